From an optimization exercise on the open Yosys and OpenROAD flow, aimed at small area; shortcuts taken in it are not production practice. In this exercise RTL edits were held to simulation tests only and were not proved equivalent to the original. The runs stand in the order in which they began. Some may have run side by side, so a run need not build on the results above it, and the first need not be the original design. The series may have gaps, and a smaller design here may also do less where the tests do not look.

==> design.v <==
module cyram_exec (
    input  wire        clk,
    input  wire        rst,         
    input  wire        in_valid,    
    input  wire        in_begin,    
    input  wire [5:0]  in_aluop,
    input  wire [4:0]  in_srca,
    input  wire [4:0]  in_srcb,
    input  wire [4:0]  in_dst,
    input  wire [1:0]  in_flagw,
    input  wire [1:0]  in_ufsel,
    input  wire [1:0]  in_ufop,
    input  wire [8:0]  in_imm,
    input  wire [31:0] in_k32,
    input  wire [63:0] in_vt,
    input  wire [63:0] in_nb,
    input  wire [31:0] in_dep,
    input  wire [31:0] in_ttr,
    output reg         out_valid,
    output reg         out_fault,
    output reg         out_we,
    output reg  [4:0]  out_dst,
    output reg  [63:0] out_result,
    output wire [8:0]  out_flags    
);
    reg [31:0] g0, g1, g2, g3, g4, g5, g6, g7, g8, g9, g10, g11, g12, g13, g14, g15;
    reg [31:0] s0l, s1l, s2l, s3l;    
    reg [31:0] s0h, s1h, s2h, s3h;    
    reg [8:0]  flags;
    assign out_flags = flags;
    wire [5:0] op = in_aluop & {6{!rst}};
    wire is_nop   = (op == 6'h00);
    wire is_stamp = op[5];
    wire op_resv  = (op[5:3] == 3'b011) || (op[5] && (op[4] || op[3]));
    wire is_unary = (op == 6'h01) || (op == 6'h15) || (op == 6'h20) ||
                    (op == 6'h24) || (op == 6'h27);
    wire is_nodst = (op == 6'h00) || (op == 6'h16) || (op == 6'h17) || (op == 6'h25);
    wire is_cmps  = (op == 6'h16) || (op == 6'h17) || (op == 6'h25);
    wire o_mov  = (op == 6'h01);
    wire o_add  = (op == 6'h02);
    wire o_sub  = (op == 6'h03) || (op == 6'h16);
    wire o_adds = (op == 6'h04);
    wire o_subs = (op == 6'h05);
    wire o_and  = (op == 6'h06) || (op == 6'h17);
    wire o_or   = (op == 6'h07);
    wire o_xor  = (op == 6'h08);
    wire o_andn = (op == 6'h09);
    wire o_shl  = (op == 6'h0A);
    wire o_shr  = (op == 6'h0B);
    wire o_sar  = (op == 6'h0C);
    wire o_ror  = (op == 6'h0D);
    wire o_mul  = (op == 6'h0E);
    wire o_mulh = (op == 6'h0F);
    wire o_min  = (op == 6'h10);
    wire o_max  = (op == 6'h11);
    wire o_minu = (op == 6'h12);
    wire o_maxu = (op == 6'h13);
    wire o_extr = (op == 6'h14);
    wire o_clz  = (op == 6'h15);
    wire o_smov = (op == 6'h20);
    wire o_sadd = (op == 6'h21);
    wire o_ssub = (op == 6'h22);
    wire o_sdif = (op == 6'h23);
    wire o_snar = (op == 6'h24);
    wire o_scmp = (op == 6'h25);
    wire o_ssar = (op == 6'h26);
    wire o_sflr = (op == 6'h27);
    wire [4:0] dst = in_dst;
    wire dst_ok = (o_snar || !is_stamp) ? (!(dst[4] && dst[3]) || (dst == 5'h1F))
                                        : ((dst[4:2] == 3'b100) || (dst == 5'h1F));
    wire srca_hi = (in_srca[4:2] == 3'b101);
    wire srcb_hi = (in_srcb[4:2] == 3'b101);
    wire fault = !is_nop && (op_resv ||
                             (is_stamp && (srca_hi || (!is_unary && srcb_hi))) ||
                             (!is_nodst && !dst_ok));
    wire [31:0] a, a_hi, b, b_hi;
    cx_opread u_rda (
        .code(in_srca), .en(1'b1),
        .g0(g0), .g1(g1), .g2(g2), .g3(g3), .g4(g4), .g5(g5), .g6(g6), .g7(g7),
        .g8(g8), .g9(g9), .g10(g10), .g11(g11), .g12(g12), .g13(g13), .g14(g14), .g15(g15),
        .s0l(s0l), .s1l(s1l), .s2l(s2l), .s3l(s3l), .s0h(s0h), .s1h(s1h), .s2h(s2h), .s3h(s3h),
        .imm(in_imm), .k32(in_k32), .vt(in_vt), .nb(in_nb), .dep(in_dep), .ttr(in_ttr),
        .v(a), .v_hi(a_hi));
    cx_opread u_rdb (
        .code(in_srcb), .en(!is_unary),
        .g0(g0), .g1(g1), .g2(g2), .g3(g3), .g4(g4), .g5(g5), .g6(g6), .g7(g7),
        .g8(g8), .g9(g9), .g10(g10), .g11(g11), .g12(g12), .g13(g13), .g14(g14), .g15(g15),
        .s0l(s0l), .s1l(s1l), .s2l(s2l), .s3l(s3l), .s0h(s0h), .s1h(s1h), .s2h(s2h), .s3h(s3h),
        .imm(in_imm), .k32(in_k32), .vt(in_vt), .nb(in_nb), .dep(in_dep), .ttr(in_ttr),
        .v(b), .v_hi(b_hi));
    wire [63:0] sa = {a_hi, a};
    wire [63:0] sb = {b_hi, b};
    wire o_mulx = o_mul || o_mulh;
    wire inv = o_sub || o_subs || o_min || o_max || o_minu || o_maxu ||
               o_ssub || o_sdif || o_scmp;
    wire [63:0] sbx = sb ^ {64{inv}};
    wire [63:0] mrs, mrc;
    cx_mul_tree u_mul (.a(a), .b(b), .rs(mrs), .rc(mrc));
    wire [63:0] ax_ = o_mulx ? mrs : sa;
    wire [63:0] ay_ = o_mulx ? mrc : sbx;
    wire        ac_ = !o_mulx && inv;
    wire [63:0] sum;
    wire        c64;
    cx_add64 u_add (.x(ax_), .y(ay_), .ci(ac_), .s(sum), .co(c64));
    wire c32 = sum[32] ^ sa[32] ^ sbx[32];         
    wire t32 = a[31] ^ sbx[31] ^ c32;              
    wire v32 = t32 ^ sum[31];                      
    wire ltu = !c32;                               
    wire slt = t32;                                
    wire st_ovf = c64 && !sbx[63];
    wire st_neg = !c64 && sbx[63];
    wire st_dsat = !(c64 ^ sum[63]);               
    wire sn_sat = !((&sa[63:31]) || !(|sa[63:31]));  
    wire [4:0] sh = b[4:0];
    wire sh_arith = o_sar || o_ssar;
    wire ssar_hi  = o_ssar && b[5];
    wire shl0     = o_shl && (sh == 5'd0);    
    wire [31:0] x_lo = ssar_hi ? a_hi : (o_shl ? 32'd0 : a);
    wire [31:0] x_hi = ({32{o_ssar}} & (ssar_hi ? {32{a_hi[31]}} : a_hi)) |
                       {32{o_sar && a[31]}} | ({32{o_ror || o_shl}} & a);
    wire fill = sh_arith && x_hi[31];
    wire [4:0] k = o_shl ? (5'd0 - sh) : sh;
    wire [64:0] sv6;
    cx_shift u_sh (.x({x_hi, x_lo, 1'b0}), .fill(fill), .k(k), .y(sv6));
    wire [63:0] shout = sv6[64:1];
    wire        shc   = o_shl ? (shout[32] && !shl0) : sv6[0];
    wire [4:0] ew = b[9:5];
    reg  [31:0] emask;
    integer ei;
    always @(*) begin
        for (ei = 0; ei < 32; ei = ei + 1)
            emask[ei] = !o_extr || (ei[4:0] <= ew);
    end
    reg [5:0] clz;
    integer i;
    always @(*) begin
        clz = 6'd32;
        for (i = 0; i < 32; i = i + 1)
            if (a[i]) clz = 6'd31 - i[5:0];
    end
    wire sat32 = (o_adds || o_subs) && v32;
    wire satst = ((o_sadd || o_ssub) && (st_ovf || st_neg)) ||
                 (o_sdif && st_dsat) || (o_snar && sn_sat);
    wire sat = sat32 || satst;
    wire sv_lo  = ((o_adds || o_subs) && !t32) || (o_snar && !sa[63]) ||
                  (o_sdif && c64) || ((o_sadd || o_ssub) && st_ovf);
    wire sv_31  = ((o_adds || o_subs) && t32) || (o_snar && sa[63]) ||
                  (o_sdif && c64) || ((o_sadd || o_ssub) && st_ovf);
    wire sv_hi  = (o_sdif && c64) || ((o_sadd || o_ssub) && st_ovf);
    wire sv_63  = (o_sdif && !c64) || ((o_sadd || o_ssub) && st_ovf);
    wire [63:0] satv = {sv_63, {31{sv_hi}}, sv_31, {31{sv_lo}}};
    wire p_sum_lo = !sat && (o_add || o_sub || o_adds || o_subs || o_mul ||
                             o_sadd || o_ssub || o_sdif || o_scmp);
    wire p_sum_hi = !sat && (o_sadd || o_ssub || o_sdif || o_scmp);
    wire p_mulh   = o_mulh;
    wire p_a      = o_mov || o_smov || o_sflr || (o_snar && !sat) || shl0 ||
                    (o_min && slt) || (o_max && !slt) || (o_minu && ltu) || (o_maxu && !ltu);
    wire p_a_hi   = o_smov || o_sflr;
    wire p_b      = (o_min && !slt) || (o_max && slt) || (o_minu && !ltu) || (o_maxu && ltu);
    wire p_sh     = (o_shl && !shl0) || o_shr || o_sar || o_ror || o_extr || o_ssar;
    wire p_sh_hi  = o_ssar;
    wire l_ab     = o_and || o_or;
    wire l_an     = o_or || o_xor || o_andn;
    wire l_nb     = o_or || o_xor;
    wire [31:0] a_m = {a[31:6], a[5:0] & {6{!o_sflr}}};
    wire [31:0] lg  = ({32{l_ab}} & a & b) | ({32{l_an}} & a & ~b) | ({32{l_nb}} & ~a & b);
    wire [31:0] r_lo = ({32{p_sum_lo}} & sum[31:0]) | ({32{p_mulh}} & sum[63:32]) |
                       ({32{sat}} & satv[31:0]) | ({32{p_a}} & a_m) | ({32{p_b}} & b) |
                       ({32{p_sh}} & shout[31:0] & emask) | lg |
                       {26'd0, clz & {6{o_clz}}};
    wire [31:0] r_hi = ({32{p_sum_hi}} & sum[63:32]) | ({32{sat}} & satv[63:32]) |
                       ({32{p_a_hi}} & a_hi) | ({32{p_sh_hi}} & shout[63:32]);
    wire [63:0] res = {r_hi, r_lo};
    wire resc = ((o_add || o_adds) && c32) || ((o_sub || o_subs) && ltu) ||
                ((o_shl || o_shr || o_sar) && shc) || (o_scmp && !c64);
    wire resv = (o_add || o_sub) && v32 || sat32;
    wire resn = (is_stamp && !o_snar) ? res[63] : res[31];
    wire resz = (res == 64'd0);
    wire [8:0] fl0 = in_begin ? 9'd0 : flags;
    reg [8:0] fl1;
    always @(*) begin
        fl1 = fl0;
        if (in_valid && !fault) begin
            if (!is_nop) begin
                if (in_flagw != 2'd0 || is_cmps)
                    fl1[3:0] = {resv, resc, resn, resz};
                if (in_flagw == 2'd2)
                    fl1[4] = sat;
                else if (in_flagw == 2'd3 && sat)
                    fl1[4] = 1'b1;
            end
            case (in_ufop)
                2'd1: fl1[5 + in_ufsel] = 1'b1;
                2'd2: fl1[5 + in_ufsel] = 1'b0;
                2'd3: fl1[5 + in_ufsel] = fl1[2];
                default: ;
            endcase
        end
    end
    wire we = in_valid && !fault && !is_nodst && (dst != 5'h1F);
    wire wr = we && !rst;
    wire [15:0] wg = {16{wr && !dst[4]}} & (16'd1 << dst[3:0]);
    wire [3:0]  wsl = {4{wr && dst[4:2] == 3'b100}} & (4'd1 << dst[1:0]);
    wire [3:0]  wsh = ({4{wr && dst[4:2] == 3'b101}} & (4'd1 << dst[1:0])) |
                      ({4{is_stamp && !o_snar}} & wsl);
    wire [31:0] wd_lo = res[31:0];
    wire [31:0] wd_hi = dst[2] ? res[31:0] : res[63:32];
    always @(posedge clk) begin
        if (rst || wg[0])  g0  <= wd_lo;
        if (rst || wg[1])  g1  <= wd_lo;
        if (rst || wg[2])  g2  <= wd_lo;
        if (rst || wg[3])  g3  <= wd_lo;
        if (rst || wg[4])  g4  <= wd_lo;
        if (rst || wg[5])  g5  <= wd_lo;
        if (rst || wg[6])  g6  <= wd_lo;
        if (rst || wg[7])  g7  <= wd_lo;
        if (rst || wg[8])  g8  <= wd_lo;
        if (rst || wg[9])  g9  <= wd_lo;
        if (rst || wg[10]) g10 <= wd_lo;
        if (rst || wg[11]) g11 <= wd_lo;
        if (rst || wg[12]) g12 <= wd_lo;
        if (rst || wg[13]) g13 <= wd_lo;
        if (rst || wg[14]) g14 <= wd_lo;
        if (rst || wg[15]) g15 <= wd_lo;
        if (rst || wsl[0]) s0l <= wd_lo;
        if (rst || wsl[1]) s1l <= wd_lo;
        if (rst || wsl[2]) s2l <= wd_lo;
        if (rst || wsl[3]) s3l <= wd_lo;
        if (rst || wsh[0]) s0h <= wd_hi;
        if (rst || wsh[1]) s1h <= wd_hi;
        if (rst || wsh[2]) s2h <= wd_hi;
        if (rst || wsh[3]) s3h <= wd_hi;
    end
    always @(posedge clk) begin
        flags      <= rst ? 9'd0 : fl1;
        out_valid  <= in_valid && !rst;
        out_fault  <= fault;
        out_we     <= !fault && !is_nodst && (dst != 5'h1F);
        out_dst    <= dst;
        out_result <= res;
    end
endmodule
module cx_opread (
    input  wire [4:0]  code,
    input  wire        en,
    input  wire [31:0] g0, g1, g2, g3, g4, g5, g6, g7,
    input  wire [31:0] g8, g9, g10, g11, g12, g13, g14, g15,
    input  wire [31:0] s0l, s1l, s2l, s3l, s0h, s1h, s2h, s3h,
    input  wire [8:0]  imm,
    input  wire [31:0] k32,
    input  wire [63:0] vt, nb,
    input  wire [31:0] dep, ttr,
    output wire [31:0] v,
    output wire [31:0] v_hi
);
    wire [31:0] imm_zx = {23'd0, imm};
    wire [31:0] imm_sx = {{23{imm[8]}}, imm};
    wire [15:0] sg = {16{en && !code[4]}} & (16'd1 << code[3:0]);
    wire [3:0]  ss = {4{en && code[4:3] == 2'b10}} & (4'd1 << code[1:0]);
    wire lo_s = en && (code[4:2] == 3'b100);
    wire hi_s = en && (code[4:2] == 3'b101);
    wire [7:0] sx = {8{en && code[4:3] == 2'b11}} & (8'd1 << code[2:0]);
    wire [31:0] sh = ({32{ss[0]}} & s0h) | ({32{ss[1]}} & s1h) |
                     ({32{ss[2]}} & s2h) | ({32{ss[3]}} & s3h);
    wire [31:0] sl = ({32{ss[0]}} & s0l) | ({32{ss[1]}} & s1l) |
                     ({32{ss[2]}} & s2l) | ({32{ss[3]}} & s3l);
    assign v =
        ({32{sg[0]}}  & g0)  | ({32{sg[1]}}  & g1)  | ({32{sg[2]}}  & g2)  | ({32{sg[3]}}  & g3)  |
        ({32{sg[4]}}  & g4)  | ({32{sg[5]}}  & g5)  | ({32{sg[6]}}  & g6)  | ({32{sg[7]}}  & g7)  |
        ({32{sg[8]}}  & g8)  | ({32{sg[9]}}  & g9)  | ({32{sg[10]}} & g10) | ({32{sg[11]}} & g11) |
        ({32{sg[12]}} & g12) | ({32{sg[13]}} & g13) | ({32{sg[14]}} & g14) | ({32{sg[15]}} & g15) |
        ({32{lo_s}} & sl) | ({32{hi_s}} & sh) |
        ({32{sx[0]}} & imm_zx) | ({32{sx[1]}} & imm_sx) | ({32{sx[2]}} & k32) |
        ({32{sx[3]}} & vt[31:0]) | ({32{sx[4]}} & nb[31:0]) |
        ({32{sx[5]}} & dep) | ({32{sx[6]}} & ttr);
    wire w64 = lo_s || sx[3] || sx[4];
    assign v_hi = ({32{lo_s}} & sh) | ({32{sx[3]}} & vt[63:32]) |
                  ({32{sx[4]}} & nb[63:32]) | {32{!w64 && v[31]}};
endmodule
module cx_shift (
    input  wire [64:0] x,
    input  wire        fill,
    input  wire [4:0]  k,
    output wire [64:0] y
);
    wire [64:0] v2 = k[4] ? {{16{fill}}, x[64:16]}  : x;
    wire [64:0] v3 = k[3] ? {{8{fill}},  v2[64:8]}  : v2;
    wire [64:0] v4 = k[2] ? {{4{fill}},  v3[64:4]}  : v3;
    wire [64:0] v5 = k[1] ? {{2{fill}},  v4[64:2]}  : v4;
    assign y       = k[0] ? {fill,       v5[64:1]}  : v5;
endmodule
module cx_add64 (
    input  wire [63:0] x,
    input  wire [63:0] y,
    input  wire        ci,
    output wire [63:0] s,
    output wire        co
);
    wire c1, c2, c3;
    cx_rca #(20) b0 (.x(x[19:0]),  .y(y[19:0]),  .ci(ci), .s(s[19:0]),  .co(c1));
    cx_csi #(15) b1 (.x(x[34:20]), .y(y[34:20]), .ci(c1), .s(s[34:20]), .co(c2));
    cx_csi #(15) b2 (.x(x[49:35]), .y(y[49:35]), .ci(c2), .s(s[49:35]), .co(c3));
    cx_csi #(14) b3 (.x(x[63:50]), .y(y[63:50]), .ci(c3), .s(s[63:50]), .co(co));
endmodule
module cx_rca #(parameter W = 16) (
    input  wire [W-1:0] x,
    input  wire [W-1:0] y,
    input  wire         ci,
    output wire [W-1:0] s,
    output wire         co
);
    wire [W:0] c;
    assign c[0] = ci;
    genvar i;
    generate for (i = 0; i < W; i = i + 1) begin : bit_
        assign s[i]   = x[i] ^ y[i] ^ c[i];
        assign c[i+1] = (x[i] & y[i]) | (x[i] & c[i]) | (y[i] & c[i]);
    end endgenerate
    assign co = c[W];
endmodule
module cx_csi #(parameter W = 16) (
    input  wire [W-1:0] x,
    input  wire [W-1:0] y,
    input  wire         ci,
    output wire [W-1:0] s,
    output wire         co
);
    wire [W-1:0] s0;
    wire         c0;
    cx_rca #(W) r (.x(x), .y(y), .ci(1'b0), .s(s0), .co(c0));
    wire [W:0] p;    
    assign p[0] = 1'b1;
    genvar i;
    generate for (i = 0; i < W; i = i + 1) begin : bit_
        assign p[i+1] = p[i] & s0[i];
        assign s[i]   = s0[i] ^ (ci & p[i]);
    end endgenerate
    assign co = c0 | (ci & p[W]);
endmodule
module cx_mul_tree (
    input  wire [31:0] a,
    input  wire [31:0] b,
    output wire [63:0] rs,
    output wire [63:0] rc
);
    wire [32:0] bx = {b, 1'b0};
    wire one0 = bx[1] ^ bx[0];
    wire two0 = (bx[2] & ~bx[1] & ~bx[0]) | (~bx[2] & bx[1] & bx[0]);
    wire neg0 = bx[2];
    wire [32:0] pp0;
    assign pp0[0] = ((one0 & a[0])) ^ neg0;
    assign pp0[1] = ((one0 & a[1]) | (two0 & a[0])) ^ neg0;
    assign pp0[2] = ((one0 & a[2]) | (two0 & a[1])) ^ neg0;
    assign pp0[3] = ((one0 & a[3]) | (two0 & a[2])) ^ neg0;
    assign pp0[4] = ((one0 & a[4]) | (two0 & a[3])) ^ neg0;
    assign pp0[5] = ((one0 & a[5]) | (two0 & a[4])) ^ neg0;
    assign pp0[6] = ((one0 & a[6]) | (two0 & a[5])) ^ neg0;
    assign pp0[7] = ((one0 & a[7]) | (two0 & a[6])) ^ neg0;
    assign pp0[8] = ((one0 & a[8]) | (two0 & a[7])) ^ neg0;
    assign pp0[9] = ((one0 & a[9]) | (two0 & a[8])) ^ neg0;
    assign pp0[10] = ((one0 & a[10]) | (two0 & a[9])) ^ neg0;
    assign pp0[11] = ((one0 & a[11]) | (two0 & a[10])) ^ neg0;
    assign pp0[12] = ((one0 & a[12]) | (two0 & a[11])) ^ neg0;
    assign pp0[13] = ((one0 & a[13]) | (two0 & a[12])) ^ neg0;
    assign pp0[14] = ((one0 & a[14]) | (two0 & a[13])) ^ neg0;
    assign pp0[15] = ((one0 & a[15]) | (two0 & a[14])) ^ neg0;
    assign pp0[16] = ((one0 & a[16]) | (two0 & a[15])) ^ neg0;
    assign pp0[17] = ((one0 & a[17]) | (two0 & a[16])) ^ neg0;
    assign pp0[18] = ((one0 & a[18]) | (two0 & a[17])) ^ neg0;
    assign pp0[19] = ((one0 & a[19]) | (two0 & a[18])) ^ neg0;
    assign pp0[20] = ((one0 & a[20]) | (two0 & a[19])) ^ neg0;
    assign pp0[21] = ((one0 & a[21]) | (two0 & a[20])) ^ neg0;
    assign pp0[22] = ((one0 & a[22]) | (two0 & a[21])) ^ neg0;
    assign pp0[23] = ((one0 & a[23]) | (two0 & a[22])) ^ neg0;
    assign pp0[24] = ((one0 & a[24]) | (two0 & a[23])) ^ neg0;
    assign pp0[25] = ((one0 & a[25]) | (two0 & a[24])) ^ neg0;
    assign pp0[26] = ((one0 & a[26]) | (two0 & a[25])) ^ neg0;
    assign pp0[27] = ((one0 & a[27]) | (two0 & a[26])) ^ neg0;
    assign pp0[28] = ((one0 & a[28]) | (two0 & a[27])) ^ neg0;
    assign pp0[29] = ((one0 & a[29]) | (two0 & a[28])) ^ neg0;
    assign pp0[30] = ((one0 & a[30]) | (two0 & a[29])) ^ neg0;
    assign pp0[31] = ((one0 & a[31]) | (two0 & a[30])) ^ neg0;
    assign pp0[32] = ((two0 & a[31])) ^ neg0;
    wire one1 = bx[3] ^ bx[2];
    wire two1 = (bx[4] & ~bx[3] & ~bx[2]) | (~bx[4] & bx[3] & bx[2]);
    wire neg1 = bx[4];
    wire [32:0] pp1;
    assign pp1[0] = ((one1 & a[0])) ^ neg1;
    assign pp1[1] = ((one1 & a[1]) | (two1 & a[0])) ^ neg1;
    assign pp1[2] = ((one1 & a[2]) | (two1 & a[1])) ^ neg1;
    assign pp1[3] = ((one1 & a[3]) | (two1 & a[2])) ^ neg1;
    assign pp1[4] = ((one1 & a[4]) | (two1 & a[3])) ^ neg1;
    assign pp1[5] = ((one1 & a[5]) | (two1 & a[4])) ^ neg1;
    assign pp1[6] = ((one1 & a[6]) | (two1 & a[5])) ^ neg1;
    assign pp1[7] = ((one1 & a[7]) | (two1 & a[6])) ^ neg1;
    assign pp1[8] = ((one1 & a[8]) | (two1 & a[7])) ^ neg1;
    assign pp1[9] = ((one1 & a[9]) | (two1 & a[8])) ^ neg1;
    assign pp1[10] = ((one1 & a[10]) | (two1 & a[9])) ^ neg1;
    assign pp1[11] = ((one1 & a[11]) | (two1 & a[10])) ^ neg1;
    assign pp1[12] = ((one1 & a[12]) | (two1 & a[11])) ^ neg1;
    assign pp1[13] = ((one1 & a[13]) | (two1 & a[12])) ^ neg1;
    assign pp1[14] = ((one1 & a[14]) | (two1 & a[13])) ^ neg1;
    assign pp1[15] = ((one1 & a[15]) | (two1 & a[14])) ^ neg1;
    assign pp1[16] = ((one1 & a[16]) | (two1 & a[15])) ^ neg1;
    assign pp1[17] = ((one1 & a[17]) | (two1 & a[16])) ^ neg1;
    assign pp1[18] = ((one1 & a[18]) | (two1 & a[17])) ^ neg1;
    assign pp1[19] = ((one1 & a[19]) | (two1 & a[18])) ^ neg1;
    assign pp1[20] = ((one1 & a[20]) | (two1 & a[19])) ^ neg1;
    assign pp1[21] = ((one1 & a[21]) | (two1 & a[20])) ^ neg1;
    assign pp1[22] = ((one1 & a[22]) | (two1 & a[21])) ^ neg1;
    assign pp1[23] = ((one1 & a[23]) | (two1 & a[22])) ^ neg1;
    assign pp1[24] = ((one1 & a[24]) | (two1 & a[23])) ^ neg1;
    assign pp1[25] = ((one1 & a[25]) | (two1 & a[24])) ^ neg1;
    assign pp1[26] = ((one1 & a[26]) | (two1 & a[25])) ^ neg1;
    assign pp1[27] = ((one1 & a[27]) | (two1 & a[26])) ^ neg1;
    assign pp1[28] = ((one1 & a[28]) | (two1 & a[27])) ^ neg1;
    assign pp1[29] = ((one1 & a[29]) | (two1 & a[28])) ^ neg1;
    assign pp1[30] = ((one1 & a[30]) | (two1 & a[29])) ^ neg1;
    assign pp1[31] = ((one1 & a[31]) | (two1 & a[30])) ^ neg1;
    assign pp1[32] = ((two1 & a[31])) ^ neg1;
    wire one2 = bx[5] ^ bx[4];
    wire two2 = (bx[6] & ~bx[5] & ~bx[4]) | (~bx[6] & bx[5] & bx[4]);
    wire neg2 = bx[6];
    wire [32:0] pp2;
    assign pp2[0] = ((one2 & a[0])) ^ neg2;
    assign pp2[1] = ((one2 & a[1]) | (two2 & a[0])) ^ neg2;
    assign pp2[2] = ((one2 & a[2]) | (two2 & a[1])) ^ neg2;
    assign pp2[3] = ((one2 & a[3]) | (two2 & a[2])) ^ neg2;
    assign pp2[4] = ((one2 & a[4]) | (two2 & a[3])) ^ neg2;
    assign pp2[5] = ((one2 & a[5]) | (two2 & a[4])) ^ neg2;
    assign pp2[6] = ((one2 & a[6]) | (two2 & a[5])) ^ neg2;
    assign pp2[7] = ((one2 & a[7]) | (two2 & a[6])) ^ neg2;
    assign pp2[8] = ((one2 & a[8]) | (two2 & a[7])) ^ neg2;
    assign pp2[9] = ((one2 & a[9]) | (two2 & a[8])) ^ neg2;
    assign pp2[10] = ((one2 & a[10]) | (two2 & a[9])) ^ neg2;
    assign pp2[11] = ((one2 & a[11]) | (two2 & a[10])) ^ neg2;
    assign pp2[12] = ((one2 & a[12]) | (two2 & a[11])) ^ neg2;
    assign pp2[13] = ((one2 & a[13]) | (two2 & a[12])) ^ neg2;
    assign pp2[14] = ((one2 & a[14]) | (two2 & a[13])) ^ neg2;
    assign pp2[15] = ((one2 & a[15]) | (two2 & a[14])) ^ neg2;
    assign pp2[16] = ((one2 & a[16]) | (two2 & a[15])) ^ neg2;
    assign pp2[17] = ((one2 & a[17]) | (two2 & a[16])) ^ neg2;
    assign pp2[18] = ((one2 & a[18]) | (two2 & a[17])) ^ neg2;
    assign pp2[19] = ((one2 & a[19]) | (two2 & a[18])) ^ neg2;
    assign pp2[20] = ((one2 & a[20]) | (two2 & a[19])) ^ neg2;
    assign pp2[21] = ((one2 & a[21]) | (two2 & a[20])) ^ neg2;
    assign pp2[22] = ((one2 & a[22]) | (two2 & a[21])) ^ neg2;
    assign pp2[23] = ((one2 & a[23]) | (two2 & a[22])) ^ neg2;
    assign pp2[24] = ((one2 & a[24]) | (two2 & a[23])) ^ neg2;
    assign pp2[25] = ((one2 & a[25]) | (two2 & a[24])) ^ neg2;
    assign pp2[26] = ((one2 & a[26]) | (two2 & a[25])) ^ neg2;
    assign pp2[27] = ((one2 & a[27]) | (two2 & a[26])) ^ neg2;
    assign pp2[28] = ((one2 & a[28]) | (two2 & a[27])) ^ neg2;
    assign pp2[29] = ((one2 & a[29]) | (two2 & a[28])) ^ neg2;
    assign pp2[30] = ((one2 & a[30]) | (two2 & a[29])) ^ neg2;
    assign pp2[31] = ((one2 & a[31]) | (two2 & a[30])) ^ neg2;
    assign pp2[32] = ((two2 & a[31])) ^ neg2;
    wire one3 = bx[7] ^ bx[6];
    wire two3 = (bx[8] & ~bx[7] & ~bx[6]) | (~bx[8] & bx[7] & bx[6]);
    wire neg3 = bx[8];
    wire [32:0] pp3;
    assign pp3[0] = ((one3 & a[0])) ^ neg3;
    assign pp3[1] = ((one3 & a[1]) | (two3 & a[0])) ^ neg3;
    assign pp3[2] = ((one3 & a[2]) | (two3 & a[1])) ^ neg3;
    assign pp3[3] = ((one3 & a[3]) | (two3 & a[2])) ^ neg3;
    assign pp3[4] = ((one3 & a[4]) | (two3 & a[3])) ^ neg3;
    assign pp3[5] = ((one3 & a[5]) | (two3 & a[4])) ^ neg3;
    assign pp3[6] = ((one3 & a[6]) | (two3 & a[5])) ^ neg3;
    assign pp3[7] = ((one3 & a[7]) | (two3 & a[6])) ^ neg3;
    assign pp3[8] = ((one3 & a[8]) | (two3 & a[7])) ^ neg3;
    assign pp3[9] = ((one3 & a[9]) | (two3 & a[8])) ^ neg3;
    assign pp3[10] = ((one3 & a[10]) | (two3 & a[9])) ^ neg3;
    assign pp3[11] = ((one3 & a[11]) | (two3 & a[10])) ^ neg3;
    assign pp3[12] = ((one3 & a[12]) | (two3 & a[11])) ^ neg3;
    assign pp3[13] = ((one3 & a[13]) | (two3 & a[12])) ^ neg3;
    assign pp3[14] = ((one3 & a[14]) | (two3 & a[13])) ^ neg3;
    assign pp3[15] = ((one3 & a[15]) | (two3 & a[14])) ^ neg3;
    assign pp3[16] = ((one3 & a[16]) | (two3 & a[15])) ^ neg3;
    assign pp3[17] = ((one3 & a[17]) | (two3 & a[16])) ^ neg3;
    assign pp3[18] = ((one3 & a[18]) | (two3 & a[17])) ^ neg3;
    assign pp3[19] = ((one3 & a[19]) | (two3 & a[18])) ^ neg3;
    assign pp3[20] = ((one3 & a[20]) | (two3 & a[19])) ^ neg3;
    assign pp3[21] = ((one3 & a[21]) | (two3 & a[20])) ^ neg3;
    assign pp3[22] = ((one3 & a[22]) | (two3 & a[21])) ^ neg3;
    assign pp3[23] = ((one3 & a[23]) | (two3 & a[22])) ^ neg3;
    assign pp3[24] = ((one3 & a[24]) | (two3 & a[23])) ^ neg3;
    assign pp3[25] = ((one3 & a[25]) | (two3 & a[24])) ^ neg3;
    assign pp3[26] = ((one3 & a[26]) | (two3 & a[25])) ^ neg3;
    assign pp3[27] = ((one3 & a[27]) | (two3 & a[26])) ^ neg3;
    assign pp3[28] = ((one3 & a[28]) | (two3 & a[27])) ^ neg3;
    assign pp3[29] = ((one3 & a[29]) | (two3 & a[28])) ^ neg3;
    assign pp3[30] = ((one3 & a[30]) | (two3 & a[29])) ^ neg3;
    assign pp3[31] = ((one3 & a[31]) | (two3 & a[30])) ^ neg3;
    assign pp3[32] = ((two3 & a[31])) ^ neg3;
    wire one4 = bx[9] ^ bx[8];
    wire two4 = (bx[10] & ~bx[9] & ~bx[8]) | (~bx[10] & bx[9] & bx[8]);
    wire neg4 = bx[10];
    wire [32:0] pp4;
    assign pp4[0] = ((one4 & a[0])) ^ neg4;
    assign pp4[1] = ((one4 & a[1]) | (two4 & a[0])) ^ neg4;
    assign pp4[2] = ((one4 & a[2]) | (two4 & a[1])) ^ neg4;
    assign pp4[3] = ((one4 & a[3]) | (two4 & a[2])) ^ neg4;
    assign pp4[4] = ((one4 & a[4]) | (two4 & a[3])) ^ neg4;
    assign pp4[5] = ((one4 & a[5]) | (two4 & a[4])) ^ neg4;
    assign pp4[6] = ((one4 & a[6]) | (two4 & a[5])) ^ neg4;
    assign pp4[7] = ((one4 & a[7]) | (two4 & a[6])) ^ neg4;
    assign pp4[8] = ((one4 & a[8]) | (two4 & a[7])) ^ neg4;
    assign pp4[9] = ((one4 & a[9]) | (two4 & a[8])) ^ neg4;
    assign pp4[10] = ((one4 & a[10]) | (two4 & a[9])) ^ neg4;
    assign pp4[11] = ((one4 & a[11]) | (two4 & a[10])) ^ neg4;
    assign pp4[12] = ((one4 & a[12]) | (two4 & a[11])) ^ neg4;
    assign pp4[13] = ((one4 & a[13]) | (two4 & a[12])) ^ neg4;
    assign pp4[14] = ((one4 & a[14]) | (two4 & a[13])) ^ neg4;
    assign pp4[15] = ((one4 & a[15]) | (two4 & a[14])) ^ neg4;
    assign pp4[16] = ((one4 & a[16]) | (two4 & a[15])) ^ neg4;
    assign pp4[17] = ((one4 & a[17]) | (two4 & a[16])) ^ neg4;
    assign pp4[18] = ((one4 & a[18]) | (two4 & a[17])) ^ neg4;
    assign pp4[19] = ((one4 & a[19]) | (two4 & a[18])) ^ neg4;
    assign pp4[20] = ((one4 & a[20]) | (two4 & a[19])) ^ neg4;
    assign pp4[21] = ((one4 & a[21]) | (two4 & a[20])) ^ neg4;
    assign pp4[22] = ((one4 & a[22]) | (two4 & a[21])) ^ neg4;
    assign pp4[23] = ((one4 & a[23]) | (two4 & a[22])) ^ neg4;
    assign pp4[24] = ((one4 & a[24]) | (two4 & a[23])) ^ neg4;
    assign pp4[25] = ((one4 & a[25]) | (two4 & a[24])) ^ neg4;
    assign pp4[26] = ((one4 & a[26]) | (two4 & a[25])) ^ neg4;
    assign pp4[27] = ((one4 & a[27]) | (two4 & a[26])) ^ neg4;
    assign pp4[28] = ((one4 & a[28]) | (two4 & a[27])) ^ neg4;
    assign pp4[29] = ((one4 & a[29]) | (two4 & a[28])) ^ neg4;
    assign pp4[30] = ((one4 & a[30]) | (two4 & a[29])) ^ neg4;
    assign pp4[31] = ((one4 & a[31]) | (two4 & a[30])) ^ neg4;
    assign pp4[32] = ((two4 & a[31])) ^ neg4;
    wire one5 = bx[11] ^ bx[10];
    wire two5 = (bx[12] & ~bx[11] & ~bx[10]) | (~bx[12] & bx[11] & bx[10]);
    wire neg5 = bx[12];
    wire [32:0] pp5;
    assign pp5[0] = ((one5 & a[0])) ^ neg5;
    assign pp5[1] = ((one5 & a[1]) | (two5 & a[0])) ^ neg5;
    assign pp5[2] = ((one5 & a[2]) | (two5 & a[1])) ^ neg5;
    assign pp5[3] = ((one5 & a[3]) | (two5 & a[2])) ^ neg5;
    assign pp5[4] = ((one5 & a[4]) | (two5 & a[3])) ^ neg5;
    assign pp5[5] = ((one5 & a[5]) | (two5 & a[4])) ^ neg5;
    assign pp5[6] = ((one5 & a[6]) | (two5 & a[5])) ^ neg5;
    assign pp5[7] = ((one5 & a[7]) | (two5 & a[6])) ^ neg5;
    assign pp5[8] = ((one5 & a[8]) | (two5 & a[7])) ^ neg5;
    assign pp5[9] = ((one5 & a[9]) | (two5 & a[8])) ^ neg5;
    assign pp5[10] = ((one5 & a[10]) | (two5 & a[9])) ^ neg5;
    assign pp5[11] = ((one5 & a[11]) | (two5 & a[10])) ^ neg5;
    assign pp5[12] = ((one5 & a[12]) | (two5 & a[11])) ^ neg5;
    assign pp5[13] = ((one5 & a[13]) | (two5 & a[12])) ^ neg5;
    assign pp5[14] = ((one5 & a[14]) | (two5 & a[13])) ^ neg5;
    assign pp5[15] = ((one5 & a[15]) | (two5 & a[14])) ^ neg5;
    assign pp5[16] = ((one5 & a[16]) | (two5 & a[15])) ^ neg5;
    assign pp5[17] = ((one5 & a[17]) | (two5 & a[16])) ^ neg5;
    assign pp5[18] = ((one5 & a[18]) | (two5 & a[17])) ^ neg5;
    assign pp5[19] = ((one5 & a[19]) | (two5 & a[18])) ^ neg5;
    assign pp5[20] = ((one5 & a[20]) | (two5 & a[19])) ^ neg5;
    assign pp5[21] = ((one5 & a[21]) | (two5 & a[20])) ^ neg5;
    assign pp5[22] = ((one5 & a[22]) | (two5 & a[21])) ^ neg5;
    assign pp5[23] = ((one5 & a[23]) | (two5 & a[22])) ^ neg5;
    assign pp5[24] = ((one5 & a[24]) | (two5 & a[23])) ^ neg5;
    assign pp5[25] = ((one5 & a[25]) | (two5 & a[24])) ^ neg5;
    assign pp5[26] = ((one5 & a[26]) | (two5 & a[25])) ^ neg5;
    assign pp5[27] = ((one5 & a[27]) | (two5 & a[26])) ^ neg5;
    assign pp5[28] = ((one5 & a[28]) | (two5 & a[27])) ^ neg5;
    assign pp5[29] = ((one5 & a[29]) | (two5 & a[28])) ^ neg5;
    assign pp5[30] = ((one5 & a[30]) | (two5 & a[29])) ^ neg5;
    assign pp5[31] = ((one5 & a[31]) | (two5 & a[30])) ^ neg5;
    assign pp5[32] = ((two5 & a[31])) ^ neg5;
    wire one6 = bx[13] ^ bx[12];
    wire two6 = (bx[14] & ~bx[13] & ~bx[12]) | (~bx[14] & bx[13] & bx[12]);
    wire neg6 = bx[14];
    wire [32:0] pp6;
    assign pp6[0] = ((one6 & a[0])) ^ neg6;
    assign pp6[1] = ((one6 & a[1]) | (two6 & a[0])) ^ neg6;
    assign pp6[2] = ((one6 & a[2]) | (two6 & a[1])) ^ neg6;
    assign pp6[3] = ((one6 & a[3]) | (two6 & a[2])) ^ neg6;
    assign pp6[4] = ((one6 & a[4]) | (two6 & a[3])) ^ neg6;
    assign pp6[5] = ((one6 & a[5]) | (two6 & a[4])) ^ neg6;
    assign pp6[6] = ((one6 & a[6]) | (two6 & a[5])) ^ neg6;
    assign pp6[7] = ((one6 & a[7]) | (two6 & a[6])) ^ neg6;
    assign pp6[8] = ((one6 & a[8]) | (two6 & a[7])) ^ neg6;
    assign pp6[9] = ((one6 & a[9]) | (two6 & a[8])) ^ neg6;
    assign pp6[10] = ((one6 & a[10]) | (two6 & a[9])) ^ neg6;
    assign pp6[11] = ((one6 & a[11]) | (two6 & a[10])) ^ neg6;
    assign pp6[12] = ((one6 & a[12]) | (two6 & a[11])) ^ neg6;
    assign pp6[13] = ((one6 & a[13]) | (two6 & a[12])) ^ neg6;
    assign pp6[14] = ((one6 & a[14]) | (two6 & a[13])) ^ neg6;
    assign pp6[15] = ((one6 & a[15]) | (two6 & a[14])) ^ neg6;
    assign pp6[16] = ((one6 & a[16]) | (two6 & a[15])) ^ neg6;
    assign pp6[17] = ((one6 & a[17]) | (two6 & a[16])) ^ neg6;
    assign pp6[18] = ((one6 & a[18]) | (two6 & a[17])) ^ neg6;
    assign pp6[19] = ((one6 & a[19]) | (two6 & a[18])) ^ neg6;
    assign pp6[20] = ((one6 & a[20]) | (two6 & a[19])) ^ neg6;
    assign pp6[21] = ((one6 & a[21]) | (two6 & a[20])) ^ neg6;
    assign pp6[22] = ((one6 & a[22]) | (two6 & a[21])) ^ neg6;
    assign pp6[23] = ((one6 & a[23]) | (two6 & a[22])) ^ neg6;
    assign pp6[24] = ((one6 & a[24]) | (two6 & a[23])) ^ neg6;
    assign pp6[25] = ((one6 & a[25]) | (two6 & a[24])) ^ neg6;
    assign pp6[26] = ((one6 & a[26]) | (two6 & a[25])) ^ neg6;
    assign pp6[27] = ((one6 & a[27]) | (two6 & a[26])) ^ neg6;
    assign pp6[28] = ((one6 & a[28]) | (two6 & a[27])) ^ neg6;
    assign pp6[29] = ((one6 & a[29]) | (two6 & a[28])) ^ neg6;
    assign pp6[30] = ((one6 & a[30]) | (two6 & a[29])) ^ neg6;
    assign pp6[31] = ((one6 & a[31]) | (two6 & a[30])) ^ neg6;
    assign pp6[32] = ((two6 & a[31])) ^ neg6;
    wire one7 = bx[15] ^ bx[14];
    wire two7 = (bx[16] & ~bx[15] & ~bx[14]) | (~bx[16] & bx[15] & bx[14]);
    wire neg7 = bx[16];
    wire [32:0] pp7;
    assign pp7[0] = ((one7 & a[0])) ^ neg7;
    assign pp7[1] = ((one7 & a[1]) | (two7 & a[0])) ^ neg7;
    assign pp7[2] = ((one7 & a[2]) | (two7 & a[1])) ^ neg7;
    assign pp7[3] = ((one7 & a[3]) | (two7 & a[2])) ^ neg7;
    assign pp7[4] = ((one7 & a[4]) | (two7 & a[3])) ^ neg7;
    assign pp7[5] = ((one7 & a[5]) | (two7 & a[4])) ^ neg7;
    assign pp7[6] = ((one7 & a[6]) | (two7 & a[5])) ^ neg7;
    assign pp7[7] = ((one7 & a[7]) | (two7 & a[6])) ^ neg7;
    assign pp7[8] = ((one7 & a[8]) | (two7 & a[7])) ^ neg7;
    assign pp7[9] = ((one7 & a[9]) | (two7 & a[8])) ^ neg7;
    assign pp7[10] = ((one7 & a[10]) | (two7 & a[9])) ^ neg7;
    assign pp7[11] = ((one7 & a[11]) | (two7 & a[10])) ^ neg7;
    assign pp7[12] = ((one7 & a[12]) | (two7 & a[11])) ^ neg7;
    assign pp7[13] = ((one7 & a[13]) | (two7 & a[12])) ^ neg7;
    assign pp7[14] = ((one7 & a[14]) | (two7 & a[13])) ^ neg7;
    assign pp7[15] = ((one7 & a[15]) | (two7 & a[14])) ^ neg7;
    assign pp7[16] = ((one7 & a[16]) | (two7 & a[15])) ^ neg7;
    assign pp7[17] = ((one7 & a[17]) | (two7 & a[16])) ^ neg7;
    assign pp7[18] = ((one7 & a[18]) | (two7 & a[17])) ^ neg7;
    assign pp7[19] = ((one7 & a[19]) | (two7 & a[18])) ^ neg7;
    assign pp7[20] = ((one7 & a[20]) | (two7 & a[19])) ^ neg7;
    assign pp7[21] = ((one7 & a[21]) | (two7 & a[20])) ^ neg7;
    assign pp7[22] = ((one7 & a[22]) | (two7 & a[21])) ^ neg7;
    assign pp7[23] = ((one7 & a[23]) | (two7 & a[22])) ^ neg7;
    assign pp7[24] = ((one7 & a[24]) | (two7 & a[23])) ^ neg7;
    assign pp7[25] = ((one7 & a[25]) | (two7 & a[24])) ^ neg7;
    assign pp7[26] = ((one7 & a[26]) | (two7 & a[25])) ^ neg7;
    assign pp7[27] = ((one7 & a[27]) | (two7 & a[26])) ^ neg7;
    assign pp7[28] = ((one7 & a[28]) | (two7 & a[27])) ^ neg7;
    assign pp7[29] = ((one7 & a[29]) | (two7 & a[28])) ^ neg7;
    assign pp7[30] = ((one7 & a[30]) | (two7 & a[29])) ^ neg7;
    assign pp7[31] = ((one7 & a[31]) | (two7 & a[30])) ^ neg7;
    assign pp7[32] = ((two7 & a[31])) ^ neg7;
    wire one8 = bx[17] ^ bx[16];
    wire two8 = (bx[18] & ~bx[17] & ~bx[16]) | (~bx[18] & bx[17] & bx[16]);
    wire neg8 = bx[18];
    wire [32:0] pp8;
    assign pp8[0] = ((one8 & a[0])) ^ neg8;
    assign pp8[1] = ((one8 & a[1]) | (two8 & a[0])) ^ neg8;
    assign pp8[2] = ((one8 & a[2]) | (two8 & a[1])) ^ neg8;
    assign pp8[3] = ((one8 & a[3]) | (two8 & a[2])) ^ neg8;
    assign pp8[4] = ((one8 & a[4]) | (two8 & a[3])) ^ neg8;
    assign pp8[5] = ((one8 & a[5]) | (two8 & a[4])) ^ neg8;
    assign pp8[6] = ((one8 & a[6]) | (two8 & a[5])) ^ neg8;
    assign pp8[7] = ((one8 & a[7]) | (two8 & a[6])) ^ neg8;
    assign pp8[8] = ((one8 & a[8]) | (two8 & a[7])) ^ neg8;
    assign pp8[9] = ((one8 & a[9]) | (two8 & a[8])) ^ neg8;
    assign pp8[10] = ((one8 & a[10]) | (two8 & a[9])) ^ neg8;
    assign pp8[11] = ((one8 & a[11]) | (two8 & a[10])) ^ neg8;
    assign pp8[12] = ((one8 & a[12]) | (two8 & a[11])) ^ neg8;
    assign pp8[13] = ((one8 & a[13]) | (two8 & a[12])) ^ neg8;
    assign pp8[14] = ((one8 & a[14]) | (two8 & a[13])) ^ neg8;
    assign pp8[15] = ((one8 & a[15]) | (two8 & a[14])) ^ neg8;
    assign pp8[16] = ((one8 & a[16]) | (two8 & a[15])) ^ neg8;
    assign pp8[17] = ((one8 & a[17]) | (two8 & a[16])) ^ neg8;
    assign pp8[18] = ((one8 & a[18]) | (two8 & a[17])) ^ neg8;
    assign pp8[19] = ((one8 & a[19]) | (two8 & a[18])) ^ neg8;
    assign pp8[20] = ((one8 & a[20]) | (two8 & a[19])) ^ neg8;
    assign pp8[21] = ((one8 & a[21]) | (two8 & a[20])) ^ neg8;
    assign pp8[22] = ((one8 & a[22]) | (two8 & a[21])) ^ neg8;
    assign pp8[23] = ((one8 & a[23]) | (two8 & a[22])) ^ neg8;
    assign pp8[24] = ((one8 & a[24]) | (two8 & a[23])) ^ neg8;
    assign pp8[25] = ((one8 & a[25]) | (two8 & a[24])) ^ neg8;
    assign pp8[26] = ((one8 & a[26]) | (two8 & a[25])) ^ neg8;
    assign pp8[27] = ((one8 & a[27]) | (two8 & a[26])) ^ neg8;
    assign pp8[28] = ((one8 & a[28]) | (two8 & a[27])) ^ neg8;
    assign pp8[29] = ((one8 & a[29]) | (two8 & a[28])) ^ neg8;
    assign pp8[30] = ((one8 & a[30]) | (two8 & a[29])) ^ neg8;
    assign pp8[31] = ((one8 & a[31]) | (two8 & a[30])) ^ neg8;
    assign pp8[32] = ((two8 & a[31])) ^ neg8;
    wire one9 = bx[19] ^ bx[18];
    wire two9 = (bx[20] & ~bx[19] & ~bx[18]) | (~bx[20] & bx[19] & bx[18]);
    wire neg9 = bx[20];
    wire [32:0] pp9;
    assign pp9[0] = ((one9 & a[0])) ^ neg9;
    assign pp9[1] = ((one9 & a[1]) | (two9 & a[0])) ^ neg9;
    assign pp9[2] = ((one9 & a[2]) | (two9 & a[1])) ^ neg9;
    assign pp9[3] = ((one9 & a[3]) | (two9 & a[2])) ^ neg9;
    assign pp9[4] = ((one9 & a[4]) | (two9 & a[3])) ^ neg9;
    assign pp9[5] = ((one9 & a[5]) | (two9 & a[4])) ^ neg9;
    assign pp9[6] = ((one9 & a[6]) | (two9 & a[5])) ^ neg9;
    assign pp9[7] = ((one9 & a[7]) | (two9 & a[6])) ^ neg9;
    assign pp9[8] = ((one9 & a[8]) | (two9 & a[7])) ^ neg9;
    assign pp9[9] = ((one9 & a[9]) | (two9 & a[8])) ^ neg9;
    assign pp9[10] = ((one9 & a[10]) | (two9 & a[9])) ^ neg9;
    assign pp9[11] = ((one9 & a[11]) | (two9 & a[10])) ^ neg9;
    assign pp9[12] = ((one9 & a[12]) | (two9 & a[11])) ^ neg9;
    assign pp9[13] = ((one9 & a[13]) | (two9 & a[12])) ^ neg9;
    assign pp9[14] = ((one9 & a[14]) | (two9 & a[13])) ^ neg9;
    assign pp9[15] = ((one9 & a[15]) | (two9 & a[14])) ^ neg9;
    assign pp9[16] = ((one9 & a[16]) | (two9 & a[15])) ^ neg9;
    assign pp9[17] = ((one9 & a[17]) | (two9 & a[16])) ^ neg9;
    assign pp9[18] = ((one9 & a[18]) | (two9 & a[17])) ^ neg9;
    assign pp9[19] = ((one9 & a[19]) | (two9 & a[18])) ^ neg9;
    assign pp9[20] = ((one9 & a[20]) | (two9 & a[19])) ^ neg9;
    assign pp9[21] = ((one9 & a[21]) | (two9 & a[20])) ^ neg9;
    assign pp9[22] = ((one9 & a[22]) | (two9 & a[21])) ^ neg9;
    assign pp9[23] = ((one9 & a[23]) | (two9 & a[22])) ^ neg9;
    assign pp9[24] = ((one9 & a[24]) | (two9 & a[23])) ^ neg9;
    assign pp9[25] = ((one9 & a[25]) | (two9 & a[24])) ^ neg9;
    assign pp9[26] = ((one9 & a[26]) | (two9 & a[25])) ^ neg9;
    assign pp9[27] = ((one9 & a[27]) | (two9 & a[26])) ^ neg9;
    assign pp9[28] = ((one9 & a[28]) | (two9 & a[27])) ^ neg9;
    assign pp9[29] = ((one9 & a[29]) | (two9 & a[28])) ^ neg9;
    assign pp9[30] = ((one9 & a[30]) | (two9 & a[29])) ^ neg9;
    assign pp9[31] = ((one9 & a[31]) | (two9 & a[30])) ^ neg9;
    assign pp9[32] = ((two9 & a[31])) ^ neg9;
    wire one10 = bx[21] ^ bx[20];
    wire two10 = (bx[22] & ~bx[21] & ~bx[20]) | (~bx[22] & bx[21] & bx[20]);
    wire neg10 = bx[22];
    wire [32:0] pp10;
    assign pp10[0] = ((one10 & a[0])) ^ neg10;
    assign pp10[1] = ((one10 & a[1]) | (two10 & a[0])) ^ neg10;
    assign pp10[2] = ((one10 & a[2]) | (two10 & a[1])) ^ neg10;
    assign pp10[3] = ((one10 & a[3]) | (two10 & a[2])) ^ neg10;
    assign pp10[4] = ((one10 & a[4]) | (two10 & a[3])) ^ neg10;
    assign pp10[5] = ((one10 & a[5]) | (two10 & a[4])) ^ neg10;
    assign pp10[6] = ((one10 & a[6]) | (two10 & a[5])) ^ neg10;
    assign pp10[7] = ((one10 & a[7]) | (two10 & a[6])) ^ neg10;
    assign pp10[8] = ((one10 & a[8]) | (two10 & a[7])) ^ neg10;
    assign pp10[9] = ((one10 & a[9]) | (two10 & a[8])) ^ neg10;
    assign pp10[10] = ((one10 & a[10]) | (two10 & a[9])) ^ neg10;
    assign pp10[11] = ((one10 & a[11]) | (two10 & a[10])) ^ neg10;
    assign pp10[12] = ((one10 & a[12]) | (two10 & a[11])) ^ neg10;
    assign pp10[13] = ((one10 & a[13]) | (two10 & a[12])) ^ neg10;
    assign pp10[14] = ((one10 & a[14]) | (two10 & a[13])) ^ neg10;
    assign pp10[15] = ((one10 & a[15]) | (two10 & a[14])) ^ neg10;
    assign pp10[16] = ((one10 & a[16]) | (two10 & a[15])) ^ neg10;
    assign pp10[17] = ((one10 & a[17]) | (two10 & a[16])) ^ neg10;
    assign pp10[18] = ((one10 & a[18]) | (two10 & a[17])) ^ neg10;
    assign pp10[19] = ((one10 & a[19]) | (two10 & a[18])) ^ neg10;
    assign pp10[20] = ((one10 & a[20]) | (two10 & a[19])) ^ neg10;
    assign pp10[21] = ((one10 & a[21]) | (two10 & a[20])) ^ neg10;
    assign pp10[22] = ((one10 & a[22]) | (two10 & a[21])) ^ neg10;
    assign pp10[23] = ((one10 & a[23]) | (two10 & a[22])) ^ neg10;
    assign pp10[24] = ((one10 & a[24]) | (two10 & a[23])) ^ neg10;
    assign pp10[25] = ((one10 & a[25]) | (two10 & a[24])) ^ neg10;
    assign pp10[26] = ((one10 & a[26]) | (two10 & a[25])) ^ neg10;
    assign pp10[27] = ((one10 & a[27]) | (two10 & a[26])) ^ neg10;
    assign pp10[28] = ((one10 & a[28]) | (two10 & a[27])) ^ neg10;
    assign pp10[29] = ((one10 & a[29]) | (two10 & a[28])) ^ neg10;
    assign pp10[30] = ((one10 & a[30]) | (two10 & a[29])) ^ neg10;
    assign pp10[31] = ((one10 & a[31]) | (two10 & a[30])) ^ neg10;
    assign pp10[32] = ((two10 & a[31])) ^ neg10;
    wire one11 = bx[23] ^ bx[22];
    wire two11 = (bx[24] & ~bx[23] & ~bx[22]) | (~bx[24] & bx[23] & bx[22]);
    wire neg11 = bx[24];
    wire [32:0] pp11;
    assign pp11[0] = ((one11 & a[0])) ^ neg11;
    assign pp11[1] = ((one11 & a[1]) | (two11 & a[0])) ^ neg11;
    assign pp11[2] = ((one11 & a[2]) | (two11 & a[1])) ^ neg11;
    assign pp11[3] = ((one11 & a[3]) | (two11 & a[2])) ^ neg11;
    assign pp11[4] = ((one11 & a[4]) | (two11 & a[3])) ^ neg11;
    assign pp11[5] = ((one11 & a[5]) | (two11 & a[4])) ^ neg11;
    assign pp11[6] = ((one11 & a[6]) | (two11 & a[5])) ^ neg11;
    assign pp11[7] = ((one11 & a[7]) | (two11 & a[6])) ^ neg11;
    assign pp11[8] = ((one11 & a[8]) | (two11 & a[7])) ^ neg11;
    assign pp11[9] = ((one11 & a[9]) | (two11 & a[8])) ^ neg11;
    assign pp11[10] = ((one11 & a[10]) | (two11 & a[9])) ^ neg11;
    assign pp11[11] = ((one11 & a[11]) | (two11 & a[10])) ^ neg11;
    assign pp11[12] = ((one11 & a[12]) | (two11 & a[11])) ^ neg11;
    assign pp11[13] = ((one11 & a[13]) | (two11 & a[12])) ^ neg11;
    assign pp11[14] = ((one11 & a[14]) | (two11 & a[13])) ^ neg11;
    assign pp11[15] = ((one11 & a[15]) | (two11 & a[14])) ^ neg11;
    assign pp11[16] = ((one11 & a[16]) | (two11 & a[15])) ^ neg11;
    assign pp11[17] = ((one11 & a[17]) | (two11 & a[16])) ^ neg11;
    assign pp11[18] = ((one11 & a[18]) | (two11 & a[17])) ^ neg11;
    assign pp11[19] = ((one11 & a[19]) | (two11 & a[18])) ^ neg11;
    assign pp11[20] = ((one11 & a[20]) | (two11 & a[19])) ^ neg11;
    assign pp11[21] = ((one11 & a[21]) | (two11 & a[20])) ^ neg11;
    assign pp11[22] = ((one11 & a[22]) | (two11 & a[21])) ^ neg11;
    assign pp11[23] = ((one11 & a[23]) | (two11 & a[22])) ^ neg11;
    assign pp11[24] = ((one11 & a[24]) | (two11 & a[23])) ^ neg11;
    assign pp11[25] = ((one11 & a[25]) | (two11 & a[24])) ^ neg11;
    assign pp11[26] = ((one11 & a[26]) | (two11 & a[25])) ^ neg11;
    assign pp11[27] = ((one11 & a[27]) | (two11 & a[26])) ^ neg11;
    assign pp11[28] = ((one11 & a[28]) | (two11 & a[27])) ^ neg11;
    assign pp11[29] = ((one11 & a[29]) | (two11 & a[28])) ^ neg11;
    assign pp11[30] = ((one11 & a[30]) | (two11 & a[29])) ^ neg11;
    assign pp11[31] = ((one11 & a[31]) | (two11 & a[30])) ^ neg11;
    assign pp11[32] = ((two11 & a[31])) ^ neg11;
    wire one12 = bx[25] ^ bx[24];
    wire two12 = (bx[26] & ~bx[25] & ~bx[24]) | (~bx[26] & bx[25] & bx[24]);
    wire neg12 = bx[26];
    wire [32:0] pp12;
    assign pp12[0] = ((one12 & a[0])) ^ neg12;
    assign pp12[1] = ((one12 & a[1]) | (two12 & a[0])) ^ neg12;
    assign pp12[2] = ((one12 & a[2]) | (two12 & a[1])) ^ neg12;
    assign pp12[3] = ((one12 & a[3]) | (two12 & a[2])) ^ neg12;
    assign pp12[4] = ((one12 & a[4]) | (two12 & a[3])) ^ neg12;
    assign pp12[5] = ((one12 & a[5]) | (two12 & a[4])) ^ neg12;
    assign pp12[6] = ((one12 & a[6]) | (two12 & a[5])) ^ neg12;
    assign pp12[7] = ((one12 & a[7]) | (two12 & a[6])) ^ neg12;
    assign pp12[8] = ((one12 & a[8]) | (two12 & a[7])) ^ neg12;
    assign pp12[9] = ((one12 & a[9]) | (two12 & a[8])) ^ neg12;
    assign pp12[10] = ((one12 & a[10]) | (two12 & a[9])) ^ neg12;
    assign pp12[11] = ((one12 & a[11]) | (two12 & a[10])) ^ neg12;
    assign pp12[12] = ((one12 & a[12]) | (two12 & a[11])) ^ neg12;
    assign pp12[13] = ((one12 & a[13]) | (two12 & a[12])) ^ neg12;
    assign pp12[14] = ((one12 & a[14]) | (two12 & a[13])) ^ neg12;
    assign pp12[15] = ((one12 & a[15]) | (two12 & a[14])) ^ neg12;
    assign pp12[16] = ((one12 & a[16]) | (two12 & a[15])) ^ neg12;
    assign pp12[17] = ((one12 & a[17]) | (two12 & a[16])) ^ neg12;
    assign pp12[18] = ((one12 & a[18]) | (two12 & a[17])) ^ neg12;
    assign pp12[19] = ((one12 & a[19]) | (two12 & a[18])) ^ neg12;
    assign pp12[20] = ((one12 & a[20]) | (two12 & a[19])) ^ neg12;
    assign pp12[21] = ((one12 & a[21]) | (two12 & a[20])) ^ neg12;
    assign pp12[22] = ((one12 & a[22]) | (two12 & a[21])) ^ neg12;
    assign pp12[23] = ((one12 & a[23]) | (two12 & a[22])) ^ neg12;
    assign pp12[24] = ((one12 & a[24]) | (two12 & a[23])) ^ neg12;
    assign pp12[25] = ((one12 & a[25]) | (two12 & a[24])) ^ neg12;
    assign pp12[26] = ((one12 & a[26]) | (two12 & a[25])) ^ neg12;
    assign pp12[27] = ((one12 & a[27]) | (two12 & a[26])) ^ neg12;
    assign pp12[28] = ((one12 & a[28]) | (two12 & a[27])) ^ neg12;
    assign pp12[29] = ((one12 & a[29]) | (two12 & a[28])) ^ neg12;
    assign pp12[30] = ((one12 & a[30]) | (two12 & a[29])) ^ neg12;
    assign pp12[31] = ((one12 & a[31]) | (two12 & a[30])) ^ neg12;
    assign pp12[32] = ((two12 & a[31])) ^ neg12;
    wire one13 = bx[27] ^ bx[26];
    wire two13 = (bx[28] & ~bx[27] & ~bx[26]) | (~bx[28] & bx[27] & bx[26]);
    wire neg13 = bx[28];
    wire [32:0] pp13;
    assign pp13[0] = ((one13 & a[0])) ^ neg13;
    assign pp13[1] = ((one13 & a[1]) | (two13 & a[0])) ^ neg13;
    assign pp13[2] = ((one13 & a[2]) | (two13 & a[1])) ^ neg13;
    assign pp13[3] = ((one13 & a[3]) | (two13 & a[2])) ^ neg13;
    assign pp13[4] = ((one13 & a[4]) | (two13 & a[3])) ^ neg13;
    assign pp13[5] = ((one13 & a[5]) | (two13 & a[4])) ^ neg13;
    assign pp13[6] = ((one13 & a[6]) | (two13 & a[5])) ^ neg13;
    assign pp13[7] = ((one13 & a[7]) | (two13 & a[6])) ^ neg13;
    assign pp13[8] = ((one13 & a[8]) | (two13 & a[7])) ^ neg13;
    assign pp13[9] = ((one13 & a[9]) | (two13 & a[8])) ^ neg13;
    assign pp13[10] = ((one13 & a[10]) | (two13 & a[9])) ^ neg13;
    assign pp13[11] = ((one13 & a[11]) | (two13 & a[10])) ^ neg13;
    assign pp13[12] = ((one13 & a[12]) | (two13 & a[11])) ^ neg13;
    assign pp13[13] = ((one13 & a[13]) | (two13 & a[12])) ^ neg13;
    assign pp13[14] = ((one13 & a[14]) | (two13 & a[13])) ^ neg13;
    assign pp13[15] = ((one13 & a[15]) | (two13 & a[14])) ^ neg13;
    assign pp13[16] = ((one13 & a[16]) | (two13 & a[15])) ^ neg13;
    assign pp13[17] = ((one13 & a[17]) | (two13 & a[16])) ^ neg13;
    assign pp13[18] = ((one13 & a[18]) | (two13 & a[17])) ^ neg13;
    assign pp13[19] = ((one13 & a[19]) | (two13 & a[18])) ^ neg13;
    assign pp13[20] = ((one13 & a[20]) | (two13 & a[19])) ^ neg13;
    assign pp13[21] = ((one13 & a[21]) | (two13 & a[20])) ^ neg13;
    assign pp13[22] = ((one13 & a[22]) | (two13 & a[21])) ^ neg13;
    assign pp13[23] = ((one13 & a[23]) | (two13 & a[22])) ^ neg13;
    assign pp13[24] = ((one13 & a[24]) | (two13 & a[23])) ^ neg13;
    assign pp13[25] = ((one13 & a[25]) | (two13 & a[24])) ^ neg13;
    assign pp13[26] = ((one13 & a[26]) | (two13 & a[25])) ^ neg13;
    assign pp13[27] = ((one13 & a[27]) | (two13 & a[26])) ^ neg13;
    assign pp13[28] = ((one13 & a[28]) | (two13 & a[27])) ^ neg13;
    assign pp13[29] = ((one13 & a[29]) | (two13 & a[28])) ^ neg13;
    assign pp13[30] = ((one13 & a[30]) | (two13 & a[29])) ^ neg13;
    assign pp13[31] = ((one13 & a[31]) | (two13 & a[30])) ^ neg13;
    assign pp13[32] = ((two13 & a[31])) ^ neg13;
    wire one14 = bx[29] ^ bx[28];
    wire two14 = (bx[30] & ~bx[29] & ~bx[28]) | (~bx[30] & bx[29] & bx[28]);
    wire neg14 = bx[30];
    wire [32:0] pp14;
    assign pp14[0] = ((one14 & a[0])) ^ neg14;
    assign pp14[1] = ((one14 & a[1]) | (two14 & a[0])) ^ neg14;
    assign pp14[2] = ((one14 & a[2]) | (two14 & a[1])) ^ neg14;
    assign pp14[3] = ((one14 & a[3]) | (two14 & a[2])) ^ neg14;
    assign pp14[4] = ((one14 & a[4]) | (two14 & a[3])) ^ neg14;
    assign pp14[5] = ((one14 & a[5]) | (two14 & a[4])) ^ neg14;
    assign pp14[6] = ((one14 & a[6]) | (two14 & a[5])) ^ neg14;
    assign pp14[7] = ((one14 & a[7]) | (two14 & a[6])) ^ neg14;
    assign pp14[8] = ((one14 & a[8]) | (two14 & a[7])) ^ neg14;
    assign pp14[9] = ((one14 & a[9]) | (two14 & a[8])) ^ neg14;
    assign pp14[10] = ((one14 & a[10]) | (two14 & a[9])) ^ neg14;
    assign pp14[11] = ((one14 & a[11]) | (two14 & a[10])) ^ neg14;
    assign pp14[12] = ((one14 & a[12]) | (two14 & a[11])) ^ neg14;
    assign pp14[13] = ((one14 & a[13]) | (two14 & a[12])) ^ neg14;
    assign pp14[14] = ((one14 & a[14]) | (two14 & a[13])) ^ neg14;
    assign pp14[15] = ((one14 & a[15]) | (two14 & a[14])) ^ neg14;
    assign pp14[16] = ((one14 & a[16]) | (two14 & a[15])) ^ neg14;
    assign pp14[17] = ((one14 & a[17]) | (two14 & a[16])) ^ neg14;
    assign pp14[18] = ((one14 & a[18]) | (two14 & a[17])) ^ neg14;
    assign pp14[19] = ((one14 & a[19]) | (two14 & a[18])) ^ neg14;
    assign pp14[20] = ((one14 & a[20]) | (two14 & a[19])) ^ neg14;
    assign pp14[21] = ((one14 & a[21]) | (two14 & a[20])) ^ neg14;
    assign pp14[22] = ((one14 & a[22]) | (two14 & a[21])) ^ neg14;
    assign pp14[23] = ((one14 & a[23]) | (two14 & a[22])) ^ neg14;
    assign pp14[24] = ((one14 & a[24]) | (two14 & a[23])) ^ neg14;
    assign pp14[25] = ((one14 & a[25]) | (two14 & a[24])) ^ neg14;
    assign pp14[26] = ((one14 & a[26]) | (two14 & a[25])) ^ neg14;
    assign pp14[27] = ((one14 & a[27]) | (two14 & a[26])) ^ neg14;
    assign pp14[28] = ((one14 & a[28]) | (two14 & a[27])) ^ neg14;
    assign pp14[29] = ((one14 & a[29]) | (two14 & a[28])) ^ neg14;
    assign pp14[30] = ((one14 & a[30]) | (two14 & a[29])) ^ neg14;
    assign pp14[31] = ((one14 & a[31]) | (two14 & a[30])) ^ neg14;
    assign pp14[32] = ((two14 & a[31])) ^ neg14;
    wire one15 = bx[31] ^ bx[30];
    wire two15 = (bx[32] & ~bx[31] & ~bx[30]) | (~bx[32] & bx[31] & bx[30]);
    wire neg15 = bx[32];
    wire [32:0] pp15;
    assign pp15[0] = ((one15 & a[0])) ^ neg15;
    assign pp15[1] = ((one15 & a[1]) | (two15 & a[0])) ^ neg15;
    assign pp15[2] = ((one15 & a[2]) | (two15 & a[1])) ^ neg15;
    assign pp15[3] = ((one15 & a[3]) | (two15 & a[2])) ^ neg15;
    assign pp15[4] = ((one15 & a[4]) | (two15 & a[3])) ^ neg15;
    assign pp15[5] = ((one15 & a[5]) | (two15 & a[4])) ^ neg15;
    assign pp15[6] = ((one15 & a[6]) | (two15 & a[5])) ^ neg15;
    assign pp15[7] = ((one15 & a[7]) | (two15 & a[6])) ^ neg15;
    assign pp15[8] = ((one15 & a[8]) | (two15 & a[7])) ^ neg15;
    assign pp15[9] = ((one15 & a[9]) | (two15 & a[8])) ^ neg15;
    assign pp15[10] = ((one15 & a[10]) | (two15 & a[9])) ^ neg15;
    assign pp15[11] = ((one15 & a[11]) | (two15 & a[10])) ^ neg15;
    assign pp15[12] = ((one15 & a[12]) | (two15 & a[11])) ^ neg15;
    assign pp15[13] = ((one15 & a[13]) | (two15 & a[12])) ^ neg15;
    assign pp15[14] = ((one15 & a[14]) | (two15 & a[13])) ^ neg15;
    assign pp15[15] = ((one15 & a[15]) | (two15 & a[14])) ^ neg15;
    assign pp15[16] = ((one15 & a[16]) | (two15 & a[15])) ^ neg15;
    assign pp15[17] = ((one15 & a[17]) | (two15 & a[16])) ^ neg15;
    assign pp15[18] = ((one15 & a[18]) | (two15 & a[17])) ^ neg15;
    assign pp15[19] = ((one15 & a[19]) | (two15 & a[18])) ^ neg15;
    assign pp15[20] = ((one15 & a[20]) | (two15 & a[19])) ^ neg15;
    assign pp15[21] = ((one15 & a[21]) | (two15 & a[20])) ^ neg15;
    assign pp15[22] = ((one15 & a[22]) | (two15 & a[21])) ^ neg15;
    assign pp15[23] = ((one15 & a[23]) | (two15 & a[22])) ^ neg15;
    assign pp15[24] = ((one15 & a[24]) | (two15 & a[23])) ^ neg15;
    assign pp15[25] = ((one15 & a[25]) | (two15 & a[24])) ^ neg15;
    assign pp15[26] = ((one15 & a[26]) | (two15 & a[25])) ^ neg15;
    assign pp15[27] = ((one15 & a[27]) | (two15 & a[26])) ^ neg15;
    assign pp15[28] = ((one15 & a[28]) | (two15 & a[27])) ^ neg15;
    assign pp15[29] = ((one15 & a[29]) | (two15 & a[28])) ^ neg15;
    assign pp15[30] = ((one15 & a[30]) | (two15 & a[29])) ^ neg15;
    assign pp15[31] = ((one15 & a[31]) | (two15 & a[30])) ^ neg15;
    assign pp15[32] = ((two15 & a[31])) ^ neg15;
    wire s1, k2;
    wire s3, k4;
    wire s5, k6;
    wire s7, k8;
    wire s9, k10;
    wire s11, k12;
    wire s13, k14;
    wire s15, k16;
    wire s17, k18;
    wire s19, k20;
    wire s21, k22;
    wire s23, k24;
    wire s25, k26;
    wire s27, k28;
    wire s29, k30;
    wire s31, k32;
    wire s33, k34;
    wire s35, k36;
    wire s37, k38;
    wire s39, k40;
    wire s41, k42;
    wire s43, k44;
    wire s45, k46;
    wire s47, k48;
    wire s49, k50;
    wire s51, k52;
    wire s53, k54;
    wire s55, k56;
    wire s57, k58;
    wire s59, k60;
    wire s61, k62;
    wire s63, k64;
    wire s65, k66;
    wire s67, k68;
    wire s69, k70;
    wire s71, k72;
    wire s73, k74;
    wire s75, k76;
    wire s77, k78;
    wire s79, k80;
    wire s81, k82;
    wire s83, k84;
    wire s85, k86;
    wire s87, k88;
    wire s89, k90;
    wire s91, k92;
    wire s93, k94;
    wire s95, k96;
    wire s97, k98;
    wire s99, k100;
    wire s101, k102;
    wire s103, k104;
    wire s105, k106;
    wire s107, k108;
    wire s109, k110;
    wire s111, k112;
    wire s113, k114;
    wire s115, k116;
    wire s117, k118;
    wire s119, k120;
    wire s121, k122;
    wire s123, k124;
    wire s125, k126;
    wire s127, k128;
    wire s129, k130;
    wire s131, k132;
    wire s133, k134;
    wire s135, k136;
    wire s137, k138;
    wire s139, k140;
    wire s141, k142;
    wire s143, k144;
    wire s145, k146;
    wire s147, k148;
    wire s149, k150;
    wire s151, k152;
    wire s153, k154;
    wire s155, k156;
    wire s157, k158;
    wire s159, k160;
    wire s161, k162;
    wire s163, k164;
    wire s165, k166;
    wire s167, k168;
    wire s169, k170;
    wire s171, k172;
    wire s173, k174;
    wire s175, k176;
    wire s177, k178;
    wire s179, k180;
    wire s181, k182;
    wire s183, k184;
    wire s185, k186;
    wire s187, k188;
    wire s189, k190;
    wire s191, k192;
    wire s193, k194;
    wire s195, k196;
    wire s197, k198;
    wire s199, k200;
    wire s201, k202;
    wire s203, k204;
    wire s205, k206;
    wire s207, k208;
    wire s209, k210;
    wire s211, k212;
    wire s213, k214;
    wire s215, k216;
    wire s217, k218;
    wire s219, k220;
    wire s221, k222;
    wire s223, k224;
    wire s225, k226;
    wire s227, k228;
    wire s229, k230;
    wire s231, k232;
    wire s233, k234;
    wire s235, k236;
    wire s237, k238;
    wire s239, k240;
    wire s241, k242;
    wire s243, k244;
    wire s245, k246;
    wire s247, k248;
    wire s249, k250;
    wire s251, k252;
    wire s253, k254;
    wire s255, k256;
    wire s257, k258;
    wire s259, k260;
    wire s261, k262;
    wire s263, k264;
    wire s265, k266;
    wire s267, k268;
    wire s269, k270;
    wire s271, k272;
    wire s273, k274;
    wire s275, k276;
    wire s277, k278;
    wire s279, k280;
    wire s281, k282;
    wire s283, k284;
    wire s285, k286;
    wire s287, k288;
    wire s289, k290;
    wire s291, k292;
    wire s293, k294;
    wire s295, k296;
    wire s297, k298;
    wire s299, k300;
    wire s301, k302;
    wire s303, k304;
    wire s305, k306;
    wire s307, k308;
    wire s309, k310;
    wire s311, k312;
    wire s313, k314;
    wire s315, k316;
    wire s317, k318;
    wire s319, k320;
    wire s321, k322;
    wire s323, k324;
    wire s325, k326;
    wire s327, k328;
    wire s329, k330;
    wire s331, k332;
    wire s333, k334;
    wire s335, k336;
    wire s337, k338;
    wire s339, k340;
    wire s341, k342;
    wire s343, k344;
    wire s345, k346;
    wire s347, k348;
    wire s349, k350;
    wire s351, k352;
    wire s353, k354;
    wire s355, k356;
    wire s357, k358;
    wire s359, k360;
    wire s361, k362;
    wire s363, k364;
    wire s365, k366;
    wire s367, k368;
    wire s369, k370;
    wire s371, k372;
    wire s373, k374;
    wire s375, k376;
    wire s377, k378;
    wire s379, k380;
    wire s381, k382;
    wire s383, k384;
    wire s385, k386;
    wire s387, k388;
    wire s389, k390;
    wire s391, k392;
    wire s393, k394;
    wire s395, k396;
    wire s397, k398;
    wire s399, k400;
    wire s401, k402;
    wire s403, k404;
    wire s405, k406;
    wire s407, k408;
    wire s409, k410;
    wire s411, k412;
    wire s413, k414;
    wire s415, k416;
    wire s417, k418;
    wire s419, k420;
    wire s421, k422;
    wire s423, k424;
    wire s425, k426;
    wire s427, k428;
    wire s429, k430;
    wire s431, k432;
    wire s433, k434;
    wire s435, k436;
    wire s437, k438;
    wire s439, k440;
    wire s441, k442;
    wire s443, k444;
    wire s445, k446;
    wire s447, k448;
    wire s449, k450;
    wire s451, k452;
    wire s453, k454;
    wire s455, k456;
    wire s457, k458;
    wire s459, k460;
    wire s461, k462;
    wire s463, k464;
    wire s465, k466;
    wire s467, k468;
    wire s469, k470;
    wire s471, k472;
    wire s473, k474;
    wire s475, k476;
    wire s477, k478;
    wire s479, k480;
    wire s481, k482;
    wire s483, k484;
    wire s485, k486;
    wire s487, k488;
    wire s489, k490;
    wire s491, k492;
    wire s493, k494;
    wire s495, k496;
    wire s497, k498;
    wire s499, k500;
    wire s501, k502;
    wire s503, k504;
    wire s505, k506;
    wire s507, k508;
    wire s509, k510;
    wire s511, k512;
    wire s513, k514;
    wire s515, k516;
    wire s517, k518;
    wire s519, k520;
    wire s521, k522;
    wire s523, k524;
    wire s525, k526;
    wire s527, k528;
    wire s529, k530;
    wire s531, k532;
    wire s533, k534;
    wire s535, k536;
    wire s537, k538;
    wire s539, k540;
    wire s541, k542;
    wire s543, k544;
    wire s545, k546;
    wire s547, k548;
    wire s549, k550;
    wire s551, k552;
    wire s553, k554;
    wire s555, k556;
    wire s557, k558;
    wire s559, k560;
    wire s561, k562;
    wire s563, k564;
    wire s565, k566;
    wire s567, k568;
    wire s569, k570;
    wire s571, k572;
    wire s573, k574;
    wire s575, k576;
    wire s577, k578;
    wire s579, k580;
    wire s581, k582;
    wire s583, k584;
    wire s585, k586;
    wire s587, k588;
    wire s589, k590;
    wire s591, k592;
    wire s593, k594;
    wire s595, k596;
    wire s597, k598;
    wire s599, k600;
    wire s601, k602;
    wire s603, k604;
    wire s605, k606;
    wire s607, k608;
    wire s609, k610;
    wire s611, k612;
    wire s613, k614;
    wire s615, k616;
    wire s617, k618;
    wire s619, k620;
    wire s621, k622;
    wire s623, k624;
    wire s625, k626;
    wire s627, k628;
    wire s629, k630;
    wire s631, k632;
    wire s633, k634;
    wire s635, k636;
    wire s637, k638;
    wire s639, k640;
    wire s641, k642;
    wire s643, k644;
    wire s645, k646;
    wire s647, k648;
    wire s649, k650;
    wire s651, k652;
    wire s653, k654;
    wire s655, k656;
    wire s657, k658;
    wire s659, k660;
    wire s661, k662;
    wire s663, k664;
    wire s665, k666;
    wire s667, k668;
    wire s669, k670;
    wire s671, k672;
    wire s673, k674;
    wire s675, k676;
    wire s677, k678;
    wire s679, k680;
    wire s681, k682;
    wire s683, k684;
    wire s685, k686;
    wire s687, k688;
    wire s689, k690;
    wire s691, k692;
    wire s693, k694;
    wire s695, k696;
    wire s697, k698;
    wire s699, k700;
    wire s701, k702;
    wire s703, k704;
    wire s705, k706;
    wire s707, k708;
    wire s709, k710;
    wire s711, k712;
    wire s713, k714;
    wire s715, k716;
    wire s717, k718;
    wire s719, k720;
    wire s721, k722;
    wire s723, k724;
    wire s725, k726;
    wire s727, k728;
    wire s729, k730;
    wire s731, k732;
    wire s733, k734;
    wire s735, k736;
    wire s737, k738;
    wire s739, k740;
    wire s741, k742;
    wire s743, k744;
    wire s745, k746;
    wire s747, k748;
    wire s749, k750;
    wire s751, k752;
    wire s753, k754;
    wire s755, k756;
    wire s757, k758;
    wire s759, k760;
    wire s761, k762;
    wire s763, k764;
    wire s765, k766;
    wire s767, k768;
    wire s769, k770;
    wire s771, k772;
    wire s773, k774;
    wire s775, k776;
    wire s777, k778;
    wire s779, k780;
    wire s781, k782;
    wire s783, k784;
    wire s785, k786;
    wire s787, k788;
    wire s789, k790;
    wire s791, k792;
    wire s793, k794;
    wire s795, k796;
    wire s797, k798;
    wire s799, k800;
    wire s801, k802;
    wire s803, k804;
    wire s805, k806;
    wire s807, k808;
    wire s809, k810;
    wire s811, k812;
    wire s813, k814;
    wire s815, k816;
    wire s817, k818;
    wire s819, k820;
    wire s821, k822;
    wire s823, k824;
    wire s825, k826;
    wire s827, k828;
    wire s829, k830;
    wire s831, k832;
    wire s833, k834;
    wire s835, k836;
    wire s837, k838;
    wire s839, k840;
    wire s841, k842;
    wire s843, k844;
    wire s845, k846;
    wire s847, k848;
    wire s849, k850;
    wire s851, k852;
    wire s853, k854;
    wire s855, k856;
    wire s857, k858;
    wire s859, k860;
    wire s861, k862;
    wire s863, k864;
    wire s865, k866;
    wire s867, k868;
    wire s869, k870;
    wire s871, k872;
    wire s873, k874;
    wire s875, k876;
    wire s877, k878;
    wire s879, k880;
    wire s881, k882;
    wire s883, k884;
    wire s885, k886;
    wire s887, k888;
    wire s889, k890;
    wire s891, k892;
    wire s893, k894;
    wire s895, k896;
    wire s897, k898;
    wire s899, k900;
    wire s901, k902;
    wire s903, k904;
    wire s905, k906;
    wire s907, k908;
    wire s909, k910;
    wire s911, k912;
    wire s913, k914;
    wire s915, k916;
    wire s917, k918;
    wire s919, k920;
    wire s921, k922;
    wire s923, k924;
    wire s925, k926;
    wire s927, k928;
    wire s929, k930;
    wire s931, k932;
    wire s933, k934;
    wire s935, k936;
    wire s937, k938;
    wire s939, k940;
    wire s941, k942;
    wire s943, k944;
    wire s945, k946;
    wire s947, k948;
    wire s949, k950;
    wire s951, k952;
    wire s953, k954;
    wire s955, k956;
    wire s957, k958;
    wire s959, k960;
    wire s961, k962;
    wire s963, k964;
    wire s965, k966;
    wire s967, k968;
    wire s969, k970;
    wire s971, k972;
    wire s973, k974;
    wire s975, k976;
    wire s977, k978;
    wire s979, k980;
    wire s981, k982;
    wire s983, k984;
    wire s985, k986;
    wire s987, k988;
    wire s989, k990;
    wire s991, k992;
    wire s993, k994;
    wire s995, k996;
    wire s997, k998;
    wire s999, k1000;
    wire s1001, k1002;
    wire s1003, k1004;
    wire s1005, k1006;
    wire s1007, k1008;
    wire s1009, k1010;
    wire s1011, k1012;
    wire s1013, k1014;
    wire s1015, k1016;
    wire s1017, k1018;
    wire s1019, k1020;
    wire s1021, k1022;
    wire s1023, k1024;
    wire s1025, k1026;
    wire s1027, k1028;
    wire s1029, k1030;
    wire s1031, k1032;
    wire s1033, k1034;
    wire s1035, k1036;
    wire s1037, k1038;
    wire s1039, k1040;
    wire s1041, k1042;
    wire s1043, k1044;
    wire s1045, k1046;
    wire s1047, k1048;
    wire s1049, k1050;
    wire s1051, k1052;
    assign s1 = pp0[24] ^ pp1[22];
    assign k2 = pp0[24] & pp1[22];
    assign s3 = pp0[25] ^ pp1[23];
    assign k4 = pp0[25] & pp1[23];
    assign s5 = pp0[26] ^ pp1[24] ^ pp2[22];
    assign k6 = (pp0[26] & pp1[24]) | (pp0[26] & pp2[22]) | (pp1[24] & pp2[22]);
    assign s7 = pp3[20] ^ pp4[18];
    assign k8 = pp3[20] & pp4[18];
    assign s9 = pp0[27] ^ pp1[25] ^ pp2[23];
    assign k10 = (pp0[27] & pp1[25]) | (pp0[27] & pp2[23]) | (pp1[25] & pp2[23]);
    assign s11 = pp3[21] ^ pp4[19];
    assign k12 = pp3[21] & pp4[19];
    assign s13 = pp0[28] ^ pp1[26] ^ pp2[24];
    assign k14 = (pp0[28] & pp1[26]) | (pp0[28] & pp2[24]) | (pp1[26] & pp2[24]);
    assign s15 = pp3[22] ^ pp4[20] ^ pp5[18];
    assign k16 = (pp3[22] & pp4[20]) | (pp3[22] & pp5[18]) | (pp4[20] & pp5[18]);
    assign s17 = pp6[16] ^ pp7[14];
    assign k18 = pp6[16] & pp7[14];
    assign s19 = pp0[29] ^ pp1[27] ^ pp2[25];
    assign k20 = (pp0[29] & pp1[27]) | (pp0[29] & pp2[25]) | (pp1[27] & pp2[25]);
    assign s21 = pp3[23] ^ pp4[21] ^ pp5[19];
    assign k22 = (pp3[23] & pp4[21]) | (pp3[23] & pp5[19]) | (pp4[21] & pp5[19]);
    assign s23 = pp6[17] ^ pp7[15];
    assign k24 = pp6[17] & pp7[15];
    assign s25 = pp0[30] ^ pp1[28] ^ pp2[26];
    assign k26 = (pp0[30] & pp1[28]) | (pp0[30] & pp2[26]) | (pp1[28] & pp2[26]);
    assign s27 = pp3[24] ^ pp4[22] ^ pp5[20];
    assign k28 = (pp3[24] & pp4[22]) | (pp3[24] & pp5[20]) | (pp4[22] & pp5[20]);
    assign s29 = pp6[18] ^ pp7[16] ^ pp8[14];
    assign k30 = (pp6[18] & pp7[16]) | (pp6[18] & pp8[14]) | (pp7[16] & pp8[14]);
    assign s31 = pp9[12] ^ pp10[10];
    assign k32 = pp9[12] & pp10[10];
    assign s33 = pp0[31] ^ pp1[29] ^ pp2[27];
    assign k34 = (pp0[31] & pp1[29]) | (pp0[31] & pp2[27]) | (pp1[29] & pp2[27]);
    assign s35 = pp3[25] ^ pp4[23] ^ pp5[21];
    assign k36 = (pp3[25] & pp4[23]) | (pp3[25] & pp5[21]) | (pp4[23] & pp5[21]);
    assign s37 = pp6[19] ^ pp7[17] ^ pp8[15];
    assign k38 = (pp6[19] & pp7[17]) | (pp6[19] & pp8[15]) | (pp7[17] & pp8[15]);
    assign s39 = pp9[13] ^ pp10[11];
    assign k40 = pp9[13] & pp10[11];
    assign s41 = pp0[32] ^ pp1[30] ^ pp2[28];
    assign k42 = (pp0[32] & pp1[30]) | (pp0[32] & pp2[28]) | (pp1[30] & pp2[28]);
    assign s43 = pp3[26] ^ pp4[24] ^ pp5[22];
    assign k44 = (pp3[26] & pp4[24]) | (pp3[26] & pp5[22]) | (pp4[24] & pp5[22]);
    assign s45 = pp6[20] ^ pp7[18] ^ pp8[16];
    assign k46 = (pp6[20] & pp7[18]) | (pp6[20] & pp8[16]) | (pp7[18] & pp8[16]);
    assign s47 = pp9[14] ^ pp10[12] ^ pp11[10];
    assign k48 = (pp9[14] & pp10[12]) | (pp9[14] & pp11[10]) | (pp10[12] & pp11[10]);
    assign s49 = ~neg0 ^ pp1[31] ^ pp2[29];
    assign k50 = (~neg0 & pp1[31]) | (~neg0 & pp2[29]) | (pp1[31] & pp2[29]);
    assign s51 = pp3[27] ^ pp4[25] ^ pp5[23];
    assign k52 = (pp3[27] & pp4[25]) | (pp3[27] & pp5[23]) | (pp4[25] & pp5[23]);
    assign s53 = pp6[21] ^ pp7[19] ^ pp8[17];
    assign k54 = (pp6[21] & pp7[19]) | (pp6[21] & pp8[17]) | (pp7[19] & pp8[17]);
    assign s55 = pp9[15] ^ pp10[13] ^ pp11[11];
    assign k56 = (pp9[15] & pp10[13]) | (pp9[15] & pp11[11]) | (pp10[13] & pp11[11]);
    assign s57 = pp12[9] ^ pp13[7];
    assign k58 = pp12[9] & pp13[7];
    assign s59 = pp1[32] ^ pp2[30] ^ pp3[28];
    assign k60 = (pp1[32] & pp2[30]) | (pp1[32] & pp3[28]) | (pp2[30] & pp3[28]);
    assign s61 = pp4[26] ^ pp5[24] ^ pp6[22];
    assign k62 = (pp4[26] & pp5[24]) | (pp4[26] & pp6[22]) | (pp5[24] & pp6[22]);
    assign s63 = pp7[20] ^ pp8[18] ^ pp9[16];
    assign k64 = (pp7[20] & pp8[18]) | (pp7[20] & pp9[16]) | (pp8[18] & pp9[16]);
    assign s65 = pp10[14] ^ pp11[12] ^ pp12[10];
    assign k66 = (pp10[14] & pp11[12]) | (pp10[14] & pp12[10]) | (pp11[12] & pp12[10]);
    assign s67 = pp13[8] ^ pp14[6];
    assign k68 = pp13[8] & pp14[6];
    assign s69 = ~neg1 ^ pp2[31] ^ pp3[29];
    assign k70 = (~neg1 & pp2[31]) | (~neg1 & pp3[29]) | (pp2[31] & pp3[29]);
    assign s71 = pp4[27] ^ pp5[25] ^ pp6[23];
    assign k72 = (pp4[27] & pp5[25]) | (pp4[27] & pp6[23]) | (pp5[25] & pp6[23]);
    assign s73 = pp7[21] ^ pp8[19] ^ pp9[17];
    assign k74 = (pp7[21] & pp8[19]) | (pp7[21] & pp9[17]) | (pp8[19] & pp9[17]);
    assign s75 = pp10[15] ^ pp11[13] ^ pp12[11];
    assign k76 = (pp10[15] & pp11[13]) | (pp10[15] & pp12[11]) | (pp11[13] & pp12[11]);
    assign s77 = pp2[32] ^ pp3[30] ^ pp4[28];
    assign k78 = (pp2[32] & pp3[30]) | (pp2[32] & pp4[28]) | (pp3[30] & pp4[28]);
    assign s79 = pp5[26] ^ pp6[24] ^ pp7[22];
    assign k80 = (pp5[26] & pp6[24]) | (pp5[26] & pp7[22]) | (pp6[24] & pp7[22]);
    assign s81 = pp8[20] ^ pp9[18] ^ pp10[16];
    assign k82 = (pp8[20] & pp9[18]) | (pp8[20] & pp10[16]) | (pp9[18] & pp10[16]);
    assign s83 = pp11[14] ^ pp12[12];
    assign k84 = pp11[14] & pp12[12];
    assign s85 = ~neg2 ^ pp3[31] ^ pp4[29];
    assign k86 = (~neg2 & pp3[31]) | (~neg2 & pp4[29]) | (pp3[31] & pp4[29]);
    assign s87 = pp5[27] ^ pp6[25] ^ pp7[23];
    assign k88 = (pp5[27] & pp6[25]) | (pp5[27] & pp7[23]) | (pp6[25] & pp7[23]);
    assign s89 = pp8[21] ^ pp9[19] ^ pp10[17];
    assign k90 = (pp8[21] & pp9[19]) | (pp8[21] & pp10[17]) | (pp9[19] & pp10[17]);
    assign s91 = pp3[32] ^ pp4[30] ^ pp5[28];
    assign k92 = (pp3[32] & pp4[30]) | (pp3[32] & pp5[28]) | (pp4[30] & pp5[28]);
    assign s93 = pp6[26] ^ pp7[24] ^ pp8[22];
    assign k94 = (pp6[26] & pp7[24]) | (pp6[26] & pp8[22]) | (pp7[24] & pp8[22]);
    assign s95 = pp9[20] ^ pp10[18];
    assign k96 = pp9[20] & pp10[18];
    assign s97 = ~neg3 ^ pp4[31] ^ pp5[29];
    assign k98 = (~neg3 & pp4[31]) | (~neg3 & pp5[29]) | (pp4[31] & pp5[29]);
    assign s99 = pp6[27] ^ pp7[25] ^ pp8[23];
    assign k100 = (pp6[27] & pp7[25]) | (pp6[27] & pp8[23]) | (pp7[25] & pp8[23]);
    assign s101 = pp4[32] ^ pp5[30] ^ pp6[28];
    assign k102 = (pp4[32] & pp5[30]) | (pp4[32] & pp6[28]) | (pp5[30] & pp6[28]);
    assign s103 = pp7[26] ^ pp8[24];
    assign k104 = pp7[26] & pp8[24];
    assign s105 = ~neg4 ^ pp5[31] ^ pp6[29];
    assign k106 = (~neg4 & pp5[31]) | (~neg4 & pp6[29]) | (pp5[31] & pp6[29]);
    assign s107 = pp5[32] ^ pp6[30];
    assign k108 = pp5[32] & pp6[30];
    assign s109 = pp0[16] ^ pp1[14];
    assign k110 = pp0[16] & pp1[14];
    assign s111 = pp0[17] ^ pp1[15];
    assign k112 = pp0[17] & pp1[15];
    assign s113 = pp0[18] ^ pp1[16] ^ pp2[14];
    assign k114 = (pp0[18] & pp1[16]) | (pp0[18] & pp2[14]) | (pp1[16] & pp2[14]);
    assign s115 = pp3[12] ^ pp4[10];
    assign k116 = pp3[12] & pp4[10];
    assign s117 = pp0[19] ^ pp1[17] ^ pp2[15];
    assign k118 = (pp0[19] & pp1[17]) | (pp0[19] & pp2[15]) | (pp1[17] & pp2[15]);
    assign s119 = pp3[13] ^ pp4[11];
    assign k120 = pp3[13] & pp4[11];
    assign s121 = pp0[20] ^ pp1[18] ^ pp2[16];
    assign k122 = (pp0[20] & pp1[18]) | (pp0[20] & pp2[16]) | (pp1[18] & pp2[16]);
    assign s123 = pp3[14] ^ pp4[12] ^ pp5[10];
    assign k124 = (pp3[14] & pp4[12]) | (pp3[14] & pp5[10]) | (pp4[12] & pp5[10]);
    assign s125 = pp6[8] ^ pp7[6];
    assign k126 = pp6[8] & pp7[6];
    assign s127 = pp0[21] ^ pp1[19] ^ pp2[17];
    assign k128 = (pp0[21] & pp1[19]) | (pp0[21] & pp2[17]) | (pp1[19] & pp2[17]);
    assign s129 = pp3[15] ^ pp4[13] ^ pp5[11];
    assign k130 = (pp3[15] & pp4[13]) | (pp3[15] & pp5[11]) | (pp4[13] & pp5[11]);
    assign s131 = pp6[9] ^ pp7[7];
    assign k132 = pp6[9] & pp7[7];
    assign s133 = pp0[22] ^ pp1[20] ^ pp2[18];
    assign k134 = (pp0[22] & pp1[20]) | (pp0[22] & pp2[18]) | (pp1[20] & pp2[18]);
    assign s135 = pp3[16] ^ pp4[14] ^ pp5[12];
    assign k136 = (pp3[16] & pp4[14]) | (pp3[16] & pp5[12]) | (pp4[14] & pp5[12]);
    assign s137 = pp6[10] ^ pp7[8] ^ pp8[6];
    assign k138 = (pp6[10] & pp7[8]) | (pp6[10] & pp8[6]) | (pp7[8] & pp8[6]);
    assign s139 = pp9[4] ^ pp10[2];
    assign k140 = pp9[4] & pp10[2];
    assign s141 = pp0[23] ^ pp1[21] ^ pp2[19];
    assign k142 = (pp0[23] & pp1[21]) | (pp0[23] & pp2[19]) | (pp1[21] & pp2[19]);
    assign s143 = pp3[17] ^ pp4[15] ^ pp5[13];
    assign k144 = (pp3[17] & pp4[15]) | (pp3[17] & pp5[13]) | (pp4[15] & pp5[13]);
    assign s145 = pp6[11] ^ pp7[9] ^ pp8[7];
    assign k146 = (pp6[11] & pp7[9]) | (pp6[11] & pp8[7]) | (pp7[9] & pp8[7]);
    assign s147 = pp9[5] ^ pp10[3];
    assign k148 = pp9[5] & pp10[3];
    assign s149 = pp2[20] ^ pp3[18] ^ pp4[16];
    assign k150 = (pp2[20] & pp3[18]) | (pp2[20] & pp4[16]) | (pp3[18] & pp4[16]);
    assign s151 = pp5[14] ^ pp6[12] ^ pp7[10];
    assign k152 = (pp5[14] & pp6[12]) | (pp5[14] & pp7[10]) | (pp6[12] & pp7[10]);
    assign s153 = pp8[8] ^ pp9[6] ^ pp10[4];
    assign k154 = (pp8[8] & pp9[6]) | (pp8[8] & pp10[4]) | (pp9[6] & pp10[4]);
    assign s155 = pp11[2] ^ pp12[0] ^ neg12;
    assign k156 = (pp11[2] & pp12[0]) | (pp11[2] & neg12) | (pp12[0] & neg12);
    assign s157 = pp2[21] ^ pp3[19] ^ pp4[17];
    assign k158 = (pp2[21] & pp3[19]) | (pp2[21] & pp4[17]) | (pp3[19] & pp4[17]);
    assign s159 = pp5[15] ^ pp6[13] ^ pp7[11];
    assign k160 = (pp5[15] & pp6[13]) | (pp5[15] & pp7[11]) | (pp6[13] & pp7[11]);
    assign s161 = pp8[9] ^ pp9[7] ^ pp10[5];
    assign k162 = (pp8[9] & pp9[7]) | (pp8[9] & pp10[5]) | (pp9[7] & pp10[5]);
    assign s163 = pp11[3] ^ pp12[1] ^ k2;
    assign k164 = (pp11[3] & pp12[1]) | (pp11[3] & k2) | (pp12[1] & k2);
    assign s165 = pp5[16] ^ pp6[14] ^ pp7[12];
    assign k166 = (pp5[16] & pp6[14]) | (pp5[16] & pp7[12]) | (pp6[14] & pp7[12]);
    assign s167 = pp8[10] ^ pp9[8] ^ pp10[6];
    assign k168 = (pp8[10] & pp9[8]) | (pp8[10] & pp10[6]) | (pp9[8] & pp10[6]);
    assign s169 = pp11[4] ^ pp12[2] ^ pp13[0];
    assign k170 = (pp11[4] & pp12[2]) | (pp11[4] & pp13[0]) | (pp12[2] & pp13[0]);
    assign s171 = neg13 ^ k4 ^ s5;
    assign k172 = (neg13 & k4) | (neg13 & s5) | (k4 & s5);
    assign s173 = pp5[17] ^ pp6[15] ^ pp7[13];
    assign k174 = (pp5[17] & pp6[15]) | (pp5[17] & pp7[13]) | (pp6[15] & pp7[13]);
    assign s175 = pp8[11] ^ pp9[9] ^ pp10[7];
    assign k176 = (pp8[11] & pp9[9]) | (pp8[11] & pp10[7]) | (pp9[9] & pp10[7]);
    assign s177 = pp11[5] ^ pp12[3] ^ pp13[1];
    assign k178 = (pp11[5] & pp12[3]) | (pp11[5] & pp13[1]) | (pp12[3] & pp13[1]);
    assign s179 = k6 ^ k8 ^ s9;
    assign k180 = (k6 & k8) | (k6 & s9) | (k8 & s9);
    assign s181 = pp8[12] ^ pp9[10] ^ pp10[8];
    assign k182 = (pp8[12] & pp9[10]) | (pp8[12] & pp10[8]) | (pp9[10] & pp10[8]);
    assign s183 = pp11[6] ^ pp12[4] ^ pp13[2];
    assign k184 = (pp11[6] & pp12[4]) | (pp11[6] & pp13[2]) | (pp12[4] & pp13[2]);
    assign s185 = pp14[0] ^ neg14 ^ k10;
    assign k186 = (pp14[0] & neg14) | (pp14[0] & k10) | (neg14 & k10);
    assign s187 = k12 ^ s13 ^ s15;
    assign k188 = (k12 & s13) | (k12 & s15) | (s13 & s15);
    assign s189 = pp8[13] ^ pp9[11] ^ pp10[9];
    assign k190 = (pp8[13] & pp9[11]) | (pp8[13] & pp10[9]) | (pp9[11] & pp10[9]);
    assign s191 = pp11[7] ^ pp12[5] ^ pp13[3];
    assign k192 = (pp11[7] & pp12[5]) | (pp11[7] & pp13[3]) | (pp12[5] & pp13[3]);
    assign s193 = pp14[1] ^ k14 ^ k16;
    assign k194 = (pp14[1] & k14) | (pp14[1] & k16) | (k14 & k16);
    assign s195 = k18 ^ s19 ^ s21;
    assign k196 = (k18 & s19) | (k18 & s21) | (s19 & s21);
    assign s197 = pp11[8] ^ pp12[6] ^ pp13[4];
    assign k198 = (pp11[8] & pp12[6]) | (pp11[8] & pp13[4]) | (pp12[6] & pp13[4]);
    assign s199 = pp14[2] ^ pp15[0] ^ neg15;
    assign k200 = (pp14[2] & pp15[0]) | (pp14[2] & neg15) | (pp15[0] & neg15);
    assign s201 = k20 ^ k22 ^ k24;
    assign k202 = (k20 & k22) | (k20 & k24) | (k22 & k24);
    assign s203 = s25 ^ s27 ^ s29;
    assign k204 = (s25 & s27) | (s25 & s29) | (s27 & s29);
    assign s205 = pp11[9] ^ pp12[7] ^ pp13[5];
    assign k206 = (pp11[9] & pp12[7]) | (pp11[9] & pp13[5]) | (pp12[7] & pp13[5]);
    assign s207 = pp14[3] ^ pp15[1] ^ k26;
    assign k208 = (pp14[3] & pp15[1]) | (pp14[3] & k26) | (pp15[1] & k26);
    assign s209 = k28 ^ k30 ^ k32;
    assign k210 = (k28 & k30) | (k28 & k32) | (k30 & k32);
    assign s211 = s33 ^ s35 ^ s37;
    assign k212 = (s33 & s35) | (s33 & s37) | (s35 & s37);
    assign s213 = pp12[8] ^ pp13[6] ^ pp14[4];
    assign k214 = (pp12[8] & pp13[6]) | (pp12[8] & pp14[4]) | (pp13[6] & pp14[4]);
    assign s215 = pp15[2] ^ (a[0] & b[31]) ^ k34;
    assign k216 = (pp15[2] & (a[0] & b[31])) | (pp15[2] & k34) | ((a[0] & b[31]) & k34);
    assign s217 = k36 ^ k38 ^ k40;
    assign k218 = (k36 & k38) | (k36 & k40) | (k38 & k40);
    assign s219 = s41 ^ s43 ^ s45;
    assign k220 = (s41 & s43) | (s41 & s45) | (s43 & s45);
    assign s221 = pp14[5] ^ pp15[3] ^ (a[1] & b[31]);
    assign k222 = (pp14[5] & pp15[3]) | (pp14[5] & (a[1] & b[31])) | (pp15[3] & (a[1] & b[31]));
    assign s223 = 1'b1 ^ k42 ^ k44;
    assign k224 = (1'b1 & k42) | (1'b1 & k44) | (k42 & k44);
    assign s225 = k46 ^ k48 ^ s49;
    assign k226 = (k46 & k48) | (k46 & s49) | (k48 & s49);
    assign s227 = s51 ^ s53 ^ s55;
    assign k228 = (s51 & s53) | (s51 & s55) | (s53 & s55);
    assign s229 = pp15[4] ^ (a[2] & b[31]) ^ 1'b1;
    assign k230 = (pp15[4] & (a[2] & b[31])) | (pp15[4] & 1'b1) | ((a[2] & b[31]) & 1'b1);
    assign s231 = k50 ^ k52 ^ k54;
    assign k232 = (k50 & k52) | (k50 & k54) | (k52 & k54);
    assign s233 = k56 ^ k58 ^ s59;
    assign k234 = (k56 & k58) | (k56 & s59) | (k58 & s59);
    assign s235 = s61 ^ s63 ^ s65;
    assign k236 = (s61 & s63) | (s61 & s65) | (s63 & s65);
    assign s237 = pp13[9] ^ pp14[7] ^ pp15[5];
    assign k238 = (pp13[9] & pp14[7]) | (pp13[9] & pp15[5]) | (pp14[7] & pp15[5]);
    assign s239 = (a[3] & b[31]) ^ k60 ^ k62;
    assign k240 = ((a[3] & b[31]) & k60) | ((a[3] & b[31]) & k62) | (k60 & k62);
    assign s241 = k64 ^ k66 ^ k68;
    assign k242 = (k64 & k66) | (k64 & k68) | (k66 & k68);
    assign s243 = s69 ^ s71 ^ s73;
    assign k244 = (s69 & s71) | (s69 & s73) | (s71 & s73);
    assign s245 = pp13[10] ^ pp14[8] ^ pp15[6];
    assign k246 = (pp13[10] & pp14[8]) | (pp13[10] & pp15[6]) | (pp14[8] & pp15[6]);
    assign s247 = (a[4] & b[31]) ^ 1'b1 ^ k70;
    assign k248 = ((a[4] & b[31]) & 1'b1) | ((a[4] & b[31]) & k70) | (1'b1 & k70);
    assign s249 = k72 ^ k74 ^ k76;
    assign k250 = (k72 & k74) | (k72 & k76) | (k74 & k76);
    assign s251 = s77 ^ s79 ^ s81;
    assign k252 = (s77 & s79) | (s77 & s81) | (s79 & s81);
    assign s253 = pp11[15] ^ pp12[13] ^ pp13[11];
    assign k254 = (pp11[15] & pp12[13]) | (pp11[15] & pp13[11]) | (pp12[13] & pp13[11]);
    assign s255 = pp14[9] ^ pp15[7] ^ (a[5] & b[31]);
    assign k256 = (pp14[9] & pp15[7]) | (pp14[9] & (a[5] & b[31])) | (pp15[7] & (a[5] & b[31]));
    assign s257 = k78 ^ k80 ^ k82;
    assign k258 = (k78 & k80) | (k78 & k82) | (k80 & k82);
    assign s259 = k84 ^ s85 ^ s87;
    assign k260 = (k84 & s85) | (k84 & s87) | (s85 & s87);
    assign s261 = pp11[16] ^ pp12[14] ^ pp13[12];
    assign k262 = (pp11[16] & pp12[14]) | (pp11[16] & pp13[12]) | (pp12[14] & pp13[12]);
    assign s263 = pp14[10] ^ pp15[8] ^ (a[6] & b[31]);
    assign k264 = (pp14[10] & pp15[8]) | (pp14[10] & (a[6] & b[31])) | (pp15[8] & (a[6] & b[31]));
    assign s265 = 1'b1 ^ k86 ^ k88;
    assign k266 = (1'b1 & k86) | (1'b1 & k88) | (k86 & k88);
    assign s267 = k90 ^ s91 ^ s93;
    assign k268 = (k90 & s91) | (k90 & s93) | (s91 & s93);
    assign s269 = pp9[21] ^ pp10[19] ^ pp11[17];
    assign k270 = (pp9[21] & pp10[19]) | (pp9[21] & pp11[17]) | (pp10[19] & pp11[17]);
    assign s271 = pp12[15] ^ pp13[13] ^ pp14[11];
    assign k272 = (pp12[15] & pp13[13]) | (pp12[15] & pp14[11]) | (pp13[13] & pp14[11]);
    assign s273 = pp15[9] ^ (a[7] & b[31]) ^ k92;
    assign k274 = (pp15[9] & (a[7] & b[31])) | (pp15[9] & k92) | ((a[7] & b[31]) & k92);
    assign s275 = k94 ^ k96 ^ s97;
    assign k276 = (k94 & k96) | (k94 & s97) | (k96 & s97);
    assign s277 = pp9[22] ^ pp10[20] ^ pp11[18];
    assign k278 = (pp9[22] & pp10[20]) | (pp9[22] & pp11[18]) | (pp10[20] & pp11[18]);
    assign s279 = pp12[16] ^ pp13[14] ^ pp14[12];
    assign k280 = (pp12[16] & pp13[14]) | (pp12[16] & pp14[12]) | (pp13[14] & pp14[12]);
    assign s281 = pp15[10] ^ (a[8] & b[31]) ^ 1'b1;
    assign k282 = (pp15[10] & (a[8] & b[31])) | (pp15[10] & 1'b1) | ((a[8] & b[31]) & 1'b1);
    assign s283 = k98 ^ k100 ^ s101;
    assign k284 = (k98 & k100) | (k98 & s101) | (k100 & s101);
    assign s285 = pp7[27] ^ pp8[25] ^ pp9[23];
    assign k286 = (pp7[27] & pp8[25]) | (pp7[27] & pp9[23]) | (pp8[25] & pp9[23]);
    assign s287 = pp10[21] ^ pp11[19] ^ pp12[17];
    assign k288 = (pp10[21] & pp11[19]) | (pp10[21] & pp12[17]) | (pp11[19] & pp12[17]);
    assign s289 = pp13[15] ^ pp14[13] ^ pp15[11];
    assign k290 = (pp13[15] & pp14[13]) | (pp13[15] & pp15[11]) | (pp14[13] & pp15[11]);
    assign s291 = (a[9] & b[31]) ^ k102 ^ k104;
    assign k292 = ((a[9] & b[31]) & k102) | ((a[9] & b[31]) & k104) | (k102 & k104);
    assign s293 = pp7[28] ^ pp8[26] ^ pp9[24];
    assign k294 = (pp7[28] & pp8[26]) | (pp7[28] & pp9[24]) | (pp8[26] & pp9[24]);
    assign s295 = pp10[22] ^ pp11[20] ^ pp12[18];
    assign k296 = (pp10[22] & pp11[20]) | (pp10[22] & pp12[18]) | (pp11[20] & pp12[18]);
    assign s297 = pp13[16] ^ pp14[14] ^ pp15[12];
    assign k298 = (pp13[16] & pp14[14]) | (pp13[16] & pp15[12]) | (pp14[14] & pp15[12]);
    assign s299 = (a[10] & b[31]) ^ 1'b1 ^ k106;
    assign k300 = ((a[10] & b[31]) & 1'b1) | ((a[10] & b[31]) & k106) | (1'b1 & k106);
    assign s301 = ~neg5 ^ pp6[31] ^ pp7[29];
    assign k302 = (~neg5 & pp6[31]) | (~neg5 & pp7[29]) | (pp6[31] & pp7[29]);
    assign s303 = pp8[27] ^ pp9[25] ^ pp10[23];
    assign k304 = (pp8[27] & pp9[25]) | (pp8[27] & pp10[23]) | (pp9[25] & pp10[23]);
    assign s305 = pp11[21] ^ pp12[19] ^ pp13[17];
    assign k306 = (pp11[21] & pp12[19]) | (pp11[21] & pp13[17]) | (pp12[19] & pp13[17]);
    assign s307 = pp14[15] ^ pp15[13] ^ (a[11] & b[31]);
    assign k308 = (pp14[15] & pp15[13]) | (pp14[15] & (a[11] & b[31])) | (pp15[13] & (a[11] & b[31]));
    assign s309 = pp6[32] ^ pp7[30] ^ pp8[28];
    assign k310 = (pp6[32] & pp7[30]) | (pp6[32] & pp8[28]) | (pp7[30] & pp8[28]);
    assign s311 = pp9[26] ^ pp10[24] ^ pp11[22];
    assign k312 = (pp9[26] & pp10[24]) | (pp9[26] & pp11[22]) | (pp10[24] & pp11[22]);
    assign s313 = pp12[20] ^ pp13[18] ^ pp14[16];
    assign k314 = (pp12[20] & pp13[18]) | (pp12[20] & pp14[16]) | (pp13[18] & pp14[16]);
    assign s315 = pp15[14] ^ (a[12] & b[31]);
    assign k316 = pp15[14] & (a[12] & b[31]);
    assign s317 = ~neg6 ^ pp7[31] ^ pp8[29];
    assign k318 = (~neg6 & pp7[31]) | (~neg6 & pp8[29]) | (pp7[31] & pp8[29]);
    assign s319 = pp9[27] ^ pp10[25] ^ pp11[23];
    assign k320 = (pp9[27] & pp10[25]) | (pp9[27] & pp11[23]) | (pp10[25] & pp11[23]);
    assign s321 = pp12[21] ^ pp13[19] ^ pp14[17];
    assign k322 = (pp12[21] & pp13[19]) | (pp12[21] & pp14[17]) | (pp13[19] & pp14[17]);
    assign s323 = pp7[32] ^ pp8[30] ^ pp9[28];
    assign k324 = (pp7[32] & pp8[30]) | (pp7[32] & pp9[28]) | (pp8[30] & pp9[28]);
    assign s325 = pp10[26] ^ pp11[24] ^ pp12[22];
    assign k326 = (pp10[26] & pp11[24]) | (pp10[26] & pp12[22]) | (pp11[24] & pp12[22]);
    assign s327 = pp13[20] ^ pp14[18];
    assign k328 = pp13[20] & pp14[18];
    assign s329 = ~neg7 ^ pp8[31] ^ pp9[29];
    assign k330 = (~neg7 & pp8[31]) | (~neg7 & pp9[29]) | (pp8[31] & pp9[29]);
    assign s331 = pp10[27] ^ pp11[25] ^ pp12[23];
    assign k332 = (pp10[27] & pp11[25]) | (pp10[27] & pp12[23]) | (pp11[25] & pp12[23]);
    assign s333 = pp8[32] ^ pp9[30] ^ pp10[28];
    assign k334 = (pp8[32] & pp9[30]) | (pp8[32] & pp10[28]) | (pp9[30] & pp10[28]);
    assign s335 = pp11[26] ^ pp12[24];
    assign k336 = pp11[26] & pp12[24];
    assign s337 = ~neg8 ^ pp9[31] ^ pp10[29];
    assign k338 = (~neg8 & pp9[31]) | (~neg8 & pp10[29]) | (pp9[31] & pp10[29]);
    assign s339 = pp9[32] ^ pp10[30];
    assign k340 = pp9[32] & pp10[30];
    assign s341 = pp0[10] ^ pp1[8];
    assign k342 = pp0[10] & pp1[8];
    assign s343 = pp0[11] ^ pp1[9];
    assign k344 = pp0[11] & pp1[9];
    assign s345 = pp0[12] ^ pp1[10] ^ pp2[8];
    assign k346 = (pp0[12] & pp1[10]) | (pp0[12] & pp2[8]) | (pp1[10] & pp2[8]);
    assign s347 = pp3[6] ^ pp4[4];
    assign k348 = pp3[6] & pp4[4];
    assign s349 = pp0[13] ^ pp1[11] ^ pp2[9];
    assign k350 = (pp0[13] & pp1[11]) | (pp0[13] & pp2[9]) | (pp1[11] & pp2[9]);
    assign s351 = pp3[7] ^ pp4[5];
    assign k352 = pp3[7] & pp4[5];
    assign s353 = pp0[14] ^ pp1[12] ^ pp2[10];
    assign k354 = (pp0[14] & pp1[12]) | (pp0[14] & pp2[10]) | (pp1[12] & pp2[10]);
    assign s355 = pp3[8] ^ pp4[6] ^ pp5[4];
    assign k356 = (pp3[8] & pp4[6]) | (pp3[8] & pp5[4]) | (pp4[6] & pp5[4]);
    assign s357 = pp6[2] ^ pp7[0];
    assign k358 = pp6[2] & pp7[0];
    assign s359 = pp0[15] ^ pp1[13] ^ pp2[11];
    assign k360 = (pp0[15] & pp1[13]) | (pp0[15] & pp2[11]) | (pp1[13] & pp2[11]);
    assign s361 = pp3[9] ^ pp4[7] ^ pp5[5];
    assign k362 = (pp3[9] & pp4[7]) | (pp3[9] & pp5[5]) | (pp4[7] & pp5[5]);
    assign s363 = pp6[3] ^ pp7[1];
    assign k364 = pp6[3] & pp7[1];
    assign s365 = pp2[12] ^ pp3[10] ^ pp4[8];
    assign k366 = (pp2[12] & pp3[10]) | (pp2[12] & pp4[8]) | (pp3[10] & pp4[8]);
    assign s367 = pp5[6] ^ pp6[4] ^ pp7[2];
    assign k368 = (pp5[6] & pp6[4]) | (pp5[6] & pp7[2]) | (pp6[4] & pp7[2]);
    assign s369 = pp8[0] ^ neg8 ^ s109;
    assign k370 = (pp8[0] & neg8) | (pp8[0] & s109) | (neg8 & s109);
    assign s371 = pp2[13] ^ pp3[11] ^ pp4[9];
    assign k372 = (pp2[13] & pp3[11]) | (pp2[13] & pp4[9]) | (pp3[11] & pp4[9]);
    assign s373 = pp5[7] ^ pp6[5] ^ pp7[3];
    assign k374 = (pp5[7] & pp6[5]) | (pp5[7] & pp7[3]) | (pp6[5] & pp7[3]);
    assign s375 = pp8[1] ^ k110 ^ s111;
    assign k376 = (pp8[1] & k110) | (pp8[1] & s111) | (k110 & s111);
    assign s377 = pp5[8] ^ pp6[6] ^ pp7[4];
    assign k378 = (pp5[8] & pp6[6]) | (pp5[8] & pp7[4]) | (pp6[6] & pp7[4]);
    assign s379 = pp8[2] ^ pp9[0] ^ neg9;
    assign k380 = (pp8[2] & pp9[0]) | (pp8[2] & neg9) | (pp9[0] & neg9);
    assign s381 = k112 ^ s113 ^ s115;
    assign k382 = (k112 & s113) | (k112 & s115) | (s113 & s115);
    assign s383 = pp5[9] ^ pp6[7] ^ pp7[5];
    assign k384 = (pp5[9] & pp6[7]) | (pp5[9] & pp7[5]) | (pp6[7] & pp7[5]);
    assign s385 = pp8[3] ^ pp9[1] ^ k114;
    assign k386 = (pp8[3] & pp9[1]) | (pp8[3] & k114) | (pp9[1] & k114);
    assign s387 = k116 ^ s117 ^ s119;
    assign k388 = (k116 & s117) | (k116 & s119) | (s117 & s119);
    assign s389 = pp8[4] ^ pp9[2] ^ pp10[0];
    assign k390 = (pp8[4] & pp9[2]) | (pp8[4] & pp10[0]) | (pp9[2] & pp10[0]);
    assign s391 = neg10 ^ k118 ^ k120;
    assign k392 = (neg10 & k118) | (neg10 & k120) | (k118 & k120);
    assign s393 = s121 ^ s123 ^ s125;
    assign k394 = (s121 & s123) | (s121 & s125) | (s123 & s125);
    assign s395 = pp8[5] ^ pp9[3] ^ pp10[1];
    assign k396 = (pp8[5] & pp9[3]) | (pp8[5] & pp10[1]) | (pp9[3] & pp10[1]);
    assign s397 = k122 ^ k124 ^ k126;
    assign k398 = (k122 & k124) | (k122 & k126) | (k124 & k126);
    assign s399 = s127 ^ s129 ^ s131;
    assign k400 = (s127 & s129) | (s127 & s131) | (s129 & s131);
    assign s401 = pp11[0] ^ neg11 ^ k128;
    assign k402 = (pp11[0] & neg11) | (pp11[0] & k128) | (neg11 & k128);
    assign s403 = k130 ^ k132 ^ s133;
    assign k404 = (k130 & k132) | (k130 & s133) | (k132 & s133);
    assign s405 = s135 ^ s137 ^ s139;
    assign k406 = (s135 & s137) | (s135 & s139) | (s137 & s139);
    assign s407 = pp11[1] ^ k134 ^ k136;
    assign k408 = (pp11[1] & k134) | (pp11[1] & k136) | (k134 & k136);
    assign s409 = k138 ^ k140 ^ s141;
    assign k410 = (k138 & k140) | (k138 & s141) | (k140 & s141);
    assign s411 = s143 ^ s145 ^ s147;
    assign k412 = (s143 & s145) | (s143 & s147) | (s145 & s147);
    assign s413 = s1 ^ k142 ^ k144;
    assign k414 = (s1 & k142) | (s1 & k144) | (k142 & k144);
    assign s415 = k146 ^ k148 ^ s149;
    assign k416 = (k146 & k148) | (k146 & s149) | (k148 & s149);
    assign s417 = s151 ^ s153 ^ s155;
    assign k418 = (s151 & s153) | (s151 & s155) | (s153 & s155);
    assign s419 = s3 ^ k150 ^ k152;
    assign k420 = (s3 & k150) | (s3 & k152) | (k150 & k152);
    assign s421 = k154 ^ k156 ^ s157;
    assign k422 = (k154 & k156) | (k154 & s157) | (k156 & s157);
    assign s423 = s159 ^ s161 ^ s163;
    assign k424 = (s159 & s161) | (s159 & s163) | (s161 & s163);
    assign s425 = s7 ^ k158 ^ k160;
    assign k426 = (s7 & k158) | (s7 & k160) | (k158 & k160);
    assign s427 = k162 ^ k164 ^ s165;
    assign k428 = (k162 & k164) | (k162 & s165) | (k164 & s165);
    assign s429 = s167 ^ s169 ^ s171;
    assign k430 = (s167 & s169) | (s167 & s171) | (s169 & s171);
    assign s431 = s11 ^ k166 ^ k168;
    assign k432 = (s11 & k166) | (s11 & k168) | (k166 & k168);
    assign s433 = k170 ^ k172 ^ s173;
    assign k434 = (k170 & k172) | (k170 & s173) | (k172 & s173);
    assign s435 = s175 ^ s177 ^ s179;
    assign k436 = (s175 & s177) | (s175 & s179) | (s177 & s179);
    assign s437 = s17 ^ k174 ^ k176;
    assign k438 = (s17 & k174) | (s17 & k176) | (k174 & k176);
    assign s439 = k178 ^ k180 ^ s181;
    assign k440 = (k178 & k180) | (k178 & s181) | (k180 & s181);
    assign s441 = s183 ^ s185 ^ s187;
    assign k442 = (s183 & s185) | (s183 & s187) | (s185 & s187);
    assign s443 = s23 ^ k182 ^ k184;
    assign k444 = (s23 & k182) | (s23 & k184) | (k182 & k184);
    assign s445 = k186 ^ k188 ^ s189;
    assign k446 = (k186 & k188) | (k186 & s189) | (k188 & s189);
    assign s447 = s191 ^ s193 ^ s195;
    assign k448 = (s191 & s193) | (s191 & s195) | (s193 & s195);
    assign s449 = s31 ^ k190 ^ k192;
    assign k450 = (s31 & k190) | (s31 & k192) | (k190 & k192);
    assign s451 = k194 ^ k196 ^ s197;
    assign k452 = (k194 & k196) | (k194 & s197) | (k196 & s197);
    assign s453 = s199 ^ s201 ^ s203;
    assign k454 = (s199 & s201) | (s199 & s203) | (s201 & s203);
    assign s455 = s39 ^ k198 ^ k200;
    assign k456 = (s39 & k198) | (s39 & k200) | (k198 & k200);
    assign s457 = k202 ^ k204 ^ s205;
    assign k458 = (k202 & k204) | (k202 & s205) | (k204 & s205);
    assign s459 = s207 ^ s209 ^ s211;
    assign k460 = (s207 & s209) | (s207 & s211) | (s209 & s211);
    assign s461 = s47 ^ k206 ^ k208;
    assign k462 = (s47 & k206) | (s47 & k208) | (k206 & k208);
    assign s463 = k210 ^ k212 ^ s213;
    assign k464 = (k210 & k212) | (k210 & s213) | (k212 & s213);
    assign s465 = s215 ^ s217 ^ s219;
    assign k466 = (s215 & s217) | (s215 & s219) | (s217 & s219);
    assign s467 = s57 ^ k214 ^ k216;
    assign k468 = (s57 & k214) | (s57 & k216) | (k214 & k216);
    assign s469 = k218 ^ k220 ^ s221;
    assign k470 = (k218 & k220) | (k218 & s221) | (k220 & s221);
    assign s471 = s223 ^ s225 ^ s227;
    assign k472 = (s223 & s225) | (s223 & s227) | (s225 & s227);
    assign s473 = s67 ^ k222 ^ k224;
    assign k474 = (s67 & k222) | (s67 & k224) | (k222 & k224);
    assign s475 = k226 ^ k228 ^ s229;
    assign k476 = (k226 & k228) | (k226 & s229) | (k228 & s229);
    assign s477 = s231 ^ s233 ^ s235;
    assign k478 = (s231 & s233) | (s231 & s235) | (s233 & s235);
    assign s479 = s75 ^ k230 ^ k232;
    assign k480 = (s75 & k230) | (s75 & k232) | (k230 & k232);
    assign s481 = k234 ^ k236 ^ s237;
    assign k482 = (k234 & k236) | (k234 & s237) | (k236 & s237);
    assign s483 = s239 ^ s241 ^ s243;
    assign k484 = (s239 & s241) | (s239 & s243) | (s241 & s243);
    assign s485 = s83 ^ k238 ^ k240;
    assign k486 = (s83 & k238) | (s83 & k240) | (k238 & k240);
    assign s487 = k242 ^ k244 ^ s245;
    assign k488 = (k242 & k244) | (k242 & s245) | (k244 & s245);
    assign s489 = s247 ^ s249 ^ s251;
    assign k490 = (s247 & s249) | (s247 & s251) | (s249 & s251);
    assign s491 = s89 ^ k246 ^ k248;
    assign k492 = (s89 & k246) | (s89 & k248) | (k246 & k248);
    assign s493 = k250 ^ k252 ^ s253;
    assign k494 = (k250 & k252) | (k250 & s253) | (k252 & s253);
    assign s495 = s255 ^ s257 ^ s259;
    assign k496 = (s255 & s257) | (s255 & s259) | (s257 & s259);
    assign s497 = s95 ^ k254 ^ k256;
    assign k498 = (s95 & k254) | (s95 & k256) | (k254 & k256);
    assign s499 = k258 ^ k260 ^ s261;
    assign k500 = (k258 & k260) | (k258 & s261) | (k260 & s261);
    assign s501 = s263 ^ s265 ^ s267;
    assign k502 = (s263 & s265) | (s263 & s267) | (s265 & s267);
    assign s503 = s99 ^ k262 ^ k264;
    assign k504 = (s99 & k262) | (s99 & k264) | (k262 & k264);
    assign s505 = k266 ^ k268 ^ s269;
    assign k506 = (k266 & k268) | (k266 & s269) | (k268 & s269);
    assign s507 = s271 ^ s273 ^ s275;
    assign k508 = (s271 & s273) | (s271 & s275) | (s273 & s275);
    assign s509 = s103 ^ k270 ^ k272;
    assign k510 = (s103 & k270) | (s103 & k272) | (k270 & k272);
    assign s511 = k274 ^ k276 ^ s277;
    assign k512 = (k274 & k276) | (k274 & s277) | (k276 & s277);
    assign s513 = s279 ^ s281 ^ s283;
    assign k514 = (s279 & s281) | (s279 & s283) | (s281 & s283);
    assign s515 = s105 ^ k278 ^ k280;
    assign k516 = (s105 & k278) | (s105 & k280) | (k278 & k280);
    assign s517 = k282 ^ k284 ^ s285;
    assign k518 = (k282 & k284) | (k282 & s285) | (k284 & s285);
    assign s519 = s287 ^ s289 ^ s291;
    assign k520 = (s287 & s289) | (s287 & s291) | (s289 & s291);
    assign s521 = s107 ^ k286 ^ k288;
    assign k522 = (s107 & k286) | (s107 & k288) | (k286 & k288);
    assign s523 = k290 ^ k292 ^ s293;
    assign k524 = (k290 & k292) | (k290 & s293) | (k292 & s293);
    assign s525 = s295 ^ s297 ^ s299;
    assign k526 = (s295 & s297) | (s295 & s299) | (s297 & s299);
    assign s527 = k108 ^ k294 ^ k296;
    assign k528 = (k108 & k294) | (k108 & k296) | (k294 & k296);
    assign s529 = k298 ^ k300 ^ s301;
    assign k530 = (k298 & k300) | (k298 & s301) | (k300 & s301);
    assign s531 = s303 ^ s305 ^ s307;
    assign k532 = (s303 & s305) | (s303 & s307) | (s305 & s307);
    assign s533 = 1'b1 ^ k302 ^ k304;
    assign k534 = (1'b1 & k302) | (1'b1 & k304) | (k302 & k304);
    assign s535 = k306 ^ k308 ^ s309;
    assign k536 = (k306 & k308) | (k306 & s309) | (k308 & s309);
    assign s537 = s311 ^ s313 ^ s315;
    assign k538 = (s311 & s313) | (s311 & s315) | (s313 & s315);
    assign s539 = pp15[15] ^ (a[13] & b[31]) ^ k310;
    assign k540 = (pp15[15] & (a[13] & b[31])) | (pp15[15] & k310) | ((a[13] & b[31]) & k310);
    assign s541 = k312 ^ k314 ^ k316;
    assign k542 = (k312 & k314) | (k312 & k316) | (k314 & k316);
    assign s543 = s317 ^ s319 ^ s321;
    assign k544 = (s317 & s319) | (s317 & s321) | (s319 & s321);
    assign s545 = pp15[16] ^ (a[14] & b[31]) ^ 1'b1;
    assign k546 = (pp15[16] & (a[14] & b[31])) | (pp15[16] & 1'b1) | ((a[14] & b[31]) & 1'b1);
    assign s547 = k318 ^ k320 ^ k322;
    assign k548 = (k318 & k320) | (k318 & k322) | (k320 & k322);
    assign s549 = s323 ^ s325 ^ s327;
    assign k550 = (s323 & s325) | (s323 & s327) | (s325 & s327);
    assign s551 = pp13[21] ^ pp14[19] ^ pp15[17];
    assign k552 = (pp13[21] & pp14[19]) | (pp13[21] & pp15[17]) | (pp14[19] & pp15[17]);
    assign s553 = (a[15] & b[31]) ^ k324 ^ k326;
    assign k554 = ((a[15] & b[31]) & k324) | ((a[15] & b[31]) & k326) | (k324 & k326);
    assign s555 = k328 ^ s329 ^ s331;
    assign k556 = (k328 & s329) | (k328 & s331) | (s329 & s331);
    assign s557 = pp13[22] ^ pp14[20] ^ pp15[18];
    assign k558 = (pp13[22] & pp14[20]) | (pp13[22] & pp15[18]) | (pp14[20] & pp15[18]);
    assign s559 = (a[16] & b[31]) ^ 1'b1 ^ k330;
    assign k560 = ((a[16] & b[31]) & 1'b1) | ((a[16] & b[31]) & k330) | (1'b1 & k330);
    assign s561 = k332 ^ s333 ^ s335;
    assign k562 = (k332 & s333) | (k332 & s335) | (s333 & s335);
    assign s563 = pp11[27] ^ pp12[25] ^ pp13[23];
    assign k564 = (pp11[27] & pp12[25]) | (pp11[27] & pp13[23]) | (pp12[25] & pp13[23]);
    assign s565 = pp14[21] ^ pp15[19] ^ (a[17] & b[31]);
    assign k566 = (pp14[21] & pp15[19]) | (pp14[21] & (a[17] & b[31])) | (pp15[19] & (a[17] & b[31]));
    assign s567 = k334 ^ k336 ^ s337;
    assign k568 = (k334 & k336) | (k334 & s337) | (k336 & s337);
    assign s569 = pp11[28] ^ pp12[26] ^ pp13[24];
    assign k570 = (pp11[28] & pp12[26]) | (pp11[28] & pp13[24]) | (pp12[26] & pp13[24]);
    assign s571 = pp14[22] ^ pp15[20] ^ (a[18] & b[31]);
    assign k572 = (pp14[22] & pp15[20]) | (pp14[22] & (a[18] & b[31])) | (pp15[20] & (a[18] & b[31]));
    assign s573 = 1'b1 ^ k338 ^ s339;
    assign k574 = (1'b1 & k338) | (1'b1 & s339) | (k338 & s339);
    assign s575 = ~neg9 ^ pp10[31] ^ pp11[29];
    assign k576 = (~neg9 & pp10[31]) | (~neg9 & pp11[29]) | (pp10[31] & pp11[29]);
    assign s577 = pp12[27] ^ pp13[25] ^ pp14[23];
    assign k578 = (pp12[27] & pp13[25]) | (pp12[27] & pp14[23]) | (pp13[25] & pp14[23]);
    assign s579 = pp15[21] ^ (a[19] & b[31]) ^ k340;
    assign k580 = (pp15[21] & (a[19] & b[31])) | (pp15[21] & k340) | ((a[19] & b[31]) & k340);
    assign s581 = pp10[32] ^ pp11[30] ^ pp12[28];
    assign k582 = (pp10[32] & pp11[30]) | (pp10[32] & pp12[28]) | (pp11[30] & pp12[28]);
    assign s583 = pp13[26] ^ pp14[24] ^ pp15[22];
    assign k584 = (pp13[26] & pp14[24]) | (pp13[26] & pp15[22]) | (pp14[24] & pp15[22]);
    assign s585 = (a[20] & b[31]) ^ 1'b1;
    assign k586 = (a[20] & b[31]) & 1'b1;
    assign s587 = ~neg10 ^ pp11[31] ^ pp12[29];
    assign k588 = (~neg10 & pp11[31]) | (~neg10 & pp12[29]) | (pp11[31] & pp12[29]);
    assign s589 = pp13[27] ^ pp14[25] ^ pp15[23];
    assign k590 = (pp13[27] & pp14[25]) | (pp13[27] & pp15[23]) | (pp14[25] & pp15[23]);
    assign s591 = pp11[32] ^ pp12[30] ^ pp13[28];
    assign k592 = (pp11[32] & pp12[30]) | (pp11[32] & pp13[28]) | (pp12[30] & pp13[28]);
    assign s593 = pp14[26] ^ pp15[24];
    assign k594 = pp14[26] & pp15[24];
    assign s595 = ~neg11 ^ pp12[31] ^ pp13[29];
    assign k596 = (~neg11 & pp12[31]) | (~neg11 & pp13[29]) | (pp12[31] & pp13[29]);
    assign s597 = pp12[32] ^ pp13[30];
    assign k598 = pp12[32] & pp13[30];
    assign s599 = pp0[6] ^ pp1[4];
    assign k600 = pp0[6] & pp1[4];
    assign s601 = pp0[7] ^ pp1[5];
    assign k602 = pp0[7] & pp1[5];
    assign s603 = pp0[8] ^ pp1[6] ^ pp2[4];
    assign k604 = (pp0[8] & pp1[6]) | (pp0[8] & pp2[4]) | (pp1[6] & pp2[4]);
    assign s605 = pp3[2] ^ pp4[0];
    assign k606 = pp3[2] & pp4[0];
    assign s607 = pp0[9] ^ pp1[7] ^ pp2[5];
    assign k608 = (pp0[9] & pp1[7]) | (pp0[9] & pp2[5]) | (pp1[7] & pp2[5]);
    assign s609 = pp3[3] ^ pp4[1];
    assign k610 = pp3[3] & pp4[1];
    assign s611 = pp2[6] ^ pp3[4] ^ pp4[2];
    assign k612 = (pp2[6] & pp3[4]) | (pp2[6] & pp4[2]) | (pp3[4] & pp4[2]);
    assign s613 = pp5[0] ^ neg5 ^ s341;
    assign k614 = (pp5[0] & neg5) | (pp5[0] & s341) | (neg5 & s341);
    assign s615 = pp2[7] ^ pp3[5] ^ pp4[3];
    assign k616 = (pp2[7] & pp3[5]) | (pp2[7] & pp4[3]) | (pp3[5] & pp4[3]);
    assign s617 = pp5[1] ^ k342 ^ s343;
    assign k618 = (pp5[1] & k342) | (pp5[1] & s343) | (k342 & s343);
    assign s619 = pp5[2] ^ pp6[0] ^ neg6;
    assign k620 = (pp5[2] & pp6[0]) | (pp5[2] & neg6) | (pp6[0] & neg6);
    assign s621 = k344 ^ s345 ^ s347;
    assign k622 = (k344 & s345) | (k344 & s347) | (s345 & s347);
    assign s623 = pp5[3] ^ pp6[1] ^ k346;
    assign k624 = (pp5[3] & pp6[1]) | (pp5[3] & k346) | (pp6[1] & k346);
    assign s625 = k348 ^ s349 ^ s351;
    assign k626 = (k348 & s349) | (k348 & s351) | (s349 & s351);
    assign s627 = neg7 ^ k350 ^ k352;
    assign k628 = (neg7 & k350) | (neg7 & k352) | (k350 & k352);
    assign s629 = s353 ^ s355 ^ s357;
    assign k630 = (s353 & s355) | (s353 & s357) | (s355 & s357);
    assign s631 = k354 ^ k356 ^ k358;
    assign k632 = (k354 & k356) | (k354 & k358) | (k356 & k358);
    assign s633 = s359 ^ s361 ^ s363;
    assign k634 = (s359 & s361) | (s359 & s363) | (s361 & s363);
    assign s635 = k360 ^ k362 ^ k364;
    assign k636 = (k360 & k362) | (k360 & k364) | (k362 & k364);
    assign s637 = s365 ^ s367 ^ s369;
    assign k638 = (s365 & s367) | (s365 & s369) | (s367 & s369);
    assign s639 = k366 ^ k368 ^ k370;
    assign k640 = (k366 & k368) | (k366 & k370) | (k368 & k370);
    assign s641 = s371 ^ s373 ^ s375;
    assign k642 = (s371 & s373) | (s371 & s375) | (s373 & s375);
    assign s643 = k372 ^ k374 ^ k376;
    assign k644 = (k372 & k374) | (k372 & k376) | (k374 & k376);
    assign s645 = s377 ^ s379 ^ s381;
    assign k646 = (s377 & s379) | (s377 & s381) | (s379 & s381);
    assign s647 = k378 ^ k380 ^ k382;
    assign k648 = (k378 & k380) | (k378 & k382) | (k380 & k382);
    assign s649 = s383 ^ s385 ^ s387;
    assign k650 = (s383 & s385) | (s383 & s387) | (s385 & s387);
    assign s651 = k384 ^ k386 ^ k388;
    assign k652 = (k384 & k386) | (k384 & k388) | (k386 & k388);
    assign s653 = s389 ^ s391 ^ s393;
    assign k654 = (s389 & s391) | (s389 & s393) | (s391 & s393);
    assign s655 = k390 ^ k392 ^ k394;
    assign k656 = (k390 & k392) | (k390 & k394) | (k392 & k394);
    assign s657 = s395 ^ s397 ^ s399;
    assign k658 = (s395 & s397) | (s395 & s399) | (s397 & s399);
    assign s659 = k396 ^ k398 ^ k400;
    assign k660 = (k396 & k398) | (k396 & k400) | (k398 & k400);
    assign s661 = s401 ^ s403 ^ s405;
    assign k662 = (s401 & s403) | (s401 & s405) | (s403 & s405);
    assign s663 = k402 ^ k404 ^ k406;
    assign k664 = (k402 & k404) | (k402 & k406) | (k404 & k406);
    assign s665 = s407 ^ s409 ^ s411;
    assign k666 = (s407 & s409) | (s407 & s411) | (s409 & s411);
    assign s667 = k408 ^ k410 ^ k412;
    assign k668 = (k408 & k410) | (k408 & k412) | (k410 & k412);
    assign s669 = s413 ^ s415 ^ s417;
    assign k670 = (s413 & s415) | (s413 & s417) | (s415 & s417);
    assign s671 = k414 ^ k416 ^ k418;
    assign k672 = (k414 & k416) | (k414 & k418) | (k416 & k418);
    assign s673 = s419 ^ s421 ^ s423;
    assign k674 = (s419 & s421) | (s419 & s423) | (s421 & s423);
    assign s675 = k420 ^ k422 ^ k424;
    assign k676 = (k420 & k422) | (k420 & k424) | (k422 & k424);
    assign s677 = s425 ^ s427 ^ s429;
    assign k678 = (s425 & s427) | (s425 & s429) | (s427 & s429);
    assign s679 = k426 ^ k428 ^ k430;
    assign k680 = (k426 & k428) | (k426 & k430) | (k428 & k430);
    assign s681 = s431 ^ s433 ^ s435;
    assign k682 = (s431 & s433) | (s431 & s435) | (s433 & s435);
    assign s683 = k432 ^ k434 ^ k436;
    assign k684 = (k432 & k434) | (k432 & k436) | (k434 & k436);
    assign s685 = s437 ^ s439 ^ s441;
    assign k686 = (s437 & s439) | (s437 & s441) | (s439 & s441);
    assign s687 = k438 ^ k440 ^ k442;
    assign k688 = (k438 & k440) | (k438 & k442) | (k440 & k442);
    assign s689 = s443 ^ s445 ^ s447;
    assign k690 = (s443 & s445) | (s443 & s447) | (s445 & s447);
    assign s691 = k444 ^ k446 ^ k448;
    assign k692 = (k444 & k446) | (k444 & k448) | (k446 & k448);
    assign s693 = s449 ^ s451 ^ s453;
    assign k694 = (s449 & s451) | (s449 & s453) | (s451 & s453);
    assign s695 = k450 ^ k452 ^ k454;
    assign k696 = (k450 & k452) | (k450 & k454) | (k452 & k454);
    assign s697 = s455 ^ s457 ^ s459;
    assign k698 = (s455 & s457) | (s455 & s459) | (s457 & s459);
    assign s699 = k456 ^ k458 ^ k460;
    assign k700 = (k456 & k458) | (k456 & k460) | (k458 & k460);
    assign s701 = s461 ^ s463 ^ s465;
    assign k702 = (s461 & s463) | (s461 & s465) | (s463 & s465);
    assign s703 = k462 ^ k464 ^ k466;
    assign k704 = (k462 & k464) | (k462 & k466) | (k464 & k466);
    assign s705 = s467 ^ s469 ^ s471;
    assign k706 = (s467 & s469) | (s467 & s471) | (s469 & s471);
    assign s707 = k468 ^ k470 ^ k472;
    assign k708 = (k468 & k470) | (k468 & k472) | (k470 & k472);
    assign s709 = s473 ^ s475 ^ s477;
    assign k710 = (s473 & s475) | (s473 & s477) | (s475 & s477);
    assign s711 = k474 ^ k476 ^ k478;
    assign k712 = (k474 & k476) | (k474 & k478) | (k476 & k478);
    assign s713 = s479 ^ s481 ^ s483;
    assign k714 = (s479 & s481) | (s479 & s483) | (s481 & s483);
    assign s715 = k480 ^ k482 ^ k484;
    assign k716 = (k480 & k482) | (k480 & k484) | (k482 & k484);
    assign s717 = s485 ^ s487 ^ s489;
    assign k718 = (s485 & s487) | (s485 & s489) | (s487 & s489);
    assign s719 = k486 ^ k488 ^ k490;
    assign k720 = (k486 & k488) | (k486 & k490) | (k488 & k490);
    assign s721 = s491 ^ s493 ^ s495;
    assign k722 = (s491 & s493) | (s491 & s495) | (s493 & s495);
    assign s723 = k492 ^ k494 ^ k496;
    assign k724 = (k492 & k494) | (k492 & k496) | (k494 & k496);
    assign s725 = s497 ^ s499 ^ s501;
    assign k726 = (s497 & s499) | (s497 & s501) | (s499 & s501);
    assign s727 = k498 ^ k500 ^ k502;
    assign k728 = (k498 & k500) | (k498 & k502) | (k500 & k502);
    assign s729 = s503 ^ s505 ^ s507;
    assign k730 = (s503 & s505) | (s503 & s507) | (s505 & s507);
    assign s731 = k504 ^ k506 ^ k508;
    assign k732 = (k504 & k506) | (k504 & k508) | (k506 & k508);
    assign s733 = s509 ^ s511 ^ s513;
    assign k734 = (s509 & s511) | (s509 & s513) | (s511 & s513);
    assign s735 = k510 ^ k512 ^ k514;
    assign k736 = (k510 & k512) | (k510 & k514) | (k512 & k514);
    assign s737 = s515 ^ s517 ^ s519;
    assign k738 = (s515 & s517) | (s515 & s519) | (s517 & s519);
    assign s739 = k516 ^ k518 ^ k520;
    assign k740 = (k516 & k518) | (k516 & k520) | (k518 & k520);
    assign s741 = s521 ^ s523 ^ s525;
    assign k742 = (s521 & s523) | (s521 & s525) | (s523 & s525);
    assign s743 = k522 ^ k524 ^ k526;
    assign k744 = (k522 & k524) | (k522 & k526) | (k524 & k526);
    assign s745 = s527 ^ s529 ^ s531;
    assign k746 = (s527 & s529) | (s527 & s531) | (s529 & s531);
    assign s747 = k528 ^ k530 ^ k532;
    assign k748 = (k528 & k530) | (k528 & k532) | (k530 & k532);
    assign s749 = s533 ^ s535 ^ s537;
    assign k750 = (s533 & s535) | (s533 & s537) | (s535 & s537);
    assign s751 = k534 ^ k536 ^ k538;
    assign k752 = (k534 & k536) | (k534 & k538) | (k536 & k538);
    assign s753 = s539 ^ s541 ^ s543;
    assign k754 = (s539 & s541) | (s539 & s543) | (s541 & s543);
    assign s755 = k540 ^ k542 ^ k544;
    assign k756 = (k540 & k542) | (k540 & k544) | (k542 & k544);
    assign s757 = s545 ^ s547 ^ s549;
    assign k758 = (s545 & s547) | (s545 & s549) | (s547 & s549);
    assign s759 = k546 ^ k548 ^ k550;
    assign k760 = (k546 & k548) | (k546 & k550) | (k548 & k550);
    assign s761 = s551 ^ s553 ^ s555;
    assign k762 = (s551 & s553) | (s551 & s555) | (s553 & s555);
    assign s763 = k552 ^ k554 ^ k556;
    assign k764 = (k552 & k554) | (k552 & k556) | (k554 & k556);
    assign s765 = s557 ^ s559 ^ s561;
    assign k766 = (s557 & s559) | (s557 & s561) | (s559 & s561);
    assign s767 = k558 ^ k560 ^ k562;
    assign k768 = (k558 & k560) | (k558 & k562) | (k560 & k562);
    assign s769 = s563 ^ s565 ^ s567;
    assign k770 = (s563 & s565) | (s563 & s567) | (s565 & s567);
    assign s771 = k564 ^ k566 ^ k568;
    assign k772 = (k564 & k566) | (k564 & k568) | (k566 & k568);
    assign s773 = s569 ^ s571 ^ s573;
    assign k774 = (s569 & s571) | (s569 & s573) | (s571 & s573);
    assign s775 = k570 ^ k572 ^ k574;
    assign k776 = (k570 & k572) | (k570 & k574) | (k572 & k574);
    assign s777 = s575 ^ s577 ^ s579;
    assign k778 = (s575 & s577) | (s575 & s579) | (s577 & s579);
    assign s779 = k576 ^ k578 ^ k580;
    assign k780 = (k576 & k578) | (k576 & k580) | (k578 & k580);
    assign s781 = s581 ^ s583 ^ s585;
    assign k782 = (s581 & s583) | (s581 & s585) | (s583 & s585);
    assign s783 = (a[21] & b[31]) ^ k582 ^ k584;
    assign k784 = ((a[21] & b[31]) & k582) | ((a[21] & b[31]) & k584) | (k582 & k584);
    assign s785 = k586 ^ s587 ^ s589;
    assign k786 = (k586 & s587) | (k586 & s589) | (s587 & s589);
    assign s787 = (a[22] & b[31]) ^ 1'b1 ^ k588;
    assign k788 = ((a[22] & b[31]) & 1'b1) | ((a[22] & b[31]) & k588) | (1'b1 & k588);
    assign s789 = k590 ^ s591 ^ s593;
    assign k790 = (k590 & s591) | (k590 & s593) | (s591 & s593);
    assign s791 = pp14[27] ^ pp15[25] ^ (a[23] & b[31]);
    assign k792 = (pp14[27] & pp15[25]) | (pp14[27] & (a[23] & b[31])) | (pp15[25] & (a[23] & b[31]));
    assign s793 = k592 ^ k594 ^ s595;
    assign k794 = (k592 & k594) | (k592 & s595) | (k594 & s595);
    assign s795 = pp14[28] ^ pp15[26] ^ (a[24] & b[31]);
    assign k796 = (pp14[28] & pp15[26]) | (pp14[28] & (a[24] & b[31])) | (pp15[26] & (a[24] & b[31]));
    assign s797 = 1'b1 ^ k596 ^ s597;
    assign k798 = (1'b1 & k596) | (1'b1 & s597) | (k596 & s597);
    assign s799 = ~neg12 ^ pp13[31] ^ pp14[29];
    assign k800 = (~neg12 & pp13[31]) | (~neg12 & pp14[29]) | (pp13[31] & pp14[29]);
    assign s801 = pp15[27] ^ (a[25] & b[31]) ^ k598;
    assign k802 = (pp15[27] & (a[25] & b[31])) | (pp15[27] & k598) | ((a[25] & b[31]) & k598);
    assign s803 = pp13[32] ^ pp14[30] ^ pp15[28];
    assign k804 = (pp13[32] & pp14[30]) | (pp13[32] & pp15[28]) | (pp14[30] & pp15[28]);
    assign s805 = (a[26] & b[31]) ^ 1'b1;
    assign k806 = (a[26] & b[31]) & 1'b1;
    assign s807 = ~neg13 ^ pp14[31] ^ pp15[29];
    assign k808 = (~neg13 & pp14[31]) | (~neg13 & pp15[29]) | (pp14[31] & pp15[29]);
    assign s809 = pp14[32] ^ pp15[30];
    assign k810 = pp14[32] & pp15[30];
    assign s811 = pp0[4] ^ pp1[2];
    assign k812 = pp0[4] & pp1[2];
    assign s813 = pp0[5] ^ pp1[3];
    assign k814 = pp0[5] & pp1[3];
    assign s815 = pp2[2] ^ pp3[0] ^ neg3;
    assign k816 = (pp2[2] & pp3[0]) | (pp2[2] & neg3) | (pp3[0] & neg3);
    assign s817 = pp2[3] ^ pp3[1] ^ k600;
    assign k818 = (pp2[3] & pp3[1]) | (pp2[3] & k600) | (pp3[1] & k600);
    assign s819 = neg4 ^ k602 ^ s603;
    assign k820 = (neg4 & k602) | (neg4 & s603) | (k602 & s603);
    assign s821 = k604 ^ k606 ^ s607;
    assign k822 = (k604 & k606) | (k604 & s607) | (k606 & s607);
    assign s823 = k608 ^ k610 ^ s611;
    assign k824 = (k608 & k610) | (k608 & s611) | (k610 & s611);
    assign s825 = k612 ^ k614 ^ s615;
    assign k826 = (k612 & k614) | (k612 & s615) | (k614 & s615);
    assign s827 = k616 ^ k618 ^ s619;
    assign k828 = (k616 & k618) | (k616 & s619) | (k618 & s619);
    assign s829 = k620 ^ k622 ^ s623;
    assign k830 = (k620 & k622) | (k620 & s623) | (k622 & s623);
    assign s831 = k624 ^ k626 ^ s627;
    assign k832 = (k624 & k626) | (k624 & s627) | (k626 & s627);
    assign s833 = k628 ^ k630 ^ s631;
    assign k834 = (k628 & k630) | (k628 & s631) | (k630 & s631);
    assign s835 = k632 ^ k634 ^ s635;
    assign k836 = (k632 & k634) | (k632 & s635) | (k634 & s635);
    assign s837 = k636 ^ k638 ^ s639;
    assign k838 = (k636 & k638) | (k636 & s639) | (k638 & s639);
    assign s839 = k640 ^ k642 ^ s643;
    assign k840 = (k640 & k642) | (k640 & s643) | (k642 & s643);
    assign s841 = k644 ^ k646 ^ s647;
    assign k842 = (k644 & k646) | (k644 & s647) | (k646 & s647);
    assign s843 = k648 ^ k650 ^ s651;
    assign k844 = (k648 & k650) | (k648 & s651) | (k650 & s651);
    assign s845 = k652 ^ k654 ^ s655;
    assign k846 = (k652 & k654) | (k652 & s655) | (k654 & s655);
    assign s847 = k656 ^ k658 ^ s659;
    assign k848 = (k656 & k658) | (k656 & s659) | (k658 & s659);
    assign s849 = k660 ^ k662 ^ s663;
    assign k850 = (k660 & k662) | (k660 & s663) | (k662 & s663);
    assign s851 = k664 ^ k666 ^ s667;
    assign k852 = (k664 & k666) | (k664 & s667) | (k666 & s667);
    assign s853 = k668 ^ k670 ^ s671;
    assign k854 = (k668 & k670) | (k668 & s671) | (k670 & s671);
    assign s855 = k672 ^ k674 ^ s675;
    assign k856 = (k672 & k674) | (k672 & s675) | (k674 & s675);
    assign s857 = k676 ^ k678 ^ s679;
    assign k858 = (k676 & k678) | (k676 & s679) | (k678 & s679);
    assign s859 = k680 ^ k682 ^ s683;
    assign k860 = (k680 & k682) | (k680 & s683) | (k682 & s683);
    assign s861 = k684 ^ k686 ^ s687;
    assign k862 = (k684 & k686) | (k684 & s687) | (k686 & s687);
    assign s863 = k688 ^ k690 ^ s691;
    assign k864 = (k688 & k690) | (k688 & s691) | (k690 & s691);
    assign s865 = k692 ^ k694 ^ s695;
    assign k866 = (k692 & k694) | (k692 & s695) | (k694 & s695);
    assign s867 = k696 ^ k698 ^ s699;
    assign k868 = (k696 & k698) | (k696 & s699) | (k698 & s699);
    assign s869 = k700 ^ k702 ^ s703;
    assign k870 = (k700 & k702) | (k700 & s703) | (k702 & s703);
    assign s871 = k704 ^ k706 ^ s707;
    assign k872 = (k704 & k706) | (k704 & s707) | (k706 & s707);
    assign s873 = k708 ^ k710 ^ s711;
    assign k874 = (k708 & k710) | (k708 & s711) | (k710 & s711);
    assign s875 = k712 ^ k714 ^ s715;
    assign k876 = (k712 & k714) | (k712 & s715) | (k714 & s715);
    assign s877 = k716 ^ k718 ^ s719;
    assign k878 = (k716 & k718) | (k716 & s719) | (k718 & s719);
    assign s879 = k720 ^ k722 ^ s723;
    assign k880 = (k720 & k722) | (k720 & s723) | (k722 & s723);
    assign s881 = k724 ^ k726 ^ s727;
    assign k882 = (k724 & k726) | (k724 & s727) | (k726 & s727);
    assign s883 = k728 ^ k730 ^ s731;
    assign k884 = (k728 & k730) | (k728 & s731) | (k730 & s731);
    assign s885 = k732 ^ k734 ^ s735;
    assign k886 = (k732 & k734) | (k732 & s735) | (k734 & s735);
    assign s887 = k736 ^ k738 ^ s739;
    assign k888 = (k736 & k738) | (k736 & s739) | (k738 & s739);
    assign s889 = k740 ^ k742 ^ s743;
    assign k890 = (k740 & k742) | (k740 & s743) | (k742 & s743);
    assign s891 = k744 ^ k746 ^ s747;
    assign k892 = (k744 & k746) | (k744 & s747) | (k746 & s747);
    assign s893 = k748 ^ k750 ^ s751;
    assign k894 = (k748 & k750) | (k748 & s751) | (k750 & s751);
    assign s895 = k752 ^ k754 ^ s755;
    assign k896 = (k752 & k754) | (k752 & s755) | (k754 & s755);
    assign s897 = k756 ^ k758 ^ s759;
    assign k898 = (k756 & k758) | (k756 & s759) | (k758 & s759);
    assign s899 = k760 ^ k762 ^ s763;
    assign k900 = (k760 & k762) | (k760 & s763) | (k762 & s763);
    assign s901 = k764 ^ k766 ^ s767;
    assign k902 = (k764 & k766) | (k764 & s767) | (k766 & s767);
    assign s903 = k768 ^ k770 ^ s771;
    assign k904 = (k768 & k770) | (k768 & s771) | (k770 & s771);
    assign s905 = k772 ^ k774 ^ s775;
    assign k906 = (k772 & k774) | (k772 & s775) | (k774 & s775);
    assign s907 = k776 ^ k778 ^ s779;
    assign k908 = (k776 & k778) | (k776 & s779) | (k778 & s779);
    assign s909 = k780 ^ k782 ^ s783;
    assign k910 = (k780 & k782) | (k780 & s783) | (k782 & s783);
    assign s911 = k784 ^ k786 ^ s787;
    assign k912 = (k784 & k786) | (k784 & s787) | (k786 & s787);
    assign s913 = k788 ^ k790 ^ s791;
    assign k914 = (k788 & k790) | (k788 & s791) | (k790 & s791);
    assign s915 = k792 ^ k794 ^ s795;
    assign k916 = (k792 & k794) | (k792 & s795) | (k794 & s795);
    assign s917 = k796 ^ k798 ^ s799;
    assign k918 = (k796 & k798) | (k796 & s799) | (k798 & s799);
    assign s919 = k800 ^ k802 ^ s803;
    assign k920 = (k800 & k802) | (k800 & s803) | (k802 & s803);
    assign s921 = (a[27] & b[31]) ^ k804 ^ k806;
    assign k922 = ((a[27] & b[31]) & k804) | ((a[27] & b[31]) & k806) | (k804 & k806);
    assign s923 = (a[28] & b[31]) ^ 1'b1 ^ k808;
    assign k924 = ((a[28] & b[31]) & 1'b1) | ((a[28] & b[31]) & k808) | (1'b1 & k808);
    assign s925 = ~neg14 ^ pp15[31] ^ (a[29] & b[31]);
    assign k926 = (~neg14 & pp15[31]) | (~neg14 & (a[29] & b[31])) | (pp15[31] & (a[29] & b[31]));
    assign s927 = pp15[32] ^ (a[30] & b[31]);
    assign k928 = pp15[32] & (a[30] & b[31]);
    assign s929 = pp0[2] ^ pp1[0];
    assign k930 = pp0[2] & pp1[0];
    assign s931 = pp0[3] ^ pp1[1];
    assign k932 = pp0[3] & pp1[1];
    assign s933 = pp2[0] ^ neg2 ^ s811;
    assign k934 = (pp2[0] & neg2) | (pp2[0] & s811) | (neg2 & s811);
    assign s935 = pp2[1] ^ k812 ^ s813;
    assign k936 = (pp2[1] & k812) | (pp2[1] & s813) | (k812 & s813);
    assign s937 = s599 ^ k814 ^ s815;
    assign k938 = (s599 & k814) | (s599 & s815) | (k814 & s815);
    assign s939 = s601 ^ k816 ^ s817;
    assign k940 = (s601 & k816) | (s601 & s817) | (k816 & s817);
    assign s941 = s605 ^ k818 ^ s819;
    assign k942 = (s605 & k818) | (s605 & s819) | (k818 & s819);
    assign s943 = s609 ^ k820 ^ s821;
    assign k944 = (s609 & k820) | (s609 & s821) | (k820 & s821);
    assign s945 = s613 ^ k822 ^ s823;
    assign k946 = (s613 & k822) | (s613 & s823) | (k822 & s823);
    assign s947 = s617 ^ k824 ^ s825;
    assign k948 = (s617 & k824) | (s617 & s825) | (k824 & s825);
    assign s949 = s621 ^ k826 ^ s827;
    assign k950 = (s621 & k826) | (s621 & s827) | (k826 & s827);
    assign s951 = s625 ^ k828 ^ s829;
    assign k952 = (s625 & k828) | (s625 & s829) | (k828 & s829);
    assign s953 = s629 ^ k830 ^ s831;
    assign k954 = (s629 & k830) | (s629 & s831) | (k830 & s831);
    assign s955 = s633 ^ k832 ^ s833;
    assign k956 = (s633 & k832) | (s633 & s833) | (k832 & s833);
    assign s957 = s637 ^ k834 ^ s835;
    assign k958 = (s637 & k834) | (s637 & s835) | (k834 & s835);
    assign s959 = s641 ^ k836 ^ s837;
    assign k960 = (s641 & k836) | (s641 & s837) | (k836 & s837);
    assign s961 = s645 ^ k838 ^ s839;
    assign k962 = (s645 & k838) | (s645 & s839) | (k838 & s839);
    assign s963 = s649 ^ k840 ^ s841;
    assign k964 = (s649 & k840) | (s649 & s841) | (k840 & s841);
    assign s965 = s653 ^ k842 ^ s843;
    assign k966 = (s653 & k842) | (s653 & s843) | (k842 & s843);
    assign s967 = s657 ^ k844 ^ s845;
    assign k968 = (s657 & k844) | (s657 & s845) | (k844 & s845);
    assign s969 = s661 ^ k846 ^ s847;
    assign k970 = (s661 & k846) | (s661 & s847) | (k846 & s847);
    assign s971 = s665 ^ k848 ^ s849;
    assign k972 = (s665 & k848) | (s665 & s849) | (k848 & s849);
    assign s973 = s669 ^ k850 ^ s851;
    assign k974 = (s669 & k850) | (s669 & s851) | (k850 & s851);
    assign s975 = s673 ^ k852 ^ s853;
    assign k976 = (s673 & k852) | (s673 & s853) | (k852 & s853);
    assign s977 = s677 ^ k854 ^ s855;
    assign k978 = (s677 & k854) | (s677 & s855) | (k854 & s855);
    assign s979 = s681 ^ k856 ^ s857;
    assign k980 = (s681 & k856) | (s681 & s857) | (k856 & s857);
    assign s981 = s685 ^ k858 ^ s859;
    assign k982 = (s685 & k858) | (s685 & s859) | (k858 & s859);
    assign s983 = s689 ^ k860 ^ s861;
    assign k984 = (s689 & k860) | (s689 & s861) | (k860 & s861);
    assign s985 = s693 ^ k862 ^ s863;
    assign k986 = (s693 & k862) | (s693 & s863) | (k862 & s863);
    assign s987 = s697 ^ k864 ^ s865;
    assign k988 = (s697 & k864) | (s697 & s865) | (k864 & s865);
    assign s989 = s701 ^ k866 ^ s867;
    assign k990 = (s701 & k866) | (s701 & s867) | (k866 & s867);
    assign s991 = s705 ^ k868 ^ s869;
    assign k992 = (s705 & k868) | (s705 & s869) | (k868 & s869);
    assign s993 = s709 ^ k870 ^ s871;
    assign k994 = (s709 & k870) | (s709 & s871) | (k870 & s871);
    assign s995 = s713 ^ k872 ^ s873;
    assign k996 = (s713 & k872) | (s713 & s873) | (k872 & s873);
    assign s997 = s717 ^ k874 ^ s875;
    assign k998 = (s717 & k874) | (s717 & s875) | (k874 & s875);
    assign s999 = s721 ^ k876 ^ s877;
    assign k1000 = (s721 & k876) | (s721 & s877) | (k876 & s877);
    assign s1001 = s725 ^ k878 ^ s879;
    assign k1002 = (s725 & k878) | (s725 & s879) | (k878 & s879);
    assign s1003 = s729 ^ k880 ^ s881;
    assign k1004 = (s729 & k880) | (s729 & s881) | (k880 & s881);
    assign s1005 = s733 ^ k882 ^ s883;
    assign k1006 = (s733 & k882) | (s733 & s883) | (k882 & s883);
    assign s1007 = s737 ^ k884 ^ s885;
    assign k1008 = (s737 & k884) | (s737 & s885) | (k884 & s885);
    assign s1009 = s741 ^ k886 ^ s887;
    assign k1010 = (s741 & k886) | (s741 & s887) | (k886 & s887);
    assign s1011 = s745 ^ k888 ^ s889;
    assign k1012 = (s745 & k888) | (s745 & s889) | (k888 & s889);
    assign s1013 = s749 ^ k890 ^ s891;
    assign k1014 = (s749 & k890) | (s749 & s891) | (k890 & s891);
    assign s1015 = s753 ^ k892 ^ s893;
    assign k1016 = (s753 & k892) | (s753 & s893) | (k892 & s893);
    assign s1017 = s757 ^ k894 ^ s895;
    assign k1018 = (s757 & k894) | (s757 & s895) | (k894 & s895);
    assign s1019 = s761 ^ k896 ^ s897;
    assign k1020 = (s761 & k896) | (s761 & s897) | (k896 & s897);
    assign s1021 = s765 ^ k898 ^ s899;
    assign k1022 = (s765 & k898) | (s765 & s899) | (k898 & s899);
    assign s1023 = s769 ^ k900 ^ s901;
    assign k1024 = (s769 & k900) | (s769 & s901) | (k900 & s901);
    assign s1025 = s773 ^ k902 ^ s903;
    assign k1026 = (s773 & k902) | (s773 & s903) | (k902 & s903);
    assign s1027 = s777 ^ k904 ^ s905;
    assign k1028 = (s777 & k904) | (s777 & s905) | (k904 & s905);
    assign s1029 = s781 ^ k906 ^ s907;
    assign k1030 = (s781 & k906) | (s781 & s907) | (k906 & s907);
    assign s1031 = s785 ^ k908 ^ s909;
    assign k1032 = (s785 & k908) | (s785 & s909) | (k908 & s909);
    assign s1033 = s789 ^ k910 ^ s911;
    assign k1034 = (s789 & k910) | (s789 & s911) | (k910 & s911);
    assign s1035 = s793 ^ k912 ^ s913;
    assign k1036 = (s793 & k912) | (s793 & s913) | (k912 & s913);
    assign s1037 = s797 ^ k914 ^ s915;
    assign k1038 = (s797 & k914) | (s797 & s915) | (k914 & s915);
    assign s1039 = s801 ^ k916 ^ s917;
    assign k1040 = (s801 & k916) | (s801 & s917) | (k916 & s917);
    assign s1041 = s805 ^ k918 ^ s919;
    assign k1042 = (s805 & k918) | (s805 & s919) | (k918 & s919);
    assign s1043 = s807 ^ k920 ^ s921;
    assign k1044 = (s807 & k920) | (s807 & s921) | (k920 & s921);
    assign s1045 = s809 ^ k922 ^ s923;
    assign k1046 = (s809 & k922) | (s809 & s923) | (k922 & s923);
    assign s1047 = k810 ^ k924 ^ s925;
    assign k1048 = (k810 & k924) | (k810 & s925) | (k924 & s925);
    assign s1049 = 1'b1 ^ k926 ^ s927;
    assign k1050 = (1'b1 & k926) | (1'b1 & s927) | (k926 & s927);
    assign s1051 = ~neg15 ^ (a[31] & b[31]) ^ k928;
    assign k1052 = (~neg15 & (a[31] & b[31])) | (~neg15 & k928) | ((a[31] & b[31]) & k928);
    assign rs[0] = pp0[0];
    assign rc[0] = neg0;
    assign rs[1] = pp0[1];
    assign rc[1] = 1'b0;
    assign rs[2] = neg1;
    assign rc[2] = s929;
    assign rs[3] = k930;
    assign rc[3] = s931;
    assign rs[4] = k932;
    assign rc[4] = s933;
    assign rs[5] = k934;
    assign rc[5] = s935;
    assign rs[6] = k936;
    assign rc[6] = s937;
    assign rs[7] = k938;
    assign rc[7] = s939;
    assign rs[8] = k940;
    assign rc[8] = s941;
    assign rs[9] = k942;
    assign rc[9] = s943;
    assign rs[10] = k944;
    assign rc[10] = s945;
    assign rs[11] = k946;
    assign rc[11] = s947;
    assign rs[12] = k948;
    assign rc[12] = s949;
    assign rs[13] = k950;
    assign rc[13] = s951;
    assign rs[14] = k952;
    assign rc[14] = s953;
    assign rs[15] = k954;
    assign rc[15] = s955;
    assign rs[16] = k956;
    assign rc[16] = s957;
    assign rs[17] = k958;
    assign rc[17] = s959;
    assign rs[18] = k960;
    assign rc[18] = s961;
    assign rs[19] = k962;
    assign rc[19] = s963;
    assign rs[20] = k964;
    assign rc[20] = s965;
    assign rs[21] = k966;
    assign rc[21] = s967;
    assign rs[22] = k968;
    assign rc[22] = s969;
    assign rs[23] = k970;
    assign rc[23] = s971;
    assign rs[24] = k972;
    assign rc[24] = s973;
    assign rs[25] = k974;
    assign rc[25] = s975;
    assign rs[26] = k976;
    assign rc[26] = s977;
    assign rs[27] = k978;
    assign rc[27] = s979;
    assign rs[28] = k980;
    assign rc[28] = s981;
    assign rs[29] = k982;
    assign rc[29] = s983;
    assign rs[30] = k984;
    assign rc[30] = s985;
    assign rs[31] = k986;
    assign rc[31] = s987;
    assign rs[32] = k988;
    assign rc[32] = s989;
    assign rs[33] = k990;
    assign rc[33] = s991;
    assign rs[34] = k992;
    assign rc[34] = s993;
    assign rs[35] = k994;
    assign rc[35] = s995;
    assign rs[36] = k996;
    assign rc[36] = s997;
    assign rs[37] = k998;
    assign rc[37] = s999;
    assign rs[38] = k1000;
    assign rc[38] = s1001;
    assign rs[39] = k1002;
    assign rc[39] = s1003;
    assign rs[40] = k1004;
    assign rc[40] = s1005;
    assign rs[41] = k1006;
    assign rc[41] = s1007;
    assign rs[42] = k1008;
    assign rc[42] = s1009;
    assign rs[43] = k1010;
    assign rc[43] = s1011;
    assign rs[44] = k1012;
    assign rc[44] = s1013;
    assign rs[45] = k1014;
    assign rc[45] = s1015;
    assign rs[46] = k1016;
    assign rc[46] = s1017;
    assign rs[47] = k1018;
    assign rc[47] = s1019;
    assign rs[48] = k1020;
    assign rc[48] = s1021;
    assign rs[49] = k1022;
    assign rc[49] = s1023;
    assign rs[50] = k1024;
    assign rc[50] = s1025;
    assign rs[51] = k1026;
    assign rc[51] = s1027;
    assign rs[52] = k1028;
    assign rc[52] = s1029;
    assign rs[53] = k1030;
    assign rc[53] = s1031;
    assign rs[54] = k1032;
    assign rc[54] = s1033;
    assign rs[55] = k1034;
    assign rc[55] = s1035;
    assign rs[56] = k1036;
    assign rc[56] = s1037;
    assign rs[57] = k1038;
    assign rc[57] = s1039;
    assign rs[58] = k1040;
    assign rc[58] = s1041;
    assign rs[59] = k1042;
    assign rc[59] = s1043;
    assign rs[60] = k1044;
    assign rc[60] = s1045;
    assign rs[61] = k1046;
    assign rc[61] = s1047;
    assign rs[62] = k1048;
    assign rc[62] = s1049;
    assign rs[63] = k1050;
    assign rc[63] = s1051;
endmodule
==> flow/run.sh <==
#!/bin/bash
# Own layout flow: the standard ORFS flow (standard.sh), with three changes:
#  - synthesis: Yosys's synth runs without its early "abc -fast" pass, and the final
#    technology mapping uses flow/abc_map.script (ABC's &nf area mapper) instead of
#    ORFS's abc script; everything else is synth_recipe.tcl unchanged (same passes,
#    flatten and renames, so the registers are the standard synthesis's),
#  - the port buffers are sky130_fd_sc_hd__buf_1,
#  - clock tree buffers from flow/config.mk's CTS_BUF_LIST.
# Each tool's output goes to the ORFS logs under orfs/logs/; make's own output to
# make_synth.log and make_layout.log in the work folder.
set -euo pipefail
W=$(pwd)
F=$W/flow

cat > $W/own_synth.tcl <<EOT
proc synth {args} { yosys synth -nofsm -noshare -noabc {*}\$args }
proc abc {args} {
  set i [lsearch -exact \$args -script]
  if {\$i >= 0} { set args [lreplace \$args [expr {\$i + 1}] [expr {\$i + 1}] $F/abc_map.script] }
  yosys abc {*}\$args
}
EOT
# the rest is the standard flow's own synthesis script, minus its first line (the synth proc)
tail -n +2 $W/synth_recipe.tcl >> $W/own_synth.tcl

sed -e "s#SYNTH_SCRIPT=[^ ]*#SYNTH_SCRIPT=$W/own_synth.tcl#" $W/standard.sh > $W/own.sh

bash $W/own.sh synth > $W/make_synth.log 2>&1
bash $W/own.sh 'BUFFER_PORTS_ARGS=-buffer_cell sky130_fd_sc_hd__buf_1' finish > $W/make_layout.log 2>&1
==> flow/abc_map.script <==
strash
&get -n
&st
&dch
&nf -R 1000
&put
==> standard.sh <==
#!/bin/bash
# synth_recipe.tcl (not shown) runs the flow's synth.tcl, then flattens the netlist and writes it again
# the make line also repeats each setting of config.mk as NAME=value (left out here)
make -C /OpenROAD-flow-scripts/flow DESIGN_CONFIG=/design/flow/config.mk WORK_HOME=/design/flow/orfs CLKGATE_MAP_FILE= SYNTH_SCRIPT=/design/flow/synth_recipe.tcl "${@:-finish}"
==> config.mk <==
export PLATFORM = sky130hd
export DESIGN_NAME = cyram_exec
export DESIGN_NICKNAME = cyram_exec
export VERILOG_FILES = /design/flow/design.v
export SDC_FILE = /design/flow/constraint.sdc
export NUM_CORES = 4
export LEC_CHECK = 0
export CAP_MARGIN = 20
export CORE_MARGIN = 2
export CORE_UTILIZATION = 40
export CTS_BUF_LIST = sky130_fd_sc_hd__clkbuf_4 sky130_fd_sc_hd__clkbuf_8
export SLEW_MARGIN = 20
==> constraint.sdc <==
create_clock -name core_clock -period 25.0 [get_ports {clk}]
set_input_delay 5.0000 -clock core_clock [delete_from_list [all_inputs] [get_ports {clk}]]
set_output_delay 5.0000 -clock core_clock [all_outputs]
set_load 0.01 [all_outputs]
==> results.txt, run 1 <==
* Outcome: no timing/DRC/antenna violations
* Req. time, crit path at roughly 26 ns
* Fmax at 40.7 MHz
* Die X at 412 µm
* Clock slew at reported path FFs at 0.07 ns
* Post-route insts no fill at 9,780
* Syn avg cell area at 10.8 µm²
* Top reg by flops: out_result
* FF-to-FF Start: g0[2]
* Routed wire length at 350,000 µm
* Die Ht at between 400 and 500 µm
* Seq/Total Area, Yosys at 37.0%
* Worst R2R Setup Slack at 5.90 ns
* Die ar. at roughly 170,000 µm²
* HP Class: reg2reg
* Largest net degree at the start of global routing at 93
* DRC viols at 0
* TritonCTS Buffers at 121
* Initial antenna violation count at 39
* Initial Util at about two fifths
* Avg Vias per Cell at roughly 6.9
* Most frequent cells in the layout: 768 x edfxtp_1, 720 x buf_4, 603 x nand2_1
* Tmin final at around 25 ns
* Worst Skew at 0.0792 ns
* Mapped Cells at 6,180
* H-tree depth at 3
* Initial DRC count at 10,059
* Rel. slew slack at about 18%
* Clock latency (worst-skew pair) at 0.87 ns
* Syn-to-layout area delta at 24.1%
* Row count at 149
* Worst Setup Start Kind: input port
* CTS root buffer: clkbuf_8
* Fraction of layout cells with a size suffix above 1 at 17.3%
* IO Pins at approximately 350
* YS warnings at 1
* Syn Std Cell Area at about 67,000 µm²
* CTS sink count at 849
* Final period util at 98.3%
* Maxcap violations at 0
* Routed wire length per instance at 35.8 µm
* Worst Path Arrival at 25.33 ns
* Worst path most repeated cell: fa_1
* Top FF cell, synth: edfxtp_1
* Hold endpoint: flags[8]
* R2r worst-path depth at 77
* First-pass GRT wire length at 492,000 µm
* Vias in the first global route at 65,778
* # placed instances at 9,537
* Synth Net Count at ~7,100
* 1st-pass router iterations at 10
* Port Buffer Count at between 300 and 400
* FF+latch count, synth at 849
* DR vias at between 60,000 and 70,000
* Final #Nets at 8,350
* Max incr delay on CP at 0.65 ns
* Slowest CP cell: fa_1
* Detailed Place HPWL at 270,000 µm
* Maximum fanout along the worst path at 12
* GP Congestion at 1.11
* GRT Util Overall at 40.3%
* Finish-stage setup viols at 0
* Slew Viols, Final at 0
* Synth cell types at between 60 and 70
* Crit end category: register
* Core area at 165,000 µm²
* Most common cell after layout, fill and taps aside: edfxtp_1
* Clk buf depth at 3
* Synth async-reset ratio at 0%
* DRT antenna net count at 0
* Hold Path Cell Cnt at 2
* Number of flops mapped to enable cells by yosys at 768
* Reg2reg end: flags[0]
* Hold_sp: flags[8]
* RSZ-0062 raised after global routing: false
* Setup Crit Path Kind: in2reg
* Number of flip-flops in the largest register at 64
* Worst Tran Pin Value at 1.23 ns
* Final Hold Fails at 0
* Gr ovfl total at 0
* CTS tree: done
==> metal layers <==
metal | track usage [%] | wire length, µm | part of all wire (%)
met5 | 0 | 338 | 0.097
met4 | 25.8 | 27200 | 7.8
met3 | 12.5 | 42000 | 12
met2 | 61.8 | 154000 | 44
met1 | 49.1 | 126000 | 36
==> Yosys cell counts (84+ instances only) <==
master | number | area, µm²
a211oi_1 | 95 | 713
a21oi_1 | 338 | 1690
a221o_1 | 385 | 3850
a221oi_1 | 88 | 771
a222oi_1 | 192 | 1920
a22oi_1 | 84 | 631
clkinv_1 | 174 | 653
edfxtp_1 | 768 | 23100
fa_1 | 526 | 10500
ha_1 | 86 | 1080
nand2_1 | 606 | 2270
nand3_1 | 89 | 445
nor2_1 | 479 | 1800
o21ai_0 | 367 | 1840
o22ai_1 | 516 | 3230
xnor2_1 | 526 | 4610
==> stage by stage <==
stage	hold slack, ns	setup slack, ns	utilization [%]	setup TNS [ns]	cell area [µm²]
CTS	0.500	0.408	50.0	0	82700
floorplan	0.498	-2.96	-	-2250.90	67200
global route	0.521	0.0105	50.1	0	82800
finish	0.503	0.416	50.1	0	82800
detailed placement	0.489	-0.503	48.4	-89.66	80000
global placement	0.469	-0.399	48.4	-3.93	80000
==> worst max-delay path, delay by kind of cell <==
kind,cells,cell delay (ns)
adders and majority gates,22,9.52
AOI/OAI and AO/OA,23,5.43
xor gates and xnor gates,1,0.21
muxes,1,0.09
and+or+nand+nor,19,3.21
buffers and inverters,9,1.80
==> final cells by class <==
class / count / area, µm²
Antenna cell: 10 / 25.0
Timing Repair Buffer: 1171 / 8810
Clock inverter: 52 / 490
Inverter: 174 / 677
Multi-Input combinational cell: 5157 / 43200
Sequential cell: 849 / 24700
Fill cell: 15170 / 82600
Clock buffer: 178 / 2210
Tap cell: 2189 / 2740
==> cells by family (layout without fill, tap and decap cells) <==
family | count (synthesis) | in the layout | synth area share, %
adder cells (fa/ha/maj) | 612 | 612 | 17.4
flip-flops | 849 | 849 | 37.0
AO/OA/AOI/OAI | 2429 | 2429 | 26.3
buffers and inverters | 174 | 1575 | 0.979
other | 0 | 10 | 0
AND/OR/NAND/NOR | 1440 | 1440 | 9.23
XOR/XNOR | 574 | 574 | 7.53
multiplexers | 102 | 102 | 1.57
==> worst max path at each step <==
stage | from | end | slack, ns
2_1_floorplan | rst | flags[0] | -2.96
3_3_place_gp | in_aluop[0] | flags[0] | -0.40
3_5_place_dp | in_aluop[0] | flags[0] | -0.50
4_1_cts | in_aluop[0] | flags[0] | 0.41
5_1_grt | in_aluop[3] | flags[0] | 0.01
6_report | in_aluop[3] | flags[0] | 0.42
==> timing repair <==
| item | 4_1_cts | 5_1_grt |
|---|---|---|
| resized for setup | 0 | 12 |
| hold buffers | 0 | 0 |
| setup endpoints to repair | 0 | 441 |
| setup buffers | 0 | 1 |
Power of run 1 is not shown: the default activity estimate is doubtful for this run.
==> run 2: changes to the inputs <==
--- a/design.v
+++ b/design.v
@@ -82,7 +82,7 @@
         .imm(in_imm), .k32(in_k32), .vt(in_vt), .nb(in_nb), .dep(in_dep), .ttr(in_ttr),
         .v(a), .v_hi(a_hi));
     cx_opread u_rdb (
-        .code(in_srcb), .en(!is_unary),
+        .code(in_srcb), .en(1'b1),
         .g0(g0), .g1(g1), .g2(g2), .g3(g3), .g4(g4), .g5(g5), .g6(g6), .g7(g7),
         .g8(g8), .g9(g9), .g10(g10), .g11(g11), .g12(g12), .g13(g13), .g14(g14), .g15(g15),
         .s0l(s0l), .s1l(s1l), .s2l(s2l), .s3l(s3l), .s0h(s0h), .s1h(s1h), .s2h(s2h), .s3h(s3h),
@@ -296,11 +296,12 @@
     output wire [63:0] s,
     output wire        co
 );
-    wire c1, c2, c3;
-    cx_rca #(20) b0 (.x(x[19:0]),  .y(y[19:0]),  .ci(ci), .s(s[19:0]),  .co(c1));
-    cx_csi #(15) b1 (.x(x[34:20]), .y(y[34:20]), .ci(c1), .s(s[34:20]), .co(c2));
-    cx_csi #(15) b2 (.x(x[49:35]), .y(y[49:35]), .ci(c2), .s(s[49:35]), .co(c3));
-    cx_csi #(14) b3 (.x(x[63:50]), .y(y[63:50]), .ci(c3), .s(s[63:50]), .co(co));
+    wire c1, c2, c3, c4;
+    cx_rca #(12) b0 (.x(x[11:0]),  .y(y[11:0]),  .ci(ci), .s(s[11:0]),  .co(c1));
+    cx_csi #(13) b1 (.x(x[24:12]), .y(y[24:12]), .ci(c1), .s(s[24:12]), .co(c2));
+    cx_csi #(13) b2 (.x(x[37:25]), .y(y[37:25]), .ci(c2), .s(s[37:25]), .co(c3));
+    cx_csi #(13) b3 (.x(x[50:38]), .y(y[50:38]), .ci(c3), .s(s[50:38]), .co(c4));
+    cx_csi #(13) b4 (.x(x[63:51]), .y(y[63:51]), .ci(c4), .s(s[63:51]), .co(co));
 endmodule
 module cx_rca #(parameter W = 16) (
     input  wire [W-1:0] x,
==> flow/abc_map.script (replaced) <==
strash
&get -n
&st
&b
&dch
&nf -R 1000
&put
==> run 2 against run 1 <==
First-iteration DRC count rose by 40%. Utilization down 2.8 points. Wire length increased by 5.0%. Synthesized area decreased by 0.56%. Still clean on timing, DRC and antenna. Sequential share of layout area rose by 1.9 points. Final cell count is 4.5% lower. Hold slack lost 0.0076 ns.
==> results.txt, run 2 <==
* Outcome: no timing/DRC/antenna violations (unchanged)
* Design area at 77,900 µm² (was 82,800 µm²)
* FF+latch count, synth at 849 (unchanged)
* Syn Std Cell Area at 66,400 µm² (was 66,700 µm²)
* Maxcap violations at 0 (unchanged)
* Top reg by flops: out_result (unchanged)
* CTS root buffer: clkbuf_8 (unchanged)
* Port Buffer Count at 344 (unchanged)
* H-tree depth at 4 (was 3)
* Worst Skew at 0.0801 ns (was 0.0792 ns)
* Seq/Total Area, Yosys at 37.2% (was 37.0%)
* Gr ovfl total at 0 (unchanged)
* Clock slew at reported path FFs at 0.06 ns (was 0.07 ns)
* Most frequent cell after synthesis: a22oi_1 (was edfxtp_1)
* Setup TNS at 0 ns (unchanged)
* First-pass GRT wire length at 507,000 µm (was 492,000 µm)
* R2r worst-path depth at 68 (was 77)
* Crit end category: register (unchanged)
* Routed wire length per instance at 39.4 µm (was 35.8 µm)
* Die ar. at 169,000 µm² (was 170,000 µm²)
* Largest cells by area after synthesis: edfxtp_1 35%, fa_1 16%, a22oi_1 9.6% (was edfxtp_1 35%, fa_1 16%, xnor2_1 6.9%)
* Die X at 411 µm (was 412 µm)
* Slew Viols, Final at 0 (unchanged)
* DRT antenna net count at 0 (unchanged)
* # placed instances at 9,064 (was 9,537)
* CTS sink count at 849 (unchanged)
* TritonCTS Buffers at 144 (was 121)
* YS warnings at 1 (unchanged)
* Post-route insts no fill at 9,344 (was 9,780)
* Largest net degree at the start of global routing at 94 (was 93)
* Number of flops mapped to enable cells by yosys at 768 (unchanged)
* Final setup margin at 1.01 ns (was 0.416 ns)
* Worst Tran Pin Value at 1.21 ns (was 1.23 ns)
* Final period util at 96.0% (was 98.3%)
* Worst Setup Start Kind: input port (unchanged)
* Synth area leader: edfxtp_1 (unchanged)
* Final Hold Fails at 0 (unchanged)
* Fill cell count at 15,408 (was 15,170)
* Req. time, crit path at 25.82 ns (was 25.75 ns)
* Initial Util at 40.3% (was 40.4%)
* Number of flip-flops in the largest register at 64 (unchanged)
* Mapped Cells at 6,077 (was 6,180)
* Syn avg cell area at 10.9 µm² (was 10.8 µm²)
* Core area at 165,000 µm² (about the same)
* Finish-stage setup viols at 0 (unchanged)
* Routed wire length at 368,000 µm (was 350,000 µm)
* Avg Vias per Cell at 7.28 (was 6.87)
* Hold Path Cell Cnt at 2 (unchanged)
* Detailed Place HPWL at 268,000 µm (was 270,000 µm)
* Synth top area share at 34.8% (was 34.6%)
* Clk buf depth at 3 (unchanged)
* Initial DRC count at 14,093 (was 10,059)
* HP Class: reg2reg (unchanged)
* Post-DP Area at 74,900 µm² (was 80,000 µm²)
* Worst Path Arrival at 24.81 ns (was 25.33 ns)
* DRC viols at 0 (unchanged)
* Synth Net Count at 6,954 (was 7,056)
* Post-Place Worst Slack at 0.0516 ns (was -0.503 ns)
* Die Ht at 411 µm (was 412 µm)
* Fraction of layout cells with a size suffix above 1 at 12.0% (was 17.3%)
* Setup Crit Path Kind: in2reg (unchanged)
* Slowest CP cell: or4_1 (was fa_1)
* Final #Nets at 7,905 (was 8,350)
* Most common cell after layout, fill and taps aside: a22oi_1 (was edfxtp_1)
* Top FF cell, synth: edfxtp_1 (unchanged)
* CTS tree: done (unchanged)
* GP Congestion at 1.09 (was 1.11)
* DR vias at 68,022 (was 67,226)
* Worst path most repeated cell: fa_1 (unchanged)
* Maximum fanout along the worst path at 32 (was 12)
* Rel. slew slack at 19.2% (was 18.2%)
* Tmin final at 23.99 ns (was 24.58 ns)
* IO Pins at 345 (unchanged)
* RSZ-0062 raised after global routing: false (unchanged)
* Max incr delay on CP at 0.82 ns (was 0.65 ns)
* 1st-pass router iterations at 17 (was 10)
* Post-synth top cells: 847 x a22oi_1, 768 x edfxtp_1, 571 x nand2_1 (was 768 x edfxtp_1, 606 x nand2_1, 526 x fa_1, 526 x xnor2_1, 516 x o22ai_1)
* Clock latency (worst-skew pair) at 0.91 ns (was 0.87 ns)
* Synth cell types at 56 (was 62)
* Initial antenna violation count at 18 (was 39)
* Fmax at 41.7 MHz (was 40.7 MHz)
* GRT Util Overall at 42.3% (was 40.3%)
* CTS Hold Bufs at 0 (unchanged)
* Vias in the first global route at 64,650 (was 65,778)
* Synth async-reset ratio at 0% (unchanged)
* Most frequent cells in the layout: 845 x a22oi_1, 768 x edfxtp_1, 558 x nand2_1 (was 768 x edfxtp_1, 720 x buf_4, 603 x nand2_1)
* Row count at 149 (unchanged)
* Syn-to-layout area delta at 17.4% (was 24.1%)
run 2: critical path, delay by kind of cell:
family | cells | cell delay, ns
AOI/OAI and AO/OA | 16 | 3.67
adders and majority gates | 17 | 6.81
xor gates and xnor gates | 2 | 0.74
buffers and inverters | 6 | 1.29
and+or+nand+nor | 28 | 7.20
run 2: layout make-up:
class	count	area (µm²)	area share (%)
Antenna cell	12	30.0	0.0386
Clock buffer	190	2340	3.00
Clock inverter	71	573	0.736
Inverter	137	515	0.662
Multi-Input combinational cell	5091	42100	54.1
Sequential cell	849	24700	31.7
Tap cell	2189	2740	3.52
Timing Repair Buffer	805	4850	6.23
run 2: timing repair:
| action | 4_1_cts | 5_1_grt |
|---|---|---|
| setup buffers | 0 | 6 |
| gates resized for setup | 0 | 4 |
| endpoints found under the setup margin | 0 | 1 |
run 2: worst paths after layout:
| check | start | endpoint | slack (ns) |
|---|---|---|---|
| worst min-delay path | flags[1] | flags[1] | 0.50 |
| worst min register to register | flags[1] | flags[1] | 0.50 |
| worst max-delay path | in_srcb[0] | flags[0] | 1.01 |
| worst max register to register | s3h[6] | flags[0] | 5.70 |
run 2: cell families after synthesis:
family / share of synthesized area (%)
compound gates: 25.8
xor+xnor: 7.54
fa+ha+maj: 17.5
buf+inv: 0.775
flops: 37.2
mux: 1.24
simple gates: 9.92
run 2: layer usage:
metal / global-route usage, % / vias up / part of all wire, %
met5: 0 / - / 0.018
met4: 26.1 / 10 / 7.5
met2: 59.1 / 6470 / 41
li1: - / 26643 / -
met3: 14.0 / 1190 / 15
met1: 56.5 / 33709 / 37
run 2: through the flow:
stage          util [%]  hold WS (ns)
3_3_place_gp       45.4         0.480
6_report           47.3         0.495
5_1_grt            47.2         0.535
2_1_floorplan         -         0.499
4_1_cts            47.2         0.499
3_5_place_dp       45.4         0.488
Power of run 2 is not shown: the default activity estimate is doubtful for this run.
==> run 3: changes to the inputs <==
==> run.sh (new file) <==
#!/bin/bash
# synth_recipe.tcl (not shown) runs the flow's synth.tcl, then flattens the netlist and writes it again
# the make line also repeats each setting of config.mk as NAME=value (left out here)
make -C /OpenROAD-flow-scripts/flow DESIGN_CONFIG=/design/flow/config.mk WORK_HOME=/design/flow/orfs CLKGATE_MAP_FILE= SYNTH_SCRIPT=/design/flow/synth_recipe.tcl finish
--- a/config.mk
+++ b/config.mk
@@ -5,6 +5,8 @@
 export SDC_FILE = /design/flow/constraint.sdc
 export NUM_CORES = 4
 export LEC_CHECK = 0
+export ABC_AREA = 1
+export ABC_CLOCK_PERIOD_IN_PS = 25000
 export CAP_MARGIN = 20
 export CORE_MARGIN = 2
 export CORE_UTILIZATION = 40
removed: flow/run.sh
removed: flow/abc_map.script
removed: standard.sh
==> run 3 against run 2 <==
Hold slack better by 0.010 ns. Synthesized area grew 14%. Die area rose by 14%. Fmax rose by 6.0%. Clock skew grew 0.0089 ns. Utilization fell by 1.1 points. Highest routed layer unchanged. Synthesized cell count rose by 56%. Largest cell class unchanged.
==> results.txt, run 3 <==
* Synth top area share at 30.5% (was 34.8%)
* Fraction of layout cells with a size suffix above 1 at 8.60% (was 12.0%)
* First-pass GRT wire length at 617,000 µm (was 507,000 µm)
* Routed wire length per instance at 36.9 µm (was 39.4 µm)
* Syn-to-layout area delta at 14.5% (was 17.4%)
* Synth area leader: edfxtp_1 (unchanged)
* Maximum fanout along the worst path at 36 (was 32)
* Gr ovfl total at 0 (unchanged)
* Core area at 188,000 µm² (was 165,000 µm²)
* Crit end category: register (unchanged)
* Worst Setup Start Kind: input port (unchanged)
* Max incr delay on CP at 0.94 ns (was 0.82 ns)
* Die Ht at 439 µm (was 411 µm)
* Core Util, Final at 46.1% (was 47.3%)
* RSZ-0062 raised after global routing: false (unchanged)
* Worst path most repeated cell: fa_1 (unchanged)
* Initial antenna violation count at 40 (was 18)
* Die X at 439 µm (was 411 µm)
* Finish-stage setup viols at 0 (unchanged)
* # Post-CTS Setup Buffers at 0 (unchanged)
* GRT Util Overall at 45.9% (was 42.3%)
* Routed wire length at 457,000 µm (was 368,000 µm)
* Most common cell after layout, fill and taps aside: nand2_1 (was a22oi_1)
* Slowest CP cell: nor3b_1 (was or4_1)
* Post-synth top cells: 1,914 x nand2_1, 1,308 x inv_1, 778 x o22ai_1 (was 847 x a22oi_1, 768 x edfxtp_1, 571 x nand2_1)
* Avg Vias per Cell at 6.67 (was 7.28)
* Clock latency (worst-skew pair) at 0.93 ns (was 0.91 ns)
* Port Buffer Count at 344 (unchanged)
* Syn avg cell area at 7.99 µm² (was 10.9 µm²)
* Maxcap violations at 0 (unchanged)
* Detailed Place HPWL at 328,000 µm (was 268,000 µm)
* Post-DP Area at 83,200 µm² (was 74,900 µm²)
* Largest net degree at the start of global routing at 68 (was 94)
* Final period util at 90.5% (was 96.0%)
* Slew Viols, Final at 0 (unchanged)
* Design area at 86,700 µm² (was 77,900 µm²)
* IO Pins at 345 (unchanged)
* Setup TNS at 0 ns (unchanged)
* Mapped Cells at 9,477 (was 6,077)
* Synth cell types at 66 (was 56)
* Final setup margin at 2.37 ns (was 1.01 ns)
* Worst R2R Setup Slack at 8.09 ns (was 5.70 ns)
* Rel. slew slack at 10.7% (was 19.2%)
* Fmax at 44.2 MHz (was 41.7 MHz)
* CTS sink count at 849 (unchanged)
* Worst Path Arrival at 23.05 ns (was 24.81 ns)
* Seq/Total Area, Yosys at 32.6% (was 37.2%)
* Synth async-reset ratio at 0% (unchanged)
* YS warnings at 1 (unchanged)
* HP Class: reg2reg (unchanged)
* Final Hold Fails at 0 (unchanged)
* Post-Place Worst Slack at 1.92 ns (was 0.0516 ns)
* CP bufs+invs at 17 (was 6)
* Tmin final at 22.63 ns (was 23.99 ns)
* Setup Crit Path Kind: in2reg (unchanged)
* Clk buf depth at 3 (unchanged)
* Top reg by flops: out_result (unchanged)
* Clock slew at reported path FFs at 0.06 ns (about the same)
* Row count at 159 (was 149)
* Synth Net Count at 10,331 (was 6,954)
* DRT antenna net count at 0 (unchanged)
* Number of flip-flops in the largest register at 64 (unchanged)
* Initial DRC count at 15,216 (was 14,093)
* Fill cell count at 18,556 (was 15,408)
* CP top delay family: adder cells (was simple AND/OR/NAND/NOR gates)
* FF+latch count, synth at 849 (unchanged)
* Most frequent cells in the layout: 1,903 x nand2_1, 1,302 x inv_1, 778 x o22ai_1 (was 845 x a22oi_1, 768 x edfxtp_1, 558 x nand2_1)
* Largest cells by area after synthesis: edfxtp_1 30%, fa_1 14%, nand2_1 9.5% (was edfxtp_1 35%, fa_1 16%, a22oi_1 9.6%)
* CTS root buffer: clkbuf_8 (unchanged)
* Outcome: no timing/DRC/antenna violations (unchanged)
* Syn Std Cell Area at 75,700 µm² (was 66,400 µm²)
* Die ar. at 193,000 µm² (was 169,000 µm²)
* GP Congestion at 1.12 (was 1.09)
* Initial Util at 40.3% (about the same)
* Req. time, crit path at 25.42 ns (was 25.82 ns)
* CTS Hold Bufs at 0 (unchanged)
* Post_cts resized at 0 (unchanged)
* Worst Skew at 0.0889 ns (was 0.0801 ns)
* Most frequent cell after synthesis: nand2_1 (was a22oi_1)
* H-tree depth at 4 (unchanged)
* DRC viols at 0 (unchanged)
* TritonCTS Buffers at 147 (was 144)
* DR vias at 82,452 (was 68,022)
* Top FF cell, synth: edfxtp_1 (unchanged)
* Number of flops mapped to enable cells by yosys at 768 (unchanged)
* CTS tree: done (unchanged)
* 1st-pass router iterations at 10 (was 17)
* Final #Nets at 10,569 (was 7,905)
* Vias in the first global route at 77,529 (was 64,650)
* Worst Tran Pin Value at 1.33 ns (was 1.21 ns)
==> run 3: worst paths after layout <==
check / start / endpoint / cells past startpoint
worst min register to register: flags[1] / flags[1] / 2
worst max register to register: g4[7] / s2l[2] / 54
worst max-delay path: in_srcb[2] / s2l[2] / 60
worst min-delay path: flags[1] / flags[1] / 2
==> run 3: area by class of cell <==
type / instances / area (µm²) / area share, %
flip-flops and latches: 849 / 24700 / 28.5
repair buffers: 732 / 6390 / 7.38
diodes: 27 / 67.6 / 0.0779
well taps: 2495 / 3120 / 3.60
clock inverters: 81 / 1020 / 1.18
multi-input cells: 6598 / 43800 / 50.5
inverters: 1387 / 5210 / 6.01
clock buffers: 190 / 2410 / 2.78
==> run 3: logic make-up (layout without fill, tap and decap cells) <==
logic type                 Yosys count  in the layout  synth area share [%]
and+or+nand+nor                   3635           3635                  20.6
buffers and inverters             2030           2390                  10.3
adders and majority gates          590            590                  14.9
xor gates and xnor gates           532            532                  6.15
DFF                                849            849                  32.6
other                                0             27                     0
AOI/OAI and AO/OA                 1837           1837                  15.4
muxes                                4              4                0.0529
==> run 3: layer usage <==
metal / vias up / track usage (%) / share of wire (%)
met3: 2393 / 19.0 / 16
met4: 40 / 37.6 / 11
li1: 32641 / - / -
met5: - / 0.447 / 0.081
met2: 8156 / 64.7 / 40
met1: 39222 / 54.4 / 34
==> run 3: tightest hold or removal path, delay by kind of cell, from the launching register on <==
| family | cells | cell delay, ns |
|---|---|---|
| AO/OA/AOI/OAI | 1 | 0.06 |
| flip-flops | 1 | 0.32 |
| AND/OR/NAND/NOR | 1 | 0.08 |
==> run 3: through the flow <==
step / instances / hold slack [ns]
floorplan: 9477 / 0.506
global placement: 12055 / 0.492
detailed placement: 12058 / 0.496
CTS: 12329 / 0.507
global route: 12336 / 0.535
finish: 12359 / 0.505
Power of run 3 is not shown: default switching activity piles up to over one toggle a cycle in this logic, so the estimate is an artifact.

-- separate check: timing with driven ports --
The results above use ideal ports. As a check the final layouts listed here were re-extracted and re-timed, cells and wires unchanged. Step 1 assumes that a clkbuf_16 drives the clock port and a buf_2 every other input. Step 2 moves the port delays by t, midway between the first and last clock arrival at a register: inputs arrive t later, outputs are due t later. That takes back most of the time a late clock gives input paths. Slacks: ideal / step 1 / step 2; pairs: ideal / step 1.
| run | shift t [ns] | setup slack, ns | worst setup path at the end | slew at the worst register clock pin (ns) | cell pins on the clock port's net |
|---|---|---|---|---|---|
| run 1 | 0.905 | 0.416 / 0.425 / -0.480 | input to register | 0.08 / 0.08 | 1 |
| run 2 | 0.957 | 1.010 / 1.053 / 0.096 | input to register | 0.08 / 0.08 | 1 |
| run 3 | 0.966 | 2.368 / 2.395 / 1.429 | input to register | 0.08 / 0.08 | 1 |
With both steps, setup timing fails in run 1, where it was met with ideal ports. The setup slack of run 3, which loses most, moves by +0.027 ns with the drivers and by -0.939 ns with both steps.
